What follows belongs to an exercise in optimizing a design on an open flow for small area; a production flow would make more cautious choices.
At most, simulation tests tie the RTL to the original design; equivalence was not proved.
Runs are listed by start time; runs that overlapped did not see each other's results, and the first one shown may already differ from the original design.
Not every run is shown, and edits may drop behaviour that the tests do not exercise.
The RTL of runs 7 and 15 was laid out without a check of its function.
The flow treats the clock pin as an ideal source, which a real chip does not have.
Power and IR drop assume default switching activity.

==> config.mk <==
export PLATFORM = sky130hd
export DESIGN_NAME = iso_link_rx
export DESIGN_NICKNAME = iso_link_rx
export VERILOG_FILES = /design/flow/design.v
export SDC_FILE = /design/flow/constraint.sdc
export NUM_CORES = 4
export LEC_CHECK = 0
export CAP_MARGIN = 20
export CORE_MARGIN = 2
export CORE_UTILIZATION = 40
export PLACE_DENSITY = 0.6
export SLEW_MARGIN = 20
==> constraint.sdc <==
create_clock -name core_clock -period 10.0 [get_ports {clk}]
set_input_delay 2.0000 -clock core_clock [delete_from_list [all_inputs] [get_ports {clk}]]
set_output_delay 2.0000 -clock core_clock [all_outputs]
set_load 0.01 [all_outputs]
==> design.v <==
module iso_link_rx (
    input  wire        clk,
    input  wire        rst,             
    input  wire        rxd,             
    input  wire        beacon,          
    input  wire        tick_1us,        
    input  wire        tlm_lost_rd,     
    input  wire        crc_err_rd,      
    input  wire [7:0]  ld_fault_w1c,    
    input  wire        ld_vld_ov_w1c,   
    output reg         frm_valid,       
    output reg  [3:0]  frm_type,
    output reg  [47:0] frm_payload,
    output reg  [1:0]  state,           
    output reg         ssr,
    output reg         lclk_lock,
    output reg         line_present,
    output reg  [15:0] tlm_lost,
    output reg  [15:0] crc_err,
    output reg  [7:0]  qw_last,
    output reg  [31:0] line_period,
    output reg  [31:0] zc_pos,
    output reg  [31:0] zc_neg,
    output reg  [9:0]  hvin_v,
    output reg  [11:0] vline_pk,
    output reg  [7:0]  ld_temp,
    output reg  [7:0]  ld_fault,
    output reg         ld_vld_ov,
    output reg         ev_line_loss,    
    output reg         ev_line_return,  
    output reg         ev_link_fault,   
    output reg         ev_tlm_loss,     
    output reg         ev_conv_fault,   
    output reg         lf_reset         
);
    localparam [1:0] ST_DOWN = 2'd0, ST_TRAIN = 2'd1, ST_UP = 2'd2, ST_FAULT = 2'd3;
    localparam [11:0] T25US    = 12'd2500;        
    localparam [16:0] WIN1MS   = 17'd100000;      
    localparam [16:0] T100MS   = 17'd100000;      
    localparam [3:0] TY_TLM = 4'h8, TY_ZC = 4'h9, TY_EVT = 4'hA, TY_QA = 4'hB;
    reg  [4:0]  hist;         
    reg         in_frame;
    reg         half;         
    reg         first;        
    reg  [5:0]  bitcnt;       
    reg  [3:0]  rx_type;
    reg  [47:0] rx_pay;
    reg  [7:0]  crc;
    wire start_det = !in_frame && hist == 5'b10100 && rxd;    
    wire       bit_done  = in_frame && half;
    wire       violation = bit_done && (rxd == first);
    wire       bit_val   = first;
    wire       type_is_known = (rx_type == TY_TLM) || (rx_type == TY_ZC) ||
                               (rx_type == TY_EVT) || (rx_type == TY_QA);
    wire [5:0] pay_len   = (rx_type == TY_TLM) ? 6'd48 : 6'd40;
    wire [5:0] last_bit  = 6'd4 + pay_len + 6'd8 - 6'd1;
    wire       crc_fb    = crc[7] ^ bit_val;
    wire [7:0] crc_next  = {crc[6:0], 1'b0} ^ (crc_fb ? 8'h2F : 8'h00);
    wire       type_bad  = bit_done && !violation && bitcnt == 6'd4 && !type_is_known;
    wire       frm_end   = bit_done && !violation && bitcnt >= 6'd4 && type_is_known &&
                           bitcnt == last_bit;
    wire       fok       = frm_end && crc_next == 8'h00;
    wire       fbad      = (frm_end && crc_next != 8'h00) || type_bad;
    always @(posedge clk) begin
        if (rst) begin
            hist     <= 5'b00000;
            in_frame <= 1'b0;
            half     <= 1'b0;
            first    <= 1'b0;
            bitcnt   <= 6'd0;
            rx_type  <= 4'd0;
            rx_pay   <= 48'd0;
            crc      <= 8'hFF;
        end else begin
            hist <= {hist[3:0], rxd};
            if (start_det) begin
                in_frame <= 1'b1;
                half     <= 1'b0;
                bitcnt   <= 6'd0;
                rx_type  <= 4'd0;
                rx_pay   <= 48'd0;
                crc      <= 8'hFF;
            end else if (in_frame) begin
                if (!half) begin
                    first <= rxd;
                    half  <= 1'b1;
                end else begin
                    half <= 1'b0;
                    if (violation || type_bad || frm_end) begin
                        in_frame <= 1'b0;
                    end else begin
                        bitcnt <= bitcnt + 6'd1;
                        crc    <= crc_next;
                        if (bitcnt < 6'd4)
                            rx_type <= {rx_type[2:0], bit_val};
                        else if (bitcnt < 6'd4 + pay_len)
                            rx_pay <= {rx_pay[46:0], bit_val};
                    end
                end
            end
        end
    end
    wire [7:0]  tlm_seq   = rx_pay[47:40];
    wire [11:0] tlm_vline = rx_pay[39:28];
    wire [9:0]  tlm_hvin  = rx_pay[27:18];
    wire [7:0]  tlm_temp  = rx_pay[17:10];
    wire        tlm_ssr   = rx_pay[9];
    wire [11:0] vline_abs = tlm_vline[11] ? (~tlm_vline + 12'd1) : tlm_vline;
    wire        zc_pol    = rx_pay[39];
    wire        zc_lock   = rx_pay[37];
    wire [4:0]  zc_seq    = rx_pay[36:32];
    wire [31:0] stamp     = rx_pay[31:0];
    wire [7:0]  evt_code  = rx_pay[39:32];
    wire got_tlm = fok && rx_type == TY_TLM;
    wire got_zc  = fok && rx_type == TY_ZC;
    wire got_evt = fok && rx_type == TY_EVT;
    wire got_qa  = fok && rx_type == TY_QA;
    reg         tlm_seen;
    reg  [7:0]  tlm_last_seq;
    reg         pos_seen;
    reg         loss_seen;
    reg  [31:0] loss_stamp;
    wire [7:0]  tlm_gap   = tlm_seq - tlm_last_seq - 8'd1;
    wire [15:0] lost_inc  = (got_tlm && tlm_seen) ? {8'd0, tlm_gap} : 16'd0;
    wire [16:0] lost_sum  = {1'b0, tlm_lost} + {1'b0, lost_inc};
    wire [15:0] lost_next = tlm_lost_rd ? lost_inc :
                            (lost_sum[16] ? 16'hFFFF : lost_sum[15:0]);
    wire [15:0] crc_inc   = fbad ? 16'd1 : 16'd0;
    wire [16:0] crc_sum   = {1'b0, crc_err} + {1'b0, crc_inc};
    wire [15:0] crc_next_cnt = crc_err_rd ? crc_inc :
                            (crc_sum[16] ? 16'hFFFF : crc_sum[15:0]);
    wire [31:0] period_raw = stamp - zc_pos;
    reg  [7:0]  fault_set;
    reg         vld_set;
    always @(*) begin
        fault_set = 8'd0;
        vld_set   = 1'b0;
        if (got_evt) begin
            case (evt_code)
                8'h03: fault_set[0] = 1'b1;
                8'h04: fault_set[1] = 1'b1;
                8'h05: fault_set[2] = 1'b1;
                8'h07: fault_set[3] = 1'b1;
                8'h06: fault_set[4] = 1'b1;
                8'h08: fault_set[5] = 1'b1;
                8'h09: fault_set[6] = 1'b1;
                8'h0A: fault_set[7] = 1'b1;
                8'h0B: vld_set      = 1'b1;
                default: ;
            endcase
        end
    end
    wire conv_stop = got_evt && (evt_code == 8'h03 || evt_code == 8'h04 ||
                                 evt_code == 8'h05 || evt_code == 8'h06 ||
                                 evt_code == 8'h08 || evt_code == 8'h0A ||
                                 evt_code == 8'h0B);
    always @(posedge clk) begin
        if (rst) begin
            frm_valid      <= 1'b0;
            frm_type       <= 4'd0;
            frm_payload    <= 48'd0;
            ssr            <= 1'b0;
            lclk_lock      <= 1'b0;
            line_present   <= 1'b0;
            tlm_lost       <= 16'd0;
            crc_err        <= 16'd0;
            qw_last        <= 8'd0;
            line_period    <= 32'd0;
            zc_pos         <= 32'd0;
            zc_neg         <= 32'd0;
            hvin_v         <= 10'd0;
            vline_pk       <= 12'd0;
            ld_temp        <= 8'd0;
            ld_fault       <= 8'd0;
            ld_vld_ov      <= 1'b0;
            ev_line_loss   <= 1'b0;
            ev_line_return <= 1'b0;
            ev_tlm_loss    <= 1'b0;
            ev_conv_fault  <= 1'b0;
            tlm_seen       <= 1'b0;
            tlm_last_seq   <= 8'd0;
            pos_seen       <= 1'b0;
            loss_seen      <= 1'b0;
            loss_stamp     <= 32'd0;
        end else begin
            frm_valid <= fok;
            if (fok) begin
                frm_type    <= rx_type;
                frm_payload <= rx_pay;
            end
            tlm_lost    <= lost_next;
            ev_tlm_loss <= (tlm_lost == 16'd0) && (lost_next != 16'd0);
            crc_err     <= crc_next_cnt;
            if (got_tlm) begin
                tlm_seen     <= 1'b1;
                tlm_last_seq <= tlm_seq;
                ssr          <= tlm_ssr;
                hvin_v       <= tlm_hvin;
                ld_temp      <= tlm_temp;
                if (vline_abs > vline_pk)
                    vline_pk <= vline_abs;
            end
            if (got_zc) begin
                lclk_lock <= zc_lock;
                if (zc_pol) begin
                    zc_pos             <= stamp;
                    line_period[28:24] <= zc_seq;
                    if (pos_seen)
                        line_period[23:0] <= (period_raw[31:24] != 8'd0) ? 24'hFFFFFF
                                                                         : period_raw[23:0];
                    pos_seen <= 1'b1;
                end else begin
                    zc_neg <= stamp;
                end
            end
            if (got_qa)
                qw_last <= {rx_pay[37:35], rx_pay[39:38], rx_pay[34:32]};
            ld_fault  <= (ld_fault & ~ld_fault_w1c) | fault_set;
            ld_vld_ov <= (ld_vld_ov & ~ld_vld_ov_w1c) | vld_set;
            ev_conv_fault  <= conv_stop;
            ev_line_loss   <= 1'b0;
            ev_line_return <= 1'b0;
            if (got_evt && evt_code == 8'h01) begin
                line_present <= 1'b0;
                loss_seen    <= 1'b1;
                loss_stamp   <= stamp;
                if (!(loss_seen && loss_stamp == stamp))
                    ev_line_loss <= 1'b1;
            end
            if (got_evt && evt_code == 8'h02) begin
                line_present   <= 1'b1;
                ev_line_return <= 1'b1;
            end
        end
    end
    reg  [16:0] age [0:15];
    reg  [3:0]  err_wp;
    wire [3:0]  err_oldest = err_wp + 4'd1;
    wire        crc_burst  = fbad && (age[err_oldest] < WIN1MS - 17'd1);
    integer i;
    always @(posedge clk) begin
        if (rst) begin
            err_wp <= 4'd0;
            for (i = 0; i < 16; i = i + 1)
                age[i] <= WIN1MS - 17'd1;
        end else begin
            for (i = 0; i < 16; i = i + 1) begin
                if (fbad && err_wp == i[3:0])
                    age[i] <= 17'd0;
                else if (age[i] != WIN1MS - 17'd1)
                    age[i] <= age[i] + 17'd1;
            end
            if (fbad)
                err_wp <= err_wp + 4'd1;
        end
    end
    reg  [11:0] pres_cnt;     
    reg  [11:0] frm_cnt;      
    reg  [11:0] bcn_cnt;      
    reg  [1:0]  ssr_run;      
    reg         goodbye;
    reg  [16:0] lf_cnt;
    reg         lf_armed;
    wire present     = pres_cnt != T25US;
    wire frm_silent  = frm_cnt == T25US;
    wire bcn_present = bcn_cnt != T25US;
    reg  [1:0]  state_nx;
    always @(*) begin
        state_nx = state;
        case (state)
            ST_DOWN:  if (present) state_nx = ST_TRAIN;
            ST_TRAIN: begin
                if (got_tlm && tlm_ssr && ssr_run == 2'd1)
                    state_nx = ST_UP;
                else if (!present)
                    state_nx = ST_DOWN;
            end
            ST_UP: begin
                if (goodbye && frm_silent)
                    state_nx = ST_DOWN;
                else if (frm_silent || crc_burst)
                    state_nx = ST_FAULT;
            end
            ST_FAULT: if (present) state_nx = ST_TRAIN;
            default:  state_nx = ST_DOWN;
        endcase
    end
    always @(posedge clk) begin
        if (rst) begin
            state         <= ST_DOWN;
            pres_cnt      <= T25US;
            frm_cnt       <= T25US;
            bcn_cnt       <= T25US;
            ssr_run       <= 2'd0;
            goodbye       <= 1'b0;
            lf_cnt        <= 17'd0;
            lf_armed      <= 1'b1;
            ev_link_fault <= 1'b0;
            lf_reset      <= 1'b0;
        end else begin
            state <= state_nx;
            if (fok || beacon)      pres_cnt <= 12'd0;
            else if (!(pres_cnt == T25US)) pres_cnt <= pres_cnt + 12'd1;
            if (fok)                frm_cnt  <= 12'd0;
            else if (!frm_silent)   frm_cnt  <= frm_cnt + 12'd1;
            if (beacon)             bcn_cnt  <= 12'd0;
            else if (bcn_present)   bcn_cnt  <= bcn_cnt + 12'd1;
            if (state == ST_TRAIN && state_nx == ST_TRAIN) begin
                if (got_tlm)
                    ssr_run <= tlm_ssr ? ((ssr_run == 2'd2) ? 2'd2 : ssr_run + 2'd1) : 2'd0;
            end else begin
                ssr_run <= 2'd0;
            end
            if (state == ST_UP && state_nx == ST_UP) begin
                if (got_evt && evt_code == 8'h07)
                    goodbye <= 1'b1;
            end else begin
                goodbye <= 1'b0;
            end
            ev_link_fault <= (state == ST_UP) && (state_nx == ST_FAULT);
            lf_reset <= 1'b0;
            if (state_nx == ST_UP)
                lf_armed <= 1'b1;
            if ((state == ST_TRAIN || state == ST_FAULT) && bcn_present) begin
                if (tick_1us && lf_cnt != T100MS)
                    lf_cnt <= lf_cnt + 17'd1;
                if (tick_1us && lf_cnt == T100MS - 17'd1 && lf_armed) begin
                    lf_reset <= 1'b1;
                    lf_armed <= 1'b0;
                end
            end else begin
                lf_cnt <= 17'd0;
            end
        end
    end
endmodule
==> run.sh <==
#!/bin/bash
# synth_recipe.tcl (not shown) runs the flow's synth.tcl, then flattens the netlist and writes it again
# the make line also repeats each setting of config.mk as NAME=value (left out here)
make -C /OpenROAD-flow-scripts/flow DESIGN_CONFIG=/design/flow/config.mk WORK_HOME=/design/flow/orfs CLKGATE_MAP_FILE= SYNTH_SCRIPT=/design/flow/synth_recipe.tcl finish
==> results.txt, run 1 <==
RSZ-0062 raised after global routing=no; wire per inst=20.19 microns; Starting Density=about two fifths; Leakage=15.17 nW; FF-to-FF setup slack=4440 ps; commonest cells in the netlist=821 x nand2_1, 695 x dfxtp_1, 445 x nor2_1, 351 x a21oi_1, 231 x clkbuf_1; vias post-DR=around 32000; Synth top area share=39.42%; clk sinks=695; routability congestion estimate=about 1.1; grt ovf=0; area of all placed cells without fillers=41400 sq um; Final HPWL DP=82.51 mm; Synth warnings=2; Area contributors post-synth=dfxtp_1 39%, nand2_1 8.7%, a21oi_1 5.0%; Port Buf Inserts=251; count leader, synth=nand2_1; post-route ant nets=0; WP data arrival=6850 ps; number of global-route vias before repair=30330; achievable frequency=159.7 MHz; Die Ht=between 300 and 400 microns; H-tree depth=3; Clock transition at path regs=60 ps; CP Capture Type=flip-flop; # Post-CTS Setup Buffers=0; clock latency (worst-skew pair)=670 ps; worst-margin pin slew=1206 ps; largest family of logic cells by synthesized area=simple AND/OR/NAND/NOR gates; pin count of the biggest net entering global routing=~110; final setup fails=0; number of synthesized register bits=695; Final TNS setup=0 ps; CTS tree=done; fill count=8715; WL final=117.1 mm; Post-DP Area=between 30000 and 40000 sq um; share of layout cells above drive strength 1=5.406%; Hold WS=451.3 ps; main flop type after synthesis=dfxtp_1; post_cts resized=0; status=no timing/DRC/antenna violations; worst vdd ir=~0.18 mV; Core Area=87160 sq um; GRT Total Usage=25.28%; Row Count=108; Final WS setup=3738 ps; reg-to-reg critical path endpoint=ev_tlm_loss; Root Driver=clkbuf_16; kind of critical path=input port to flip-flop; Setup crit start kind=input port; chip width=301.1 microns; Synth area leader=dfxtp_1; post-cts hold buffer count=0; clk_skew=45.14 ps; DIE AREA=90640 sq um; first-pass GRT wire length=181.6 mm; Setup WS pre-CTS=3124 ps; simple logic cell fraction of the synthesized area=about 25%; mux cell area share after synthesis=under 10%; compound-cell area share of the yosys netlist=about 15%; fraction of registers with async set/reset=0%; max-cap violations=0; post-synthesis cell type count=85; cell count after synthesis=4483; Reg area=13920 sq um; Area Overhead vs Synth=17.28%; worst endpoint required time=10590 ps; Post-Place Cells=5652; # DRC=0; register area share after synthesis=39.42%; final net count=4698; Worst R2R Start=rx_type[2]; multi-input logic area=19900 sq um; relative slew slack=19.36%; max-slew violation count=0; initial antenna violation count=2; DR iter-0 viols=2858; I/O pin total=255; post-synthesis adder-cell area fraction=3.715%; CTS buffer count=80; Tmin final=6262 ps; TritonRoute pass-1 iters=6; final cell count without fillers=5800; CP Capture Point=ev_tlm_loss; crit path launch=rxd; XOR/XNOR Fraction of Synth Area=9.202%; Syn Std Cell Area=35300 sq um; R2R depth=21; pwr/cell area=187.9 nW/um^2; crit-path max FO=15; Max Root-Sink Buffers=3; Hold Path Class=flip-flop to flip-flop; via/cell ratio=5.547; syn_area_per_cell=7.874 sq um; final hold violations=0; period utilization=62.62%; number of synthesized flops with an enable pin=0
metrics by stage:
step / power [W] / util [%]
after floorplan: 0.004290 / -
after global placement: 0.004673 / 44.20
after detailed placement: 0.004690 / 44.20
after CTS: 0.007833 / 47.49
after global routing: 0.008166 / 47.49
final: 0.007780 / 47.50
metal layers:
| metal | global-route usage (%) | part of all wire, % | wire (microns) | vias to the layer above |
|---|---|---|---|---|
| met5 | 0 | 0 | 0 | - |
| met4 | 10.74 | 4.4 | 5132 | 0 |
| met3 | 5.835 | 7.3 | 8493 | 264 |
| met2 | 39.60 | 44 | 52030 | 1019 |
| met1 | 33.32 | 44 | 51470 | 15260 |
| li1 | - | - | - | 15630 |
sequential cells by signal (all words and copies together) (netlist names), 5 cells and up, named ones only:
register and cells:
pres_cnt 12, tlm_last_seq 8, zc_neg 32, bcn_cnt 12
crc 8, frm_payload 48, line_period 29, tlm_lost 16
bitcnt 6, rx_pay 48, crc_err 16, ld_temp 8
hvin_v 10, ld_fault 8, vline_pk 12, zc_pos 32
hist 5, frm_cnt 12, age 272, lf_cnt 17
qw_last 8, loss_stamp 32
worst max-delay path, stage by stage:
cell,delay (ps)
clkdlybuf4s50_1,540
xor2_1,190
nand3_1,170
nor4_4,320
and3_1,370
nand2_1,150
inv_1,80
ha_1,170
fa_1,210
a21o_1,120
a21oi_1,90
nor2b_1,120
o21ai_0,110
a21oi_1,530
nand3_1,630
and3b_1,400
and4_1,210
a32oi_1,200
nor4_1,90
a21oi_1,140
cell type report:
| type | instances | area share [%] |
|---|---|---|
| clock buffer | 111 | 5.579 |
| tap | 1155 | 3.491 |
| sequential | 695 | 33.61 |
| inverter | 116 | 1.058 |
| antenna | 2 | 0.01209 |
| clock inverter | 35 | 1.330 |
| multi-input combinational | 3392 | 48.06 |
| timing repair buffer | 294 | 6.860 |
cell usage in the layout (no fill, tap or decap), drive strengths merged, types with 30 or more instances in the layout:
cell type and n:
nand2 821, dfxtp 695, nor2 446, a21oi 351, clkdlybuf4s50 250, xnor2 187
xor2 183, o21ai 179, nand3 173, inv 117, clkbuf 111, ha 100
nand4 90, and3 79, nor3 78, mux2i 72, a211oi 49, buf 44
nor2b 39, nor4 34, a22oi 32, a21o 31, and2 30
power breakdown:
group | internal, W | switching, W
Combinational | 0.000606 | 0.000745
Sequential | 0.00296 | 0.000347
Clock | 0.00187 | 0.00126
worst min-delay path by stage:
stage | from | endpoint | slack, ps | depth (start not counted)
after floorplan | pos_seen | pos_seen | 430 | 2
after global placement | zc_neg[19] | zc_neg[19] | 440 | 2
after detailed placement | zc_neg[15] | zc_neg[15] | 450 | 2
after CTS | zc_neg[15] | zc_neg[15] | 450 | 2
after global routing | zc_neg[11] | zc_neg[11] | 470 | 2
final | flip-flop | ld_fault[0] | 450 | 2
cells by family (layout without fill, tap and decap cells):
logic type / after synthesis / after routing
flip-flops: 695 / 695
AO/OA/AOI/OAI: 876 / 876
multiplexers: 91 / 91
buffers and inverters: 398 / 556
XOR/XNOR: 370 / 370
adder cells (fa/ha/maj): 103 / 103
other: 1 / 5
AND/OR/NAND/NOR: 1949 / 1949
==> run 2, diff against run 1 <==
==> design.v (replaced) <==
module iso_link_rx (
    input  wire        clk,
    input  wire        rst,             
    input  wire        rxd,             
    input  wire        beacon,          
    input  wire        tick_1us,        
    input  wire        tlm_lost_rd,     
    input  wire        crc_err_rd,      
    input  wire [7:0]  ld_fault_w1c,    
    input  wire        ld_vld_ov_w1c,   
    output reg         frm_valid,       
    output wire [3:0]  frm_type,
    output wire [47:0] frm_payload,
    output reg  [1:0]  state,           
    output reg         ssr,
    output reg         lclk_lock,
    output reg         line_present,
    output reg  [15:0] tlm_lost,
    output reg  [15:0] crc_err,
    output reg  [7:0]  qw_last,
    output wire [31:0] line_period,
    output reg  [31:0] zc_pos,
    output reg  [31:0] zc_neg,
    output reg  [9:0]  hvin_v,
    output reg  [11:0] vline_pk,
    output reg  [7:0]  ld_temp,
    output reg  [7:0]  ld_fault,
    output reg         ld_vld_ov,
    output reg         ev_line_loss,    
    output wire        ev_line_return,  
    output wire        ev_link_fault,   
    output wire        ev_tlm_loss,     
    output wire        ev_conv_fault,   
    output reg         lf_reset         
);
    localparam [1:0] ST_DOWN = 2'd0, ST_TRAIN = 2'd1, ST_UP = 2'd2, ST_FAULT = 2'd3;
    localparam [11:0] TMR_SEED = 12'hC90;
    localparam [11:0] TMR_TERM = 12'hFFF;
    localparam [16:0] NOW_JUMP = 17'h09869;
    localparam [16:0] LF_SEED  = 17'h00001;
    localparam [16:0] LF_LAST  = 17'h0FCBC;
    reg  [2:0]  hs;
    reg         in_frame;
    reg         half;
    reg  [5:0]  bitcnt;       
    reg  [1:0]  rx_t;         
    reg  [47:0] rx_pay;       
    reg  [7:0]  crc;
    wire       bit_val   = hs[0];
    wire       start_det = !in_frame && hs == 3'b110 && rxd;
    wire       bit_done  = in_frame && half;
    wire       bit_ok    = bit_done && (rxd != bit_val);
    wire       violation = bit_done && (rxd == bit_val);
    wire       is_tlm    = rx_t == 2'b00;
    wire       type_bad  = bit_ok && bitcnt == 6'd4 && rx_pay[3:2] != 2'b10;
    wire       frm_end   = bit_ok && bitcnt == (is_tlm ? 6'd59 : 6'd51);
    wire       shift_pay = bit_ok && (bitcnt < 6'd44 || (is_tlm && bitcnt < 6'd52));
    wire       crc_fb    = crc[7] ^ bit_val;
    wire [7:0] crc_next  = {crc[6:0], 1'b0} ^ (crc_fb ? 8'h2F : 8'h00);
    wire       fok       = frm_end && crc_next == 8'h00;
    wire       fbad      = (frm_end && crc_next != 8'h00) || type_bad;
    reg  [2:0] hs_nx;
    always @(*) begin
        hs_nx[0] = rxd;
        if (rxd)
            hs_nx[2:1] = {1'b0, hs == 3'b010 || hs == 3'b100};
        else
            case (hs)
                3'b001:  hs_nx[2:1] = 2'b01;
                3'b011:  hs_nx[2:1] = 2'b10;
                3'b100:  hs_nx[2:1] = 2'b11;
                default: hs_nx[2:1] = 2'b00;
            endcase
    end
    always @(posedge clk) begin
        if (rst) begin
            hs       <= 3'b000;
            in_frame <= 1'b0;
        end else begin
            hs <= hs_nx;
            if (start_det)
                in_frame <= 1'b1;
            else if (violation || type_bad || frm_end)
                in_frame <= 1'b0;
        end
    end
    always @(posedge clk) begin
        if (start_det) begin
            half   <= 1'b0;
            bitcnt <= 6'd0;
            crc    <= 8'hFF;
        end else begin
            half <= !half;
            if (bit_ok) begin
                bitcnt <= bitcnt + 6'd1;
                crc    <= crc_next;
            end
        end
        if (bit_ok && bitcnt == 6'd4)
            rx_t <= rx_pay[1:0];
        if (shift_pay)
            rx_pay <= {rx_pay[46:0], bit_val};
    end
    assign frm_type    = {2'b10, rx_t};
    assign frm_payload = {rx_pay[47:40] & {8{is_tlm}}, rx_pay[39:0]};
    wire [7:0]  tlm_seq   = rx_pay[47:40];
    wire [11:0] tlm_vline = rx_pay[39:28];
    wire [9:0]  tlm_hvin  = rx_pay[27:18];
    wire [7:0]  tlm_temp  = rx_pay[17:10];
    wire        tlm_ssr   = rx_pay[9];
    wire [11:0] vline_abs = tlm_vline[11] ? (~tlm_vline + 12'd1) : tlm_vline;
    wire        zc_pol    = rx_pay[39];
    wire        zc_lock   = rx_pay[37];
    wire [4:0]  zc_seq    = rx_pay[36:32];
    wire [31:0] stamp     = rx_pay[31:0];
    wire [7:0]  evt_code  = rx_pay[39:32];
    wire got_tlm = fok && rx_t == 2'b00;
    wire got_zc  = fok && rx_t == 2'b01;
    wire got_evt = fok && rx_t == 2'b10;
    wire got_qa  = fok && rx_t == 2'b11;
    reg         tlm_seen;
    reg  [7:0]  tlm_last_seq;
    reg         pos_seen;
    reg         loss_seen;
    reg  [31:0] loss_stamp;
    reg         lost_was0;
    reg  [28:0] lp;
    assign line_period = {3'b000, lp};
    wire [7:0]  tlm_gap   = tlm_seq - tlm_last_seq - 8'd1;
    wire [15:0] lost_inc  = (got_tlm && tlm_seen) ? {8'd0, tlm_gap} : 16'd0;
    wire [16:0] lost_sum  = {1'b0, tlm_lost} + {1'b0, lost_inc};
    wire [15:0] lost_next = tlm_lost_rd ? lost_inc :
                            (lost_sum[16] ? 16'hFFFF : lost_sum[15:0]);
    wire [15:0] crc_inc   = fbad ? 16'd1 : 16'd0;
    wire [16:0] crc_sum   = {1'b0, crc_err} + {1'b0, crc_inc};
    wire [15:0] crc_next_cnt = crc_err_rd ? crc_inc :
                            (crc_sum[16] ? 16'hFFFF : crc_sum[15:0]);
    wire [31:0] period_raw = stamp - zc_pos;
    wire evt_01 = evt_code == 8'h01;
    wire evt_02 = evt_code == 8'h02;
    wire evt_07 = evt_code == 8'h07;
    reg  [7:0]  fault_set;
    reg         vld_set;
    reg         conv_code;
    always @(*) begin
        fault_set = 8'd0;
        vld_set   = 1'b0;
        conv_code = 1'b0;
        case (evt_code)
            8'h03: begin fault_set[0] = 1'b1; conv_code = 1'b1; end
            8'h04: begin fault_set[1] = 1'b1; conv_code = 1'b1; end
            8'h05: begin fault_set[2] = 1'b1; conv_code = 1'b1; end
            8'h07:       fault_set[3] = 1'b1;
            8'h06: begin fault_set[4] = 1'b1; conv_code = 1'b1; end
            8'h08: begin fault_set[5] = 1'b1; conv_code = 1'b1; end
            8'h09:       fault_set[6] = 1'b1;
            8'h0A: begin fault_set[7] = 1'b1; conv_code = 1'b1; end
            8'h0B: begin vld_set      = 1'b1; conv_code = 1'b1; end
            default: ;
        endcase
    end
    wire evt_held = frm_valid && rx_t == 2'b10;
    assign ev_conv_fault  = evt_held && conv_code;
    assign ev_line_return = evt_held && evt_02;
    assign ev_tlm_loss    = lost_was0 && (tlm_lost != 16'd0);
    always @(posedge clk) begin
        if (rst) begin
            frm_valid      <= 1'b0;
            ssr            <= 1'b0;
            lclk_lock      <= 1'b0;
            line_present   <= 1'b0;
            tlm_lost       <= 16'd0;
            crc_err        <= 16'd0;
            qw_last        <= 8'd0;
            lp             <= 29'd0;
            zc_pos         <= 32'd0;
            zc_neg         <= 32'd0;
            hvin_v         <= 10'd0;
            vline_pk       <= 12'd0;
            ld_temp        <= 8'd0;
            ld_fault       <= 8'd0;
            ld_vld_ov      <= 1'b0;
            ev_line_loss   <= 1'b0;
            tlm_seen       <= 1'b0;
            pos_seen       <= 1'b0;
            loss_seen      <= 1'b0;
        end else begin
            frm_valid <= fok;
            tlm_lost    <= lost_next;
            crc_err     <= crc_next_cnt;
            if (got_tlm) begin
                tlm_seen     <= 1'b1;
                ssr          <= tlm_ssr;
                hvin_v       <= tlm_hvin;
                ld_temp      <= tlm_temp;
                if (vline_abs > vline_pk)
                    vline_pk <= vline_abs;
            end
            if (got_zc) begin
                lclk_lock <= zc_lock;
                if (zc_pol) begin
                    zc_pos    <= stamp;
                    lp[28:24] <= zc_seq;
                    if (pos_seen)
                        lp[23:0] <= (period_raw[31:24] != 8'd0) ? 24'hFFFFFF
                                                                : period_raw[23:0];
                    pos_seen <= 1'b1;
                end else begin
                    zc_neg <= stamp;
                end
            end
            if (got_qa)
                qw_last <= {rx_pay[37:35], rx_pay[39:38], rx_pay[34:32]};
            ld_fault  <= (ld_fault & ~ld_fault_w1c) | (got_evt ? fault_set : 8'd0);
            ld_vld_ov <= (ld_vld_ov & ~ld_vld_ov_w1c) | (got_evt && vld_set);
            ev_line_loss <= 1'b0;
            if (got_evt && evt_01) begin
                line_present <= 1'b0;
                loss_seen    <= 1'b1;
                if (!(loss_seen && loss_stamp == stamp))
                    ev_line_loss <= 1'b1;
            end
            if (got_evt && evt_02)
                line_present <= 1'b1;
        end
    end
    always @(posedge clk) begin
        lost_was0 <= tlm_lost == 16'd0;
        if (got_tlm)
            tlm_last_seq <= tlm_seq;
        if (got_evt && evt_01)
            loss_stamp <= stamp;
    end
    reg  [16:0] now;
    reg  [16:0] wq [0:14];
    reg  [14:0] wv;
    wire        w_exp   = wv[0] && wq[0] == now;
    wire        w_full  = &wv;
    wire        crc_burst = fbad && w_full && !w_exp;
    wire        w_pop   = w_exp || (fbad && w_full);
    reg  [14:0] w_load;
    reg  [14:0] w_leave;
    integer i, j;
    always @(*) begin
        w_leave[0] = w_pop;
        for (i = 0; i < 14; i = i + 1) begin
            w_load[i]    = wv[i+1] && (!wv[i] || w_leave[i]);
            w_leave[i+1] = w_load[i];
        end
        w_load[14] = fbad;
    end
    always @(posedge clk) begin
        if (rst) begin
            now <= NOW_JUMP;
            wv  <= 15'd0;
        end else begin
            now <= {now[15:0], now[16] ^ now[13] ^ (now == NOW_JUMP)};
            wv  <= w_load | (wv & ~w_leave);
        end
        for (j = 0; j < 14; j = j + 1)
            if (w_load[j])
                wq[j] <= wq[j+1];
        if (w_load[14])
            wq[14] <= now;
    end
    reg  [11:0] frm_cnt;      
    reg  [11:0] bcn_cnt;      
    reg         ssr_run;      
    reg         goodbye;
    reg  [16:0] lf_cnt;
    reg         lf_armed;
    reg         was_up;
    wire frm_silent  = frm_cnt == TMR_TERM;
    wire bcn_present = bcn_cnt != TMR_TERM;
    wire present     = !frm_silent || bcn_present;
    wire [11:0] frm_cnt_nx = {frm_cnt[10:0], ~(frm_cnt[11] ^ frm_cnt[0]) | (&frm_cnt[10:0])};
    wire [11:0] bcn_cnt_nx = {bcn_cnt[10:0], ~(bcn_cnt[11] ^ bcn_cnt[0]) | (&bcn_cnt[10:0])};
    reg  [1:0]  state_nx;
    always @(*) begin
        state_nx = state;
        case (state)
            ST_DOWN:  if (present) state_nx = ST_TRAIN;
            ST_TRAIN: begin
                if (got_tlm && tlm_ssr && ssr_run)
                    state_nx = ST_UP;
                else if (!present)
                    state_nx = ST_DOWN;
            end
            ST_UP: begin
                if (goodbye && frm_silent)
                    state_nx = ST_DOWN;
                else if (frm_silent || crc_burst)
                    state_nx = ST_FAULT;
            end
            ST_FAULT: if (present) state_nx = ST_TRAIN;
            default:  state_nx = ST_DOWN;
        endcase
    end
    wire lf_run = (state == ST_TRAIN || state == ST_FAULT) && bcn_present;
    assign ev_link_fault = was_up && state == ST_FAULT;
    always @(posedge clk) begin
        if (rst) begin
            state    <= ST_DOWN;
            frm_cnt  <= TMR_TERM;
            bcn_cnt  <= TMR_TERM;
            lf_armed <= 1'b1;
            lf_reset <= 1'b0;
        end else begin
            state <= state_nx;
            if (fok)              frm_cnt <= TMR_SEED;
            else                  frm_cnt <= frm_cnt_nx;
            if (beacon)           bcn_cnt <= TMR_SEED;
            else                  bcn_cnt <= bcn_cnt_nx;
            lf_reset <= 1'b0;
            if (state_nx == ST_UP)
                lf_armed <= 1'b1;
            if (lf_run && tick_1us && lf_cnt == LF_LAST && lf_armed) begin
                lf_reset <= 1'b1;
                lf_armed <= 1'b0;
            end
        end
    end
    always @(posedge clk) begin
        was_up <= state == ST_UP;
        if (state == ST_TRAIN && state_nx == ST_TRAIN) begin
            if (got_tlm)
                ssr_run <= tlm_ssr;
        end else begin
            ssr_run <= 1'b0;
        end
        if (state == ST_UP && state_nx == ST_UP) begin
            if (got_evt && evt_07)
                goodbye <= 1'b1;
        end else begin
            goodbye <= 1'b0;
        end
        if (!lf_run)
            lf_cnt <= LF_SEED;
        else if (tick_1us)
            lf_cnt <= {lf_cnt[15:0], lf_cnt[16] ^ lf_cnt[13]};
    end
endmodule
==> results.txt, run 2 <==
period utilization=67.57% (+5.0 points); XOR/XNOR Fraction of Synth Area=4.351% (-4.9 points); crit-path max FO=29 (+14); via/cell ratio=5.038 (-9.2%); final cell count without fillers=3286 (-43%); Biggest register=wq; Max Root-Sink Buffers=3 (unchanged); Hold WS=387.5 ps (-63.80 ps); CTS tree=done; number of synthesized flops with an enable pin=345 (+345); Port Buf Inserts=249 (-0.80%); post_cts resized=0 (unchanged); largest family of logic cells by synthesized area=simple AND/OR/NAND/NOR gates; status=no timing/DRC/antenna violations; met2 GRT Util=28.32% (-11 points); FF-to-FF setup slack=4430 ps (about the same); grt peak-use layer=met2; # Post-CTS Setup Buffers=0 (unchanged); CTS buffer count=68 (-15%); wire per inst=17.83 microns (-12%); number of synthesized register bits=635 (-8.6%); # DRC=0 (unchanged); Syn Std Cell Area=25140 sq um (-29%); max-cap violations=0 (unchanged); count leader, synth=edfxtp_1; RSZ-0062 raised after global routing=no; Area Overhead vs Synth=20.94%; kind of critical path=input port to flip-flop; Leakage=10.41 nW (-31%); Tmin final=6757 ps (+495.5 ps); commonest cells in the netlist=345 x edfxtp_1, 290 x dfxtp_1, 275 x nand2_1, 209 x a21oi_1, 156 x nor2_1; Ant. Diodes=0 (-2); final setup fails=0 (unchanged); share of layout cells above drive strength 1=6.247% (+0.84 points); total power draw=0.005305 W (-32%); relative slew slack=22.98% (+3.6 points); max-slew violation count=0 (unchanged); number of global-route vias before repair=15790 (-48%); Net Switching=0.001097 W (-53%); Final HPWL DP=39.97 mm (-52%); first-pass GRT wire length=89.73 mm (-51%); Sw Share=20.68% (-9.5 points); post-route ant nets=0 (unchanged); syn_area_per_cell=11.53 sq um (+46%); commonest non-fill, non-tap cell in the layout=edfxtp_1; WL final=58.60 mm (-50%); most frequent cells in the layout=345 x edfxtp_1, 290 x dfxtp_1, 275 x nand2_1, 248 x clkdlybuf4s50_1, 209 x a21oi_1; Synth warnings=2 (unchanged); Final WS setup=3243 ps (-495.6 ps); cell count after synthesis=2180 (-51%); P_int=0.004207 W (-23%); pwr/cell area=174.5 nW/um^2 (-7.1%); achievable frequency=148.0 MHz (-7.3%); Row Count=91 (-16%); multi-input logic area=7951 sq um (-60%); Hold Path Class=flip-flop to flip-flop; pin count of the biggest net entering global routing=140 (+32%); logic gate share of total power=2.3% (-15 points); initial antenna violation count=1 (-1); GRT Total Usage=17.83% (-7.4 points); clk_skew=32.49 ps (-12.65 ps); CP Capture Type=flip-flop; Synth area leader=edfxtp_1; Setup crit start kind=input port; Root Driver=clkbuf_16; H-tree depth=3 (unchanged); met3 usage=4.389% (-1.4 points); Final TNS setup=0 ps (unchanged); Synth top area share=41.22% (+1.8 points); worst-margin pin slew=1155 ps (-50.51 ps); clk sinks=635 (-8.6%); vias post-DR=16560 (-49%); main flop type after synthesis=edfxtp_1; Reg power frac=52.0% (+9.5 points); Post-Place Cells=3164 (-44%); Setup WS pre-CTS=2486 ps (-637.8 ps); fraction of registers with async set/reset=0% (unchanged); Clock transition at path regs=60 ps (about the same); DR iter-0 viols=941 (-67%); grt ovf=0 (unchanged); Die Ht=254.7 microns (-15%); fill count=5485 (-37%); mux cell area share after synthesis=1.205% (-1.5 points); routability congestion estimate=0.8773 (-18%); worst vdd ir=0.1098 mV (-40%); WP data arrival=7210 ps (+360 ps); final hold violations=0 (unchanged); post-synthesis cell type count=62 (-27%); DIE AREA=64860 sq um (-28%); Core Area=61940 sq um (-29%); clock latency (worst-skew pair)=600 ps (-70 ps); TritonRoute pass-1 iters=7 (+1); biggest regs=wq (255), rx_pay (48); compound-cell area share of the yosys netlist=9.931% (-5.3 points); register area share after synthesis=64.31% (+25 points); max reg flops=255 (-6.3%); Reg area=16170 sq um (+16%); simple logic cell fraction of the synthesized area=12.45% (-13 points); post-synthesis adder-cell area fraction=3.574% (-0.14 points); worst endpoint required time=10450 ps (-140 ps); clock share of power=45.7% (+5.5 points); final net count=2484 (-47%); Area contributors post-synth=edfxtp_1 41%, dfxtp_1 23%, a21oi_1 4.2%; chip width=254.7 microns (-15%); met1 GRT Util=24.17% (-9.2 points); Starting Density=40.58% (+0.081 points); I/O pin total=255 (unchanged); post-cts hold buffer count=0 (unchanged)
[run 2: cell types whose count changed after synthesis, sizes merged, moves of 52 or more]
cell | previous run | this run
xnor2 | 187 | 78
nor2 | 446 | 156
dfxtp | 695 | 290
and3 | 79 | 14
nand3 | 173 | 36
xor2 | 183 | 46
o21ai | 179 | 50
clkbuf | 231 | 83
nand4 | 90 | 28
nand2 | 821 | 275
edfxtp | 0 | 345
nor3 | 78 | 26
a21oi | 351 | 209
[run 2: per-layer routing]
metal | vias to the layer above | part of all wire, %
met2 | 465 | 46
met3 | 100 | 6.9
met4 | 2 | 2.1
met5 | - | 0.022
li1 | 8066 | -
met1 | 7923 | 45
[run 2: logic make-up after synthesis]
group	after synthesis
AO/OA/AOI/OAI	414
XOR/XNOR	124
adder cells (fa/ha/maj)	70
buffers and inverters	229
flip-flops	635
multiplexers	30
other	2
AND/OR/NAND/NOR	676
[run 2: worst paths after layout]
kind	startpoint	end	cells after the start
worst max-delay path	rxd	tlm_lost[2]	20
worst min-delay path	wq[6][7]	wq[5][7]	0
worst max register to register	hs[0]	tlm_lost[2]	20
worst min register to register	wq[6][7]	wq[5][7]	0
[run 2: layout make-up]
class,instances,area share (%)
Clock buffer,93,6.141
Clock inverter,28,0.9302
Inverter,92,1.136
Tap cell,837,3.445
Multi-Input combinational cell,1319,26.16
Timing Repair Buffer,282,9.010
Sequential cell,635,53.18
[run 2: power groups by stage]
stage / combinational [W] / sequential (W) / clock (W)
after floorplan: 0.0000869 / 0.00281 / 0
after global placement: 0.000116 / 0.00282 / 0
after detailed placement: 0.000120 / 0.00282 / 0
after CTS: 0.000120 / 0.00276 / 0.00249
after global routing: 0.000133 / 0.00276 / 0.00259
final: 0.000121 / 0.00276 / 0.00242
[run 2: worst max-delay path, stage by stage]
cell and delay, ps:
clkdlybuf4s50_1 560, xor2_1 250, and3_1 550, and2_1 230, nand2_1 210, nor3_2 180, buf_4 360, nand2_1 250
nor3_1 360, ha_1 330, nor2b_1 140, o21ai_0 200, a21boi_0 120, o21ai_0 240, a21oi_1 170, o2111ai_1 440
buf_2 300, a21oi_1 90, a21oi_1 150, nor2_1 50
[run 2: per-stage QoR]
step / cell area (sq um) / utilization [%]
3_5_place_dp: 28240 / 45.59
6_report: 30400 / 49.08
2_1_floorplan: 25150 / -
3_3_place_gp: 28240 / 45.59
4_1_cts: 30390 / 49.06
5_1_grt: 30400 / 49.08
==> run 3, diff against run 2 <==
--- a/config.mk
+++ b/config.mk
@@ -7,2 +7,3 @@
 export LEC_CHECK = 0
+export ABC_AREA = 1
 export CAP_MARGIN = 20
@@ -10,2 +11,4 @@
 export CORE_UTILIZATION = 40
+export CTS_BUF_LIST = sky130_fd_sc_hd__clkbuf_4
+export CTS_CLUSTER_SIZE = 20
 export PLACE_DENSITY = 0.6
==> results.txt, run 3 <==
status=no timing/DRC/antenna violations; Setup crit start kind=input port; # Post-CTS Setup Buffers=0 (unchanged); period utilization=62.88% (-4.7 points); post-synthesis adder-cell area fraction=3.492% (-0.082 points); max reg flops=255 (unchanged); Biggest register=wq; Hold Path Class=flip-flop to flip-flop; Synth area leader=edfxtp_1; TritonRoute pass-1 iters=5 (-2); Port Buf Inserts=249 (unchanged); vias post-DR=18970 (+15%); Leakage=12.23 nW (+18%); final setup fails=0 (unchanged); Core Area=63310 sq um (+2.2%); DIE AREA=66360 sq um (+2.3%); Synth warnings=2 (unchanged); Starting Density=40.63% (+0.054 points); reg-to-reg critical path endpoint=tlm_lost[11]; commonest cells in the netlist=364 x inv_1, 354 x nand2_1, 345 x edfxtp_1, 290 x dfxtp_1, 240 x a21oi_1; post_cts resized=0 (unchanged); main flop type after synthesis=edfxtp_1; final cell count without fillers=3831 (+17%); max-slew violation count=0 (unchanged); relative slew slack=32.18% (+9.2 points); Area contributors post-synth=edfxtp_1 40%, dfxtp_1 23%, inv_1 5.3%; DR iter-0 viols=1381 (+47%); pwr/cell area=166.7 nW/um^2 (-4.4%); syn_area_per_cell=10.18 sq um (-12%); cell mode on critical path=nand2_1; H-tree depth=4 (+1); buffers and inverters on the worst path=9 (+6); CP max-delay cell=clkdlybuf4s50_1; Synth top area share=40.27% (-0.95 points); achievable frequency=159.0 MHz (+7.5%); simple logic cell fraction of the synthesized area=13.51% (+1.1 points); initial antenna violation count=3 (+2); chip width=257.6 microns (+1.2%); Die Ht=257.6 microns (+1.2%); number of synthesized register bits=635 (unchanged); count leader, synth=inv_1; fraction of registers with async set/reset=0% (unchanged); wire per inst=17.40 microns (-2.4%); worst vdd ir=0.1143 mV (+4.1%); HP Start=wq[1][0]; post-route ant nets=0 (unchanged); final net count=2941 (+18%); R2R depth=29 (+45%); via/cell ratio=4.951 (-1.7%); Clock transition at path regs=60 ps (about the same); I/O pin total=255 (unchanged); kind of critical path=input port to flip-flop; CP Capture Type=flip-flop; Syn Std Cell Area=25730 sq um (+2.3%); worst-margin pin slew=1016 ps (-139.2 ps); # DRC=0 (unchanged); register area share after synthesis=62.84% (-1.5 points); pin count of the biggest net entering global routing=115 (-18%); mux cell area share after synthesis=0% (-1.2 points); WL final=66.65 mm (+14%); Worst R2R Start=rx_t[0]; FF-to-FF setup slack=4830 ps (+400 ps); worst endpoint required time=10920 ps (+470 ps); CTS tree=done; commonest non-fill, non-tap cell in the layout=inv_1; number of global-route vias before repair=18740 (+19%); Final HPWL DP=47.49 mm (+19%); Root Driver=clkbuf_4; crit-path leading delay family=simple AND/OR/NAND/NOR gates; most frequent cells in the layout=362 x inv_1, 354 x nand2_1, 345 x edfxtp_1, 290 x dfxtp_1, 248 x clkdlybuf4s50_1; clock latency (worst-skew pair)=990 ps (+390 ps); XOR/XNOR Fraction of Synth Area=2.111% (-2.2 points); Worst Hold Endpoint=wq[0][0]; Max Root-Sink Buffers=3 (unchanged); WP data arrival=7210 ps (about the same); number of synthesized flops with an enable pin=345 (unchanged); Area Overhead vs Synth=20.45%; CTS buffer count=163 (+140%); crit path launch=rxd; Tmin final=6288 ps (-469.7 ps); crit-path max FO=42 (+45%); GRT Total Usage=19.92% (+2.1 points); biggest regs=wq (255), rx_pay (48); Row Count=92 (+1.1%); grt ovf=0 (unchanged); post-cts hold buffer count=0 (unchanged); first-pass GRT wire length=102.3 mm (+14%); post-synthesis cell type count=61 (-1.6%); compound-cell area share of the yosys netlist=10.16% (+0.22 points); max-cap violations=0 (unchanged); Hold Path Depth=0 (unchanged); Post-Place Cells=3534 (+12%); largest family of logic cells by synthesized area=simple AND/OR/NAND/NOR gates; Final TNS setup=0 ps (unchanged); clk sinks=635 (unchanged); final hold violations=0 (unchanged); cell count after synthesis=2528 (+16%); share of layout cells above drive strength 1=11.11% (+4.9 points); max incr delay on CP=540 ps (-20 ps); routability congestion estimate=0.9643 (+9.9%); RSZ-0062 raised after global routing=no; clk_skew=60.36 ps (+27.87 ps)
-- run 3: cell count changes after synthesis, sizes merged, moves of 28 or more --
cell    change
a21o       -32
o21ai     +143
nand3      +36
nor2b      -42
clkbuf     -43
nand2      +85
a21oi      +31
inv       +281
nor2       +77
mux2i      -28
xnor2      -64
-- run 3: cell type report --
cell class / instances / area, sq um
Antenna cell: 6 / 15.01
Inverter: 374 / 1409
Multi-Input combinational cell: 1415 / 7556
Fill cell: 5878 / 32320
Sequential cell: 635 / 16170
Timing Repair Buffer: 266 / 2650
Clock buffer: 245 / 1839
Clock inverter: 44 / 294.0
Tap cell: 846 / 1059
-- run 3: report_power, final --
group	internal (W)	leakage [nW]	switching [W]
Clock	0.00120	1.27	0.00105
Sequential	0.00275	5.45	0.0000214
Combinational	0.0000493	5.52	0.000101
-- run 3: how the worst max path moves through the flow --
stage / endpoint / cells past startpoint
floorplan: tlm_lost[3] / 30
detailed placement: tlm_lost[11] / 31
CTS: tlm_lost[11] / 31
global route: tlm_lost[4] / 31
finish: tlm_lost[11] / 31
global placement: tlm_lost[10] / 31
-- run 3: worst register-to-register path: cells and delay by family (launching register included) --
family	cells	cell delay, ps
flops	1	480
buf+inv	8	1020
simple gates	17	2780
compound gates	2	250
fa+ha+maj	2	580
-- run 3: through the flow --
stage	worst slack, ps	hold slack (ps)	total power, W	util (%)	instance area, sq um
2_1_floorplan	4789	399.1	0.002910	-	25740
3_3_place_gp	3007	400.9	0.002966	45.47	28790
6_report	3712	373.4	0.005167	48.94	30990
5_1_grt	3189	369.7	0.005413	48.94	30990
3_5_place_dp	2689	404.5	0.002974	45.47	28790
4_1_cts	3825	371.2	0.005245	48.84	30920
-- run 3: metal layers --
layer	GRT usage [%]	vias up	part of all wire (%)
li1	-	9182	-
met1	26.10	9013	44
met2	31.32	642	46
met3	4.476	129	6.3
met4	9.650	0	3.2
met5	0	-	0
-- run 3: cells by family after synthesis --
group	count (synthesis)
flops	635
xor+xnor	62
fa+ha+maj	70
other cells	2
buf+inv	481
simple gates	787
compound gates	491
==> run 4, diff against run 3 <==
--- a/config.mk
+++ b/config.mk
@@ -7,3 +7,2 @@
 export LEC_CHECK = 0
-export ABC_AREA = 1
 export CAP_MARGIN = 20
@@ -11,4 +10,5 @@
 export CORE_UTILIZATION = 40
-export CTS_BUF_LIST = sky130_fd_sc_hd__clkbuf_4
-export CTS_CLUSTER_SIZE = 20
+export CTS_BUF_LIST = sky130_fd_sc_hd__clkbuf_16
+export CTS_CLUSTER_DIAMETER = 80
+export CTS_CLUSTER_SIZE = 30
 export PLACE_DENSITY = 0.6
==> results.txt, run 4 <==
initial antenna violation count=1 (-2); FF-to-FF setup slack=4440 ps (-390 ps); Syn Std Cell Area=25140 sq um (-2.3%); Synth area leader=edfxtp_1; reg-to-reg critical path endpoint=tlm_lost[2]; max reg flops=255 (unchanged); main flop type after synthesis=edfxtp_1; max-cap violations=0 (unchanged); worst vdd ir=0.1178 mV (+3.1%); relative slew slack=30.88% (-1.3 points); pwr/cell area=153.8 nW/um^2 (-7.8%); Synth warnings=2 (unchanged); WP data arrival=7200 ps (about the same); max incr delay on CP=550 ps (about the same); Worst Hold Endpoint=wq[6][6]; syn_area_per_cell=11.53 sq um (+13%); WL final=57.61 mm (-14%); commonest non-fill, non-tap cell in the layout=edfxtp_1; chip width=254.7 microns (-1.1%); HP Start=wq[7][6]; Biggest register=wq; first-pass GRT wire length=88.15 mm (-14%); Tmin final=6768 ps (+480.4 ps); Final HPWL DP=39.97 mm (-16%); wire per inst=17.85 microns (+2.6%); Root Driver=clkbuf_16; clk_skew=35.85 ps (-24.51 ps); TritonRoute pass-1 iters=5 (unchanged); final net count=2451 (-17%); final hold violations=0 (unchanged); Hold Path Class=flip-flop to flip-flop; Worst R2R Start=hs[0]; Final TNS setup=0 ps (unchanged); Area Overhead vs Synth=17.39%; number of synthesized flops with an enable pin=345 (unchanged); R2R depth=20 (-31%); Net Switching=0.001020 W (-13%); I/O pin total=255 (unchanged); Leakage=9.991 nW (-18%); CP max-delay cell=clkdlybuf4s50_1; biggest regs=wq (255), rx_pay (48); worst-margin pin slew=1034 ps (+17.69 ps); P_int=0.003519 W (-12%); Port Buf Inserts=249 (unchanged); pin count of the biggest net entering global routing=140 (+22%); GRT Total Usage=17.43% (-2.5 points); period utilization=67.68% (+4.8 points); Critical Path, Cell by Cell=clkdlybuf4s50_1 -> xor2_1 -> and3_1 -> and2_1 -> nand2_1 -> nor3_2 -> buf_4 -> nand2_1 -> nor3_1 -> ha_1 -> nor2b_1 -> o21ai_0 -> a21boi_0 -> o21ai_0 -> a21oi_1 -> o2111ai_1 -> buf_2 -> a21oi_1 -> a21oi_1 -> nor2_1; clock share of power=36.6% (-6.9 points); via/cell ratio=5.033 (+1.7%); Die Ht=254.7 microns (-1.1%); Setup crit start kind=input port; post_cts resized=0 (unchanged); CTS tree=done; CP Capture Type=flip-flop; CTS buffer count=34 (-79%); clock latency (worst-skew pair)=590 ps (-400 ps); final core occ=47.64% (-1.3 points); cell mode on critical path=a21oi_1; final setup fails=0 (unchanged); kind of critical path=input port to flip-flop; Starting Density=40.58% (-0.054 points); H-tree depth=2 (-2); # DRC=0 (unchanged); Max Root-Sink Buffers=3 (unchanged); status=no timing/DRC/antenna violations; number of global-route vias before repair=15380 (-18%); number of synthesized register bits=635 (unchanged); commonest cells in the netlist=345 x edfxtp_1, 290 x dfxtp_1, 275 x nand2_1, 209 x a21oi_1, 156 x nor2_1; fraction of registers with async set/reset=0% (unchanged); Row Count=91 (-1.1%); Final WS setup=3232 ps (-480.4 ps); total power draw=0.004539 W (-12%); worst endpoint required time=10430 ps (-490 ps); Ant. Diodes=0 (-6); post-route ant nets=0 (unchanged); post-synthesis cell type count=62 (+1.6%); Hold Path Depth=0 (unchanged); cell count after synthesis=2180 (-14%); vias post-DR=16240 (-14%); Core Area=61940 sq um (-2.2%); logic gate share of total power=2.7% (-0.2 points); post-cts hold buffer count=0 (unchanged); RSZ-0062 raised after global routing=no; register area share after synthesis=64.31% (+1.5 points); DIE AREA=64860 sq um (-2.3%); Synth top area share=41.22% (+0.95 points); routability congestion estimate=0.8773 (-9.0%); count leader, synth=edfxtp_1; clk sinks=635 (unchanged); Area contributors post-synth=edfxtp_1 41%, dfxtp_1 23%, a21oi_1 4.2%; DR iter-0 viols=1037 (-25%); Reg power frac=60.7% (+7.1 points); grt ovf=0 (unchanged); share of layout cells above drive strength 1=4.644% (-6.5 points); Sw Share=22.47% (-0.15 points); most frequent cells in the layout=345 x edfxtp_1, 290 x dfxtp_1, 275 x nand2_1, 248 x clkdlybuf4s50_1, 209 x a21oi_1; achievable frequency=147.8 MHz (-7.1%); # Post-CTS Setup Buffers=0 (unchanged); Clock transition at path regs=100 ps (+40 ps); max-slew violation count=0 (unchanged); crit-path max FO=29 (-31%); Setup WS pre-CTS=2486 ps (-202.5 ps)
run 4: kinds of logic after synthesis:
| family | count (synthesis) | synth area share [%] |
|---|---|---|
| AOI/OAI and AO/OA | 414 | 9.931 |
| buffers and inverters | 229 | 4.142 |
| other | 2 | 0.02988 |
| xor gates and xnor gates | 124 | 4.351 |
| adders and majority gates | 70 | 3.574 |
| and+or+nand+nor | 676 | 12.45 |
| muxes | 30 | 1.205 |
| DFF | 635 | 64.31 |
run 4: per-stage QoR:
| step | hold slack (ps) | cell area, sq um | std cells |
|---|---|---|---|
| floorplan | 400.3 | 25150 | 2183 |
| global placement | 400.9 | 28240 | 3164 |
| detailed placement | 404.5 | 28240 | 3164 |
| CTS | 411.1 | 29470 | 3225 |
| global route | 431.3 | 29510 | 3227 |
| finish | 414.3 | 29510 | 3227 |
run 4: worst max-delay path by stage:
stage | startpoint | end | slack (ps)
6_report | rxd | tlm_lost[2] | 3230
5_1_grt | rxd | tlm_lost[1] | 2740
4_1_cts | rxd | tlm_lost[6] | 3070
3_5_place_dp | rxd | tlm_lost[6] | 2490
3_3_place_gp | rxd | tlm_lost[1] | 2620
2_1_floorplan | rxd | wq[11][0] | 4220
run 4: layout make-up:
| type | instances | area, sq um |
|---|---|---|
| fill | 5534 | 32430 |
| sequential | 635 | 16170 |
| multi-input combinational | 1319 | 7951 |
| timing repair buffer | 283 | 2766 |
| tap | 837 | 1047 |
| clock buffer | 35 | 875.8 |
| clock inverter | 26 | 355.3 |
| inverter | 92 | 345.3 |
run 4: critical path, delay by kind of cell:
family	cells	cell delay, ps
compound gates	7	1410
xor+xnor	1	250
buf+inv	3	1210
fa+ha+maj	1	330
simple gates	8	1970
run 4: power groups by stage:
stage                     Sequential (W)  Combinational (W)  Clock [W]
final                            0.00276           0.000123    0.00166
after global routing             0.00276           0.000135    0.00181
after CTS                        0.00276           0.000120    0.00171
after detailed placement         0.00282           0.000120          0
after global placement           0.00282           0.000116          0
after floorplan                  0.00281          0.0000869          0
run 4: layer usage:
metal	track usage, %	wire (microns)
met3	3.460	3225
met2	28.00	26330
met1	24.38	27030
met4	3.993	1014
met5	0	13
==> run 5, diff against run 4 <==
--- a/config.mk
+++ b/config.mk
@@ -10,5 +10,5 @@
 export CORE_UTILIZATION = 40
-export CTS_BUF_LIST = sky130_fd_sc_hd__clkbuf_16
-export CTS_CLUSTER_DIAMETER = 80
-export CTS_CLUSTER_SIZE = 30
+export CTS_BUF_LIST = sky130_fd_sc_hd__clkbuf_8
+export CTS_CLUSTER_DIAMETER = 50
+export CTS_CLUSTER_SIZE = 20
 export PLACE_DENSITY = 0.6
==> results.txt, run 5 <==
status=no timing/DRC/antenna violations; via/cell ratio=5.031 (about the same); wire per inst=17.71 microns (-0.77%); FF-to-FF setup slack=4420 ps (-20 ps); max-cap violations=0 (unchanged); Clock transition at path regs=110 ps (about the same); Area Overhead vs Synth=18.14%; Synth warnings=2 (unchanged); # DRC=0 (unchanged); post-cts hold buffer count=0 (unchanged); Row Count=91 (unchanged); Final WS setup=3396 ps (+164.4 ps); Synth area leader=edfxtp_1; number of global-route vias before repair=15650 (+1.8%); max reg flops=255 (unchanged); vias post-DR=16470 (+1.4%); syn_area_per_cell=11.53 sq um (unchanged); I/O pin total=255 (unchanged); mux cell area share after synthesis=1.205% (unchanged); fraction of registers with async set/reset=0% (unchanged); DR iter-0 viols=943 (-9.1%); clock latency (worst-skew pair)=710 ps (+120 ps); cell count after synthesis=2180 (unchanged); max-slew violation count=0 (unchanged); Syn Std Cell Area=25140 sq um (unchanged); simple logic cell fraction of the synthesized area=12.45% (unchanged); worst endpoint required time=10550 ps (+120 ps); GRT Total Usage=17.56% (+0.13 points); Setup crit start kind=input port; Max Root-Sink Buffers=3 (unchanged); Hold Path Class=flip-flop to flip-flop; register area share after synthesis=64.31% (unchanged); post-synthesis adder-cell area fraction=3.574% (unchanged); biggest regs=wq (255), rx_pay (48); commonest cells in the netlist=345 x edfxtp_1, 290 x dfxtp_1, 275 x nand2_1, 209 x a21oi_1, 156 x nor2_1; number of synthesized flops with an enable pin=345 (unchanged); Biggest register=wq; initial antenna violation count=2 (+1); Core Area=61940 sq um (unchanged); WP data arrival=7150 ps (-50 ps); Final HPWL DP=39.97 mm (unchanged); share of layout cells above drive strength 1=6.530% (+1.9 points); CP Capture Type=flip-flop; period utilization=66.04% (-1.6 points); RSZ-0062 raised after global routing=no; post-synthesis cell type count=62 (unchanged); routability congestion estimate=0.8773 (unchanged); pwr/cell area=156.7 nW/um^2 (+1.9%); final net count=2474 (+0.94%); Area contributors post-synth=edfxtp_1 41%, dfxtp_1 23%, a21oi_1 4.2%; achievable frequency=151.4 MHz (+2.5%); Tmin final=6604 ps (-164.4 ps); number of synthesized register bits=635 (unchanged); Hold WS=408.6 ps (-5.738 ps); relative slew slack=31.55% (+0.67 points); pin count of the biggest net entering global routing=140 (unchanged); kind of critical path=input port to flip-flop; WL final=57.98 mm (+0.64%); Root Driver=clkbuf_8; first-pass GRT wire length=88.95 mm (+0.90%); Final TNS setup=0 ps (unchanged); Setup WS pre-CTS=2486 ps (unchanged); DIE AREA=64860 sq um (unchanged); count leader, synth=edfxtp_1; Synth top area share=41.22% (unchanged); worst-margin pin slew=1024 ps (-10.00 ps); main flop type after synthesis=edfxtp_1; Die Ht=254.7 microns (unchanged); crit-path max FO=29 (unchanged); clk_skew=56.11 ps (+20.26 ps); # Post-CTS Setup Buffers=0 (unchanged); grt ovf=0 (unchanged); chip width=254.7 microns (unchanged); Starting Density=40.58% (unchanged); clk sinks=635 (unchanged); XOR/XNOR Fraction of Synth Area=4.351% (unchanged); Leakage=10.11 nW (+1.1%); largest family of logic cells by synthesized area=simple AND/OR/NAND/NOR gates; CTS buffer count=57 (+68%); fill count=5536 (+0.036%); Port Buf Inserts=249 (unchanged); most frequent cells in the layout=345 x edfxtp_1, 290 x dfxtp_1, 275 x nand2_1, 248 x clkdlybuf4s50_1, 209 x a21oi_1; worst vdd ir=0.1109 mV (-5.9%); final setup fails=0 (unchanged); post_cts resized=0 (unchanged); post-route ant nets=0 (unchanged); CTS tree=done; compound-cell area share of the yosys netlist=9.931% (unchanged); H-tree depth=2 (unchanged); commonest non-fill, non-tap cell in the layout=edfxtp_1; TritonRoute pass-1 iters=5 (unchanged); final hold violations=0 (unchanged)
run 5: cell counts after synthesis:
Identical to the previous run, type by type.
run 5: per-stage QoR:
stage / area (sq um) / power [W] / util [%] / instances
2_1_floorplan: 25150 / 0.002896 / - / 2183
3_3_place_gp: 28240 / 0.002931 / 45.59 / 3164
3_5_place_dp: 28240 / 0.002936 / 45.59 / 3164
4_1_cts: 29660 / 0.004714 / 47.88 / 3270
5_1_grt: 29690 / 0.004829 / 47.94 / 3273
6_report: 29690 / 0.004654 / 47.94 / 3273
run 5: metal layers:
metal / wire length (microns) / global-route usage [%]
met3: 3778 / 4.103
met2: 26370 / 28.12
met1: 26660 / 24.08
met5: 13 / 0
met4: 1158 / 4.461
run 5: final timing paths:
path	from	to	cells after the start
worst max-delay path	rxd	tlm_lost[2]	20
worst max register to register	hs[0]	tlm_lost[2]	20
worst min-delay path	wq[7][6]	wq[6][6]	0
worst min register to register	wq[7][6]	wq[6][6]	0
run 5: cell type report:
type	count	area [sq um]	area share, %
tap	837	1047	3.527
inverter	92	345.3	1.163
antenna	1	2.502	0.008427
timing repair buffer	283	2766	9.316
sequential	635	16170	54.44
clock inverter	44	563.0	1.896
clock buffer	62	853.3	2.874
multi-input combinational	1319	7951	26.78
run 5: kinds of logic (layout without fill, tap and decap cells):
| logic type | Yosys count | in the layout |
|---|---|---|
| simple gates | 676 | 676 |
| flops | 635 | 635 |
| compound gates | 414 | 414 |
| buf+inv | 229 | 481 |
| xor+xnor | 124 | 124 |
| fa+ha+maj | 70 | 70 |
| mux | 30 | 30 |
| other cells | 2 | 6 |
run 5: critical path, cell delays in order:
cell,delay [ps]
clkdlybuf4s50_1,560
xor2_1,250
and3_1,540
and2_1,220
nand2_1,200
nor3_2,170
buf_4,350
nand2_1,250
nor3_1,350
ha_1,330
nor2b_1,140
o21ai_0,200
a21boi_0,120
o21ai_0,240
a21oi_1,170
o2111ai_1,440
buf_2,300
a21oi_1,90
a21oi_1,150
nor2_1,50
run 5: report_power, final:
part | switching [W] | total [W] | leakage, nW | internal (W)
clock | 0.000999 | 0.00178 | 0.735 | 0.000776
combinational | 0.0000716 | 0.000122 | 3.92 | 0.0000506
sequential | 0.0000201 | 0.00276 | 5.45 | 0.00274
==> run 6, diff against run 5 <==
==> flow/run.sh (new file) <==
#!/bin/bash
# The standard layout (standard.sh), with two changes:
#  - every port still gets its buffer, but the smallest one (buf_1);
#  - the clock tree uses larger sink clusters and no dummy loads.
# The whole ORFS run's output goes to make.log here; ORFS keeps each step's
# log under orfs/logs/.
set -euo pipefail
export BUFFER_PORTS_ARGS="-buffer_cell sky130_fd_sc_hd__buf_1"
export CTS_ARGS="-sink_clustering_enable -repair_clock_nets -sink_clustering_size 30 -sink_clustering_max_diameter 80 -buf_list sky130_fd_sc_hd__clkbuf_16 -dont_use_dummy_load"
bash standard.sh > make.log 2>&1
==> standard.sh (new file) <==
#!/bin/bash
# synth_recipe.tcl (not shown) runs the flow's synth.tcl, then flattens the netlist and writes it again
# the make line also repeats each setting of config.mk as NAME=value (left out here)
make -C /OpenROAD-flow-scripts/flow DESIGN_CONFIG=/design/flow/config.mk WORK_HOME=/design/flow/orfs CLKGATE_MAP_FILE= SYNTH_SCRIPT=/design/flow/synth_recipe.tcl "${@:-finish}"
--- a/config.mk
+++ b/config.mk
@@ -10,5 +10,2 @@
 export CORE_UTILIZATION = 40
-export CTS_BUF_LIST = sky130_fd_sc_hd__clkbuf_8
-export CTS_CLUSTER_DIAMETER = 50
-export CTS_CLUSTER_SIZE = 20
 export PLACE_DENSITY = 0.6
removed: run.sh
==> results.txt, run 6 <==
Final TNS setup=0 ps (unchanged); logic gate share of total power=2.8% (+0.2 points); Leakage=9.167 nW (-9.3%); final hold violations=0 (unchanged); FF-to-FF setup slack=4500 ps (+80 ps); max reg flops=255 (unchanged); Root Driver=clkbuf_16; commonest cells in the netlist=345 x edfxtp_1, 290 x dfxtp_1, 275 x nand2_1, 209 x a21oi_1, 156 x nor2_1; Tmin final=6241 ps (-362.6 ps); Final WS setup=3759 ps (+362.6 ps); Hold Path Depth=1 (+1); post-route ant nets=0 (unchanged); Synth top area share=41.22% (unchanged); Worst R2R Start=hs[0]; kind of critical path=input port to flip-flop; via/cell ratio=5.112 (+1.6%); CTS tree=done; clk sinks=635 (unchanged); fill count=5796 (+4.7%); pwr/cell area=152.0 nW/um^2 (-3.0%); Ant. Diodes=0 (-1); Worst Hold Endpoint=bcn_cnt[10]; crit-path max FO=29 (unchanged); I/O pin total=255 (unchanged); number of synthesized register bits=635 (unchanged); Hold Path Class=flip-flop to flip-flop; number of global-route vias before repair=15370 (-1.8%); Area Overhead vs Synth=9.383%; Setup WS pre-CTS=2908 ps (+422.0 ps); DR iter-0 viols=1354 (+44%); worst vdd ir=0.1465 mV (+32%); share of layout cells above drive strength 1=3.898% (-2.6 points); grt ovf=0 (unchanged); TritonRoute pass-1 iters=5 (unchanged); fraction of registers with async set/reset=0% (unchanged); Core Area=61940 sq um (unchanged); first-pass GRT wire length=87.73 mm (-1.4%); status=no timing/DRC/antenna violations; post-cts hold buffer count=0 (unchanged); clock share of power=31.3% (-6.8 points); Net Switching=0.0008495 W (-22%); clock latency (worst-skew pair)=640 ps (-70 ps); chip width=254.7 microns (unchanged); wire per inst=17.69 microns (-0.15%); DIE AREA=64860 sq um (unchanged); Row Count=91 (unchanged); syn_area_per_cell=11.53 sq um (unchanged); max-slew violation count=0 (unchanged); most frequent cells in the layout=345 x edfxtp_1, 290 x dfxtp_1, 275 x nand2_1, 248 x buf_1, 209 x a21oi_1; Port Buf Inserts=249 (unchanged); final setup fails=0 (unchanged); CTS buffer count=31 (-46%); Synth warnings=2 (unchanged); achievable frequency=160.2 MHz (+5.8%); count leader, synth=edfxtp_1; routability congestion estimate=0.8632 (-1.6%); Area contributors post-synth=edfxtp_1 41%, dfxtp_1 23%, a21oi_1 4.2%; CP Capture Type=flip-flop; Starting Density=40.58% (unchanged); Synth area leader=edfxtp_1; register area share after synthesis=64.31% (unchanged); Max Root-Sink Buffers=3 (unchanged); Die Ht=254.7 microns (unchanged); final net count=2448 (-1.1%); Syn Std Cell Area=25140 sq um (unchanged); HP Start=bcn_cnt[9]; Final HPWL DP=39.85 mm (-0.29%); H-tree depth=1 (-1); post_cts resized=0 (unchanged); # Post-CTS Setup Buffers=0 (unchanged); R2R depth=19 (-5.0%); period utilization=62.41% (-3.6 points); WL final=56.55 mm (-2.5%); reg-to-reg critical path endpoint=tlm_lost[4]; max-cap violations=0 (unchanged); GRT Total Usage=17.17% (-0.39 points); commonest non-fill, non-tap cell in the layout=edfxtp_1; initial antenna violation count=0 (-2); clk_skew=101.9 ps (+45.79 ps); RSZ-0062 raised after global routing=no; Setup crit start kind=input port; pin count of the biggest net entering global routing=183 (+31%); Clock transition at path regs=110 ps (about the same); WP data arrival=6710 ps (-440 ps); number of synthesized flops with an enable pin=345 (unchanged); vias post-DR=16340 (-0.76%); worst-margin pin slew=1050 ps (+26.60 ps); post-synthesis cell type count=62 (unchanged); biggest regs=wq (255), rx_pay (48); main flop type after synthesis=edfxtp_1; worst endpoint required time=10470 ps (-80 ps); P_int=0.003330 W (-6.5%); Sw Share=20.32% (-3.1 points); # DRC=0 (unchanged); relative slew slack=29.77% (-1.8 points); cell count after synthesis=2180 (unchanged); Biggest register=wq; Reg power frac=65.9% (+6.7 points)
==> run 6: how the worst max path moves through the flow <==
stage / startpoint / slack [ps] / to / depth (start not counted)
after floorplan: rxd / 4220 / wq[11][0] / 11
after global placement: rxd / 3010 / tlm_lost[1] / 19
after detailed placement: rxd / 2910 / tlm_lost[4] / 19
after CTS: rxd / 3550 / tlm_lost[4] / 19
after global routing: rxd / 3230 / tlm_lost[6] / 19
final: rxd / 3760 / tlm_lost[4] / 19
==> run 6: worst max-delay path, stage by stage <==
cell and delay, ps:
buf_1 190, xor2_1 230, and3_1 540, and2_1 230
nand2_1 210, nor3_2 160, buf_4 360, nand2_1 240
nor3_1 370, ha_1 330, nor2b_1 140, o21ai_0 200
a21boi_0 120, o21ai_0 230, a21oi_1 180, o2111ai_2 590
a21oi_1 150, a21oi_1 160, nor2_1 50
==> run 6: cells by family (layout without fill, tap and decap cells) <==
group | after synthesis | count (layout) | synth area share (%)
other | 2 | 5 | 0.02988
multiplexers | 30 | 30 | 1.205
adder cells (fa/ha/maj) | 70 | 70 | 3.574
buffers and inverters | 229 | 406 | 4.142
AND/OR/NAND/NOR | 676 | 676 | 12.45
flip-flops | 635 | 635 | 64.31
XOR/XNOR | 124 | 124 | 4.351
AO/OA/AOI/OAI | 414 | 414 | 9.931
==> run 6: power by group through the flow <==
stage / Combinational [W] / Clock, W / Sequential [W]
6_report: 0.000117 / 0.00131 / 0.00276
5_1_grt: 0.000131 / 0.00144 / 0.00276
4_1_cts: 0.000117 / 0.00135 / 0.00276
3_5_place_dp: 0.000117 / 0 / 0.00282
3_3_place_gp: 0.000113 / 0 / 0.00282
2_1_floorplan: 0.0000869 / 0 / 0.00281
==> run 6: metrics by stage <==
| stage | std cells | utilization [%] | total power [W] | area [sq um] | hold WS, ps |
|---|---|---|---|---|---|
| after floorplan | 2183 | - | 0.002896 | 25150 | 400.3 |
| after global placement | 3166 | 43.13 | 0.002928 | 26710 | 400.7 |
| after detailed placement | 3166 | 43.13 | 0.002932 | 26710 | 404.5 |
| after CTS | 3197 | 44.38 | 0.004226 | 27490 | 374.4 |
| after global routing | 3197 | 44.39 | 0.004334 | 27490 | 386.9 |
| final | 3197 | 44.39 | 0.004180 | 27490 | 382.2 |
==> run 6: layout make-up <==
class	count	area (sq um)	share of cell area (%)
inverter	92	345.3	1.256
multi-input combinational	1319	7954	28.93
timing repair buffer	283	1206	4.387
sequential	635	16170	58.80
tap	837	1047	3.809
clock buffer	31	775.7	2.822
==> run 6: layer usage <==
metal  vias to the layer above  global-route usage, %  wire length (microns)  share of wire [%]
li1                       7925                      -                      -                  -
met1                      7970                  24.03                  26350                 47
met2                       395                  28.55                  26300                 47
met3                        52                  2.511                   2932                5.2
met4                         0                  3.342                    974                1.7
met5                         -                      0                      0                  0
==> run 7, diff against run 6 <==
--- a/design.v
+++ b/design.v
@@ -38,5 +38,9 @@
     localparam [11:0] TMR_TERM = 12'hFFF;
-    localparam [16:0] NOW_JUMP = 17'h09869;
     localparam [16:0] LF_SEED  = 17'h00001;
     localparam [16:0] LF_LAST  = 17'h0FCBC;
+    localparam [16:0] AGE_SEED = 17'h1EC12;
+    localparam [16:0] AGE_MASK = 17'h0AAAA;
+    localparam [59:0] WP_CODE  = {4'h8, 4'hC, 4'hE, 4'hF, 4'h7, 4'hB, 4'h5, 4'hA,
+                                  4'hD, 4'h6, 4'h3, 4'h9, 4'h4, 4'h2, 4'h1};
+    localparam [3:0]  WP_LAST  = 4'h8;
     reg  [2:0]  hs;
@@ -175,4 +179,2 @@
             lp             <= 29'd0;
-            zc_pos         <= 32'd0;
-            zc_neg         <= 32'd0;
             hvin_v         <= 10'd0;
@@ -201,3 +203,2 @@
                 if (zc_pol) begin
-                    zc_pos    <= stamp;
                     lp[28:24] <= zc_seq;
@@ -207,4 +208,2 @@
                     pos_seen <= 1'b1;
-                end else begin
-                    zc_neg <= stamp;
                 end
@@ -226,2 +225,9 @@
     end
+    wire [31:0] stamp_z = stamp & {32{!rst}};
+    always @(posedge clk) begin
+        if (rst || (got_zc && zc_pol))
+            zc_pos <= stamp_z;
+        if (rst || (got_zc && !zc_pol))
+            zc_neg <= stamp_z;
+    end
     always @(posedge clk) begin
@@ -233,33 +239,29 @@
     end
-    reg  [16:0] now;
-    reg  [16:0] wq [0:14];
-    reg  [14:0] wv;
-    wire        w_exp   = wv[0] && wq[0] == now;
-    wire        w_full  = &wv;
-    wire        crc_burst = fbad && w_full && !w_exp;
-    wire        w_pop   = w_exp || (fbad && w_full);
-    reg  [14:0] w_load;
-    reg  [14:0] w_leave;
-    integer i, j;
-    always @(*) begin
-        w_leave[0] = w_pop;
-        for (i = 0; i < 14; i = i + 1) begin
-            w_load[i]    = wv[i+1] && (!wv[i] || w_leave[i]);
-            w_leave[i+1] = w_load[i];
+    reg  [16:0] age [0:14];
+    reg  [3:0]  wp;           
+    reg         wrapped;      
+    wire [14:0] w_sel;
+    wire [14:0] w_exp;
+    genvar g;
+    generate
+        for (g = 0; g < 15; g = g + 1) begin : slot
+            wire [16:0] a     = age[g] ^ AGE_MASK;
+            wire        all16 = &a[15:0];
+            wire [16:0] a_nx  = {a[15:0], ~(a[16] ^ a[13]) | all16};
+            assign w_exp[g] = all16 && a[16];
+            assign w_sel[g] = wp == WP_CODE[4*g +: 4];
+            always @(posedge clk)
+                age[g] <= ((fbad && w_sel[g]) ? AGE_SEED : a_nx) ^ AGE_MASK;
         end
-        w_load[14] = fbad;
-    end
+    endgenerate
+    wire crc_burst = fbad && wrapped && !(|(w_sel & w_exp));
     always @(posedge clk) begin
         if (rst) begin
-            now <= NOW_JUMP;
-            wv  <= 15'd0;
-        end else begin
-            now <= {now[15:0], now[16] ^ now[13] ^ (now == NOW_JUMP)};
-            wv  <= w_load | (wv & ~w_leave);
+            wp      <= 4'b0001;
+            wrapped <= 1'b0;
+        end else if (fbad) begin
+            wp <= {wp[2:0], wp[3] ^ wp[2]};
+            if (wp == WP_LAST)
+                wrapped <= 1'b1;
         end
-        for (j = 0; j < 14; j = j + 1)
-            if (w_load[j])
-                wq[j] <= wq[j+1];
-        if (w_load[14])
-            wq[14] <= now;
     end
==> results.txt, run 7 <==
wire per inst=16.43 microns (-7.1%); period utilization=63.91% (+1.5 points); buffers and inverters on the worst path=2 (unchanged); Synth top area share=38.48% (-2.7 points); achievable frequency=156.5 MHz (-2.3%); post-cts hold buffer count=0 (unchanged); fill count=5606 (-3.3%); Synth area leader=dfxtp_1; number of synthesized flops with an enable pin=154 (-55%); pwr/cell area=155.6 nW/um^2 (+2.3%); CP max-delay cell=inv_2; R2R depth=19 (unchanged); routability congestion estimate=0.8856 (+2.6%); biggest regs=age (255), rx_pay (48); H-tree depth=1 (unchanged); max reg flops=255 (unchanged); via/cell ratio=5.145 (+0.66%); final net count=2567 (+4.9%); Area Overhead vs Synth=8.656%; final setup fails=0 (unchanged); crit-path max FO=31 (+6.9%); Synth warnings=2 (unchanged); CP Capture Type=flip-flop; Post-Place Cells=3219 (+1.7%); relative slew slack=29.32% (-0.45 points); Final TNS setup=0 ps (unchanged); vias post-DR=16710 (+2.3%); post-synthesis cell type count=78 (+26%); Starting Density=40.25% (-0.33 points); TritonRoute pass-1 iters=5 (unchanged); Net Switching=0.0008737 W (+2.9%); commonest non-fill, non-tap cell in the layout=dfxtp_1; initial antenna violation count=2 (+2); main flop type after synthesis=dfxtp_1; fraction of registers with async set/reset=0% (unchanged); Setup crit start kind=input port; Final HPWL DP=38.52 mm (-3.3%); Die Ht=247 microns (-3.0%); Reg power frac=64.0% (-1.9 points); worst-margin pin slew=1060 ps (+9.726 ps); final cell count without fillers=3248 (+1.6%); most frequent cells in the layout=454 x dfxtp_1, 296 x nor2_1, 285 x nand2_1, 247 x buf_1, 154 x edfxtp_1; post_cts resized=0 (unchanged); cell count after synthesis=2313 (+6.1%); Area contributors post-synth=dfxtp_1 38%, edfxtp_1 20%, nor2_1 4.7%; Max Root-Sink Buffers=3 (unchanged); count leader, synth=dfxtp_1; register area share after synthesis=58.06% (-6.3 points); first-pass GRT wire length=84.06 mm (-4.2%); Worst Hold Endpoint=age[4][4]; chip width=247 microns (-3.0%); RSZ-0062 raised after global routing=no; Leakage=9.921 nW (+8.2%); WL final=53.36 mm (-5.6%); Critical Path, Cell by Cell=buf_1 -> xor2_2 -> and4_1 -> and3_1 -> nand2_1 -> inv_2 -> nand2_1 -> nor2_1 -> ha_1 -> a21o_1 -> a21oi_1 -> o21bai_1 -> a21oi_1 -> o21ai_0 -> nand4_1 -> a21oi_1 -> a21oi_1 -> nor2_1; share of layout cells above drive strength 1=2.869% (-1.0 points); Tmin final=6391 ps (+149.8 ps); Ant. Diodes=0 (unchanged); Worst R2R Start=hs[0]; clk_skew=66.20 ps (-35.70 ps); commonest cells in the netlist=454 x dfxtp_1, 296 x nor2_1, 285 x nand2_1, 154 x edfxtp_1, 141 x a21oi_1; final hold violations=0 (unchanged); reg-to-reg critical path endpoint=tlm_lost[4]; Hold Path Depth=1 (unchanged); CTS tree=done; max-slew violation count=0 (unchanged); Row Count=89 (-2.2%); CTS buffer count=29 (-6.5%); status=no timing/DRC/antenna violations; syn_area_per_cell=10.21 sq um (-11%); max incr delay on CP=670 ps (+80 ps); number of global-route vias before repair=16030 (+4.3%); clock share of power=31.3% (about the same); Sw Share=21.88% (+1.6 points); DR iter-0 viols=892 (-34%); FF-to-FF setup slack=4150 ps (-350 ps); P_int=0.003119 W (-6.3%); Syn Std Cell Area=23620 sq um (-6.0%); Port Buf Inserts=249 (unchanged); # Post-CTS Setup Buffers=0 (unchanged); I/O pin total=255 (unchanged); clock latency (worst-skew pair)=610 ps (-30 ps); GRT Total Usage=16.86% (-0.31 points); WP data arrival=6830 ps (+120 ps); Root Driver=clkbuf_16; logic gate share of total power=4.8% (+2.0 points); kind of critical path=input port to flip-flop; # DRC=0 (unchanged); grt ovf=0 (unchanged); crit-path leading delay family=simple AND/OR/NAND/NOR gates; max-cap violations=0 (unchanged); Clock transition at path regs=100 ps (about the same); worst vdd ir=0.1302 mV (-11%); number of synthesized register bits=608 (-4.3%); Hold Path Class=flip-flop to flip-flop; clk sinks=608 (-4.3%); DIE AREA=61010 sq um (-5.9%); cell mode on critical path=a21oi_1; Biggest register=age; Core Area=58690 sq um (-5.3%); worst endpoint required time=10440 ps (-30 ps); pin count of the biggest net entering global routing=165 (-9.8%); HP Start=age[4][3]; post-route ant nets=0 (unchanged)
==> run 7: kinds of logic after synthesis <==
kind of cell | synth area share, %
muxes | 1.282
xor gates and xnor gates | 4.513
buffers and inverters | 4.307
DFF | 58.06
adders and majority gates | 4.015
and+or+nand+nor | 18.71
other | 0.03179
AOI/OAI and AO/OA | 9.085
==> run 7: power groups by stage <==
| stage | combinational [W] | sequential (W) | clock [W] |
|---|---|---|---|
| 6_report | 0.000190 | 0.00255 | 0.00125 |
| 5_1_grt | 0.000213 | 0.00256 | 0.00137 |
| 3_3_place_gp | 0.000188 | 0.00261 | 0 |
| 3_5_place_dp | 0.000190 | 0.00261 | 0 |
| 4_1_cts | 0.000192 | 0.00256 | 0.00129 |
| 2_1_floorplan | 0.000132 | 0.00261 | 0 |
==> run 7: how the worst max path moves through the flow <==
stage | depth (start not counted) | slack (ps) | start | endpoint
after global placement | 18 | 3150 | rxd | tlm_lost[1]
after detailed placement | 18 | 3000 | rxd | tlm_lost[1]
after floorplan | 19 | 4740 | rxd | tlm_lost[7]
after CTS | 18 | 3640 | rxd | tlm_lost[4]
after global routing | 18 | 3040 | rxd | tlm_lost[4]
final | 18 | 3610 | rxd | tlm_lost[4]
==> run 7: cell type report <==
class,count,area (sq um),share of cell area (%)
inverter,89,334.1,1.302
tap,773,967.2,3.769
multi-input combinational,1491,8905,34.70
timing repair buffer,258,1020,3.973
sequential,608,13710,53.43
clock buffer,29,725.7,2.828
==> run 7: layer usage <==
metal  global-route usage, %  vias to the layer above  part of all wire (%)
li1                        -                     8212                     -
met1                   22.63                     8071                    46
met2                   28.68                      350                    47
met3                   2.138                       75                   4.5
met4                   4.323                        4                   2.1
met5                       0                        -                 0.051
==> run 7: through the flow <==
stage / util, % / cell area (sq um) / setup WS [ps] / hold WS [ps] / total power (W)
2_1_floorplan: - / 23630 / 4736 / 352.4 / 0.002745
3_3_place_gp: 42.49 / 24940 / 3149 / 362.6 / 0.002798
3_5_place_dp: 42.49 / 24940 / 3005 / 365.6 / 0.002802
4_1_cts: 43.73 / 25660 / 3645 / 359.5 / 0.004040
5_1_grt: 43.73 / 25660 / 3043 / 365.6 / 0.004143
6_report: 43.73 / 25660 / 3609 / 370.1 / 0.003993
==> run 8, diff against run 7 <==
--- a/design.v
+++ b/design.v
@@ -60,3 +60,8 @@
     wire       frm_end   = bit_ok && bitcnt == (is_tlm ? 6'd59 : 6'd51);
-    wire       shift_pay = bit_ok && (bitcnt < 6'd44 || (is_tlm && bitcnt < 6'd52));
+    wire       lt44      = !bitcnt[5] || (!bitcnt[4] && !(bitcnt[3] && bitcnt[2]));
+    wire       lt52      = !bitcnt[5] || !bitcnt[4] || (!bitcnt[3] && !bitcnt[2]);
+    wire       shift_pay = bit_ok && (lt44 || (is_tlm && lt52));
+    wire [5:0] bitcnt_inc;
+    wire [6:0] bci_c;
+    assign bci_c[0] = 1'b1;
     wire       crc_fb    = crc[7] ^ bit_val;
@@ -98,3 +103,3 @@
             if (bit_ok) begin
-                bitcnt <= bitcnt + 6'd1;
+                bitcnt <= bitcnt_inc;
                 crc    <= crc_next;
@@ -114,3 +119,6 @@
     wire        tlm_ssr   = rx_pay[9];
-    wire [11:0] vline_abs = tlm_vline[11] ? (~tlm_vline + 12'd1) : tlm_vline;
+    wire [11:0] vline_abs;
+    wire [11:0] vabs_op = tlm_vline[11] ? (~tlm_vline + 12'd1) : tlm_vline;
+    wire [12:0] abs_c;
+    assign abs_c[0] = tlm_vline[11];
     wire        zc_pol    = rx_pay[39];
@@ -132,5 +140,9 @@
     assign line_period = {3'b000, lp};
-    wire [7:0]  tlm_gap   = tlm_seq - tlm_last_seq - 8'd1;
+    wire [7:0]  tlm_gap;
+    wire [8:0]  gap_c;
+    assign gap_c[0] = 1'b0;
     wire [15:0] lost_inc  = (got_tlm && tlm_seen) ? {8'd0, tlm_gap} : 16'd0;
-    wire [16:0] lost_sum  = {1'b0, tlm_lost} + {1'b0, lost_inc};
+    wire [16:0] lost_sum;
+    wire [16:0] lost_c;
+    assign lost_c[0] = 1'b0;
     wire [15:0] lost_next = tlm_lost_rd ? lost_inc :
@@ -138,6 +150,49 @@
     wire [15:0] crc_inc   = fbad ? 16'd1 : 16'd0;
-    wire [16:0] crc_sum   = {1'b0, crc_err} + {1'b0, crc_inc};
+    wire [16:0] crc_sum;
+    wire [16:0] crc_sum_op = {1'b0, crc_err} + {16'd0, fbad};
+    wire [16:0] cs_c;
+    assign cs_c[0] = fbad;
     wire [15:0] crc_next_cnt = crc_err_rd ? crc_inc :
                             (crc_sum[16] ? 16'hFFFF : crc_sum[15:0]);
-    wire [31:0] period_raw = stamp - zc_pos;
+    wire [31:0] period_raw;
+    wire [32:0] per_c;
+    assign per_c[0] = 1'b1;
+    wire [12:0] vpk_b;
+    assign vpk_b[0] = 1'b0;
+    genvar r;
+    generate
+        for (r = 0; r < 32; r = r + 1) begin : rip
+            assign period_raw[r] = stamp[r] ^ ~zc_pos[r] ^ per_c[r];
+            assign per_c[r+1]    = (stamp[r] & ~zc_pos[r]) | (per_c[r] & (stamp[r] ^ ~zc_pos[r]));
+            if (r < 6) begin : g6
+                assign bitcnt_inc[r] = bitcnt[r] ^ bci_c[r];
+                assign bci_c[r+1]    = bitcnt[r] & bci_c[r];
+            end
+            if (r < 12) begin : g12a
+                assign vline_abs[r] = vabs_op[r];
+                assign abs_c[r+1]   = (tlm_vline[r] ^ tlm_vline[11]) & abs_c[r];
+            end
+            if (r < 16) begin : g16a
+                assign crc_sum[r]  = crc_sum_op[r];
+                assign cs_c[r+1]   = crc_err[r] & cs_c[r];
+            end
+            if (r < 8) begin : g8
+                assign tlm_gap[r]  = tlm_seq[r] ^ ~tlm_last_seq[r] ^ gap_c[r];
+                assign gap_c[r+1]  = (tlm_seq[r] & ~tlm_last_seq[r]) |
+                                     (gap_c[r] & (tlm_seq[r] ^ ~tlm_last_seq[r]));
+            end
+            if (r < 12) begin : g12
+                assign vpk_b[r+1]  = (~vline_pk[r] & vline_abs[r]) |
+                                     (vpk_b[r] & ~(vline_pk[r] ^ vline_abs[r]));
+            end
+            if (r < 16) begin : g16
+                assign lost_sum[r] = tlm_lost[r] ^ lost_inc[r] ^ lost_c[r];
+                assign lost_c[r+1] = (tlm_lost[r] & lost_inc[r]) |
+                                     (lost_c[r] & (tlm_lost[r] ^ lost_inc[r]));
+            end
+        end
+    endgenerate
+    assign lost_sum[16] = lost_c[16];
+    assign crc_sum[16]  = crc_sum_op[16];
+    wire vline_gt = vpk_b[12];
     wire evt_01 = evt_code == 8'h01;
@@ -197,3 +252,3 @@
                 ld_temp      <= tlm_temp;
-                if (vline_abs > vline_pk)
+                if (vline_gt)
                     vline_pk <= vline_abs;
==> results.txt, run 8 <==
status=finished with violations; SO Viols=setup timing; Root Driver=clkbuf_16; mux cell area share after synthesis=1.412% (+0.13 points); via/cell ratio=4.981 (-3.2%); Tmin final=11930 ps (+5538 ps); worst vdd ir=0.1381 mV (+6.1%); WP data arrival=12350 ps (+5520 ps); Final TNS setup=-45640 ps (-45640 ps); CP max-delay cell=fa_2; simple logic cell fraction of the synthesized area=16.78% (-1.9 points); biggest regs=age (255), rx_pay (48); cell count after synthesis=2018 (-13%); clock latency (worst-skew pair)=610 ps (about the same); syn_area_per_cell=10.94 sq um (+7.1%); crit-path max FO=24 (-23%); CTS buffer count=30 (+3.4%); number of synthesized register bits=608 (unchanged); grt peak-use layer=met2; clk sinks=608 (unchanged); XOR/XNOR Fraction of Synth Area=3.209% (-1.3 points); Area contributors post-synth=dfxtp_1 41%, edfxtp_1 21%, nor2_1 4.8%; WL final=48.69 mm (-8.8%); initial antenna violation count=1 (-1); Port Buf Inserts=249 (unchanged); largest family of logic cells by synthesized area=simple AND/OR/NAND/NOR gates; post-cts hold buffer count=0 (unchanged); Clock transition at path regs=100 ps (about the same); Synth warnings=2 (unchanged); met2 GRT Util=27.63% (-1.1 points); Max Root-Sink Buffers=3 (unchanged); max incr delay on CP=520 ps (-150 ps); Area Overhead vs Synth=10.44%; kind of critical path=flip-flop to flip-flop; Post-DP Area=23620 sq um (-5.3%); register area share after synthesis=62.14% (+4.1 points); CTS tree=done; max reg flops=255 (unchanged); relative slew slack=33.30% (+4.0 points); met3 usage=2.298% (+0.16 points); commonest non-fill, non-tap cell in the layout=dfxtp_1; most frequent cells in the layout=454 x dfxtp_1, 282 x nor2_1, 248 x nand2_1, 248 x buf_1, 154 x edfxtp_1; Starting Density=40.29% (+0.044 points); max-slew violation count=0 (unchanged); vias post-DR=14530 (-13%); final setup fails=24 (+24); Die Ht=238.9 microns (-3.3%); post-synthesis cell type count=65 (-17%); fill count=5157 (-8.0%); first-pass GRT wire length=76.77 mm (-8.7%); DR iter-0 viols=685 (-23%); clk_skew=52.38 ps (-13.82 ps); Final WS setup=-1929 ps (-5538 ps); post-synthesis adder-cell area fraction=5.998% (+2.0 points); cell mode on critical path=fa_2; worst-margin pin slew=1001 ps (-59.66 ps); Hold Path Class=flip-flop to flip-flop; max-cap violations=0 (unchanged); number of synthesized flops with an enable pin=154 (unchanged); Leakage=9.487 nW (-4.4%); routability congestion estimate=0.8362 (-5.6%); share of layout cells above drive strength 1=5.014% (+2.1 points); number of global-route vias before repair=14130 (-12%); pwr/cell area=162.7 nW/um^2 (+4.6%); # DRC=0 (unchanged); Syn Std Cell Area=22070 sq um (-6.6%); achievable frequency=83.83 MHz (-46%); area of all placed cells without fillers=24370 sq um (-5.0%); commonest cells in the netlist=454 x dfxtp_1, 282 x nor2_1, 248 x nand2_1, 154 x edfxtp_1, 89 x inv_1; I/O pin total=255 (unchanged); Core Area=54770 sq um (-6.7%); # Post-CTS Setup Buffers=0 (unchanged); Setup crit start kind=flip-flop; met1 GRT Util=23.12% (+0.49 points); compound-cell area share of the yosys netlist=5.959% (-3.1 points); fraction of registers with async set/reset=0% (unchanged); DIE AREA=57070 sq um (-6.5%); post-route ant nets=0 (unchanged); main flop type after synthesis=dfxtp_1; final net count=2312 (-9.9%); grt ovf=0 (unchanged); Biggest register=age; GRT Total Usage=16.75% (-0.11 points); Row Count=86 (-3.4%); crit-path leading delay family=adder cells; chip width=238.9 microns (-3.3%); TritonRoute pass-1 iters=5 (unchanged); wire per inst=16.68 microns (+1.6%); worst endpoint required time=10420 ps (-20 ps); Final HPWL DP=35.34 mm (-8.3%); H-tree depth=1 (unchanged); Synth area leader=dfxtp_1; final core occ=44.50% (+0.77 points); buffers and inverters on the worst path=4 (+2); CP Capture Type=flip-flop; RSZ-0062 raised after global routing=yes; pin count of the biggest net entering global routing=68 (-59%); Ant. Diodes=0 (unchanged); period utilization=119.3% (+55 points); Synth top area share=41.18% (+2.7 points); count leader, synth=dfxtp_1; final hold violations=0 (unchanged)
run 8: stage by stage:
| step | hold slack (ps) | setup WS, ps | total power (W) | cells |
|---|---|---|---|---|
| final | 342.8 | -1929 | 0.003966 | 2918 |
| after global routing | 354.4 | -2199 | 0.004121 | 2918 |
| after CTS | 335.4 | -1891 | 0.004018 | 2918 |
| after detailed placement | 363.1 | -1877 | 0.002769 | 2888 |
| after global placement | 363.1 | -1724 | 0.002763 | 2888 |
| after floorplan | 352.4 | -1493 | 0.002712 | 2021 |
run 8: cell families after synthesis:
family,count (synthesis)
fa+ha+maj,80
xor+xnor,80
simple gates,801
mux,31
compound gates,206
flops,608
other cells,2
buf+inv,210
run 8: layer usage:
metal / wire length (microns) / vias up
li1: - / 7122
met1: 22620 / 7066
met2: 22720 / 277
met3: 2191 / 67
met4: 1144 / 2
met5: 13 / -
run 8: repair_timing:
| action | in CTS | in global routing |
|---|---|---|
| pin swaps | 0 | 0 |
| cloned | 0 | 0 |
| resized for setup | 0 | 1 |
| setup endpoints to repair | 24 | 24 |
run 8: path summary, 6_finish.rpt:
check | start | end | slack [ps] | depth (start not counted)
setup / recovery | rx_pay[0] | lp[9] | -1930 | 38
hold / removal | age[13][3] | age[13][4] | 340 | 1
setup reg to reg | rx_pay[0] | lp[9] | -1930 | 38
hold reg to reg | age[13][3] | age[13][4] | 340 | 1
run 8: power breakdown:
| part | internal, W | leakage (nW) | switching [W] |
|---|---|---|---|
| Combinational | 0.0000535 | 3.95 | 0.0000975 |
| Clock | 0.000533 | 0.370 | 0.000724 |
| Sequential | 0.00254 | 5.17 | 0.0000216 |
| Total | 0.00312 | 9.49 | 0.000843 |
run 8: layout make-up:
class | instances | area (sq um) | share of cell area (%)
sequential | 608 | 13710 | 56.26
inverter | 89 | 334.1 | 1.371
multi-input combinational | 1203 | 7481 | 30.69
tap | 704 | 880.8 | 3.614
timing repair buffer | 284 | 1214 | 4.979
clock buffer | 30 | 750.7 | 3.080
==> run 9, diff against run 8 <==
--- a/design.v
+++ b/design.v
@@ -158,3 +158,7 @@
     wire [32:0] per_c;
+    reg         per_c16;
+    wire        per_c16_now;
     assign per_c[0] = 1'b1;
+    always @(posedge clk)
+        per_c16 <= per_c16_now;
     wire [12:0] vpk_b;
@@ -165,3 +169,8 @@
             assign period_raw[r] = stamp[r] ^ ~zc_pos[r] ^ per_c[r];
-            assign per_c[r+1]    = (stamp[r] & ~zc_pos[r]) | (per_c[r] & (stamp[r] ^ ~zc_pos[r]));
+            if (r != 15) begin : pc
+                assign per_c[r+1] = (stamp[r] & ~zc_pos[r]) | (per_c[r] & (stamp[r] ^ ~zc_pos[r]));
+            end else begin : pc16
+                assign per_c[16]  = per_c16;
+                assign per_c16_now = (stamp[r] & ~zc_pos[r]) | (per_c[r] & (stamp[r] ^ ~zc_pos[r]));
+            end
             if (r < 6) begin : g6
==> results.txt, run 9 <==
status=no timing/DRC/antenna violations; WL final=48.25 mm (-0.89%); number of global-route vias before repair=14100 (-0.21%); # DRC=0 (unchanged); crit-path leading delay family=adder cells; achievable frequency=134.7 MHz (+61%); post_cts resized=0 (unchanged); final setup fails=0 (-100%); grt ovf=0 (unchanged); final hold violations=0 (unchanged); crit-path max FO=15 (-38%); post-route ant nets=0 (unchanged); register area share after synthesis=61.95% (-0.19 points); # Post-CTS Setup Buffers=0 (unchanged); Synth area leader=dfxtp_1; Setup crit start kind=input port; biggest regs=age (255), rx_pay (48); Tmin final=7427 ps (-4502 ps); DR iter-0 viols=892 (+30%); final cell count without fillers=2932 (+0.48%); vias post-DR=14470 (-0.47%); commonest non-fill, non-tap cell in the layout=dfxtp_1; share of layout cells above drive strength 1=2.793% (-2.2 points); CP Capture Type=flip-flop; Hold WS=327.5 ps (-15.25 ps); cell mode on critical path=ha_1; clk sinks=609 (+0.16%); Synth top area share=41.09% (-0.096 points); Final HPWL DP=34.55 mm (-2.2%); Hold Path Class=flip-flop to flip-flop; Port Buf Inserts=249 (unchanged); initial antenna violation count=1 (unchanged); CTS tree=done; TritonRoute pass-1 iters=5 (unchanged); wire per inst=16.46 microns (-1.4%); Final TNS setup=0 ps (+45640 ps); pin count of the biggest net entering global routing=71 (+4.4%); worst endpoint required time=10470 ps (+50 ps); number of synthesized register bits=609 (+0.16%); most frequent cells in the layout=455 x dfxtp_1, 280 x nor2_1, 248 x buf_1, 239 x nand2_1, 154 x edfxtp_1; CTS buffer count=31 (+3.3%); total power draw=0.003997 W (+0.78%); DIE AREA=57320 sq um (+0.45%); via/cell ratio=4.934 (-0.94%); pwr/cell area=164.7 nW/um^2 (+1.2%); post-cts hold buffer count=0 (unchanged); Synth warnings=2 (unchanged); number of synthesized flops with an enable pin=154 (unchanged); Ant. Diodes=0 (unchanged); routability congestion estimate=0.8238 (-1.5%); syn_area_per_cell=10.99 sq um (+0.45%); GRT Total Usage=16.36% (-0.38 points); final net count=2282 (-1.3%); Post-Place Cells=2901 (+0.45%); buffers and inverters on the worst path=6 (+2); Root Driver=clkbuf_16; Row Count=86 (unchanged); Syn Std Cell Area=22170 sq um (+0.45%); Leakage=9.480 nW (about the same); relative slew slack=29.31% (-4.0 points); I/O pin total=255 (unchanged); post-synthesis cell type count=69 (+6.2%); count leader, synth=dfxtp_1; chip width=239.4 microns (+0.22%); Area contributors post-synth=dfxtp_1 41%, edfxtp_1 21%, nor2_1 4.7%; clk_skew=107.6 ps (+55.27 ps); clock latency (worst-skew pair)=640 ps (+30 ps); first-pass GRT wire length=75.63 mm (-1.5%); Max Root-Sink Buffers=3 (unchanged); cell count after synthesis=2018 (unchanged); final core occ=44.15% (-0.35 points); Clock transition at path regs=110 ps (about the same); Core Area=54990 sq um (+0.39%); Die Ht=239.4 microns (+0.22%); RSZ-0062 raised after global routing=no; WP data arrival=7890 ps (-4460 ps); H-tree depth=1 (unchanged); main flop type after synthesis=dfxtp_1; max incr delay on CP=430 ps (-90 ps); commonest cells in the netlist=455 x dfxtp_1, 280 x nor2_1, 239 x nand2_1, 154 x edfxtp_1, 92 x inv_1; worst vdd ir=0.1381 mV (about the same); period utilization=74.27% (-45 points); Biggest register=age; max-cap violations=0 (unchanged); CP max-delay cell=fa_1; Starting Density=40.32% (about the same); fraction of registers with async set/reset=0% (unchanged); max reg flops=255 (unchanged); Area Overhead vs Synth=9.505%; worst-margin pin slew=1060 ps (+59.89 ps); kind of critical path=input port to flip-flop; max-slew violation count=0 (unchanged)
[run 9: worst reg2reg max path, stage by stage (launching register included)]
cell      delay [ps]
edfxtp_1         510
inv_1            110
ha_1             220
fa_1             390
fa_1             390
fa_1             400
fa_1             390
fa_1             390
fa_1             400
fa_1             420
fa_1             410
fa_1             420
fa_1             410
fa_1             410
fa_1             420
fa_1             420
fa_1             380
inv_1             80
fa_1             400
inv_1             60
a211oi_1          60
[run 9: cell families (layout without fill, tap and decap cells)]
| logic type | after synthesis | count (layout) | synth area share (%) |
|---|---|---|---|
| buf+inv | 223 | 386 | 4.645 |
| flops | 609 | 609 | 61.95 |
| other cells | 2 | 5 | 0.03388 |
| fa+ha+maj | 80 | 80 | 5.971 |
| simple gates | 796 | 796 | 16.88 |
| xor+xnor | 80 | 80 | 3.228 |
| mux | 36 | 36 | 1.625 |
| compound gates | 192 | 192 | 5.667 |
[run 9: final timing paths]
path,depth (start not counted),end,slack [ps],startpoint
max,29,tlm_lost[1],2570,rxd
min,1,age[8][7],330,age[8][6]
max reg2reg,20,lp[15],2800,rx_pay[0]
min reg2reg,1,age[8][7],330,age[8][6]
[run 9: report_power, final]
| group | internal [W] | switching (W) |
|---|---|---|
| sequential | 0.00254 | 0.0000205 |
| combinational | 0.0000523 | 0.0000973 |
| clock | 0.000549 | 0.000736 |
[run 9: final cells by class]
cell class / count / area [sq um]
Tap cell: 748 / 935.9
Clock buffer: 31 / 775.7
Sequential cell: 609 / 13730
Inverter: 92 / 345.3
Timing Repair Buffer: 263 / 1044
Multi-Input combinational cell: 1189 / 7442
Fill cell: 5230 / 30710
[run 9: layer usage]
metal	part of all wire (%)	wire length (microns)	GRT usage [%]	vias to the layer above
met3	4.6	2202	2.305	62
met5	0	0	0	-
met2	47	22600	27.02	276
met4	2.3	1117	4.261	0
met1	46	22340	22.59	7049
li1	-	-	-	7079
[run 9: stage by stage]
step	worst slack, ps	area [sq um]
after global placement	2041	23500
after global routing	2057	24280
final	2573	24280
after detailed placement	1903	23500
after CTS	2557	24280
after floorplan	2288	22180
==> run 10, diff against run 9 <==
--- a/flow/run.sh
+++ b/flow/run.sh
@@ -8,3 +8,3 @@
 export BUFFER_PORTS_ARGS="-buffer_cell sky130_fd_sc_hd__buf_1"
-export CTS_ARGS="-sink_clustering_enable -repair_clock_nets -sink_clustering_size 30 -sink_clustering_max_diameter 80 -buf_list sky130_fd_sc_hd__clkbuf_16 -dont_use_dummy_load"
+export CTS_ARGS="-sink_clustering_enable -repair_clock_nets -sink_clustering_size 18 -sink_clustering_max_diameter 50 -buf_list sky130_fd_sc_hd__clkbuf_8 -dont_use_dummy_load"
 bash standard.sh > make.log 2>&1
==> results.txt, run 10 <==
clk_skew=78.23 ps (-29.42 ps); Synth top area share=41.09% (unchanged); count leader, synth=dfxtp_1; crit-path max FO=15 (unchanged); Setup WS pre-CTS=1903 ps (unchanged); Core Area=54990 sq um (unchanged); Final TNS setup=0 ps (unchanged); P_int=0.003083 W (-1.9%); Syn Std Cell Area=22170 sq um (unchanged); Setup crit start kind=input port; Final HPWL DP=34.55 mm (unchanged); post-cts hold buffer count=0 (unchanged); relative slew slack=30.45% (+1.1 points); DR iter-0 viols=874 (-2.0%); CTS buffer count=55 (+77%); Clock transition at path regs=100 ps (about the same); H-tree depth=2 (+1); Reg power frac=64.7% (+0.6 points); final net count=2306 (+1.1%); # Post-CTS Setup Buffers=0 (unchanged); Reg area=13730 sq um (unchanged); CTS tree=done; initial antenna violation count=1 (unchanged); number of synthesized flops with an enable pin=154 (unchanged); most frequent cells in the layout=455 x dfxtp_1, 280 x nor2_1, 248 x buf_1, 239 x nand2_1, 154 x edfxtp_1; biggest regs=age (255), rx_pay (48); Hold Path Class=flip-flop to flip-flop; kind of critical path=input port to flip-flop; # DRC=0 (unchanged); Die Ht=239.4 microns (unchanged); Leakage=9.494 nW (+0.14%); Tmin final=7451 ps (+24.87 ps); period utilization=74.51% (+0.25 points); pin count of the biggest net entering global routing=71 (unchanged); first-pass GRT wire length=76.39 mm (+1.0%); DIE AREA=57320 sq um (unchanged); vias post-DR=14600 (+0.95%); via/cell ratio=4.939 (+0.10%); final setup fails=0 (unchanged); commonest non-fill, non-tap cell in the layout=dfxtp_1; GRT Total Usage=16.67% (+0.31 points); worst-margin pin slew=1043 ps (-17.16 ps); max reg flops=255 (unchanged); routability congestion estimate=0.8238 (unchanged); number of global-route vias before repair=14210 (+0.77%); final hold violations=0 (unchanged); Synth area leader=dfxtp_1; Starting Density=40.32% (unchanged); TritonRoute pass-1 iters=5 (unchanged); commonest cells in the netlist=455 x dfxtp_1, 280 x nor2_1, 239 x nand2_1, 154 x edfxtp_1, 92 x inv_1; Port Buf Inserts=249 (unchanged); wire per inst=16.46 microns (about the same); clk sinks=609 (unchanged); I/O pin total=255 (unchanged); Synth warnings=2 (unchanged); total power draw=0.003962 W (-0.89%); max-slew violation count=0 (unchanged); WP data arrival=7910 ps (+20 ps); Root Driver=clkbuf_8; post_cts resized=0 (unchanged); syn_area_per_cell=10.99 sq um (unchanged); WL final=48.67 mm (+0.87%); Biggest register=age; register area share after synthesis=61.95% (unchanged); grt ovf=0 (unchanged); fraction of registers with async set/reset=0% (unchanged); CP Capture Type=flip-flop; Sw Share=22.19% (+0.82 points); logic gate share of total power=3.8% (about the same); post-route ant nets=0 (unchanged); share of layout cells above drive strength 1=3.850% (+1.1 points); status=no timing/DRC/antenna violations; clock latency (worst-skew pair)=680 ps (+40 ps); clock share of power=31.5% (-0.7 points); main flop type after synthesis=dfxtp_1; max-cap violations=0 (unchanged); cell count after synthesis=2018 (unchanged); max incr delay on CP=430 ps (about the same); Max Root-Sink Buffers=3 (unchanged); multi-input logic area=7442 sq um (unchanged); CP max-delay cell=fa_1; Area contributors post-synth=dfxtp_1 41%, edfxtp_1 21%, nor2_1 4.7%; cell mode on critical path=ha_1; Final WS setup=2549 ps (-24.87 ps); Area Overhead vs Synth=9.431% (about the same); post-synthesis cell type count=69 (unchanged); number of synthesized register bits=609 (unchanged); pwr/cell area=163.3 nW/um^2 (-0.82%); final core occ=44.12% (about the same); Net Switching=0.0008789 W (+2.9%); Row Count=86 (unchanged); chip width=239.4 microns (unchanged); worst endpoint required time=10460 ps (about the same); RSZ-0062 raised after global routing=no; achievable frequency=134.2 MHz (-0.33%); worst vdd ir=0.08256 mV (-40%); fill count=5235 (+0.096%)
[run 10: layer usage]
metal	track usage, %	up-vias	part of all wire, %
met5	0	-	0
met4	5.019	0	2.4
met3	3.204	82	5.1
met2	27.11	317	47
met1	22.57	7086	46
li1	-	7119	-
[run 10: cell type report]
class | count | area share, %
inverter | 92 | 1.423
timing repair buffer | 263 | 4.301
clock buffer | 55 | 3.120
multi-input combinational | 1189 | 30.68
antenna | 1 | 0.01032
sequential | 609 | 56.61
tap | 748 | 3.858
[run 10: cells by family (layout without fill, tap and decap cells)]
family / count (synthesis) / in the layout / synth area share, %
AND/OR/NAND/NOR: 796 / 796 / 16.88
flip-flops: 609 / 609 / 61.95
buffers and inverters: 223 / 410 / 4.645
AO/OA/AOI/OAI: 192 / 192 / 5.667
adder cells (fa/ha/maj): 80 / 80 / 5.971
XOR/XNOR: 80 / 80 / 3.228
multiplexers: 36 / 36 / 1.625
other: 2 / 6 / 0.03388
[run 10: path summary, 6_finish.rpt]
kind | from | end | slack, ps | cells past startpoint
worst min-delay path | age[2][9] | age[2][10] | 340 | 1
worst max register to register | rx_pay[16] | lp[2] | 2770 | 23
worst min register to register | age[2][9] | age[2][10] | 340 | 1
worst max-delay path | rxd | tlm_lost[6] | 2550 | 29
[run 10: worst max-delay path, delay by kind of cell]
kind | cells | cell delay [ps]
AND/OR/NAND/NOR | 5 | 1190
adder cells (fa/ha/maj) | 15 | 3820
XOR/XNOR | 1 | 140
buffers and inverters | 6 | 510
AO/OA/AOI/OAI | 2 | 210
[run 10: per-stage QoR]
step | hold WS [ps] | cells | area, sq um
after floorplan | 352.4 | 2021 | 22180
after global placement | 359.7 | 2901 | 23500
final | 338.4 | 2957 | 24260
after global routing | 349.4 | 2956 | 24260
after detailed placement | 359.1 | 2901 | 23500
after CTS | 338.7 | 2956 | 24260
[run 10: power by group through the flow]
stage | Sequential (W) | Clock, W | Combinational [W]
after global routing | 0.00257 | 0.00138 | 0.000166
after floorplan | 0.00262 | 0 | 0.0000942
after CTS | 0.00256 | 0.00130 | 0.000150
after global placement | 0.00262 | 0 | 0.000145
final | 0.00256 | 0.00125 | 0.000150
after detailed placement | 0.00262 | 0 | 0.000150
==> run 11, diff against run 10 <==
--- a/flow/run.sh
+++ b/flow/run.sh
@@ -8,3 +8,3 @@
 export BUFFER_PORTS_ARGS="-buffer_cell sky130_fd_sc_hd__buf_1"
-export CTS_ARGS="-sink_clustering_enable -repair_clock_nets -sink_clustering_size 18 -sink_clustering_max_diameter 50 -buf_list sky130_fd_sc_hd__clkbuf_8 -dont_use_dummy_load"
+export CTS_ARGS="-sink_clustering_enable -repair_clock_nets -sink_clustering_size 10 -sink_clustering_max_diameter 35 -buf_list sky130_fd_sc_hd__clkbuf_4 -dont_use_dummy_load"
 bash standard.sh > make.log 2>&1
==> results.txt, run 11 <==
met3 wire len=2.710 mm (+9.9%); CP Capture Type=flip-flop; final net count=2351 (+2.0%); Sw Share=22.75% (+0.56 points); # Post-CTS Setup Buffers=0 (unchanged); TritonRoute pass-1 iters=7 (+2); max reg flops=255 (unchanged); Core Area=54990 sq um (unchanged); cell count after synthesis=2018 (unchanged); main flop type after synthesis=dfxtp_1; max-slew violation count=0 (unchanged); Synth warnings=2 (unchanged); Hold Path Class=flip-flop to flip-flop; commonest cells in the netlist=455 x dfxtp_1, 280 x nor2_1, 239 x nand2_1, 154 x edfxtp_1, 92 x inv_1; achievable frequency=137.7 MHz (+2.6%); H-tree depth=3 (+1); FF-to-FF setup slack=2740 ps (-30 ps); worst endpoint required time=10640 ps (+180 ps); Biggest register=age; final hold violations=0 (unchanged); P_int=0.003050 W (-1.1%); share of layout cells above drive strength 1=5.770% (+1.9 points); DIE AREA=57320 sq um (unchanged); Final TNS setup=0 ps (unchanged); CTS buffer count=100 (+82%); fill count=5256 (+0.40%); clock latency (worst-skew pair)=870 ps (+190 ps); first-pass GRT wire length=77.38 mm (+1.3%); Setup crit start kind=flip-flop; pin count of the biggest net entering global routing=71 (unchanged); I/O pin total=255 (unchanged); syn_area_per_cell=10.99 sq um (unchanged); Die Ht=239.4 microns (unchanged); Max Root-Sink Buffers=3 (unchanged); period utilization=72.60% (-1.9 points); Synth top area share=41.09% (unchanged); number of global-route vias before repair=14600 (+2.8%); WL final=49.00 mm (+0.67%); register area share after synthesis=61.95% (unchanged); Root Driver=clkbuf_4; crit-path max FO=24 (+9); max-cap violations=0 (unchanged); Area contributors post-synth=dfxtp_1 41%, edfxtp_1 21%, nor2_1 4.7%; clock share of power=31.3% (-0.2 points); routability congestion estimate=0.8238 (unchanged); clk_skew=109.4 ps (+31.17 ps); # DRC=0 (unchanged); Area Overhead vs Synth=9.403% (about the same); Top Metal Used=met4; final setup fails=0 (unchanged); Reg power frac=64.9% (+0.2 points); initial antenna violation count=3 (+2); RSZ-0062 raised after global routing=no; post-route ant nets=0 (unchanged); WP data arrival=7900 ps (about the same); Net Switching=0.0008981 W (+2.2%); kind of critical path=flip-flop to flip-flop; Row Count=86 (unchanged); Clock transition at path regs=100 ps (about the same); wire per inst=16.32 microns (-0.84%); biggest regs=age (255), rx_pay (48); clk sinks=609 (unchanged); Port Buf Inserts=249 (unchanged); worst vdd ir=0.07048 mV (-15%); post-synthesis cell type count=69 (unchanged); number of synthesized flops with an enable pin=154 (unchanged); Synth area leader=dfxtp_1; grt ovf=0 (unchanged); fraction of registers with async set/reset=0% (unchanged); most frequent cells in the layout=455 x dfxtp_1, 280 x nor2_1, 248 x buf_1, 239 x nand2_1, 154 x edfxtp_1; total power draw=0.003948 W (-0.34%); CTS tree=done; Starting Density=40.32% (unchanged); commonest non-fill, non-tap cell in the layout=dfxtp_1; pwr/cell area=162.8 nW/um^2 (-0.32%); status=no timing/DRC/antenna violations; logic gate share of total power=3.8% (about the same); Leakage=9.558 nW (+0.68%); Final HPWL DP=34.55 mm (unchanged); chip width=239.4 microns (unchanged); count leader, synth=dfxtp_1; routed wl met2=22.76 mm (+0.22%); via/cell ratio=4.931 (-0.15%); Tmin final=7260 ps (-191.3 ps); post_cts resized=0 (unchanged); Met1 Wirelength=22.18 mm (-0.73%); vias post-DR=14800 (+1.4%); Syn Std Cell Area=22170 sq um (unchanged); post-cts hold buffer count=0 (unchanged); relative slew slack=28.13% (-2.3 points); number of synthesized register bits=609 (unchanged); worst-margin pin slew=1078 ps (+34.86 ps); DR iter-0 viols=842 (-3.7%); GRT Total Usage=17.05% (+0.38 points)
## run 11: final timing paths
path              depth (start not counted)          to       start
setup / recovery                         23       lp[2]  rx_pay[16]
hold / removal                            1  age[8][16]  age[8][15]
setup reg to reg                         23       lp[2]  rx_pay[16]
hold reg to reg                           1  age[8][16]  age[8][15]
## run 11: cells by family after synthesis
family          share of synthesized area (%)
compound gates                          5.667
flops                                   61.95
buf+inv                                 4.645
other cells                           0.03388
xor+xnor                                3.228
fa+ha+maj                               5.971
simple gates                            16.88
mux                                     1.625
## run 11: power by group through the flow
| stage | clock (W) | combinational (W) | sequential [W] |
|---|---|---|---|
| finish | 0.00124 | 0.000150 | 0.00256 |
| global route | 0.00140 | 0.000167 | 0.00257 |
| CTS | 0.00130 | 0.000150 | 0.00256 |
| detailed placement | 0 | 0.000150 | 0.00262 |
| global placement | 0 | 0.000145 | 0.00262 |
| floorplan | 0 | 0.0000942 | 0.00262 |
## run 11: metrics by stage
step	area (sq um)	hold slack, ps	cells	setup slack, ps	utilization [%]
after global routing	24250	340.3	3002	2284	44.11
final	24250	327.3	3002	2740	44.11
after floorplan	22180	352.4	2021	2288	-
after detailed placement	23500	359.1	2901	1903	42.74
after CTS	24250	305.3	3001	2696	44.10
after global placement	23500	359.7	2901	2041	42.74
## run 11: worst max-delay path, cell delays in order (launching register included)
cell      delay (ps)
edfxtp_1         460
inv_1            110
fa_1             450
fa_1             400
fa_1             410
fa_1             400
fa_1             390
inv_1             80
fa_1             180
fa_1             180
fa_1             170
inv_1             50
fa_1             370
fa_1             390
fa_1             380
fa_1             400
fa_1             390
fa_1             390
fa_1             380
xnor2_1          140
xnor2_1          160
nor4b_4          260
buf_4            350
a211oi_1         130
## run 11: layer usage
metal / up-vias / track usage (%)
met5: - / 0
met4: 0 / 7.273
met3: 87 / 3.642
met2: 348 / 26.98
met1: 7115 / 22.62
li1: 7254 / -
## run 11: cell type report
cell class | count | area, sq um | share of cell area, %
sequential | 609 | 13730 | 56.62
clock buffer | 100 | 750.7 | 3.095
antenna | 1 | 2.502 | 0.01032
timing repair buffer | 263 | 1044 | 4.303
multi-input combinational | 1189 | 7442 | 30.69
inverter | 92 | 345.3 | 1.424
tap | 748 | 935.9 | 3.859
==> run 12, diff against run 11 <==
--- a/flow/run.sh
+++ b/flow/run.sh
@@ -8,3 +8,3 @@
 export BUFFER_PORTS_ARGS="-buffer_cell sky130_fd_sc_hd__buf_1"
-export CTS_ARGS="-sink_clustering_enable -repair_clock_nets -sink_clustering_size 10 -sink_clustering_max_diameter 35 -buf_list sky130_fd_sc_hd__clkbuf_4 -dont_use_dummy_load"
+export CTS_ARGS="-sink_clustering_enable -repair_clock_nets -sink_clustering_size 32 -sink_clustering_max_diameter 60 -buf_list sky130_fd_sc_hd__clkbuf_16 -dont_use_dummy_load"
 bash standard.sh > make.log 2>&1
--- a/config.mk
+++ b/config.mk
@@ -9,4 +9,4 @@
 export CORE_MARGIN = 2
-export CORE_UTILIZATION = 40
-export PLACE_DENSITY = 0.6
+export CORE_UTILIZATION = 72
+export PLACE_DENSITY = 0.85
 export SLEW_MARGIN = 20
==> results.txt, run 12 <==
Area Overhead vs Synth=7.405%; share of layout cells above drive strength 1=2.706% (-3.1 points); Biggest register=age; DR iter-0 viols=1204 (+43%); status=no timing/DRC/antenna violations; Final TNS setup=0 ps (unchanged); WL final=45.47 mm (-7.2%); worst vdd ir=0.1669 mV (+140%); R2R depth=23 (unchanged); commonest cells in the netlist=455 x dfxtp_1, 280 x nor2_1, 239 x nand2_1, 154 x edfxtp_1, 92 x inv_1; H-tree depth=1 (-2); number of synthesized flops with an enable pin=154 (unchanged); syn_area_per_cell=10.99 sq um (unchanged); Reg area=13730 sq um (unchanged); most frequent cells in the layout=455 x dfxtp_1, 280 x nor2_1, 247 x buf_1, 239 x nand2_1, 154 x edfxtp_1; Tmin final=7652 ps (+392.4 ps); kind of critical path=input port to flip-flop; Setup crit start kind=input port; CTS buffer count=31 (-69%); multi-input logic area=7443 sq um (about the same); max-cap violations=0 (unchanged); final hold violations=0 (unchanged); RSZ-0062 raised after global routing=no; Hold Path Class=flip-flop to flip-flop; Hold Path Depth=1 (unchanged); clock latency (worst-skew pair)=600 ps (-270 ps); Final HPWL DP=31.89 mm (-7.7%); period utilization=76.52% (+3.9 points); CP Capture Type=flip-flop; Synth area leader=dfxtp_1; FF-to-FF setup slack=2650 ps (-90 ps); Net Switching=0.0008204 W (-8.6%); worst endpoint required time=10400 ps (-240 ps); GRT Total Usage=27.86% (+11 points); I/O pin total=255 (unchanged); pin count of the biggest net entering global routing=79 (+11%); main flop type after synthesis=dfxtp_1; first-pass GRT wire length=74.29 mm (-4.0%); CP max-delay cell=fa_1; total power draw=0.003964 W (+0.40%); Max Root-Sink Buffers=3 (unchanged); initial antenna violation count=1 (-2); Setup WS pre-CTS=1827 ps (-75.51 ps); clk_skew=53.98 ps (-55.42 ps); post_cts resized=0 (unchanged); fill count=1906 (-64%); chip width=179.5 microns (-25%); Starting Density=72.85% (+33 points); Final WS setup=2348 ps (-392.4 ps); post-cts hold buffer count=0 (unchanged); max-slew violation count=0 (unchanged); wire per inst=17.64 microns (+8.1%); clock share of power=31.5% (+0.2 points); WP data arrival=8050 ps (+150 ps); number of synthesized register bits=609 (unchanged); achievable frequency=130.7 MHz (-5.1%); final cell count without fillers=2577 (-14%); Reg power frac=64.6% (-0.3 points); pwr/cell area=166.5 nW/um^2 (+2.3%); register area share after synthesis=61.95% (unchanged); post-synthesis cell type count=69 (unchanged); max reg flops=255 (unchanged); Row Count=64 (-26%); Core Area=30430 sq um (-45%); cell mode on critical path=ha_1; Leakage=9.464 nW (-0.99%); # Post-CTS Setup Buffers=0 (unchanged); Port Buf Inserts=249 (unchanged); biggest regs=age (255), rx_pay (48); final setup fails=0 (unchanged); CTS tree=done; Synth warnings=2 (unchanged); routability congestion estimate=0.8865 (+7.6%); grt ovf=0 (unchanged); relative slew slack=35.46% (+7.3 points); commonest non-fill, non-tap cell in the layout=dfxtp_1; final net count=2278 (-3.1%); worst-margin pin slew=960.7 ps (-117.4 ps); Sw Share=20.70% (-2.0 points); max incr delay on CP=440 ps (-20 ps); P_int=0.003143 W (+3.1%); # DRC=0 (unchanged); Synth top area share=41.09% (unchanged); vias post-DR=14970 (+1.1%); Post-Place Cells=2545 (-12%); number of global-route vias before repair=14880 (+1.9%); logic gate share of total power=3.8% (about the same); crit-path max FO=15 (-38%); Area contributors post-synth=dfxtp_1 41%, edfxtp_1 21%, nor2_1 4.7%; TritonRoute pass-1 iters=8 (+1); DIE AREA=32210 sq um (-44%); post-route ant nets=0 (unchanged); Clock transition at path regs=100 ps (about the same); Root Driver=clkbuf_16; count leader, synth=dfxtp_1; Syn Std Cell Area=22170 sq um (unchanged); via/cell ratio=5.808 (+18%); cell count after synthesis=2018 (unchanged); Die Ht=179.5 microns (-25%); fraction of registers with async set/reset=0% (unchanged); clk sinks=609 (unchanged)
-- run 12: routing by layer --
layer / part of all wire, % / track usage (%)
met1: 41 / 35.55
met2: 49 / 48.11
met3: 6.2 / 4.275
met4: 3.9 / 10.99
met5: 0 / 0
-- run 12: worst paths after layout --
path	start	endpoint
worst min register to register	age[7][3]	age[7][4]
worst max register to register	rx_pay[16]	lp[11]
worst min-delay path	age[7][3]	age[7][4]
worst max-delay path	rxd	tlm_lost[4]
-- run 12: cell families after synthesis --
logic type	share of synthesized area (%)
other	0.03388
adders and majority gates	5.971
and+or+nand+nor	16.88
DFF	61.95
muxes	1.625
buffers and inverters	4.645
AOI/OAI and AO/OA	5.667
xor gates and xnor gates	3.228
-- run 12: metrics by stage --
step	instance area, sq um	util (%)	hold WS (ps)
after global placement	23030	75.68	354.4
after detailed placement	23030	75.68	358.9
after global routing	23810	78.25	361.1
after floorplan	22180	-	352.4
after CTS	23810	78.23	355.4
final	23810	78.25	353.0
-- run 12: worst max-delay path, delay by kind of cell --
kind | cells | cell delay (ps)
adders and majority gates | 15 | 3880
xor gates and xnor gates | 1 | 140
and+or+nand+nor | 5 | 1230
buffers and inverters | 6 | 540
AOI/OAI and AO/OA | 2 | 240
-- run 12: area by class of cell --
cell class                      instances  share of cell area (%)
Multi-Input combinational cell       1189                   31.26
Tap cell                              396                   2.081
Antenna cell                            1                 0.01051
Inverter                               92                   1.450
Timing Repair Buffer                  259                   4.262
Clock buffer                           31                   3.258
Sequential cell                       609                   57.68
-- run 12: power by group through the flow --
stage / sequential, W / clock, W / combinational [W]
3_5_place_dp: 0.00262 / 0 / 0.000149
4_1_cts: 0.00256 / 0.00127 / 0.000150
2_1_floorplan: 0.00262 / 0 / 0.0000942
5_1_grt: 0.00257 / 0.00136 / 0.000166
3_3_place_gp: 0.00262 / 0 / 0.000143
6_report: 0.00256 / 0.00125 / 0.000151
==> run 13, diff against run 12 <==
--- a/flow/run.sh
+++ b/flow/run.sh
@@ -8,3 +8,3 @@
 export BUFFER_PORTS_ARGS="-buffer_cell sky130_fd_sc_hd__buf_1"
-export CTS_ARGS="-sink_clustering_enable -repair_clock_nets -sink_clustering_size 32 -sink_clustering_max_diameter 60 -buf_list sky130_fd_sc_hd__clkbuf_16 -dont_use_dummy_load"
+export CTS_ARGS="-sink_clustering_enable -repair_clock_nets -sink_clustering_size 20 -sink_clustering_max_diameter 40 -buf_list sky130_fd_sc_hd__clkbuf_8 -dont_use_dummy_load"
 bash standard.sh > make.log 2>&1
--- a/config.mk
+++ b/config.mk
@@ -9,4 +9,4 @@
 export CORE_MARGIN = 2
-export CORE_UTILIZATION = 72
-export PLACE_DENSITY = 0.85
+export CORE_UTILIZATION = 60
+export PLACE_DENSITY = 0.75
 export SLEW_MARGIN = 20
==> results.txt, run 13 <==
status=no timing/DRC/antenna violations; CP max-delay cell=fa_1; Tmin final=7458 ps (-194.2 ps); number of global-route vias before repair=14110 (-5.2%); Post-Place Cells=2620 (+2.9%); WL final=44.50 mm (-2.1%); WP data arrival=7950 ps (-100 ps); Worst R2R Start=rx_pay[16]; commonest non-fill, non-tap cell in the layout=dfxtp_1; relative slew slack=34.87% (-0.59 points); Core Area=36520 sq um (+20%); CTS buffer count=61 (+97%); vias post-DR=14600 (-2.5%); post_cts resized=0 (unchanged); share of layout cells above drive strength 1=4.067% (+1.4 points); max reg flops=255 (unchanged); pin count of the biggest net entering global routing=92 (+16%); max incr delay on CP=430 ps (about the same); chip width=196.2 microns (+9.3%); H-tree depth=2 (+1); Leakage=9.532 nW (+0.72%); register area share after synthesis=61.95% (unchanged); routability congestion estimate=0.8479 (-4.4%); Biggest register=age; post-cts hold buffer count=0 (unchanged); initial antenna violation count=0 (-1); number of synthesized flops with an enable pin=154 (unchanged); Setup WS pre-CTS=1859 ps (+31.47 ps); final net count=2311 (+1.4%); GRT Total Usage=23.23% (-4.6 points); Syn Std Cell Area=22170 sq um (unchanged); Clock transition at path regs=90 ps (about the same); max-slew violation count=0 (unchanged); fraction of registers with async set/reset=0% (unchanged); Synth area leader=dfxtp_1; worst-margin pin slew=977.0 ps (+16.30 ps); # Post-CTS Setup Buffers=0 (unchanged); Reg area=13730 sq um (unchanged); Setup crit start kind=input port; cell mode on critical path=ha_1; Synth warnings=2 (unchanged); pwr/cell area=166.6 nW/um^2 (about the same); final cell count without fillers=2681 (+4.0%); period utilization=74.58% (-1.9 points); count leader, synth=dfxtp_1; Port Buf Inserts=249 (unchanged); clock latency (worst-skew pair)=680 ps (+80 ps); main flop type after synthesis=dfxtp_1; HP Start=age[4][9]; Final TNS setup=0 ps (unchanged); Hold Path Class=flip-flop to flip-flop; RSZ-0062 raised after global routing=no; worst vdd ir=0.1764 mV (+5.7%); Root Driver=clkbuf_8; final hold violations=0 (unchanged); Ant. Diodes=0 (-1); max-cap violations=0 (unchanged); clk sinks=609 (unchanged); worst endpoint required time=10490 ps (+90 ps); first-pass GRT wire length=72.15 mm (-2.9%); Die Ht=196.2 microns (+9.3%); via/cell ratio=5.445 (-6.3%); biggest regs=age (255), rx_pay (48); Area Overhead vs Synth=8.178%; clk_skew=79.00 ps (+25.02 ps); CP Capture Type=flip-flop; Post-DP Area=23140 sq um (+0.49%); Final HPWL DP=31.13 mm (-2.4%); post-route ant nets=0 (unchanged); crit-path max FO=15 (unchanged); cell count after synthesis=2018 (unchanged); I/O pin total=255 (unchanged); CTS tree=done; Max Root-Sink Buffers=3 (unchanged); # DRC=0 (unchanged); multi-input logic area=7442 sq um (about the same); syn_area_per_cell=10.99 sq um (unchanged); commonest cells in the netlist=455 x dfxtp_1, 280 x nor2_1, 239 x nand2_1, 154 x edfxtp_1, 92 x inv_1; crit path launch=rxd; achievable frequency=134.1 MHz (+2.6%); kind of critical path=input port to flip-flop; DIE AREA=38500 sq um (+20%); Starting Density=60.70% (-12 points); Final WS setup=2542 ps (+194.2 ps); fill count=2866 (+50%); most frequent cells in the layout=455 x dfxtp_1, 280 x nor2_1, 248 x buf_1, 239 x nand2_1, 154 x edfxtp_1; Synth top area share=41.09% (unchanged); DR iter-0 viols=804 (-33%); Area contributors post-synth=dfxtp_1 41%, edfxtp_1 21%, nor2_1 4.7%; TritonRoute pass-1 iters=5 (-3); area of all placed cells without fillers=23980 sq um (+0.72%); grt ovf=0 (unchanged); post-synthesis cell type count=69 (unchanged); number of synthesized register bits=609 (unchanged); final setup fails=0 (unchanged); wire per inst=16.60 microns (-5.9%); Row Count=70 (+9.4%)
==> run 13: cell counts after synthesis <==
Identical to the previous run, type by type.
==> run 13: worst paths after layout <==
kind | cells after the start | endpoint | slack [ps]
setup / recovery | 29 | tlm_lost[1] | 2540
hold / removal | 1 | age[4][10] | 330
setup reg to reg | 23 | lp[10] | 2780
hold reg to reg | 1 | age[4][10] | 330
==> run 13: cells by family after synthesis <==
family                   synth area share (%)
AND/OR/NAND/NOR                         16.88
AO/OA/AOI/OAI                           5.667
flip-flops                              61.95
XOR/XNOR                                3.228
multiplexers                            1.625
buffers and inverters                   4.645
adder cells (fa/ha/maj)                 5.971
other                                 0.03388
==> run 13: worst max-delay path, delay by kind of cell <==
family | cells | cell delay (ps)
simple gates | 5 | 1210
xor+xnor | 1 | 150
fa+ha+maj | 15 | 3840
compound gates | 2 | 230
buf+inv | 6 | 520
==> run 13: final cells by class <==
class / instances / area share (%)
sequential: 609 / 57.27
multi-input combinational: 1189 / 31.03
timing repair buffer: 262 / 4.320
clock buffer: 61 / 3.501
tap: 468 / 2.442
inverter: 92 / 1.440
==> run 13: routing by layer <==
metal | routed length, microns | up-vias | track usage (%)
li1 | - | 7133 | -
met1 | 19780 | 7036 | 30.78
met2 | 21200 | 350 | 38.78
met3 | 2421 | 78 | 4.315
met4 | 1099 | 0 | 7.744
met5 | 0 | - | 0
==> run 13: report_power, final <==
group          internal, W  switching (W)  total [W]
combinational    0.0000523      0.0000970   0.000149
clock             0.000538       0.000746    0.00128
sequential         0.00254      0.0000204    0.00256
total              0.00313       0.000863    0.00400
==> run 13: metrics by stage <==
step	total power (W)	utilization, %	hold WS (ps)
final	0.003996	65.66	329.1
after CTS	0.004035	65.66	326.5
after global routing	0.004152	65.66	332.5
after floorplan	0.002718	-	352.4
after global placement	0.002762	63.36	356.9
after detailed placement	0.002768	63.36	365.1
==> run 14, diff against run 13 <==
--- a/flow/run.sh
+++ b/flow/run.sh
@@ -8,3 +8,3 @@
 export BUFFER_PORTS_ARGS="-buffer_cell sky130_fd_sc_hd__buf_1"
-export CTS_ARGS="-sink_clustering_enable -repair_clock_nets -sink_clustering_size 20 -sink_clustering_max_diameter 40 -buf_list sky130_fd_sc_hd__clkbuf_8 -dont_use_dummy_load"
+export CTS_ARGS="-sink_clustering_enable -repair_clock_nets -sink_clustering_size 30 -sink_clustering_max_diameter 80 -buf_list sky130_fd_sc_hd__clkbuf_16 -dont_use_dummy_load"
 bash standard.sh > make.log 2>&1
==> results.txt, run 14 <==
worst endpoint required time=10390 ps (-100 ps); Reg area=13730 sq um (unchanged); post-cts hold buffer count=0 (unchanged); RSZ-0062 raised after global routing=no; Hold WS=340.7 ps (+11.58 ps); number of global-route vias before repair=13820 (-2.0%); multi-input logic area=7442 sq um (unchanged); clk sinks=609 (unchanged); Core Area=36520 sq um (unchanged); Max Root-Sink Buffers=3 (unchanged); TritonRoute pass-1 iters=5 (unchanged); Synth area leader=dfxtp_1; Ant. Diodes=0 (unchanged); CTS buffer count=26 (-57%); crit-path max FO=15 (unchanged); worst-margin pin slew=1016 ps (+38.97 ps); share of layout cells above drive strength 1=2.525% (-1.5 points); H-tree depth=1 (-1); main flop type after synthesis=dfxtp_1; count leader, synth=dfxtp_1; kind of critical path=input port to flip-flop; max-slew violation count=0 (unchanged); Die Ht=196.2 microns (unchanged); final core occ=65.15% (-0.52 points); clk_skew=65.32 ps (-13.68 ps); Final TNS setup=0 ps (unchanged); chip width=196.2 microns (unchanged); period utilization=75.27% (+0.69 points); Synth warnings=2 (unchanged); via/cell ratio=5.465 (+0.37%); # DRC=0 (unchanged); Syn Std Cell Area=22170 sq um (unchanged); Clock transition at path regs=100 ps (about the same); Synth top area share=41.09% (unchanged); DR iter-0 viols=850 (+5.7%); final hold violations=0 (unchanged); final setup fails=0 (unchanged); DIE AREA=38500 sq um (unchanged); GRT Total Usage=22.63% (-0.60 points); max-cap violations=0 (unchanged); clock latency (worst-skew pair)=580 ps (-100 ps); vias post-DR=14460 (-0.94%); Leakage=9.414 nW (-1.2%); most frequent cells in the layout=455 x dfxtp_1, 280 x nor2_1, 248 x buf_1, 239 x nand2_1, 154 x edfxtp_1; Final HPWL DP=31.13 mm (unchanged); Area Overhead vs Synth=7.326%; I/O pin total=255 (unchanged); # Post-CTS Setup Buffers=0 (unchanged); commonest non-fill, non-tap cell in the layout=dfxtp_1; max reg flops=255 (unchanged); final net count=2276 (-1.5%); Root Driver=clkbuf_16; initial antenna violation count=0 (unchanged); Biggest register=age; post-route ant nets=0 (unchanged); relative slew slack=32.27% (-2.6 points); Area contributors post-synth=dfxtp_1 41%, edfxtp_1 21%, nor2_1 4.7%; post-synthesis cell type count=69 (unchanged); post_cts resized=0 (unchanged); number of synthesized register bits=609 (unchanged); biggest regs=age (255), rx_pay (48); achievable frequency=132.9 MHz (-0.91%); cell mode on critical path=ha_1; fill count=2865 (-0.035%); routability congestion estimate=0.8479 (unchanged); max incr delay on CP=430 ps (about the same); Row Count=70 (unchanged); number of synthesized flops with an enable pin=154 (unchanged); register area share after synthesis=61.95% (unchanged); WL final=44.04 mm (-1.0%); Hold Path Class=flip-flop to flip-flop; cell count after synthesis=2018 (unchanged); status=no timing/DRC/antenna violations; pwr/cell area=162.8 nW/um^2 (-2.3%); WP data arrival=7920 ps (-30 ps); commonest cells in the netlist=455 x dfxtp_1, 280 x nor2_1, 239 x nand2_1, 154 x edfxtp_1, 92 x inv_1; Setup crit start kind=input port; fraction of registers with async set/reset=0% (unchanged); CP max-delay cell=fa_1; Starting Density=60.70% (unchanged); CP Capture Type=flip-flop; Port Buf Inserts=249 (unchanged); pin count of the biggest net entering global routing=92 (unchanged); wire per inst=16.65 microns (+0.28%); syn_area_per_cell=10.99 sq um (unchanged); worst vdd ir=0.1400 mV (-21%); first-pass GRT wire length=70.99 mm (-1.6%); Tmin final=7527 ps (+68.57 ps); grt ovf=0 (unchanged); CTS tree=done
-- run 14: worst paths after layout --
kind         startpoint     endpoint  slack, ps  cells past startpoint
max                 rxd  tlm_lost[1]       2470                     29
max reg2reg  rx_pay[16]       lp[11]       2740                     23
min reg2reg  age[12][5]   age[12][6]        340                      1
min          age[12][5]   age[12][6]        340                      1
-- run 14: critical path, delay by kind of cell --
kind	cells	cell delay, ps
AOI/OAI and AO/OA	2	220
xor gates and xnor gates	1	150
adders and majority gates	15	3840
buffers and inverters	6	520
and+or+nand+nor	5	1190
-- run 14: layout make-up --
type / instances / area share (%)
Multi-Input combinational cell: 1189 / 31.28
Timing Repair Buffer: 262 / 4.354
Tap cell: 468 / 2.461
Inverter: 92 / 1.451
Clock buffer: 26 / 2.735
Sequential cell: 609 / 57.72
-- run 14: stage by stage --
stage                     instance area [sq um]  setup slack, ps  total power (W)  cells
final                                     23790             2473         0.003873   2646
after global routing                      23790             1986         0.004005   2646
after CTS                                 23790             2461         0.003905   2646
after detailed placement                  23140             1859         0.002768   2620
after global placement                    23140             2075         0.002762   2620
after floorplan                           22180             2288         0.002718   2021
-- run 14: kinds of logic after synthesis --
group / Yosys count / share of synthesized area (%)
compound gates: 192 / 5.667
buf+inv: 223 / 4.645
simple gates: 796 / 16.88
xor+xnor: 80 / 3.228
fa+ha+maj: 80 / 5.971
mux: 36 / 1.625
other cells: 2 / 0.03388
flops: 609 / 61.95
-- run 14: routing by layer --
layer / vias up / routed length, microns / global-route usage [%]
met5: - / 0 / 0
met4: 0 / 1012 / 5.920
met3: 60 / 2177 / 3.301
met2: 329 / 21120 / 38.39
met1: 6985 / 19740 / 30.72
li1: 7086 / - / -
-- run 14: power breakdown --
group	internal, W	switching (W)
Sequential	0.00254	0.0000204
Clock	0.000466	0.000695
Combinational	0.0000524	0.0000967
Total	0.00306	0.000812
==> run 15, diff against run 14 <==
--- a/design.v
+++ b/design.v
@@ -41,3 +41,4 @@
     localparam [16:0] AGE_SEED = 17'h1EC12;
-    localparam [16:0] AGE_MASK = 17'h0AAAA;
+    localparam [16:0] AGE_MASK = 17'h1FFEA;
+    localparam [16:0] AGE_T11  = 17'h095CD;     
     localparam [59:0] WP_CODE  = {4'h8, 4'hC, 4'hE, 4'hF, 4'h7, 4'hB, 4'h5, 4'hA,
@@ -308,2 +309,24 @@
     wire [14:0] w_exp;
+    reg  [3:0]  fcnt;         
+    wire        filling = fcnt != 4'd11;
+    reg         fill_bit;
+    always @(*)
+        case (fcnt)
+            4'd0:    fill_bit = AGE_T11[10];
+            4'd1:    fill_bit = AGE_T11[9];
+            4'd2:    fill_bit = AGE_T11[8];
+            4'd3:    fill_bit = AGE_T11[7];
+            4'd4:    fill_bit = AGE_T11[6];
+            4'd5:    fill_bit = AGE_T11[5];
+            4'd6:    fill_bit = AGE_T11[4];
+            4'd7:    fill_bit = AGE_T11[3];
+            4'd8:    fill_bit = AGE_T11[2];
+            4'd9:    fill_bit = AGE_T11[1];
+            default: fill_bit = AGE_T11[0];
+        endcase
+    always @(posedge clk)
+        if (fbad)
+            fcnt <= 4'd0;
+        else if (filling)
+            fcnt <= fcnt + 4'd1;
     genvar g;
@@ -313,3 +336,6 @@
             wire        all16 = &a[15:0];
-            wire [16:0] a_nx  = {a[15:0], ~(a[16] ^ a[13]) | all16};
+            wire        fill  = filling && w_sel[(g + 1) % 15];
+            wire        a_in  = fill ? fill_bit : (~(a[16] ^ a[13]) | all16);
+            wire [16:0] a_nx  = {a[15:0], a_in};
+            wire [16:0] a_ld  = {a[15:5], AGE_T11[16:11]};
             assign w_exp[g] = all16 && a[16];
@@ -317,3 +343,3 @@
             always @(posedge clk)
-                age[g] <= ((fbad && w_sel[g]) ? AGE_SEED : a_nx) ^ AGE_MASK;
+                age[g] <= ((fbad && w_sel[g]) ? a_ld : a_nx) ^ AGE_MASK;
         end
==> results.txt, run 15 <==
syn_area_per_cell=11.63 sq um (+5.8%); pwr/cell area=163.7 nW/um^2 (+0.60%); clk_skew=58.53 ps (-6.788 ps); crit-path max FO=16 (+1); WP data arrival=7810 ps (-110 ps); Clock transition at path regs=110 ps (about the same); chip width=195.9 microns (-0.15%); H-tree depth=1 (unchanged); multi-input logic area=7352 sq um (-1.2%); Post-Place Cells=2520 (-3.8%); Row Count=70 (unchanged); max-cap violations=0 (unchanged); clk sinks=614 (+0.82%); CTS tree=done; CP Capture Type=flip-flop; routability congestion estimate=0.8531 (+0.61%); first-pass GRT wire length=71.64 mm (+0.90%); count leader, synth=dfxtp_1; final cell count without fillers=2546 (-3.8%); kind of critical path=input port to flip-flop; Synth area leader=dfxtp_1; via/cell ratio=5.549 (+1.5%); number of global-route vias before repair=13850 (+0.21%); commonest cells in the netlist=460 x dfxtp_1, 192 x nor2_1, 154 x edfxtp_1, 146 x nand2_1, 86 x inv_1; Die Ht=195.9 microns (-0.15%); DR iter-0 viols=747 (-12%); post_cts resized=0 (unchanged); pin count of the biggest net entering global routing=68 (-26%); CP max-delay cell=fa_1; Final HPWL DP=31.35 mm (+0.69%); max incr delay on CP=430 ps (about the same); final net count=2178 (-4.3%); wire per inst=17.36 microns (+4.3%); Final TNS setup=0 ps (unchanged); final setup fails=0 (unchanged); Leakage=8.836 nW (-6.1%); Syn Std Cell Area=22100 sq um (-0.29%); post-cts hold buffer count=0 (unchanged); biggest regs=age (255), rx_pay (48); Biggest register=age; DIE AREA=38390 sq um (-0.29%); Setup crit start kind=input port; cell mode on critical path=ha_1; most frequent cells in the layout=460 x dfxtp_1, 248 x buf_1, 192 x nor2_1, 154 x edfxtp_1, 146 x nand2_1; number of synthesized flops with an enable pin=154 (unchanged); fill count=2838 (-0.94%); Synth top area share=41.66% (+0.57 points); register area share after synthesis=62.58% (+0.64 points); Starting Density=60.67% (about the same); initial antenna violation count=0 (unchanged); fraction of registers with async set/reset=0% (unchanged); Area contributors post-synth=dfxtp_1 42%, edfxtp_1 21%, fa_1 3.9%; Root Driver=clkbuf_16; # DRC=0 (unchanged); Ant. Diodes=0 (unchanged); post-synthesis cell type count=63 (-8.7%); status=no timing/DRC/antenna violations; relative slew slack=37.51% (+5.2 points); vias post-DR=14130 (-2.3%); grt ovf=0 (unchanged); worst vdd ir=0.1197 mV (-15%); period utilization=73.87% (-1.4 points); Tmin final=7387 ps (-140.0 ps); Hold Path Class=flip-flop to flip-flop; I/O pin total=255 (unchanged); commonest non-fill, non-tap cell in the layout=dfxtp_1; worst-margin pin slew=937.3 ps (-78.59 ps); GRT Total Usage=22.83% (+0.20 points); clock latency (worst-skew pair)=570 ps (about the same); Core Area=36430 sq um (-0.24%); Port Buf Inserts=249 (unchanged); number of synthesized register bits=614 (+0.82%); max-slew violation count=0 (unchanged); Synth warnings=2 (unchanged); max reg flops=255 (unchanged); achievable frequency=135.4 MHz (+1.9%); # Post-CTS Setup Buffers=0 (unchanged); RSZ-0062 raised after global routing=no; post-route ant nets=0 (unchanged); worst endpoint required time=10420 ps (+30 ps); main flop type after synthesis=dfxtp_1; CTS buffer count=26 (unchanged); TritonRoute pass-1 iters=5 (unchanged); final hold violations=0 (unchanged); WL final=44.19 mm (+0.34%); Max Root-Sink Buffers=3 (unchanged); share of layout cells above drive strength 1=2.839% (+0.31 points); Area Overhead vs Synth=7.687%; FF-to-FF setup slack=2810 ps (+70 ps); cell count after synthesis=1901 (-5.8%); Reg area=13830 sq um (+0.73%)
## run 15: changes by cell type after synthesis, sizes merged, moves of 19 or more
cell / before / now
nand2: 239 / 146
nor2: 280 / 192
or4: 36 / 3
nor4: 21 / 47
nand2b: 12 / 37
nand3: 35 / 57
nand4: 53 / 33
a211oi: 46 / 27
## run 15: kinds of logic (layout without fill, tap and decap cells)
logic type | after synthesis | in the layout | share of synthesized area (%)
flip-flops | 614 | 614 | 62.58
multiplexers | 47 | 47 | 2.157
AO/OA/AOI/OAI | 192 | 192 | 5.768
other | 2 | 5 | 0.03398
buffers and inverters | 204 | 378 | 4.330
XOR/XNOR | 82 | 82 | 3.283
adder cells (fa/ha/maj) | 82 | 82 | 6.102
AND/OR/NAND/NOR | 678 | 678 | 15.74
## run 15: through the flow
step | total power [W] | utilization (%) | worst slack (ps) | hold slack [ps] | cell area, sq um
after floorplan | 0.002747 | - | 2299 | 331.1 | 22120
after global placement | 0.002795 | 63.53 | 2146 | 335.1 | 23150
after detailed placement | 0.002801 | 63.54 | 2048 | 337.7 | 23150
after CTS | 0.003934 | 65.33 | 2595 | 337.4 | 23800
after global routing | 0.004039 | 65.33 | 2235 | 337.3 | 23800
final | 0.003898 | 65.33 | 2613 | 337.4 | 23800
## run 15: critical path: cells and delay by family
kind                     cells  cell delay [ps]
XOR/XNOR                     1              220
AND/OR/NAND/NOR              4              770
adder cells (fa/ha/maj)     15             3880
AO/OA/AOI/OAI                2              330
buffers and inverters        6              610
## run 15: cell type report
class	count	area share [%]
well taps	468	2.460
flip-flops and latches	614	58.12
inverters	88	1.388
multi-input cells	1086	30.89
repair buffers	264	4.415
clock buffers	26	2.733
## run 15: worst paths after layout
kind | start | endpoint | cells past startpoint
max reg2reg | rx_pay[16] | lp[18] | 23
max | rxd | tlm_lost[7] | 28
min reg2reg | age[6][6] | age[6][7] | 0
min | age[6][6] | age[6][7] | 0
## run 15: report_power, final
part / switching, W / internal [W] / total, W / leakage [nW]
clock: 0.000687 / 0.000466 / 0.00115 / 0.320
combinational: 0.000103 / 0.0000550 / 0.000158 / 3.29
sequential: 0.0000215 / 0.00256 / 0.00259 / 5.23
## run 15: metal layers
layer / vias to the layer above / global-route usage [%] / part of all wire [%]
met5: - / 0 / 0
met2: 336 / 39.20 / 49
met4: 0 / 5.556 / 2.4
met1: 6886 / 30.03 / 43
li1: 6844 / - / -
met3: 61 / 4.435 / 5.7
==> run 16, diff against run 15 <==
--- a/design.v
+++ b/design.v
@@ -41,4 +41,3 @@
     localparam [16:0] AGE_SEED = 17'h1EC12;
-    localparam [16:0] AGE_MASK = 17'h1FFEA;
-    localparam [16:0] AGE_T11  = 17'h095CD;     
+    localparam [16:0] AGE_MASK = 17'h0AAAA;
     localparam [59:0] WP_CODE  = {4'h8, 4'hC, 4'hE, 4'hF, 4'h7, 4'hB, 4'h5, 4'hA,
@@ -309,24 +308,2 @@
     wire [14:0] w_exp;
-    reg  [3:0]  fcnt;         
-    wire        filling = fcnt != 4'd11;
-    reg         fill_bit;
-    always @(*)
-        case (fcnt)
-            4'd0:    fill_bit = AGE_T11[10];
-            4'd1:    fill_bit = AGE_T11[9];
-            4'd2:    fill_bit = AGE_T11[8];
-            4'd3:    fill_bit = AGE_T11[7];
-            4'd4:    fill_bit = AGE_T11[6];
-            4'd5:    fill_bit = AGE_T11[5];
-            4'd6:    fill_bit = AGE_T11[4];
-            4'd7:    fill_bit = AGE_T11[3];
-            4'd8:    fill_bit = AGE_T11[2];
-            4'd9:    fill_bit = AGE_T11[1];
-            default: fill_bit = AGE_T11[0];
-        endcase
-    always @(posedge clk)
-        if (fbad)
-            fcnt <= 4'd0;
-        else if (filling)
-            fcnt <= fcnt + 4'd1;
     genvar g;
@@ -336,6 +313,3 @@
             wire        all16 = &a[15:0];
-            wire        fill  = filling && w_sel[(g + 1) % 15];
-            wire        a_in  = fill ? fill_bit : (~(a[16] ^ a[13]) | all16);
-            wire [16:0] a_nx  = {a[15:0], a_in};
-            wire [16:0] a_ld  = {a[15:5], AGE_T11[16:11]};
+            wire [16:0] a_nx  = {a[15:0], ~(a[16] ^ a[13]) | all16};
             assign w_exp[g] = all16 && a[16];
@@ -343,3 +317,3 @@
             always @(posedge clk)
-                age[g] <= ((fbad && w_sel[g]) ? a_ld : a_nx) ^ AGE_MASK;
+                age[g] <= ((fbad && w_sel[g]) ? AGE_SEED : a_nx) ^ AGE_MASK;
         end
--- a/config.mk
+++ b/config.mk
@@ -7,3 +7,3 @@
 export LEC_CHECK = 0
-export CAP_MARGIN = 20
+export CAP_MARGIN = 0
 export CORE_MARGIN = 2
@@ -11,2 +11,2 @@
 export PLACE_DENSITY = 0.75
-export SLEW_MARGIN = 20
+export SLEW_MARGIN = 0
==> results.txt, run 16 <==
status=no timing/DRC/antenna violations; max-cap violations=0 (unchanged); fraction of registers with async set/reset=0% (unchanged); routability congestion estimate=0.8479 (-0.61%); DIE AREA=38500 sq um (+0.29%); via/cell ratio=5.465 (-1.5%); post-cts hold buffer count=0 (unchanged); Area Overhead vs Synth=7.326%; post_cts resized=0 (unchanged); WP data arrival=7920 ps (+110 ps); relative slew slack=32.27% (-5.2 points); DR iter-0 viols=850 (+14%); max incr delay on CP=430 ps (about the same); final setup fails=0 (unchanged); GRT Total Usage=22.63% (-0.20 points); cell count after synthesis=2018 (+6.2%); most frequent cells in the layout=455 x dfxtp_1, 280 x nor2_1, 248 x buf_1, 239 x nand2_1, 154 x edfxtp_1; Clock transition at path regs=100 ps (about the same); I/O pin total=255 (unchanged); commonest non-fill, non-tap cell in the layout=dfxtp_1; Worst Hold Endpoint=age[12][6]; RSZ-0062 raised after global routing=no; share of layout cells above drive strength 1=2.525% (-0.31 points); number of global-route vias before repair=13820 (-0.21%); grt ovf=0 (unchanged); final net count=2276 (+4.5%); fill count=2865 (+0.95%); CP Capture Type=flip-flop; CP max-delay cell=fa_1; biggest regs=age (255), rx_pay (48); WL final=44.04 mm (-0.34%); Root Driver=clkbuf_16; achievable frequency=132.9 MHz (-1.9%); Hold Path Depth=1 (+1); Final TNS setup=0 ps (unchanged); period utilization=75.27% (+1.4 points); crit-path max FO=15 (-1); Die Ht=196.2 microns (+0.15%); Port Buf Inserts=249 (unchanged); initial antenna violation count=0 (unchanged); Final HPWL DP=31.13 mm (-0.69%); Area contributors post-synth=dfxtp_1 41%, edfxtp_1 21%, nor2_1 4.7%; Synth top area share=41.09% (-0.57 points); area of all placed cells without fillers=23790 sq um (about the same); wire per inst=16.65 microns (-4.1%); clock latency (worst-skew pair)=580 ps (about the same); Post-DP Area=23140 sq um (about the same); vias post-DR=14460 (+2.4%); # DRC=0 (unchanged); # Post-CTS Setup Buffers=0 (unchanged); pin count of the biggest net entering global routing=92 (+35%); reg-to-reg critical path endpoint=lp[11]; Setup crit start kind=input port; H-tree depth=1 (unchanged); TritonRoute pass-1 iters=5 (unchanged); final core occ=65.15% (-0.18 points); R2R depth=23 (unchanged); first-pass GRT wire length=70.99 mm (-0.89%); Synth warnings=2 (unchanged); syn_area_per_cell=10.99 sq um (-5.5%); max reg flops=255 (unchanged); count leader, synth=dfxtp_1; Ant. Diodes=0 (unchanged); Synth area leader=dfxtp_1; clk_skew=65.32 ps (+6.788 ps); post-route ant nets=0 (unchanged); CTS tree=done; worst endpoint required time=10390 ps (-30 ps); number of synthesized register bits=609 (-0.81%); cell mode on critical path=ha_1; post-synthesis cell type count=69 (+9.5%); worst vdd ir=0.1400 mV (+17%); pwr/cell area=162.8 nW/um^2 (-0.60%); Worst R2R Start=rx_pay[16]; number of synthesized flops with an enable pin=154 (unchanged); max-slew violation count=0 (unchanged); clk sinks=609 (-0.81%); Syn Std Cell Area=22170 sq um (+0.29%); final hold violations=0 (unchanged); Row Count=70 (unchanged); chip width=196.2 microns (+0.15%); Tmin final=7527 ps (+140.0 ps); register area share after synthesis=61.95% (-0.64 points); Biggest register=age; Post-Place Cells=2620 (+4.0%); final cell count without fillers=2646 (+3.9%); commonest cells in the netlist=455 x dfxtp_1, 280 x nor2_1, 239 x nand2_1, 154 x edfxtp_1, 92 x inv_1; HP Start=age[12][5]; main flop type after synthesis=dfxtp_1; Leakage=9.414 nW (+6.5%); CTS buffer count=26 (unchanged); kind of critical path=input port to flip-flop; Core Area=36520 sq um (+0.24%); total power draw=0.003873 W (-0.64%); Hold Path Class=flip-flop to flip-flop; Max Root-Sink Buffers=3 (unchanged); worst-margin pin slew=1016 ps (+78.59 ps); FF-to-FF setup slack=2740 ps (-70 ps); Starting Density=60.70% (about the same)
==> run 16: worst max-delay path: cells and delay by family <==
kind | cells | cell delay, ps
fa+ha+maj | 15 | 3840
buf+inv | 6 | 520
xor+xnor | 1 | 150
simple gates | 5 | 1190
compound gates | 2 | 220
==> run 16: how the worst max path moves through the flow <==
stage                  endpoint  slack (ps)  start
global placement    tlm_lost[1]        2070    rxd
detailed placement  tlm_lost[1]        1860    rxd
floorplan           tlm_lost[7]        2290    rxd
CTS                 tlm_lost[1]        2460    rxd
finish              tlm_lost[1]        2470    rxd
global route        tlm_lost[1]        1990    rxd
==> run 16: where the power goes <==
part	switching [W]	internal (W)
Combinational	0.0000967	0.0000524
Sequential	0.0000204	0.00254
Clock	0.000695	0.000466
Total	0.000812	0.00306
==> run 16: cell type report <==
class,count,area (sq um),area share (%)
well taps,468,585.6,2.461
multi-input cells,1189,7442,31.28
flip-flops and latches,609,13730,57.72
clock buffers,26,650.6,2.735
repair buffers,262,1036,4.354
inverters,92,345.3,1.451
==> run 16: per-layer routing <==
| layer | wire, microns | up-vias | track usage, % |
|---|---|---|---|
| met5 | 0 | - | 0 |
| met4 | 1012 | 0 | 5.920 |
| li1 | - | 7086 | - |
| met3 | 2177 | 60 | 3.301 |
| met1 | 19740 | 6985 | 30.72 |
| met2 | 21120 | 329 | 38.39 |
==> run 16: cells by family (layout without fill, tap and decap cells) <==
group / after synthesis / after routing / share of synthesized area (%)
DFF: 609 / 609 / 61.95
muxes: 36 / 36 / 1.625
other: 2 / 5 / 0.03388
adders and majority gates: 80 / 80 / 5.971
xor gates and xnor gates: 80 / 80 / 3.228
and+or+nand+nor: 796 / 796 / 16.88
buffers and inverters: 223 / 380 / 4.645
AOI/OAI and AO/OA: 192 / 192 / 5.667
==> run 16: metrics by stage <==
step	setup slack (ps)	hold slack, ps
floorplan	2288	352.4
global placement	2075	356.9
detailed placement	1859	365.1
CTS	2461	349.4
global route	1986	357.0
finish	2473	340.7
==> run 17, diff against run 16 <==
--- a/config.mk
+++ b/config.mk
@@ -7,6 +7,7 @@
 export LEC_CHECK = 0
-export CAP_MARGIN = 0
+export CAP_MARGIN = 20
 export CORE_MARGIN = 2
 export CORE_UTILIZATION = 60
+export GPL_TIMING_DRIVEN = 0
 export PLACE_DENSITY = 0.75
-export SLEW_MARGIN = 0
+export SLEW_MARGIN = 20
==> results.txt, run 17 <==
status=no timing/DRC/antenna violations; post_cts resized=0 (unchanged); worst vdd ir=0.1409 mV (+0.59%); # Post-CTS Setup Buffers=0 (unchanged); area of all placed cells without fillers=24470 sq um (+2.9%); Row Count=70 (unchanged); share of layout cells above drive strength 1=4.308% (+1.8 points); max-cap violations=0 (unchanged); largest family of logic cells by synthesized area=simple AND/OR/NAND/NOR gates; main flop type after synthesis=dfxtp_1; clk sinks=609 (unchanged); Post-DP Area=23800 sq um (+2.8%); simple logic cell fraction of the synthesized area=16.88% (unchanged); relative slew slack=28.30% (-4.0 points); I/O pin total=255 (unchanged); number of synthesized flops with an enable pin=154 (unchanged); Synth top area share=41.09% (unchanged); Syn Std Cell Area=22170 sq um (unchanged); number of global-route vias before repair=14770 (+6.8%); vias post-DR=15080 (+4.3%); max-slew violation count=0 (unchanged); count leader, synth=dfxtp_1; CP Capture Type=flip-flop; post-synthesis cell type count=69 (unchanged); TritonRoute pass-1 iters=5 (unchanged); commonest non-fill, non-tap cell in the layout=dfxtp_1; achievable frequency=123.5 MHz (-7.0%); Port Buf Inserts=246 (-1.2%); initial antenna violation count=1 (+1); crit-path max FO=10 (-5); final net count=2396 (+5.3%); WL final=47.23 mm (+7.2%); Starting Density=60.70% (unchanged); Biggest register=age; Clock transition at path regs=110 ps (about the same); CTS buffer count=27 (+3.8%); routability congestion estimate=0.8736 (+3.0%); post-cts hold buffer count=0 (unchanged); H-tree depth=1 (unchanged); DIE AREA=38500 sq um (unchanged); max incr delay on CP=440 ps (about the same); cell count after synthesis=2018 (unchanged); Max Root-Sink Buffers=3 (unchanged); Setup crit start kind=input port; CTS tree=done; Final TNS setup=0 ps (unchanged); CP max-delay cell=fa_1; fraction of registers with async set/reset=0% (unchanged); register area share after synthesis=61.95% (unchanged); biggest regs=age (255), rx_pay (48); pwr/cell area=159.3 nW/um^2 (-2.1%); WP data arrival=8540 ps (+620 ps); via/cell ratio=5.450 (-0.27%); Leakage=9.739 nW (+3.5%); first-pass GRT wire length=75.71 mm (+6.6%); syn_area_per_cell=10.99 sq um (unchanged); wire per inst=17.07 microns (+2.5%); # DRC=0 (unchanged); crit path launch=rxd; clk_skew=45.73 ps (-19.59 ps); Hold Path Class=flip-flop to flip-flop; worst endpoint required time=10440 ps (+50 ps); clock latency (worst-skew pair)=580 ps (about the same); Worst R2R Start=rx_t[1]; Area contributors post-synth=dfxtp_1 41%, edfxtp_1 21%, nor2_1 4.7%; grt ovf=0 (unchanged); Root Driver=clkbuf_16; Synth area leader=dfxtp_1; max reg flops=255 (unchanged); chip width=196.2 microns (unchanged); Final HPWL DP=35.19 mm (+13%); number of synthesized register bits=609 (unchanged); final hold violations=0 (unchanged); Core Area=36520 sq um (unchanged); final setup fails=0 (unchanged); RSZ-0062 raised after global routing=no; post-synthesis adder-cell area fraction=5.971% (unchanged); cell mode on critical path=ha_1; Die Ht=196.2 microns (unchanged); commonest cells in the netlist=455 x dfxtp_1, 280 x nor2_1, 239 x nand2_1, 154 x edfxtp_1, 92 x inv_1; fill count=2849 (-0.56%); HP Start=age[11][9]; compound-cell area share of the yosys netlist=5.667% (unchanged); XOR/XNOR Fraction of Synth Area=3.228% (unchanged); mux cell area share after synthesis=1.625% (unchanged); Synth warnings=2 (unchanged); most frequent cells in the layout=455 x dfxtp_1, 280 x nor2_1, 250 x buf_1, 239 x nand2_1, 154 x edfxtp_1; period utilization=80.96% (+5.7 points); DR iter-0 viols=1030 (+21%); worst-margin pin slew=1076 ps (+59.60 ps); pin count of the biggest net entering global routing=34 (-63%); kind of critical path=input port to flip-flop; Tmin final=8096 ps (+569.4 ps); Area Overhead vs Synth=10.40%; post-route ant nets=0 (unchanged); GRT Total Usage=24.41% (+1.8 points)
run 17: cell counts after synthesis:
No cell type changed its count.
run 17: per-stage QoR:
stage	total power [W]	hold WS (ps)	util [%]	worst slack, ps	instances
global placement	0.002766	357.0	64.86	1482	2735
detailed placement	0.002773	361.7	65.15	1302	2739
floorplan	0.002718	352.4	-	2288	2021
global route	0.004026	388.7	67.01	1485	2767
finish	0.003899	362.7	67.01	1904	2767
CTS	0.003921	371.1	67.00	1923	2766
run 17: critical path, delay by kind of cell:
family | cells | cell delay, ps
AND/OR/NAND/NOR | 5 | 860
buffers and inverters | 10 | 1430
XOR/XNOR | 1 | 140
AO/OA/AOI/OAI | 2 | 220
adder cells (fa/ha/maj) | 15 | 3880
run 17: cell families after synthesis:
logic type               count (synthesis)
buffers and inverters                  223
AO/OA/AOI/OAI                          192
other                                    2
XOR/XNOR                                80
multiplexers                            36
AND/OR/NAND/NOR                        796
adder cells (fa/ha/maj)                 80
flip-flops                             609
run 17: path summary, 6_finish.rpt:
path         slack [ps]     endpoint  cells after the start
max                1900  tlm_lost[7]                     33
min                 360  age[11][10]                      1
min reg2reg         360  age[11][10]                      1
max reg2reg        2520  tlm_lost[7]                     33
run 17: power breakdown:
group / internal (W) / switching, W / total [W]
registers: 0.00254 / 0.0000212 / 0.00256
logic: 0.0000535 / 0.000100 / 0.000154
clock network: 0.000484 / 0.000699 / 0.00118
total: 0.00308 / 0.000820 / 0.00390
run 17: per-layer routing:
layer	vias to the layer above	global-route usage, %	share of wire (%)
li1	7324	-	-
met1	7219	33.04	44
met2	439	41.10	47
met3	98	3.146	5.7
met4	0	7.997	3.1
met5	-	0	0
run 17: layout make-up:
class	count	area (sq um)	area share, %
sequential	609	13730	56.11
tap	468	585.6	2.393
inverter	92	345.3	1.411
timing repair buffer	250	1005	4.105
clock buffer	27	675.6	2.761
buffer	131	684.4	2.797
multi-input combinational	1189	7442	30.41
antenna	1	2.502	0.01022
==> run 18, diff against run 17 <==
--- a/flow/run.sh
+++ b/flow/run.sh
@@ -8,3 +8,3 @@
 export BUFFER_PORTS_ARGS="-buffer_cell sky130_fd_sc_hd__buf_1"
-export CTS_ARGS="-sink_clustering_enable -repair_clock_nets -sink_clustering_size 30 -sink_clustering_max_diameter 80 -buf_list sky130_fd_sc_hd__clkbuf_16 -dont_use_dummy_load"
+export CTS_ARGS="-sink_clustering_enable -repair_clock_nets -sink_clustering_size 34 -sink_clustering_max_diameter 100 -buf_list sky130_fd_sc_hd__clkbuf_16 -dont_use_dummy_load"
 bash standard.sh > make.log 2>&1
--- a/config.mk
+++ b/config.mk
@@ -10,3 +10,2 @@
 export CORE_UTILIZATION = 60
-export GPL_TIMING_DRIVEN = 0
 export PLACE_DENSITY = 0.75
==> results.txt, run 18 <==
worst endpoint required time=10410 ps (-30 ps); # Post-CTS Setup Buffers=0 (unchanged); Root Driver=clkbuf_16; max-cap violations=0 (unchanged); Area Overhead vs Synth=6.761%; CP max-delay cell=fa_1; most frequent cells in the layout=455 x dfxtp_1, 280 x nor2_1, 248 x buf_1, 239 x nand2_1, 154 x edfxtp_1; FF-to-FF setup slack=2790 ps (+270 ps); biggest regs=age (255), rx_pay (48); routability congestion estimate=0.8479 (-2.9%); number of synthesized register bits=609 (unchanged); crit-path max FO=15 (+5); Starting Density=60.70% (unchanged); Final WS setup=2415 ps (+511.0 ps); Clock transition at path regs=120 ps (about the same); max reg flops=255 (unchanged); fill count=2875 (+0.91%); Synth warnings=2 (unchanged); status=no timing/DRC/antenna violations; CTS buffer count=21 (-22%); period utilization=75.85% (-5.1 points); Hold WS=379.4 ps (+16.67 ps); final setup fails=0 (unchanged); Area contributors post-synth=dfxtp_1 41%, edfxtp_1 21%, nor2_1 4.7%; Setup WS pre-CTS=1859 ps (+557.3 ps); share of layout cells above drive strength 1=2.301% (-2.0 points); Row Count=70 (unchanged); Hold Path Class=flip-flop to flip-flop; clock latency (worst-skew pair)=560 ps (-20 ps); post-cts hold buffer count=0 (unchanged); Ant. Diodes=0 (-1); final core occ=64.80% (-2.2 points); number of global-route vias before repair=13740 (-6.9%); RSZ-0062 raised after global routing=no; pin count of the biggest net entering global routing=92 (+170%); Biggest register=age; final net count=2271 (-5.2%); final hold violations=0 (unchanged); GRT Total Usage=22.48% (-1.9 points); main flop type after synthesis=dfxtp_1; Worst R2R Start=rx_pay[16]; Post-Place Cells=2620 (-4.3%); Leakage=9.352 nW (-4.0%); fraction of registers with async set/reset=0% (unchanged); commonest non-fill, non-tap cell in the layout=dfxtp_1; clk_skew=18.77 ps (-26.96 ps); clk sinks=609 (unchanged); Max Root-Sink Buffers=3 (unchanged); CTS tree=done; reg-to-reg critical path endpoint=lp[2]; post_cts resized=0 (unchanged); crit path launch=rxd; cell mode on critical path=ha_1; DIE AREA=38500 sq um (unchanged); achievable frequency=131.8 MHz (+6.7%); I/O pin total=255 (unchanged); worst vdd ir=0.1420 mV (+0.79%); chip width=196.2 microns (unchanged); kind of critical path=input port to flip-flop; Final HPWL DP=31.13 mm (-12%); final cell count without fillers=2641 (-4.6%); Core Area=36520 sq um (unchanged); Syn Std Cell Area=22170 sq um (unchanged); via/cell ratio=5.454 (about the same); pwr/cell area=159.3 nW/um^2 (about the same); post-synthesis cell type count=69 (unchanged); H-tree depth=1 (unchanged); number of synthesized flops with an enable pin=154 (unchanged); Synth area leader=dfxtp_1; max incr delay on CP=450 ps (about the same); TritonRoute pass-1 iters=5 (unchanged); worst-margin pin slew=987.4 ps (-88.11 ps); Port Buf Inserts=249 (+1.2%); CP Capture Point=tlm_lost[1]; vias post-DR=14400 (-4.5%); count leader, synth=dfxtp_1; grt ovf=0 (unchanged); # DRC=0 (unchanged); register area share after synthesis=61.95% (unchanged); post-route ant nets=0 (unchanged); relative slew slack=34.17% (+5.9 points); max-slew violation count=0 (unchanged); WP data arrival=7990 ps (-550 ps); Die Ht=196.2 microns (unchanged); WL final=43.83 mm (-7.2%); commonest cells in the netlist=455 x dfxtp_1, 280 x nor2_1, 239 x nand2_1, 154 x edfxtp_1, 92 x inv_1; DR iter-0 viols=858 (-17%); Tmin final=7585 ps (-511.0 ps); first-pass GRT wire length=70.77 mm (-6.5%); R2R depth=23 (-30%); cell count after synthesis=2018 (unchanged); wire per inst=16.60 microns (-2.8%); CP Capture Type=flip-flop; Synth top area share=41.09% (unchanged); Setup crit start kind=input port; syn_area_per_cell=10.99 sq um (unchanged); initial antenna violation count=0 (-1); Final TNS setup=0 ps (unchanged)
-- run 18: final cells by class --
cell class / count / area, sq um / area share, %
inverter: 92 / 345.3 / 1.459
timing repair buffer: 262 / 1036 / 4.377
sequential: 609 / 13730 / 58.03
clock buffer: 21 / 525.5 / 2.220
tap: 468 / 585.6 / 2.474
multi-input combinational: 1189 / 7442 / 31.44
-- run 18: per-layer routing --
metal	vias up	part of all wire, %	track usage [%]
met1	6979	45	30.69
met5	-	0	0
met4	0	1.8	4.658
met2	322	48	38.55
li1	7056	-	-
met3	46	5.0	3.249
-- run 18: logic make-up after synthesis --
| kind of cell | count (synthesis) | share of synthesized area [%] |
|---|---|---|
| DFF | 609 | 61.95 |
| buffers and inverters | 223 | 4.645 |
| xor gates and xnor gates | 80 | 3.228 |
| muxes | 36 | 1.625 |
| and+or+nand+nor | 796 | 16.88 |
| AOI/OAI and AO/OA | 192 | 5.667 |
| adders and majority gates | 80 | 5.971 |
| other | 2 | 0.03388 |
-- run 18: worst max-delay path: cells and delay by family --
family | cells | cell delay, ps
compound gates | 2 | 220
xor+xnor | 1 | 150
fa+ha+maj | 15 | 3890
buf+inv | 6 | 520
simple gates | 5 | 1190
-- run 18: through the flow --
stage,total power [W],instance area [sq um]
after global routing,0.003896,23670
final,0.003771,23670
after floorplan,0.002718,22180
after global placement,0.002762,23140
after CTS,0.003798,23670
after detailed placement,0.002768,23140
-- run 18: power breakdown --
| part | total (W) | leakage (nW) | switching, W | internal (W) |
|---|---|---|---|---|
| Combinational | 0.000149 | 3.91 | 0.0000966 | 0.0000523 |
| Clock | 0.00106 | 0.259 | 0.000675 | 0.000384 |
| Sequential | 0.00256 | 5.18 | 0.0000203 | 0.00254 |
-- run 18: worst min-delay path by stage --
stage	start	endpoint	slack (ps)	depth (start not counted)
CTS	age[10][9]	age[10][10]	380	1
detailed placement	age[13][15]	age[13][16]	370	1
floorplan	age[0][15]	age[0][16]	350	1
global placement	age[5][3]	age[5][4]	360	1
finish	age[4][6]	age[4][7]	380	1
global route	age[3][15]	age[3][16]	390	1
==> run 19, diff against run 18 <==
--- a/flow/run.sh
+++ b/flow/run.sh
@@ -8,3 +8,3 @@
 export BUFFER_PORTS_ARGS="-buffer_cell sky130_fd_sc_hd__buf_1"
-export CTS_ARGS="-sink_clustering_enable -repair_clock_nets -sink_clustering_size 34 -sink_clustering_max_diameter 100 -buf_list sky130_fd_sc_hd__clkbuf_16 -dont_use_dummy_load"
+export CTS_ARGS="-sink_clustering_enable -repair_clock_nets -sink_clustering_size 30 -sink_clustering_max_diameter 150 -buf_list sky130_fd_sc_hd__clkbuf_16 -dont_use_dummy_load"
 bash standard.sh > make.log 2>&1
==> results.txt, run 19 <==
simple logic cell fraction of the synthesized area=16.88% (unchanged); CTS tree=done; Root Driver=clkbuf_16; Syn Std Cell Area=22170 sq um (unchanged); GRT Total Usage=22.53% (+0.041 points); count leader, synth=dfxtp_1; post_cts resized=0 (unchanged); number of synthesized register bits=609 (unchanged); P_int=0.003028 W (+1.7%); met1 GRT Util=31.27% (+0.58 points); post-synthesis cell type count=69 (unchanged); worst endpoint required time=10420 ps (about the same); Tmin final=7518 ps (-67.45 ps); logic gate share of total power=3.9% (about the same); commonest non-fill, non-tap cell in the layout=dfxtp_1; I/O pin total=255 (unchanged); DR iter-0 viols=840 (-2.1%); CP Capture Type=flip-flop; Reg area=13730 sq um (unchanged); Max Root-Sink Buffers=3 (unchanged); max-cap violations=0 (unchanged); clk_skew=55.21 ps (+36.44 ps); met2 GRT Util=38.51% (-0.040 points); Final TNS setup=0 ps (unchanged); Port Buf Inserts=249 (unchanged); R2R depth=23 (unchanged); fraction of registers with async set/reset=0% (unchanged); clk sinks=609 (unchanged); reg-to-reg critical path endpoint=lp[3]; fill count=2857 (-0.63%); wire per inst=16.63 microns (+0.22%); RSZ-0062 raised after global routing=no; met3 usage=2.424% (-0.83 points); # Post-CTS Setup Buffers=0 (unchanged); via/cell ratio=5.461 (+0.14%); worst-margin pin slew=1007 ps (+19.32 ps); Area Overhead vs Synth=7.100%; kind of critical path=input port to flip-flop; Post-Place Cells=2620 (unchanged); share of layout cells above drive strength 1=2.436% (+0.13 points); Ant. Diodes=0 (unchanged); first-pass GRT wire length=71.15 mm (+0.54%); multi-input logic area=7442 sq um (unchanged); CTS buffer count=24 (+14%); relative slew slack=32.88% (-1.3 points); max incr delay on CP=430 ps (-20 ps); chip width=196.2 microns (unchanged); initial antenna violation count=0 (unchanged); # DRC=0 (unchanged); period utilization=75.18% (-0.67 points); vias post-DR=14440 (+0.25%); Final HPWL DP=31.13 mm (unchanged); pwr/cell area=161.4 nW/um^2 (+1.3%); Reg power frac=66.9% (-1.1 points); max reg flops=255 (unchanged); FF-to-FF setup slack=2720 ps (-70 ps); Synth top area share=41.09% (unchanged); syn_area_per_cell=10.99 sq um (unchanged); Hold Path Depth=1 (unchanged); clock latency (worst-skew pair)=560 ps (about the same); main flop type after synthesis=dfxtp_1; WP data arrival=7940 ps (-50 ps); number of synthesized flops with an enable pin=154 (unchanged); routability congestion estimate=0.8479 (unchanged); mux cell area share after synthesis=1.625% (unchanged); Core Area=36520 sq um (unchanged); register area share after synthesis=61.95% (unchanged); Worst R2R Start=rx_pay[16]; Worst Hold Endpoint=age[7][3]; biggest regs=age (255), rx_pay (48); compound-cell area share of the yosys netlist=5.667% (unchanged); largest family of logic cells by synthesized area=simple AND/OR/NAND/NOR gates; post-route ant nets=0 (unchanged); CP max-delay cell=fa_1; TritonRoute pass-1 iters=4 (-1); Clock transition at path regs=110 ps (about the same); final cell count without fillers=2644 (+0.11%); Biggest register=age; XOR/XNOR Fraction of Synth Area=3.228% (unchanged); most frequent cells in the layout=455 x dfxtp_1, 280 x nor2_1, 248 x buf_1, 239 x nand2_1, 154 x edfxtp_1; clock share of power=29.2% (+1.1 points); Sw Share=20.96% (-0.042 points); worst vdd ir=0.1290 mV (-9.1%); number of global-route vias before repair=13840 (+0.73%); Starting Density=60.70% (unchanged); Synth warnings=2 (unchanged); final setup fails=0 (unchanged); post-synthesis adder-cell area fraction=5.971% (unchanged); HP Start=age[7][2]; WL final=43.98 mm (+0.33%); Row Count=70 (unchanged); max-slew violation count=0 (unchanged); Setup crit start kind=input port; Hold Path Class=flip-flop to flip-flop; commonest cells in the netlist=455 x dfxtp_1, 280 x nor2_1, 239 x nand2_1, 154 x edfxtp_1, 92 x inv_1; Synth area leader=dfxtp_1; final hold violations=0 (unchanged); cell mode on critical path=ha_1; status=no timing/DRC/antenna violations; grt peak-use layer=met2; crit-path max FO=15 (unchanged); Die Ht=196.2 microns (unchanged); final net count=2274 (+0.13%); achievable frequency=133.0 MHz (+0.90%); H-tree depth=1 (unchanged); cell count after synthesis=2018 (unchanged); grt ovf=0 (unchanged); Area contributors post-synth=dfxtp_1 41%, edfxtp_1 21%, nor2_1 4.7%; post-cts hold buffer count=0 (unchanged); pin count of the biggest net entering global routing=92 (unchanged); Leakage=9.389 nW (+0.40%); DIE AREA=38500 sq um (unchanged); Net Switching=0.0008032 W (+1.4%)
==> run 19: power groups by stage <==
| stage | registers, W | clock network, W | logic (W) |
|---|---|---|---|
| 4_1_cts | 0.00256 | 0.00115 | 0.000149 |
| 3_3_place_gp | 0.00262 | 0 | 0.000144 |
| 2_1_floorplan | 0.00262 | 0 | 0.0000942 |
| 3_5_place_dp | 0.00262 | 0 | 0.000149 |
| 5_1_grt | 0.00257 | 0.00123 | 0.000167 |
| 6_report | 0.00256 | 0.00112 | 0.000149 |
==> run 19: how the worst max path moves through the flow <==
stage	slack [ps]	end	depth (start not counted)	start
after floorplan	2290	tlm_lost[7]	32	rxd
after global placement	2070	tlm_lost[1]	29	rxd
after detailed placement	1860	tlm_lost[1]	29	rxd
after CTS	2470	tlm_lost[1]	29	rxd
after global routing	2060	tlm_lost[6]	29	rxd
final	2480	tlm_lost[1]	29	rxd
==> run 19: cell families after synthesis <==
kind of cell / after synthesis
AND/OR/NAND/NOR: 796
flip-flops: 609
buffers and inverters: 223
AO/OA/AOI/OAI: 192
adder cells (fa/ha/maj): 80
XOR/XNOR: 80
multiplexers: 36
other: 2
==> run 19: worst max-delay path: cells and delay by family <==
| family | cells | cell delay [ps] |
|---|---|---|
| adders and majority gates | 15 | 3850 |
| and+or+nand+nor | 5 | 1190 |
| xor gates and xnor gates | 1 | 150 |
| buffers and inverters | 6 | 520 |
| AOI/OAI and AO/OA | 2 | 220 |
==> run 19: layout make-up <==
cell class,instances,area share [%]
Sequential cell,609,57.84
Inverter,92,1.454
Tap cell,468,2.466
Clock buffer,24,2.530
Multi-Input combinational cell,1189,31.34
Timing Repair Buffer,262,4.363
==> run 19: metrics by stage <==
step | instance area (sq um) | total power [W] | hold slack (ps) | util [%] | worst slack [ps]
3_5_place_dp | 23140 | 0.002768 | 365.1 | 63.36 | 1859
2_1_floorplan | 22180 | 0.002718 | 352.4 | - | 2288
3_3_place_gp | 23140 | 0.002762 | 356.9 | 63.36 | 2075
6_report | 23740 | 0.003831 | 332.4 | 65.01 | 2482
4_1_cts | 23740 | 0.003860 | 332.6 | 65.01 | 2471
5_1_grt | 23740 | 0.003960 | 352.0 | 65.01 | 2058
==> run 19: routing by layer <==
layer  vias up  share of wire [%]  routed length, microns
met2       305                 48                   21130
met3        56                4.5                    1967
met1      7011                 45                   19970
met4         0                2.1                     910
met5         -                  0                       0
li1       7067                  -                       -
==> run 20, diff against run 19 <==
--- a/flow/run.sh
+++ b/flow/run.sh
@@ -8,3 +8,3 @@
 export BUFFER_PORTS_ARGS="-buffer_cell sky130_fd_sc_hd__buf_1"
-export CTS_ARGS="-sink_clustering_enable -repair_clock_nets -sink_clustering_size 30 -sink_clustering_max_diameter 150 -buf_list sky130_fd_sc_hd__clkbuf_16 -dont_use_dummy_load"
+export CTS_ARGS="-sink_clustering_enable -repair_clock_nets -sink_clustering_size 30 -sink_clustering_max_diameter 150 -buf_list {sky130_fd_sc_hd__clkbuf_8 sky130_fd_sc_hd__clkbuf_16} -dont_use_dummy_load"
 bash standard.sh > make.log 2>&1
==> results.txt, run 20 <==
DR iter-0 viols=840 (unchanged); Biggest register=age; clk sinks=609 (unchanged); number of synthesized flops with an enable pin=154 (unchanged); count leader, synth=dfxtp_1; # Post-CTS Setup Buffers=0 (unchanged); Tmin final=7518 ps (unchanged); syn_area_per_cell=10.99 sq um (unchanged); Setup crit start kind=input port; post-cts hold buffer count=0 (unchanged); period utilization=75.18% (unchanged); crit-path max FO=15 (unchanged); Area contributors post-synth=dfxtp_1 41%, edfxtp_1 21%, nor2_1 4.7%; Sw Share=20.96% (unchanged); max-slew violation count=0 (unchanged); Clock transition at path regs=110 ps (about the same); first-pass GRT wire length=71.15 mm (unchanged); largest family of logic cells by synthesized area=simple AND/OR/NAND/NOR gates; number of synthesized register bits=609 (unchanged); number of global-route vias before repair=13840 (unchanged); multi-input logic area=7442 sq um (unchanged); buffers and inverters on the worst path=6 (unchanged); relative slew slack=32.88% (unchanged); Final HPWL DP=31.13 mm (unchanged); clock share of power=29.2% (about the same); max incr delay on CP=430 ps (about the same); clk_skew=55.21 ps (unchanged); Syn Std Cell Area=22170 sq um (unchanged); H-tree depth=1 (unchanged); Hold Path Class=flip-flop to flip-flop; DIE AREA=38500 sq um (unchanged); post_cts resized=0 (unchanged); RSZ-0062 raised after global routing=no; Max Root-Sink Buffers=3 (unchanged); met3 wire len=1.967 mm (unchanged); worst-margin pin slew=1007 ps (unchanged); max-cap violations=0 (unchanged); post-synthesis adder-cell area fraction=5.971% (unchanged); CP Capture Type=flip-flop; post-synthesis cell type count=69 (unchanged); compound-cell area share of the yosys netlist=5.667% (unchanged); P_int=0.003028 W (unchanged); Top Metal Used=met4; Root Driver=clkbuf_16; Final TNS setup=0 ps (unchanged); CTS buffer count=24 (unchanged); routed wl met2=21.13 mm (unchanged); routability congestion estimate=0.8479 (unchanged); worst endpoint required time=10420 ps (about the same); Reg power frac=66.9% (about the same); post-route ant nets=0 (unchanged); commonest non-fill, non-tap cell in the layout=dfxtp_1; final hold violations=0 (unchanged); register area share after synthesis=61.95% (unchanged); final setup fails=0 (unchanged); I/O pin total=255 (unchanged); crit-path leading delay family=adder cells; GRT Total Usage=22.53% (unchanged); TritonRoute pass-1 iters=4 (unchanged); mux cell area share after synthesis=1.625% (unchanged); clock latency (worst-skew pair)=560 ps (about the same); biggest regs=age (255), rx_pay (48); CP max-delay cell=fa_1; grt ovf=0 (unchanged); max reg flops=255 (unchanged); Die Ht=196.2 microns (unchanged); Met1 Wirelength=19.97 mm (unchanged); Net Switching=0.0008032 W (unchanged); vias post-DR=14440 (unchanged); cell mode on critical path=ha_1; share of layout cells above drive strength 1=2.436% (unchanged); Row Count=70 (unchanged); via/cell ratio=5.461 (unchanged); XOR/XNOR Fraction of Synth Area=3.228% (unchanged); Port Buf Inserts=249 (unchanged); chip width=196.2 microns (unchanged); kind of critical path=input port to flip-flop; fill count=2857 (unchanged); pwr/cell area=161.4 nW/um^2 (unchanged); WP data arrival=7940 ps (about the same); Synth top area share=41.09% (unchanged); fraction of registers with async set/reset=0% (unchanged); commonest cells in the netlist=455 x dfxtp_1, 280 x nor2_1, 239 x nand2_1, 154 x edfxtp_1, 92 x inv_1; simple logic cell fraction of the synthesized area=16.88% (unchanged); cell count after synthesis=2018 (unchanged); achievable frequency=133.0 MHz (unchanged); worst vdd ir=0.1290 mV (unchanged); WL final=43.98 mm (unchanged); Synth warnings=2 (unchanged); # DRC=0 (unchanged); Ant. Diodes=0 (unchanged); main flop type after synthesis=dfxtp_1; most frequent cells in the layout=455 x dfxtp_1, 280 x nor2_1, 248 x buf_1, 239 x nand2_1, 154 x edfxtp_1; logic gate share of total power=3.9% (about the same); initial antenna violation count=0 (unchanged); Leakage=9.389 nW (unchanged); Core Area=36520 sq um (unchanged); CTS tree=done; Starting Density=60.70% (unchanged); final net count=2274 (unchanged); Area Overhead vs Synth=7.100% (unchanged); Hold WS=332.4 ps (unchanged); pin count of the biggest net entering global routing=92 (unchanged); Synth area leader=dfxtp_1; wire per inst=16.63 microns (unchanged); status=no timing/DRC/antenna violations; Reg area=13730 sq um (unchanged)
-- run 20: cell counts after synthesis --
No cell type changed its count.
-- run 20: area by class of cell --
cell class              instances  area share, %
well taps                     468          2.466
clock buffers                  24          2.530
inverters                      92          1.454
repair buffers                262          4.363
flip-flops and latches        609          57.84
multi-input cells            1189          31.34
-- run 20: power groups by stage --
stage	sequential (W)	combinational (W)	clock, W
global route	0.00257	0.000167	0.00123
CTS	0.00256	0.000149	0.00115
detailed placement	0.00262	0.000149	0
finish	0.00256	0.000149	0.00112
global placement	0.00262	0.000144	0
floorplan	0.00262	0.0000942	0
-- run 20: logic make-up (layout without fill, tap and decap cells) --
| family | Yosys count | count (layout) |
|---|---|---|
| compound gates | 192 | 192 |
| xor+xnor | 80 | 80 |
| fa+ha+maj | 80 | 80 |
| buf+inv | 223 | 378 |
| flops | 609 | 609 |
| mux | 36 | 36 |
| other cells | 2 | 5 |
| simple gates | 796 | 796 |
-- run 20: path summary, 6_finish.rpt --
check | startpoint | slack [ps] | end | depth (start not counted)
worst min register to register | age[7][2] | 330 | age[7][3] | 1
worst max-delay path | rxd | 2480 | tlm_lost[1] | 29
worst max register to register | rx_pay[16] | 2720 | lp[3] | 23
worst min-delay path | age[7][2] | 330 | age[7][3] | 1
-- run 20: per-layer routing --
layer  track usage (%)  up-vias
li1                  -     7067
met1             31.27     7011
met2             38.51      305
met3             2.424       56
met4             4.994        0
met5                 0        -
-- run 20: metrics by stage --
step | power, W | setup WS [ps] | utilization [%] | instances | instance area (sq um)
2_1_floorplan | 0.002718 | 2288 | - | 2021 | 22180
3_3_place_gp | 0.002762 | 2075 | 63.36 | 2620 | 23140
3_5_place_dp | 0.002768 | 1859 | 63.36 | 2620 | 23140
4_1_cts | 0.003860 | 2471 | 65.01 | 2644 | 23740
5_1_grt | 0.003960 | 2058 | 65.01 | 2644 | 23740
6_report | 0.003831 | 2482 | 65.01 | 2644 | 23740
==> run 21, diff against run 20 <==
--- a/flow/run.sh
+++ b/flow/run.sh
@@ -8,3 +8,3 @@
 export BUFFER_PORTS_ARGS="-buffer_cell sky130_fd_sc_hd__buf_1"
-export CTS_ARGS="-sink_clustering_enable -repair_clock_nets -sink_clustering_size 30 -sink_clustering_max_diameter 150 -buf_list {sky130_fd_sc_hd__clkbuf_8 sky130_fd_sc_hd__clkbuf_16} -dont_use_dummy_load"
+export CTS_ARGS="-sink_clustering_enable -repair_clock_nets -sink_clustering_size 15 -sink_clustering_max_diameter 150 -buf_list sky130_fd_sc_hd__clkbuf_8 -dont_use_dummy_load"
 bash standard.sh > make.log 2>&1
==> results.txt, run 21 <==
status=no timing/DRC/antenna violations; area of all placed cells without fillers=23780 sq um (+0.14%); number of synthesized register bits=609 (unchanged); main flop type after synthesis=dfxtp_1; number of global-route vias before repair=13970 (+0.96%); worst vdd ir=0.1475 mV (+14%); RSZ-0062 raised after global routing=no; relative slew slack=33.19% (+0.30 points); max-slew violation count=0 (unchanged); worst endpoint required time=10450 ps (+30 ps); CP Capture Type=flip-flop; cell count after synthesis=2018 (unchanged); Synth warnings=2 (unchanged); fraction of registers with async set/reset=0% (unchanged); # Post-CTS Setup Buffers=0 (unchanged); first-pass GRT wire length=71.95 mm (+1.1%); DIE AREA=38500 sq um (unchanged); crit-path leading delay family=adder cells; wire per inst=16.75 microns (+0.70%); Ant. Diodes=0 (unchanged); WP data arrival=7940 ps (about the same); GRT Total Usage=23.11% (+0.59 points); syn_area_per_cell=10.99 sq um (unchanged); Max Root-Sink Buffers=3 (unchanged); Synth top area share=41.09% (unchanged); CP max-delay cell=fa_1; via/cell ratio=5.454 (-0.12%); Clock transition at path regs=90 ps (-20 ps); Final HPWL DP=31.13 mm (unchanged); Synth area leader=dfxtp_1; period utilization=74.90% (-0.28 points); Syn Std Cell Area=22170 sq um (unchanged); # DRC=0 (unchanged); Die Ht=196.2 microns (unchanged); Core Area=36520 sq um (unchanged); Root Driver=clkbuf_8; Setup crit start kind=input port; pin count of the biggest net entering global routing=92 (unchanged); fill count=2861 (+0.14%); post-route ant nets=0 (unchanged); TritonRoute pass-1 iters=5 (+1); Area Overhead vs Synth=7.247%; CTS tree=done; post_cts resized=0 (unchanged); Row Count=70 (unchanged); Post-DP Area=23140 sq um (unchanged); Hold Path Class=flip-flop to flip-flop; routability congestion estimate=0.8479 (unchanged); H-tree depth=2 (+1); post-synthesis cell type count=69 (unchanged); commonest cells in the netlist=455 x dfxtp_1, 280 x nor2_1, 239 x nand2_1, 154 x edfxtp_1, 92 x inv_1; Leakage=9.424 nW (+0.37%); count leader, synth=dfxtp_1; CTS buffer count=46 (+92%); Port Buf Inserts=249 (unchanged); max-cap violations=0 (unchanged); final net count=2296 (+0.97%); Hold WS=363.0 ps (+30.60 ps); I/O pin total=255 (unchanged); total power draw=0.003851 W (+0.50%); kind of critical path=input port to flip-flop; buffers and inverters on the worst path=6 (unchanged); pwr/cell area=162.0 nW/um^2 (+0.37%); cell mode on critical path=ha_1; vias post-DR=14540 (+0.71%); most frequent cells in the layout=455 x dfxtp_1, 280 x nor2_1, 248 x buf_1, 239 x nand2_1, 154 x edfxtp_1; final setup fails=0 (unchanged); share of layout cells above drive strength 1=3.412% (+0.98 points); commonest non-fill, non-tap cell in the layout=dfxtp_1; Starting Density=60.70% (unchanged); WL final=44.65 mm (+1.5%); worst-margin pin slew=1002 ps (-4.554 ps); Final TNS setup=0 ps (unchanged); chip width=196.2 microns (unchanged); initial antenna violation count=0 (unchanged); DR iter-0 viols=830 (-1.2%); Tmin final=7490 ps (-28.18 ps); Biggest register=age; grt ovf=0 (unchanged); max reg flops=255 (unchanged); final hold violations=0 (unchanged); biggest regs=age (255), rx_pay (48); achievable frequency=133.5 MHz (+0.38%); register area share after synthesis=61.95% (unchanged); clock latency (worst-skew pair)=640 ps (+80 ps); max incr delay on CP=430 ps (about the same); number of synthesized flops with an enable pin=154 (unchanged); clk sinks=609 (unchanged); post-cts hold buffer count=0 (unchanged); clk_skew=44.12 ps (-11.09 ps); Area contributors post-synth=dfxtp_1 41%, edfxtp_1 21%, nor2_1 4.7%; crit-path max FO=15 (unchanged)
[run 21: cell count changes in the layout (fill, tap and decap cells not counted)]
cell,change
clkbuf_16,-24
clkbuf_8,+46
[run 21: cell families (layout without fill, tap and decap cells)]
family	Yosys count	in the layout	share of synthesized area (%)
other cells	2	5	0.03388
mux	36	36	1.625
simple gates	796	796	16.88
fa+ha+maj	80	80	5.971
xor+xnor	80	80	3.228
compound gates	192	192	5.667
buf+inv	223	400	4.645
flops	609	609	61.95
[run 21: cell type report]
cell class / instances / area [sq um] / share of cell area [%]
clock buffers: 46 / 633.1 / 2.663
repair buffers: 262 / 1036 / 4.357
inverters: 92 / 345.3 / 1.452
well taps: 468 / 585.6 / 2.463
multi-input cells: 1189 / 7442 / 31.30
flip-flops and latches: 609 / 13730 / 57.76
[run 21: power by group]
group	switching, W	internal (W)	total, W
registers	0.0000211	0.00254	0.00256
logic	0.0000970	0.0000523	0.000149
clock network	0.000726	0.000413	0.00114
[run 21: worst paths after layout]
path	from	end	slack, ps	cells past startpoint
setup reg to reg	rx_pay[16]	lp[5]	2770	23
setup / recovery	rxd	tlm_lost[1]	2510	29
hold / removal	age[7][2]	age[7][3]	360	1
hold reg to reg	age[7][2]	age[7][3]	360	1
[run 21: routing by layer]
layer | routed length [microns] | global-route usage [%]
met1 | 20070 | 31.21
met3 | 2299 | 3.696
met2 | 21430 | 38.90
met4 | 855 | 6.594
met5 | 0 | 0
[run 21: per-stage QoR]
stage,setup WS (ps),cells,utilization (%)
6_report,2510,2666,65.10
5_1_grt,2091,2666,65.10
4_1_cts,2513,2666,65.10
3_5_place_dp,1859,2620,63.36
3_3_place_gp,2075,2620,63.36
2_1_floorplan,2288,2021,-
==> run 22, diff against run 21 <==
--- a/flow/run.sh
+++ b/flow/run.sh
@@ -8,3 +8,3 @@
 export BUFFER_PORTS_ARGS="-buffer_cell sky130_fd_sc_hd__buf_1"
-export CTS_ARGS="-sink_clustering_enable -repair_clock_nets -sink_clustering_size 15 -sink_clustering_max_diameter 150 -buf_list sky130_fd_sc_hd__clkbuf_8 -dont_use_dummy_load"
+export CTS_ARGS="-sink_clustering_enable -repair_clock_nets -sink_clustering_size 18 -sink_clustering_max_diameter 150 -buf_list sky130_fd_sc_hd__clkbuf_8 -dont_use_dummy_load"
 bash standard.sh > make.log 2>&1
==> results.txt, run 22 <==
Synth warnings=2 (unchanged); status=no timing/DRC/antenna violations; via/cell ratio=5.424 (-0.55%); number of global-route vias before repair=13870 (-0.75%); Area contributors post-synth=dfxtp_1 41%, edfxtp_1 21%, nor2_1 4.7%; Clock transition at path regs=110 ps (+20 ps); Reg area=13730 sq um (unchanged); post-cts hold buffer count=0 (unchanged); post-synthesis cell type count=69 (unchanged); period utilization=74.92% (about the same); fill count=2878 (+0.59%); Synth area leader=dfxtp_1; Final WS setup=2508 ps (-2.030 ps); Leakage=9.374 nW (-0.53%); clock latency (worst-skew pair)=590 ps (-50 ps); Tmin final=7492 ps (+2.030 ps); number of synthesized register bits=609 (unchanged); worst-margin pin slew=999.0 ps (-3.169 ps); clk sinks=609 (unchanged); post-route ant nets=0 (unchanged); share of layout cells above drive strength 1=3.104% (-0.31 points); worst endpoint required time=10450 ps (about the same); Syn Std Cell Area=22170 sq um (unchanged); most frequent cells in the layout=455 x dfxtp_1, 280 x nor2_1, 248 x buf_1, 239 x nand2_1, 154 x edfxtp_1; number of synthesized flops with an enable pin=154 (unchanged); commonest non-fill, non-tap cell in the layout=dfxtp_1; DR iter-0 viols=858 (+3.4%); post_cts resized=0 (unchanged); max incr delay on CP=430 ps (about the same); Setup crit start kind=input port; grt ovf=0 (unchanged); WL final=44.02 mm (-1.4%); Biggest register=age; DIE AREA=38500 sq um (unchanged); worst vdd ir=0.1170 mV (-21%); biggest regs=age (255), rx_pay (48); Final HPWL DP=31.13 mm (unchanged); Die Ht=196.2 microns (unchanged); buffers and inverters on the worst path=6 (unchanged); GRT Total Usage=22.75% (-0.36 points); achievable frequency=133.5 MHz (about the same); final net count=2289 (-0.30%); Final TNS setup=0 ps (unchanged); syn_area_per_cell=10.99 sq um (unchanged); max reg flops=255 (unchanged); TritonRoute pass-1 iters=5 (unchanged); multi-input logic area=7442 sq um (unchanged); cell count after synthesis=2018 (unchanged); Ant. Diodes=0 (unchanged); initial antenna violation count=0 (unchanged); kind of critical path=input port to flip-flop; crit-path max FO=15 (unchanged); fraction of registers with async set/reset=0% (unchanged); WP data arrival=7940 ps (about the same); CTS tree=done; CTS buffer count=39 (-15%); crit-path leading delay family=adder cells; area of all placed cells without fillers=23680 sq um (-0.41%); Core Area=36520 sq um (unchanged); CP max-delay cell=fa_1; Post-DP Area=23140 sq um (unchanged); register area share after synthesis=61.95% (unchanged); wire per inst=16.55 microns (-1.2%); # DRC=0 (unchanged); Port Buf Inserts=249 (unchanged); CP Capture Type=flip-flop; final hold violations=0 (unchanged); max-slew violation count=0 (unchanged); # Post-CTS Setup Buffers=0 (unchanged); cell mode on critical path=ha_1; Row Count=70 (unchanged); count leader, synth=dfxtp_1; chip width=196.2 microns (unchanged); vias post-DR=14420 (-0.81%); Max Root-Sink Buffers=3 (unchanged); pwr/cell area=158.9 nW/um^2 (-1.9%); relative slew slack=33.40% (+0.21 points); main flop type after synthesis=dfxtp_1; Root Driver=clkbuf_8; routability congestion estimate=0.8479 (unchanged); max-cap violations=0 (unchanged); Setup WS pre-CTS=1859 ps (unchanged); RSZ-0062 raised after global routing=no; final setup fails=0 (unchanged); commonest cells in the netlist=455 x dfxtp_1, 280 x nor2_1, 239 x nand2_1, 154 x edfxtp_1, 92 x inv_1; clk_skew=38.87 ps (-5.250 ps); pin count of the biggest net entering global routing=92 (unchanged); first-pass GRT wire length=71.09 mm (-1.2%); Synth top area share=41.09% (unchanged); Hold Path Class=flip-flop to flip-flop; I/O pin total=255 (unchanged); Starting Density=60.70% (unchanged); final core occ=64.83% (-0.26 points); Area Overhead vs Synth=6.812%; H-tree depth=2 (unchanged)
## run 22: cell counts after synthesis
No cell type changed its count.
## run 22: path summary, 6_finish.rpt
| check | cells past startpoint | end | start | slack [ps] |
|---|---|---|---|---|
| max reg2reg | 23 | lp[10] | rx_pay[16] | 2770 |
| min reg2reg | 1 | age[8][7] | age[8][6] | 360 |
| max | 29 | tlm_lost[1] | rxd | 2510 |
| min | 1 | age[8][7] | age[8][6] | 360 |
## run 22: logic make-up after synthesis
group,after synthesis,share of synthesized area [%]
AO/OA/AOI/OAI,192,5.667
XOR/XNOR,80,3.228
adder cells (fa/ha/maj),80,5.971
buffers and inverters,223,4.645
flip-flops,609,61.95
multiplexers,36,1.625
other,2,0.03388
AND/OR/NAND/NOR,796,16.88
## run 22: per-layer routing
layer	up-vias	wire, microns	track usage (%)
li1	7089	-	-
met1	6948	19700	30.84
met2	323	20970	38.21
met3	63	2366	3.782
met4	0	982	6.145
met5	-	0	0
## run 22: stage by stage
stage / power (W) / instances / hold WS (ps)
2_1_floorplan: 0.002718 / 2021 / 352.4
3_3_place_gp: 0.002762 / 2620 / 356.9
3_5_place_dp: 0.002768 / 2620 / 365.1
4_1_cts: 0.003797 / 2659 / 369.6
5_1_grt: 0.003900 / 2659 / 374.3
6_report: 0.003762 / 2659 / 362.7
## run 22: layout make-up
class | instances | share of cell area [%]
multi-input cells | 1189 | 31.43
repair buffers | 262 | 4.375
flip-flops and latches | 609 | 58.00
inverters | 92 | 1.458
clock buffers | 39 | 2.267
well taps | 468 | 2.473
## run 22: power breakdown
group          switching, W  total (W)  internal [W]
Combinational     0.0000970   0.000149     0.0000523
Sequential        0.0000204    0.00256       0.00254
Clock              0.000696    0.00105      0.000354
## run 22: worst register-to-register path, stage by stage (launching register included)
cell and delay [ps]:
edfxtp_1 440, inv_1 110, fa_1 460, fa_1 410
fa_1 390, fa_1 400, fa_1 380, inv_1 80
fa_1 180, fa_1 200, fa_1 170, inv_1 50
fa_1 380, fa_1 390, fa_1 390, fa_1 400
fa_1 400, fa_1 390, fa_1 390, xnor2_1 140
xnor2_1 160, nor4b_4 270, buf_4 340, a211oi_1 140
==> run 23, diff against run 22 <==
--- a/flow/run.sh
+++ b/flow/run.sh
@@ -9,2 +9,3 @@
 export CTS_ARGS="-sink_clustering_enable -repair_clock_nets -sink_clustering_size 18 -sink_clustering_max_diameter 150 -buf_list sky130_fd_sc_hd__clkbuf_8 -dont_use_dummy_load"
+export RECOVER_POWER=100
 bash standard.sh > make.log 2>&1
==> results.txt, run 23 <==
post_cts resized=0 (unchanged); Root Driver=clkbuf_8; post-synthesis cell type count=69 (unchanged); Row Count=70 (unchanged); fill count=2897 (+0.66%); relative slew slack=-178.6% (-210 points); WL final=44.04 mm (about the same); H-tree depth=2 (unchanged); Hold Path Class=flip-flop to flip-flop; max-slew violation count=353 (+353); worst endpoint required time=10260 ps (-190 ps); worst-margin pin slew=4179 ps (+3180 ps); Clock transition at path regs=110 ps (about the same); RSZ-0062 raised after global routing=no; fraction of registers with async set/reset=0% (unchanged); # Post-CTS Setup Buffers=0 (unchanged); number of global-route vias before repair=13870 (unchanged); CTS buffer count=39 (unchanged); CP Capture Type=flip-flop; crit-path max FO=24 (+9); Leakage=9.309 nW (-0.69%); number of synthesized flops with an enable pin=154 (unchanged); period utilization=80.60% (+5.7 points); pin count of the biggest net entering global routing=92 (unchanged); vias post-DR=14400 (-0.16%); Port Buf Inserts=249 (unchanged); biggest regs=age (255), rx_pay (48); # DRC=0 (unchanged); first-pass GRT wire length=71.09 mm (unchanged); Final WS setup=1940 ps (-568.1 ps); achievable frequency=124.1 MHz (-7.0%); Die Ht=196.2 microns (unchanged); CTS tree=done; I/O pin total=255 (unchanged); clk_skew=36.86 ps (-2.017 ps); max-cap violations=9 (+9); clock latency (worst-skew pair)=590 ps (about the same); final core occ=64.56% (-0.28 points); Biggest register=age; FF-to-FF setup slack=1940 ps (-830 ps); wire per inst=16.56 microns (about the same); Ant. Diodes=0 (unchanged); Syn Std Cell Area=22170 sq um (unchanged); initial antenna violation count=0 (unchanged); DR iter-0 viols=921 (+7.3%); Tmin final=8060 ps (+568.1 ps); final hold violations=0 (unchanged); routability congestion estimate=0.8479 (unchanged); GRT Total Usage=22.75% (unchanged); Starting Density=60.70% (unchanged); register area share after synthesis=61.95% (unchanged); status=finished with violations; main flop type after synthesis=dfxtp_1; Hold WS=362.8 ps (+0.1770 ps); commonest cells in the netlist=455 x dfxtp_1, 280 x nor2_1, 239 x nand2_1, 154 x edfxtp_1, 92 x inv_1; SO Viols=capacitance limit, slew limit; chip width=196.2 microns (unchanged); number of synthesized register bits=609 (unchanged); Final HPWL DP=31.13 mm (unchanged); Post-DP Area=23140 sq um (unchanged); post-route ant nets=0 (unchanged); cell count after synthesis=2018 (unchanged); TritonRoute pass-1 iters=5 (unchanged); Synth top area share=41.09% (unchanged); Area contributors post-synth=dfxtp_1 41%, edfxtp_1 21%, nor2_1 4.7%; DIE AREA=38500 sq um (unchanged); Max Root-Sink Buffers=3 (unchanged); area of all placed cells without fillers=23580 sq um (-0.43%); Area Overhead vs Synth=6.355%; Core Area=36520 sq um (unchanged); Synth warnings=2 (unchanged); Final TNS setup=0 ps (unchanged); Synth area leader=dfxtp_1; most frequent cells in the layout=455 x dfxtp_1, 280 x nor2_1, 245 x buf_1, 239 x nand2_1, 154 x edfxtp_1; final net count=2289 (unchanged); Setup crit start kind=flip-flop; worst vdd ir=0.1173 mV (+0.27%); share of layout cells above drive strength 1=2.236% (-0.87 points); commonest non-fill, non-tap cell in the layout=dfxtp_1; clk sinks=609 (unchanged); Setup WS pre-CTS=1859 ps (unchanged); WP data arrival=8320 ps (+380 ps); syn_area_per_cell=10.99 sq um (unchanged); post-cts hold buffer count=0 (unchanged); kind of critical path=flip-flop to flip-flop; via/cell ratio=5.416 (-0.16%); pwr/cell area=159.4 nW/um^2 (+0.35%); count leader, synth=dfxtp_1; grt ovf=0 (unchanged); final setup fails=0 (unchanged); max reg flops=255 (unchanged)
[run 23: cell counts after synthesis]
Identical to the previous run, type by type.
[run 23: worst paths after layout]
| kind | from | endpoint | cells past startpoint |
|---|---|---|---|
| setup / recovery | rx_pay[16] | lp[10] | 23 |
| hold / removal | age[8][6] | age[8][7] | 1 |
| setup reg to reg | rx_pay[16] | lp[10] | 23 |
| hold reg to reg | age[8][6] | age[8][7] | 1 |
[run 23: logic make-up (layout without fill, tap and decap cells)]
logic type / count (synthesis) / count (layout) / share of synthesized area [%]
adders and majority gates: 80 / 80 / 5.971
buffers and inverters: 223 / 393 / 4.645
other: 2 / 5 / 0.03388
AOI/OAI and AO/OA: 192 / 192 / 5.667
muxes: 36 / 36 / 1.625
and+or+nand+nor: 796 / 796 / 16.88
xor gates and xnor gates: 80 / 80 / 3.228
DFF: 609 / 609 / 61.95
[run 23: report_power, final]
group,internal (W),total [W],leakage (nW),switching [W]
clock,0.000354,0.00105,0.280,0.000694
combinational,0.0000519,0.000148,3.85,0.0000959
sequential,0.00254,0.00256,5.18,0.0000203
[run 23: layer usage]
layer	wire [microns]	global-route usage, %
met4	1034	6.145
met1	19950	30.84
met3	2214	3.782
met5	0	0
met2	20850	38.21
[run 23: worst max-delay path, stage by stage (launching register included)]
cell	delay [ps]
edfxtp_1	450
inv_1	110
fa_1	460
fa_1	410
fa_1	390
fa_1	400
fa_1	370
inv_1	80
fa_1	180
fa_1	190
fa_1	170
inv_1	50
fa_1	380
fa_1	390
fa_1	390
fa_1	400
fa_1	390
fa_1	390
fa_1	390
xnor2_1	140
xnor2_1	160
nor4b_4	260
clkbuf_1	970
a211oi_1	190
[run 23: cell type report]
cell class / count / area (sq um) / share of cell area, %
clock buffer: 39 / 536.8 / 2.277
inverter: 92 / 345.3 / 1.465
sequential: 609 / 13730 / 58.25
multi-input combinational: 1189 / 7382 / 31.31
timing repair buffer: 262 / 994.7 / 4.219
tap: 468 / 585.6 / 2.484
[run 23: through the flow]
step,instances,total power [W]
global route,2659,0.003899
detailed placement,2620,0.002768
global placement,2620,0.002762
floorplan,2021,0.002718
CTS,2659,0.003797
finish,2659,0.003758
==> run 24, diff against run 23 <==
--- a/flow/run.sh
+++ b/flow/run.sh
@@ -9,3 +9,3 @@
 export CTS_ARGS="-sink_clustering_enable -repair_clock_nets -sink_clustering_size 18 -sink_clustering_max_diameter 150 -buf_list sky130_fd_sc_hd__clkbuf_8 -dont_use_dummy_load"
-export RECOVER_POWER=100
+export POST_CTS_TCL="$(pwd)/flow/post_cts.tcl"
 bash standard.sh > make.log 2>&1
==> flow/post_cts.tcl (new file) <==
# After CTS: downsize gates off the critical paths, then repair slew and
# capacitance again and legalise the placement.
estimate_parasitics -placement
repair_timing -recover_power 100 -verbose
repair_design -slew_margin 20 -cap_margin 20 -verbose
detailed_placement
check_placement -verbose
estimate_parasitics -placement
report_worst_slack -max
report_worst_slack -min
==> results.txt, run 24 <==
Synth warnings=2 (unchanged); Sw Share=21.60% (+0.042 points); Row Count=70 (unchanged); initial antenna violation count=0 (unchanged); clk_skew=37.80 ps (+0.9380 ps); most frequent cells in the layout=455 x dfxtp_1, 280 x nor2_1, 247 x buf_1, 239 x nand2_1, 154 x edfxtp_1; DR iter-0 viols=823 (-11%); count leader, synth=dfxtp_1; Tmin final=7703 ps (-356.6 ps); pin count of the biggest net entering global routing=48 (-48%); chip width=196.2 microns (unchanged); share of layout cells above drive strength 1=3.365% (+1.1 points); commonest non-fill, non-tap cell in the layout=dfxtp_1; Hold Path Class=flip-flop to flip-flop; relative slew slack=39.80% (+220 points); register area share after synthesis=61.95% (unchanged); GRT Total Usage=22.83% (+0.075 points); kind of critical path=input port to flip-flop; P_int=0.002951 W (about the same); period utilization=77.03% (-3.6 points); CP Capture Type=flip-flop; biggest regs=age (255), rx_pay (48); Area contributors post-synth=dfxtp_1 41%, edfxtp_1 21%, nor2_1 4.7%; R2R depth=23 (unchanged); status=no timing/DRC/antenna violations; buffers and inverters on the worst path=6 (+2); via/cell ratio=5.429 (+0.25%); wire per inst=16.53 microns (-0.20%); final core occ=65.17% (+0.61 points); RSZ-0062 raised after global routing=no; Starting Density=60.70% (unchanged); I/O pin total=255 (unchanged); Worst R2R Start=rx_pay[16]; TritonRoute pass-1 iters=5 (unchanged); final net count=2297 (+0.35%); number of synthesized register bits=609 (unchanged); worst vdd ir=0.1170 mV (-0.26%); Synth top area share=41.09% (unchanged); WL final=44.09 mm (about the same); Net Switching=0.0008128 W (+0.33%); Core Area=36520 sq um (unchanged); Hold Path Depth=1 (unchanged); number of synthesized flops with an enable pin=154 (unchanged); max reg flops=255 (unchanged); commonest cells in the netlist=455 x dfxtp_1, 280 x nor2_1, 239 x nand2_1, 154 x edfxtp_1, 92 x inv_1; cell mode on critical path=ha_1; CTS tree=done; Reg power frac=68.1% (about the same); reg-to-reg critical path endpoint=lp[10]; DIE AREA=38500 sq um (unchanged); achievable frequency=129.8 MHz (+4.6%); Syn Std Cell Area=22170 sq um (unchanged); Clock transition at path regs=110 ps (about the same); syn_area_per_cell=10.99 sq um (unchanged); fraction of registers with async set/reset=0% (unchanged); CP max-delay cell=fa_1; final hold violations=0 (unchanged); Port Buf Inserts=249 (unchanged); worst endpoint required time=10450 ps (+190 ps); cell count after synthesis=2018 (unchanged); routability congestion estimate=0.8479 (unchanged); clock share of power=27.8% (about the same); final setup fails=0 (unchanged); Final HPWL DP=31.13 mm (unchanged); clock latency (worst-skew pair)=590 ps (about the same); post-synthesis cell type count=69 (unchanged); Final WS setup=2297 ps (+356.6 ps); max incr delay on CP=430 ps (-540 ps); Final TNS setup=0 ps (unchanged); grt ovf=0 (unchanged); Setup crit start kind=input port; worst-margin pin slew=900.8 ps (-3278 ps); max-cap violations=0 (-9); number of global-route vias before repair=13950 (+0.56%); vias post-DR=14480 (+0.56%); Synth area leader=dfxtp_1; Biggest register=age; pwr/cell area=158.1 nW/um^2 (-0.80%); clk sinks=609 (unchanged); # DRC=0 (unchanged); Setup WS pre-CTS=1859 ps (unchanged); max-slew violation count=0 (-100%); Die Ht=196.2 microns (unchanged); crit-path leading delay family=adder cells; crit-path max FO=15 (-38%); Worst Hold Endpoint=age[8][7]; WP data arrival=8150 ps (-170 ps); logic gate share of total power=4.1% (+0.2 points); FF-to-FF setup slack=2590 ps (+650 ps); Leakage=9.428 nW (+1.3%); Area Overhead vs Synth=7.360%; first-pass GRT wire length=71.40 mm (+0.44%); post-route ant nets=0 (unchanged); Ant. Diodes=0 (unchanged); HP Start=age[8][6]; main flop type after synthesis=dfxtp_1
[run 24: cell counts after synthesis]
No cell type changed its count.
[run 24: worst max-delay path by stage]
stage / start / to / slack, ps / cells after the start
floorplan: rxd / tlm_lost[7] / 2290 / 32
global placement: rxd / tlm_lost[1] / 2070 / 29
global route: rxd / tlm_lost[3] / 1790 / 29
finish: rxd / tlm_lost[1] / 2300 / 29
detailed placement: rxd / tlm_lost[1] / 1860 / 29
[run 24: worst register-to-register path, delay by kind of cell, from the launching register on]
family	cells	cell delay [ps]
fa+ha+maj	15	5310
flops	1	450
buf+inv	4	760
compound gates	1	180
xor+xnor	2	300
simple gates	1	260
[run 24: metrics by stage]
stage | cell area, sq um | cells | total power, W | hold WS [ps]
6_report | 23800 | 2667 | 0.003764 | 367.1
5_1_grt | 23800 | 2667 | 0.003902 | 374.3
3_5_place_dp | 23140 | 2620 | 0.002768 | 365.1
3_3_place_gp | 23140 | 2620 | 0.002762 | 356.9
2_1_floorplan | 22180 | 2021 | 0.002718 | 352.4
[run 24: power by group through the flow]
stage	registers [W]	logic [W]	clock network, W
final	0.00256	0.000154	0.00105
after global routing	0.00257	0.000171	0.00116
after floorplan	0.00262	0.0000942	0
after global placement	0.00262	0.000144	0
after detailed placement	0.00262	0.000149	0
[run 24: area by class of cell]
type / count / area, sq um
clock buffers: 39 / 536.8
fillers: 2865 / 12720
inverters: 92 / 345.3
multi-input cells: 1189 / 7415
flip-flops and latches: 609 / 13730
well taps: 468 / 585.6
repair buffers: 270 / 1185
[run 24: cells by family after synthesis]
| kind of cell | Yosys count | share of synthesized area, % |
|---|---|---|
| buffers and inverters | 223 | 4.645 |
| other | 2 | 0.03388 |
| AND/OR/NAND/NOR | 796 | 16.88 |
| AO/OA/AOI/OAI | 192 | 5.667 |
| adder cells (fa/ha/maj) | 80 | 5.971 |
| flip-flops | 609 | 61.95 |
| multiplexers | 36 | 1.625 |
| XOR/XNOR | 80 | 3.228 |
[run 24: layer usage]
layer	track usage, %	vias to the layer above	routed length, microns
li1	-	7101	-
met1	30.82	6978	19800
met2	38.51	338	21080
met3	3.610	63	2185
met5	0	-	0
met4	6.369	0	1025

-- re-timing with driven ports --
The flow's constraints put no driver on any port. The routed layouts listed below were extracted and timed again, unchanged, in two steps. Step 1, drivers: a clkbuf_16 drives clk and a buf_2 each remaining input, both assumed. Step 2 adds t to the input delays and takes it off the output delays; t is the mean of the earliest and latest rising clock arrival at the registers after step 1. Input paths then give back, and output paths get back, about the clock's delay inside the block. a / b / c = ideal / step 1 / step 2; a / b = the first two.
run | t (ns) | slack for setup (ns) | clock arrival spread, ns
run 1 | 0.715 | 3.738 / 3.745 / 3.030 | 0.047 / 0.046
run 2 | 0.639 | 3.243 / 3.234 / 2.595 | 0.033 / 0.033
run 3 | 1.021 | 3.712 / 3.730 / 2.709 | 0.064 / 0.064
run 4 | 0.624 | 3.232 / 3.218 / 2.594 | 0.036 / 0.036
run 5 | 0.732 | 3.396 / 3.376 / 2.644 | 0.057 / 0.057
run 6 | 0.645 | 3.759 / 3.765 / 3.120 | 0.103 / 0.103
run 7 | 0.640 | 3.609 / 3.573 / 2.933 | 0.068 / 0.068
run 8 | 0.641 | -1.929 / -1.929 / -1.929 | 0.054 / 0.055
run 9 | 0.636 | 2.573 / 2.566 / 1.930 | 0.108 / 0.108
run 10 | 0.693 | 2.549 / 2.536 / 1.843 | 0.085 / 0.085
run 11 | 0.865 | 2.740 / 2.737 / 1.872 | 0.113 / 0.112
run 12 | 0.621 | 2.348 / 2.317 / 1.695 | 0.055 / 0.055
run 13 | 0.685 | 2.542 / 2.529 / 1.844 | 0.080 / 0.080
run 14 | 0.603 | 2.473 / 2.467 / 1.864 | 0.066 / 0.066
run 15 | 0.601 | 2.613 / 2.608 / 2.008 | 0.059 / 0.059
run 16 | 0.603 | 2.473 / 2.467 / 1.864 | 0.066 / 0.066
run 17 | 0.610 | 1.904 / 1.880 / 1.270 | 0.047 / 0.046
run 18 | 0.601 | 2.415 / 2.409 / 1.808 | 0.021 / 0.021
run 19 | 0.589 | 2.482 / 2.475 / 1.886 | 0.058 / 0.058
run 20 | 0.589 | 2.482 / 2.475 / 1.886 | 0.058 / 0.058
run 21 | 0.666 | 2.510 / 2.501 / 1.835 | 0.047 / 0.046
run 22 | 0.622 | 2.508 / 2.498 / 1.876 | 0.039 / 0.038
run 23 | 0.621 | 1.940 / 1.940 / 1.448 | 0.038 / 0.039
run 24 | 0.623 | 2.297 / 2.287 / 1.664 | 0.037 / 0.037
For run 3, which loses most, drivers alone change the setup slack by +0.018 ns; drivers and shift together by -1.003 ns.
